What follows belongs to an exercise in optimizing a design on an open flow for small area, a short achievable clock period and few clock cycles per item; a production flow would make more cautious choices. The RTL was checked by simulation tests, not by an equivalence proof against the original design. The runs stand in the order in which they began. Some may have run side by side, so a run need not build on the results above it, and the first need not be the original design. Not every run is shown, and edits may drop behaviour that the tests do not exercise.

<file path="flow/constraint.sdc">
create_clock -name core_clock -period 35.0 [get_ports {clk}]
set_input_delay 7.0000 -clock core_clock [delete_from_list [all_inputs] [get_ports {clk}]]
set_output_delay 7.0000 -clock core_clock [all_outputs]
set_load 0.01 [all_outputs]
</file>
<file path="flow/design.v">
module fp_mul (
    input  wire [31:0] a,
    input  wire [31:0] b,
    output reg  [31:0] y
);
    wire        sa = a[31];
    wire        sb = b[31];
    wire [7:0]  ea = a[30:23];
    wire [7:0]  eb = b[30:23];
    wire [22:0] fa = a[22:0];
    wire [22:0] fb = b[22:0];
    wire a_zero = (ea == 8'd0);
    wire b_zero = (eb == 8'd0);
    wire a_inf  = (ea == 8'hFF) && (fa == 23'd0);
    wire b_inf  = (eb == 8'hFF) && (fb == 23'd0);
    wire a_nan  = (ea == 8'hFF) && (fa != 23'd0);
    wire b_nan  = (eb == 8'hFF) && (fb != 23'd0);
    wire sy = sa ^ sb;
    wire [47:0] prod = {1'b1, fa} * {1'b1, fb};
    reg  [23:0] mant;
    reg         guard;
    reg         sticky;
    reg  signed [9:0] exp_n;    
    reg  [24:0] mant_r;         
    reg  signed [9:0] exp_r;
    always @(*) begin
        if (prod[47]) begin
            mant   = prod[47:24];
            guard  = prod[23];
            sticky = |prod[22:0];
            exp_n  = $signed({2'b00, ea}) + $signed({2'b00, eb}) - 10'sd126;
        end else begin
            mant   = prod[46:23];
            guard  = prod[22];
            sticky = |prod[21:0];
            exp_n  = $signed({2'b00, ea}) + $signed({2'b00, eb}) - 10'sd127;
        end
        mant_r = {1'b0, mant} + {24'd0, guard & (sticky | mant[0])};
        if (mant_r[24]) begin
            exp_r = exp_n + 10'sd1;
        end else begin
            exp_r = exp_n;
        end
        if (a_nan || b_nan || (a_inf && b_zero) || (a_zero && b_inf)) begin
            y = 32'h7FC00000;
        end else if (a_inf || b_inf) begin
            y = {sy, 8'hFF, 23'd0};
        end else if (a_zero || b_zero) begin
            y = {sy, 31'd0};
        end else if (exp_n < 10'sd1) begin
            y = {sy, 31'd0};
        end else if (exp_r > 10'sd254) begin
            y = {sy, 8'hFF, 23'd0};
        end else if (mant_r[24]) begin
            y = {sy, exp_r[7:0], mant_r[23:1]};
        end else begin
            y = {sy, exp_r[7:0], mant_r[22:0]};
        end
    end
endmodule
module fp_add (
    input  wire [31:0] a,
    input  wire [31:0] b,
    output reg  [31:0] y
);
    wire        sa = a[31];
    wire        sb = b[31];
    wire [7:0]  ea = a[30:23];
    wire [7:0]  eb = b[30:23];
    wire [22:0] fa = a[22:0];
    wire [22:0] fb = b[22:0];
    wire a_zero = (ea == 8'd0);
    wire b_zero = (eb == 8'd0);
    wire a_inf  = (ea == 8'hFF) && (fa == 23'd0);
    wire b_inf  = (eb == 8'hFF) && (fb == 23'd0);
    wire a_nan  = (ea == 8'hFF) && (fa != 23'd0);
    wire b_nan  = (eb == 8'hFF) && (fb != 23'd0);
    wire        swap = {eb, fb} > {ea, fa};
    wire        sp   = swap ? sb : sa;
    wire        sq   = swap ? sa : sb;
    wire [7:0]  ep   = swap ? eb : ea;
    wire [7:0]  eq   = swap ? ea : eb;
    wire [23:0] mp   = swap ? {1'b1, fb} : {1'b1, fa};
    wire [23:0] mq   = swap ? {1'b1, fa} : {1'b1, fb};
    wire [7:0]  diff = ep - eq;
    wire        subtract = sp ^ sq;
    reg  [26:0] q_al;
    reg  [50:0] q_wide;
    reg  [27:0] sum;
    reg  [26:0] norm;
    reg  [4:0]  lz;
    reg  signed [9:0] exp_n;
    reg  [24:0] mant_r;
    reg  signed [9:0] exp_r;
    reg         guard;
    reg         sticky;
    integer     i;
    always @(*) begin
        q_wide = {mq, 27'd0} >> diff;
        if (diff > 8'd26) begin
            q_al = 27'd1;
        end else begin
            q_al = {q_wide[50:25], |q_wide[24:0]};
        end
        if (subtract) begin
            sum = {1'b0, mp, 3'b000} - {1'b0, q_al};
        end else begin
            sum = {1'b0, mp, 3'b000} + {1'b0, q_al};
        end
        lz = 5'd0;
        for (i = 0; i <= 26; i = i + 1) begin
            if (sum[i]) begin
                lz = 5'd26 - i[4:0];
            end
        end
        if (sum[27]) begin
            norm  = {sum[27:2], sum[1] | sum[0]};
            exp_n = $signed({2'b00, ep}) + 10'sd1;
        end else begin
            norm  = sum[26:0] << lz;
            exp_n = $signed({2'b00, ep}) - $signed({5'd0, lz});
        end
        guard  = norm[2];
        sticky = norm[1] | norm[0];
        mant_r = {1'b0, norm[26:3]} + {24'd0, guard & (sticky | norm[3])};
        if (mant_r[24]) begin
            exp_r = exp_n + 10'sd1;
        end else begin
            exp_r = exp_n;
        end
        if (a_nan || b_nan || (a_inf && b_inf && (sa != sb))) begin
            y = 32'h7FC00000;
        end else if (a_inf) begin
            y = {sa, 8'hFF, 23'd0};
        end else if (b_inf) begin
            y = {sb, 8'hFF, 23'd0};
        end else if (a_zero && b_zero) begin
            y = {sa & sb, 31'd0};
        end else if (b_zero) begin
            y = a;
        end else if (a_zero) begin
            y = b;
        end else if (sum == 28'd0) begin
            y = 32'd0;
        end else if (exp_n < 10'sd1) begin
            y = {sp, 31'd0};
        end else if (exp_r > 10'sd254) begin
            y = {sp, 8'hFF, 23'd0};
        end else if (mant_r[24]) begin
            y = {sp, exp_r[7:0], mant_r[23:1]};
        end else begin
            y = {sp, exp_r[7:0], mant_r[22:0]};
        end
    end
endmodule
module poly_stage (
    input  wire        clk,
    input  wire        rst,         
    input  wire        in_valid,
    output wire        in_ready,
    input  wire [31:0] c0,
    input  wire [31:0] c1,
    input  wire [31:0] c2,
    input  wire [31:0] c3,
    input  wire [31:0] c4,
    input  wire [31:0] c5,
    input  wire [31:0] a,           
    input  wire        a_ok,        
    output reg         out_valid,
    output reg  [31:0] x,           
    output reg         x_ok,        
    output reg         num          
);
    reg        busy;
    reg [2:0]  step;                
    reg [31:0] y;
    reg [31:0] r_a;
    reg        r_a_ok;
    reg [31:0] r_c [0:4];
    assign in_ready = !busy;
    wire [31:0] ya;
    wire [31:0] y_next;
    fp_mul mul_ya  (.a(y), .b(r_a), .y(ya));
    fp_add add_c   (.a(ya), .b(r_c[step]), .y(y_next));
    wire finite = (y_next[30:23] != 8'hFF);
    always @(posedge clk) begin
        if (rst) begin
            busy      <= 1'b0;
            step      <= 3'd0;
            out_valid <= 1'b0;
            x         <= 32'd0;
            x_ok      <= 1'b0;
            num       <= 1'b0;
        end else begin
            out_valid <= 1'b0;
            if (!busy) begin
                if (in_valid) begin
                    busy   <= 1'b1;
                    step   <= 3'd4;
                    y      <= c5;
                    r_a    <= a;
                    r_a_ok <= a_ok;
                    r_c[0] <= c0;
                    r_c[1] <= c1;
                    r_c[2] <= c2;
                    r_c[3] <= c3;
                    r_c[4] <= c4;
                end
            end else begin
                y <= y_next;
                if (step == 3'd0) begin
                    busy      <= 1'b0;
                    out_valid <= 1'b1;
                    x_ok      <= r_a_ok && finite;
                    num       <= r_a_ok && !finite;
                    x         <= (r_a_ok && finite) ? y_next : 32'd0;
                end else begin
                    step <= step - 3'd1;
                end
            end
        end
    end
endmodule
</file>
<file path="flow/run.sh">
#!/bin/bash
# synth_recipe.tcl (not shown) runs the flow's synth.tcl, then flattens the netlist and writes it again
# the make line also repeats each setting of config.mk as NAME=value (left out here)
make -C /OpenROAD-flow-scripts/flow DESIGN_CONFIG=/design/flow/config.mk WORK_HOME=/design/flow/orfs CLKGATE_MAP_FILE= SYNTH_SCRIPT=/design/flow/synth_recipe.tcl finish
</file>
<file path="flow/config.mk">
export PLATFORM = sky130hd
export DESIGN_NAME = poly_stage
export DESIGN_NICKNAME = poly_stage
export VERILOG_FILES = /design/flow/design.v
export SDC_FILE = /design/flow/constraint.sdc
export NUM_CORES = 4
export LEC_CHECK = 0
export CAP_MARGIN = 20
export CORE_MARGIN = 2
export CORE_UTILIZATION = 40
export PLACE_DENSITY = 0.6
export SLEW_MARGIN = 20
</file>
==> summary.txt, run 1 <==
H-Tree Depth -> 1
r2r endpoint -> y[2]
final instance area -> 49400 sq um
CP Data Required Time -> 35.30 ns
Post-DP Area -> 48500 sq um
met1 routing resource usage after global routing -> 41.0%
initial antenna violation count -> 5
most frequent CP cell -> a21oi_1
Worst Max-Slew Pin Slew -> 1.18 ns
Worst R2R Path Depth -> 100
Ys Warns -> 5
gr busiest metal -> met2
Final min period -> 26.80 ns
dominant cells by area after synthesis -> fa_1 22%, edfxtp_1 15%, ha_1 7.9%
Layout Skew -> 0.0268 ns
die area -> 113000 sq um
GR Util met2 -> 48.8%
Post-CTS Setup Inserts -> 0
hpwl dp -> 138000 um
cts repair resizes -> 0
fin. max-slew vios -> 0
share of post-route cells with drive strength above 1 -> 5.94%
Worst Hold Class -> flop to flop
Port Buf Inserts -> 263
grt met3 use -> 4.91%
GR Util All Layers -> 30.4%
# fillers -> 10800
post-route ant nets -> 0
row count -> 121
WHS Endpoint -> x_ok
Worst-Skew Late Latency -> 0.64 ns
DR WL/cell -> 25.1 um
dominant synthesized flop cell -> edfxtp_1
Die Y -> 336 um
share of flip-flops with an asynchronous set or reset -> 0%
Via density -> 5.99
WP data arrival -> 27.11 ns
Cell Count, Final, Fillers Out -> 6880
cell family with most CP delay -> compound AO/OA/AOI/OAI gates
DR vias -> 41200
number of max-cap violations -> 0
Synth area leader -> fa_1
Overflow after GRT -> 0
DRC viols -> 0
largest net degree at the start of global routing -> 79
Clk pin slew, worst setup/hold paths -> 0.08 ns
reg2reg start -> r_a[8]
CP max FO -> 41
placed insts -> 6823
Final nets -> 6371
setup TNS -> 0 ns
Max stage delay on crit path -> 0.87 ns
Synth cell types -> 129
CP endpoint kind -> flop
DRT iter0 DRCs -> 3878
Placer Congestion -> 1.00
post-synthesis cell area -> 44100 sq um
cts hold-fix bufs -> 0
Root Buffer -> clkbuf_16
Critical Path Slowest Stage Cell -> edfxtp_1
CTS tree -> built
die span in x -> 336 um
vias in the first global route -> 40400
synth-to-layout area growth -> 12.0%
Initial Utilization -> 40.4%
cells after synthesis -> 5248
R2R setup slack -> 8.20 ns
Max Freq -> 0.0373 GHz
syn_nets -> 6241
Final Hold Fails -> 0
outcome -> timing/DRC/antenna clean
Worst Hold Path Cells -> 2
category of the most critical setup path -> flop to flop
TritonRoute pass-1 iters -> 6
I/O pins -> 264
core area -> 109000 sq um
Post-synth EDFFs -> 225
RSZ-0062 raised after global routing -> no
final worst-path cycle share -> 76.6%
synthesis-stage register bit count -> 264
Clock Path Buffers -> 3
sequential-to-total area share from yosys stat -> 17.1%
most common cell after layout, fill and taps aside -> inv_1
relative slew slack -> 20.6%
HP Start -> x_ok
number of buffers created by CTS -> 29
global-route wire length before repair -> 261000 um
crit path launch type -> flop
highest-count cells in the layout ignoring fill and taps -> 698 x inv_1, 600 x nand2_1, 485 x fa_1
setup violators final -> 0
top cell type's share of synthesized area -> 22.0%
Buf/Inv on CP -> 15
total wire length -> 173000 um
synthesized area per cell -> 8.41 sq um
Clock Sinks -> 264
==> area by class of cell <==
class / count / area [sq um] / area share [%]
antenna: 3 / 7.51 / 0.0152
timing repair buffer: 379 / 3580 / 7.24
multi-input combinational: 3997 / 32900 / 66.6
clock inverter: 23 / 163 / 0.329
inverter: 707 / 2650 / 5.37
clock buffer: 31 / 733 / 1.48
tap: 1476 / 1850 / 3.74
sequential: 264 / 7540 / 15.2
==> through the flow <==
step | hold WS (ns) | util, % | setup slack, ns
2_1_floorplan | 0.467 | - | 12.92
3_3_place_gp | 0.445 | 44.3 | 8.25
3_5_place_dp | 0.442 | 44.4 | 8.83
4_1_cts | 0.458 | 45.3 | 8.70
5_1_grt | 0.488 | 45.3 | 6.74
6_report | 0.454 | 45.3 | 8.20
==> synthesized netlist by cell type, types with 41 or more instances <==
master	instances
mux2i_1	50
buf_2	44
a21o_1	42
nand4_1	86
nor2_1	296
o211ai_1	41
nor4_1	47
nand3_1	159
clkbuf_1	215
a211oi_1	42
a22oi_1	78
and2_1	283
xor2_1	46
edfxtp_1	225
o21ai_0	237
xnor2_1	82
ha_1	280
a31oi_1	48
fa_1	485
inv_1	698
a21oi_1	251
nor3_1	105
nand2_1	600
and3_1	44
==> layer usage <==
metal | part of all wire [%] | vias up
met1 | 42 | 20300
met2 | 46 | 2024
li1 | - | 18500
met4 | 4.5 | 2
met5 | 0.0075 | -
met3 | 8.3 | 362
==> cell families (layout without fill, tap and decap cells) <==
kind of cell	count (synthesis)	count (layout)	synth area share, %
and+or+nand+nor	1818	1818	20.5
AOI/OAI and AO/OA	1196	1196	18.8
buffers and inverters	987	1140	8.58
adders and majority gates	765	765	29.9
DFF	264	264	17.1
xor gates and xnor gates	129	129	2.59
muxes	89	89	2.51
other	0	3	0
==> how the worst max path moves through the flow <==
stage,startpoint,end,slack (ns),depth (start not counted)
2_1_floorplan,y[13],y[1],12.92,111
4_1_cts,r_a[8],y[2],8.70,95
3_3_place_gp,y[8],y[2],8.25,90
3_5_place_dp,r_a[8],y[2],8.83,95
6_report,r_a[8],y[2],8.20,100
5_1_grt,r_a[8],y[2],6.74,90
==> worst register-to-register path, delay by kind of cell (launching register included) <==
kind | cells | cell delay [ns]
xor gates and xnor gates | 2 | 0.40
DFF | 1 | 0.87
muxes | 4 | 1.25
buffers and inverters | 15 | 3.00
and+or+nand+nor | 30 | 7.40
AOI/OAI and AO/OA | 36 | 8.12
adders and majority gates | 13 | 5.41
==> flip-flops by register name (all words and copies together), names as in the netlist <==
signal and flops:
x_ok 1, r_a_ok 1, y 32, step 3, r_a 32, num 1
out_valid 1, x 32, r_c 160, busy 1
Testbench counts, summed over its fixed seeds: cycles 48,008, items 8,000.
Power of run 1 is not shown: default switching activity piles up to over one toggle a cycle in this logic, so the estimate is an artifact.
==> inputs of run 2 (changes only) <==
==> flow/design.v (replaced) <==
module fp_mul_s1 (
    input  wire [31:0] a,
    input  wire [31:0] b,
    output wire [25:0] ph,        
    output wire        pl,        
    output wire [8:0]  es,        
    output wire        sy,
    output wire        m_nan,
    output wire        m_inf,
    output wire        m_zero
);
    wire [7:0]  ea = a[30:23];
    wire [7:0]  eb = b[30:23];
    wire [22:0] fa = a[22:0];
    wire [22:0] fb = b[22:0];
    wire a_zero = (ea == 8'd0);
    wire b_zero = (eb == 8'd0);
    wire a_max  = (ea == 8'hFF);
    wire b_max  = (eb == 8'hFF);
    wire a_inf  = a_max && (fa == 23'd0);
    wire b_inf  = b_max && (fb == 23'd0);
    wire a_nan  = a_max && (fa != 23'd0);
    wire b_nan  = b_max && (fb != 23'd0);
    wire [47:0] prod = {1'b1, fa} * {1'b1, fb};
    assign ph     = prod[47:22];
    assign pl     = |prod[21:0];
    assign es     = {1'b0, ea} + {1'b0, eb};
    assign sy     = a[31] ^ b[31];
    assign m_nan  = a_nan || b_nan || (a_inf && b_zero) || (a_zero && b_inf);
    assign m_inf  = a_inf || b_inf;
    assign m_zero = a_zero || b_zero;
endmodule
module fp_mul_s2 (
    input  wire [25:0] ph,
    input  wire        pl,
    input  wire [8:0]  es,
    input  wire        sy,
    input  wire        m_nan,
    input  wire        m_inf,
    input  wire        m_zero,
    output reg  [31:0] y
);
    reg  [23:0] mant;
    reg         guard;
    reg         sticky;
    reg  signed [9:0] exp_n;
    reg  [24:0] mant_r;
    reg  signed [9:0] exp_r;
    always @(*) begin
        if (ph[25]) begin
            mant   = ph[25:2];
            guard  = ph[1];
            sticky = ph[0] | pl;
            exp_n  = $signed({1'b0, es}) - 10'sd126;
        end else begin
            mant   = ph[24:1];
            guard  = ph[0];
            sticky = pl;
            exp_n  = $signed({1'b0, es}) - 10'sd127;
        end
        mant_r = {1'b0, mant} + {24'd0, guard & (sticky | mant[0])};
        exp_r  = mant_r[24] ? exp_n + 10'sd1 : exp_n;
        if (m_nan) begin
            y = 32'h7FC00000;
        end else if (m_inf) begin
            y = {sy, 8'hFF, 23'd0};
        end else if (m_zero) begin
            y = {sy, 31'd0};
        end else if (exp_n < 10'sd1) begin
            y = {sy, 31'd0};
        end else if (exp_r > 10'sd254) begin
            y = {sy, 8'hFF, 23'd0};
        end else if (mant_r[24]) begin
            y = {sy, exp_r[7:0], mant_r[23:1]};
        end else begin
            y = {sy, exp_r[7:0], mant_r[22:0]};
        end
    end
endmodule
module fp_add_s1 (
    input  wire [31:0] a,
    input  wire [31:0] b,
    output wire        sp,
    output wire [7:0]  ep,
    output wire [22:0] fp,
    output wire [26:0] q_al,
    output wire        subtract,
    output wire        k_nan,     
    output wire        k_inf,     
    output wire        k_zero,    
    output wire        k_pass,    
    output wire        k_sign
);
    wire        sa = a[31];
    wire        sb = b[31];
    wire [7:0]  ea = a[30:23];
    wire [7:0]  eb = b[30:23];
    wire [22:0] fa = a[22:0];
    wire [22:0] fb = b[22:0];
    wire a_zero = (ea == 8'd0);
    wire b_zero = (eb == 8'd0);
    wire a_inf  = (ea == 8'hFF) && (fa == 23'd0);
    wire b_inf  = (eb == 8'hFF) && (fb == 23'd0);
    wire a_nan  = (ea == 8'hFF) && (fa != 23'd0);
    wire b_nan  = (eb == 8'hFF) && (fb != 23'd0);
    wire        swap = {eb, fb} > {ea, fa};
    wire        sq   = swap ? sa : sb;
    wire [7:0]  eq   = swap ? ea : eb;
    wire [23:0] mq   = swap ? {1'b1, fa} : {1'b1, fb};
    wire [7:0]  diff = ep - eq;
    assign sp = swap ? sb : sa;
    assign ep = swap ? eb : ea;
    assign fp = swap ? fb : fa;
    assign subtract = sp ^ sq;
    wire [50:0] q_wide = {mq, 27'd0} >> diff;
    assign q_al = (diff > 8'd26) ? 27'd1 : {q_wide[50:25], |q_wide[24:0]};
    assign k_nan  = a_nan || b_nan || (a_inf && b_inf && (sa != sb));
    assign k_inf  = a_inf || b_inf;
    assign k_zero = a_zero && b_zero;
    assign k_pass = a_zero || b_zero;
    assign k_sign = a_inf ? sa : b_inf ? sb : (sa & sb);
endmodule
module fp_add_s2 (
    input  wire        sp,
    input  wire [7:0]  ep,
    input  wire [22:0] fp,
    input  wire [26:0] q_al,
    input  wire        subtract,
    input  wire        k_nan,
    input  wire        k_inf,
    input  wire        k_zero,
    input  wire        k_pass,
    input  wire        k_sign,
    output reg  [31:0] y,
    output reg         finite
);
    reg  [27:0] sum;
    reg  [26:0] norm;
    reg  [4:0]  lz;
    reg  signed [9:0] exp_n;
    reg  [24:0] mant_r;
    reg  signed [9:0] exp_r;
    reg         guard;
    reg         sticky;
    integer     i;
    always @(*) begin
        if (subtract) begin
            sum = {1'b0, 1'b1, fp, 3'b000} - {1'b0, q_al};
        end else begin
            sum = {1'b0, 1'b1, fp, 3'b000} + {1'b0, q_al};
        end
        lz = 5'd0;
        for (i = 0; i <= 26; i = i + 1) begin
            if (sum[i]) begin
                lz = 5'd26 - i[4:0];
            end
        end
        if (sum[27]) begin
            norm  = {sum[27:2], sum[1] | sum[0]};
            exp_n = $signed({2'b00, ep}) + 10'sd1;
        end else begin
            norm  = sum[26:0] << lz;
            exp_n = $signed({2'b00, ep}) - $signed({5'd0, lz});
        end
        guard  = norm[2];
        sticky = norm[1] | norm[0];
        mant_r = {1'b0, norm[26:3]} + {24'd0, guard & (sticky | norm[3])};
        exp_r  = mant_r[24] ? exp_n + 10'sd1 : exp_n;
        finite = 1'b1;
        if (k_nan) begin
            y = 32'h7FC00000;
            finite = 1'b0;
        end else if (k_inf) begin
            y = {k_sign, 8'hFF, 23'd0};
            finite = 1'b0;
        end else if (k_zero) begin
            y = {k_sign, 31'd0};
        end else if (k_pass) begin
            y = {sp, ep, fp};
        end else if (sum == 28'd0) begin
            y = 32'd0;
        end else if (exp_n < 10'sd1) begin
            y = {sp, 31'd0};
        end else if (exp_r > 10'sd254) begin
            y = {sp, 8'hFF, 23'd0};
            finite = 1'b0;
        end else if (mant_r[24]) begin
            y = {sp, exp_r[7:0], mant_r[23:1]};
        end else begin
            y = {sp, exp_r[7:0], mant_r[22:0]};
        end
    end
endmodule
module poly_stage (
    input  wire        clk,
    input  wire        rst,         
    input  wire        in_valid,
    output wire        in_ready,
    input  wire [31:0] c0,
    input  wire [31:0] c1,
    input  wire [31:0] c2,
    input  wire [31:0] c3,
    input  wire [31:0] c4,
    input  wire [31:0] c5,
    input  wire [31:0] a,           
    input  wire        a_ok,        
    output reg         out_valid,
    output reg  [31:0] x,           
    output reg         x_ok,        
    output reg         num          
);
    reg [31:0]  e0_a, e1_a, e2_a;
    reg [159:0] e0_c, e1_c, e2_c;
    reg         e0_ok, e1_ok, e2_ok;
    reg         e0_v, e1_v, e2_v;
    reg [2:0]   e0_st, e1_st, e2_st;     
    reg         rdy;
    wire e2_last = (e2_st == 3'd4);
    wire load    = rdy;                  
    assign in_ready = rdy;
    reg  [31:0] y;                       
    wire [25:0] s1_ph;
    wire        s1_pl;
    wire [8:0]  s1_es;
    wire        s1_sy, s1_nan, s1_inf, s1_zero;
    fp_mul_s1 u_m1 (
        .a(y), .b(e0_a),
        .ph(s1_ph), .pl(s1_pl), .es(s1_es), .sy(s1_sy),
        .m_nan(s1_nan), .m_inf(s1_inf), .m_zero(s1_zero)
    );
    reg [25:0] p1_ph;
    reg        p1_pl;
    reg [8:0]  p1_es;
    reg        p1_sy, p1_nan, p1_inf, p1_zero;
    wire [31:0] s2_ya;
    fp_mul_s2 u_m2 (
        .ph(p1_ph), .pl(p1_pl), .es(p1_es), .sy(p1_sy),
        .m_nan(p1_nan), .m_inf(p1_inf), .m_zero(p1_zero),
        .y(s2_ya)
    );
    wire        s2_sp, s2_sub;
    wire [7:0]  s2_ep;
    wire [22:0] s2_fp;
    wire [26:0] s2_q;
    wire        s2_knan, s2_kinf, s2_kzero, s2_kpass, s2_ksign;
    fp_add_s1 u_a1 (
        .a(s2_ya), .b(e1_c[31:0]),
        .sp(s2_sp), .ep(s2_ep), .fp(s2_fp), .q_al(s2_q), .subtract(s2_sub),
        .k_nan(s2_knan), .k_inf(s2_kinf), .k_zero(s2_kzero), .k_pass(s2_kpass),
        .k_sign(s2_ksign)
    );
    reg        p2_sp, p2_sub;
    reg [7:0]  p2_ep;
    reg [22:0] p2_fp;
    reg [26:0] p2_q;
    reg        p2_knan, p2_kinf, p2_kzero, p2_kpass, p2_ksign;
    wire [31:0] s3_y;
    wire        s3_finite;
    fp_add_s2 u_a2 (
        .sp(p2_sp), .ep(p2_ep), .fp(p2_fp), .q_al(p2_q), .subtract(p2_sub),
        .k_nan(p2_knan), .k_inf(p2_kinf), .k_zero(p2_kzero), .k_pass(p2_kpass),
        .k_sign(p2_ksign),
        .y(s3_y), .finite(s3_finite)
    );
    wire res_ok = e2_ok && s3_finite;
    always @(posedge clk) begin
        p1_ph   <= s1_ph;
        p1_pl   <= s1_pl;
        p1_es   <= s1_es;
        p1_sy   <= s1_sy;
        p1_nan  <= s1_nan;
        p1_inf  <= s1_inf;
        p1_zero <= s1_zero;
        p2_sp    <= s2_sp;
        p2_sub   <= s2_sub;
        p2_ep    <= s2_ep;
        p2_fp    <= s2_fp;
        p2_q     <= s2_q;
        p2_knan  <= s2_knan;
        p2_kinf  <= s2_kinf;
        p2_kzero <= s2_kzero;
        p2_kpass <= s2_kpass;
        p2_ksign <= s2_ksign;
        y <= load ? c5 : s3_y;
        e1_a  <= e0_a;
        e1_c  <= e0_c;
        e1_ok <= e0_ok;
        e1_st <= e0_st;
        e2_a  <= e1_a;
        e2_c  <= {e1_c[159:128], e1_c[159:32]};
        e2_ok <= e1_ok;
        e2_st <= e1_st;
        if (load) begin
            e0_a  <= a;
            e0_c  <= {c0, c1, c2, c3, c4};
            e0_ok <= a_ok;
            e0_st <= 3'd0;
        end else begin
            e0_a  <= e2_a;
            e0_c  <= e2_c;
            e0_ok <= e2_ok;
            e0_st <= e2_st + 3'd1;
        end
        x    <= res_ok ? s3_y : 32'd0;
        x_ok <= res_ok;
        num  <= e2_ok && !s3_finite;
        if (rst) begin
            e0_v      <= 1'b0;
            e1_v      <= 1'b0;
            e2_v      <= 1'b0;
            rdy       <= 1'b1;
            out_valid <= 1'b0;
        end else begin
            e0_v      <= load ? in_valid : e2_v;
            e1_v      <= e0_v;
            e2_v      <= e1_v;
            rdy       <= !e1_v || (e1_st == 3'd4);
            out_valid <= e2_v && e2_last;
        end
    end
endmodule
==> run 2 against run 1 <==
Net effect:
- non-clock buffer count down 42
- sequential share of layout area up 11 points
- critical path depth down 62
- clock-buffer cell count up 67
- synthesized area up 10%
- register-to-register slack better by 16 ns
- core utilization up 0.95 points
- routed wire length down 18%
==> summary.txt, run 2 <==
outcome -> timing/DRC/antenna clean
most common cell after layout, fill and taps aside -> dfxtp_1
placed insts -> 6892
largest registers -> e0_c (160), e1_c (160), e2_c (128)
Root Buffer -> clkbuf_16
fin. max-slew vios -> 0
synthesized area per cell -> 9.38 sq um
Post-CTS Setup Inserts -> 0
initial antenna violation count -> 20
synth-to-layout area growth -> 14.3%
global-route wire length before repair -> 222000 um
setup TNS -> 0 ns
Worst R2R Path Depth -> 38
CP Data Required Time -> 35.51 ns
Worst-Skew Late Latency -> 0.66 ns
Synth cell types -> 103
I/O pins -> 264
crit path launch type -> flop
dominant cells by area after synthesis -> dfxtp_1 30%, fa_1 20%, ha_1 7.2%
row count -> 127
Layout Skew -> 0.0471 ns
Placer Congestion -> 0.961
Die Y -> 353 um
Initial Utilization -> 40.5%
Hold WS -> 0.306 ns
core area -> 120000 sq um
DRC viols -> 0
relative slew slack -> 24.1%
DR vias -> 37300
Final Hold Fails -> 0
WP data arrival -> 11.13 ns
TritonRoute pass-1 iters -> 7
Post-synth top cells -> 732 x dfxtp_1, 658 x inv_1, 629 x nand2_1, 485 x fa_1, 279 x ha_1
Clock Path Buffers -> 3
Synth area leader -> dfxtp_1
highest-count cells in the layout ignoring fill and taps -> 720 x dfxtp_1, 658 x inv_1, 629 x nand2_1
GR Util All Layers -> 22.7%
DR WL/cell -> 20.2 um
largest net degree at the start of global routing -> 79
Worst Hold Class -> flop to flop
Final nets -> 6350
vias in the first global route -> 37500
Post-synth EDFFs -> 0
Via density -> 5.30
Worst Hold Path Cells -> 0
share of post-route cells with drive strength above 1 -> 8.34%
final worst-path cycle share -> 30.4%
r2r endpoint -> p2_q[0]
Final min period -> 10.62 ns
synthesis-stage register bit count -> 732
die area -> 124000 sq um
Clock Sinks -> 732
post-route ant nets -> 0
R2R setup slack -> 24.38 ns
Ys Warns -> 3
post-synthesis cell area -> 48700 sq um
DRT iter0 DRCs -> 2884
Max Freq -> 0.0941 GHz
Cell Count, Final, Fillers Out -> 7031
Overflow after GRT -> 0
cts hold-fix bufs -> 0
syn_nets -> 6182
Port Buf Inserts -> 263
category of the most critical setup path -> flop to flop
sequential-to-total area share from yosys stat -> 30.1%
Worst Max-Slew Pin Slew -> 1.13 ns
share of flip-flops with an asynchronous set or reset -> 0%
CP max FO -> 58
total wire length -> 142000 um
top cell type's share of synthesized area -> 30.1%
cts repair resizes -> 0
WHS Endpoint -> e2_a[30]
# fillers -> 11500
Critical Path Slowest Stage Cell -> a211oi_1
count leader, synth -> dfxtp_1
HP Start -> e1_a[30]
CP endpoint kind -> flop
dominant synthesized flop cell -> dfxtp_1
Clk pin slew, worst setup/hold paths -> 0.06 ns
number of buffers created by CTS -> 76
H-Tree Depth -> 3
cells after synthesis -> 5190
hpwl dp -> 108000 um
reg2reg start -> p1_ph[25]
number of max-cap violations -> 0
RSZ-0062 raised after global routing -> no
Max stage delay on crit path -> 0.69 ns
setup violators final -> 0
die span in x -> 353 um
CTS tree -> built
-- run 2: layout make-up --
type	instances	area, sq um	share of cell area (%)
flip-flops and latches	732	14700	26.4
inverters	662	2480	4.47
clock buffers	98	2090	3.77
multi-input cells	3549	30600	55.0
clock inverters	39	572	1.03
repair buffers	337	3200	5.75
well taps	1612	2020	3.63
diodes	2	5.00	0.00900
-- run 2: routing by layer --
layer  vias to the layer above  GRT usage [%]  routed length (um)
met5                         -              0                 208
met1                     18200           31.4               63400
met2                      1354           35.7               63100
met3                       292           4.73               11000
li1                      17400              -                   -
met4                        32           6.82                4520
-- run 2: critical path, delay by kind of cell, from the launching register on --
family / cells / cell delay [ns]
AO/OA/AOI/OAI: 18 / 3.88
AND/OR/NAND/NOR: 12 / 3.84
buffers and inverters: 4 / 1.27
adder cells (fa/ha/maj): 3 / 0.77
multiplexers: 1 / 0.39
flip-flops: 1 / 0.31
-- run 2: how the worst max path moves through the flow --
stage | end | from | slack, ns | depth (start not counted)
global route | p2_q[0] | p1_ph[25] | 23.64 | 38
CTS | p2_q[0] | p1_ph[25] | 24.37 | 33
finish | p2_q[0] | p1_ph[25] | 24.38 | 38
detailed placement | p2_q[0] | p1_ph[25] | 24.39 | 33
floorplan | p2_q[0] | p1_ph[25] | 24.57 | 47
global placement | p2_q[0] | p1_ph[25] | 24.60 | 33
-- run 2: cells by family after synthesis --
group | share of synthesized area, %
buffers and inverters | 7.18
adder cells (fa/ha/maj) | 27.1
XOR/XNOR | 3.13
flip-flops | 30.1
multiplexers | 5.81
AO/OA/AOI/OAI | 10.5
AND/OR/NAND/NOR | 16.2
-- run 2: per-stage QoR --
step                util (%)  area (sq um)  setup slack, ns
global placement        44.0         52900            24.60
detailed placement      44.0         52900            24.39
CTS                     46.2         55600            24.37
floorplan                  -         48700            24.57
global route            46.2         55600            23.64
finish                  46.2         55600            24.38
Testbench counts for the RTL of run 2, summed over its fixed seeds: cycles 40,096, items 8,000.
Power of run 2 is left out for the same reason.
--- run 3: outline of the changes from run 2 ---
flow/design.v: 321 -> 2016 lines; modules unchanged: 0
  mul24_cs: new, 1674 lines, shown in part
  fp_mul_s1: edited, 32 -> 38 lines
  fp_mul_s2: edited, 47 -> 50 lines
  fp_add_s1: edited, 43 -> 49 lines
  fp_add_s2: edited, 71 -> 68 lines
  poly_stage: edited, 128 -> 137 lines
==> module mul24_cs as of run 3, first 117 of 1674 lines <==
module mul24_cs (
    input  wire [23:0] x,
    input  wire [23:0] m,
    output wire [47:0] s,
    output wire [47:0] c
);
    wire hs1;
    wire hc2;
    wire fs3;
    wire fc4;
    wire hs5;
    wire hc6;
    wire hs7;
    wire hc8;
    wire hs9;
    wire hc10;
    wire fs11;
    wire fc12;
    wire hs13;
    wire hc14;
    wire fs15;
    wire fc16;
    wire hs17;
    wire hc18;
    wire fs19;
    wire fc20;
    wire fs21;
    wire fc22;
    wire hs23;
    wire hc24;
    wire fs25;
    wire fc26;
    wire fs27;
    wire fc28;
    wire hs29;
    wire hc30;
    wire fs31;
    wire fc32;
    wire fs33;
    wire fc34;
    wire fs35;
    wire fc36;
    wire hs37;
    wire hc38;
    wire fs39;
    wire fc40;
    wire fs41;
    wire fc42;
    wire fs43;
    wire fc44;
    wire hs45;
    wire hc46;
    wire fs47;
    wire fc48;
    wire fs49;
    wire fc50;
    wire fs51;
    wire fc52;
    wire fs53;
    wire fc54;
    wire fs55;
    wire fc56;
    wire fs57;
    wire fc58;
    wire fs59;
    wire fc60;
    wire fs61;
    wire fc62;
    wire fs63;
    wire fc64;
    wire fs65;
    wire fc66;
    wire fs67;
    wire fc68;
    wire fs69;
    wire fc70;
    wire fs71;
    wire fc72;
    wire fs73;
    wire fc74;
    wire fs75;
    wire fc76;
    wire fs77;
    wire fc78;
    wire fs79;
    wire fc80;
    wire fs81;
    wire fc82;
    wire fs83;
    wire fc84;
    wire hs85;
    wire hc86;
    wire fs87;
    wire fc88;
    wire fs89;
    wire fc90;
    wire fs91;
    wire fc92;
    wire fs93;
    wire fc94;
    wire fs95;
    wire fc96;
    wire hs97;
    wire hc98;
    wire fs99;
    wire fc100;
    wire fs101;
    wire fc102;
    wire fs103;
    wire fc104;
    wire hs105;
    wire hc106;
    wire fs107;
    wire fc108;
    wire hs109;
    wire hc110;
    wire hs111;
==> module fp_mul_s1, changes in run 3 <==
@@ -2,5 +2,7 @@
     input  wire [31:0] a,
     input  wire [31:0] b,
-    output wire [25:0] ph,        
+    output wire [25:0] hs,
+    output wire [25:0] hc,
+    output wire        c22,
     output wire        pl,        
     output wire [8:0]  es,        
@@ -22,7 +24,11 @@
     wire a_nan  = a_max && (fa != 23'd0);
     wire b_nan  = b_max && (fb != 23'd0);
-    wire [47:0] prod = {1'b1, fa} * {1'b1, fb};
-    assign ph     = prod[47:22];
-    assign pl     = |prod[21:0];
+    wire [47:0] ps, pc;
+    mul24_cs u_mul (.x({1'b1, fa}), .m({1'b1, fb}), .s(ps), .c(pc));
+    wire [22:0] low = {1'b0, ps[21:0]} + {1'b0, pc[21:0]};
+    assign hs     = ps[47:22];
+    assign hc     = pc[47:22];
+    assign c22    = low[22];
+    assign pl     = |low[21:0];
     assign es     = {1'b0, ea} + {1'b0, eb};
     assign sy     = a[31] ^ b[31];
==> module fp_mul_s2, changes in run 3 <==
@@ -1,4 +1,6 @@
 module fp_mul_s2 (
-    input  wire [25:0] ph,
+    input  wire [25:0] hs,
+    input  wire [25:0] hc,
+    input  wire        c22,
     input  wire        pl,
     input  wire [8:0]  es,
@@ -9,4 +11,5 @@
     output reg  [31:0] y
 );
+    wire [25:0] ph = hs + hc + {25'd0, c22};    
     reg  [23:0] mant;
     reg         guard;
==> module fp_add_s1 as of run 3 <==
module fp_add_s1 (
    input  wire [31:0] a,
    input  wire [31:0] b,
    output wire [27:0] sum,
    output wire        sp,
    output wire [7:0]  ep,
    output wire [22:0] fp,
    output wire        k_nan,     
    output wire        k_inf,     
    output wire        k_zero,    
    output wire        k_pass,    
    output wire        k_sign
);
    wire        sa = a[31];
    wire        sb = b[31];
    wire [7:0]  ea = a[30:23];
    wire [7:0]  eb = b[30:23];
    wire [22:0] fa = a[22:0];
    wire [22:0] fb = b[22:0];
    wire a_zero = (ea == 8'd0);
    wire b_zero = (eb == 8'd0);
    wire a_inf  = (ea == 8'hFF) && (fa == 23'd0);
    wire b_inf  = (eb == 8'hFF) && (fb == 23'd0);
    wire a_nan  = (ea == 8'hFF) && (fa != 23'd0);
    wire b_nan  = (eb == 8'hFF) && (fb != 23'd0);
    wire [8:0]  dab  = {1'b0, ea} - {1'b0, eb};
    wire [8:0]  dba  = {1'b0, eb} - {1'b0, ea};
    wire        e_lt = dab[8];                  
    wire        e_eq = (ea == eb);
    wire        f_lt = (fa < fb);
    wire        swap = e_lt || (e_eq && f_lt);
    assign sp = swap ? sb : sa;
    assign ep = swap ? eb : ea;
    assign fp = swap ? fb : fa;
    wire   sq = swap ? sa : sb;
    wire   subtract = sp ^ sq;
    wire [7:0]  diff = e_lt ? dba[7:0] : dab[7:0];
    wire [23:0] mx   = e_lt ? {1'b1, fa} : {1'b1, fb};
    wire [50:0] q_wide = {mx, 27'd0} >> diff;
    wire [26:0] q_sh = (diff > 8'd26) ? 27'd1 : {q_wide[50:25], |q_wide[24:0]};
    wire [26:0] q_al = (e_eq && swap) ? {1'b1, fa, 3'b000} : q_sh;
    wire [27:0] mp28 = {1'b0, 1'b1, fp, 3'b000};
    assign sum = subtract ? mp28 - {1'b0, q_al} : mp28 + {1'b0, q_al};
    assign k_nan  = a_nan || b_nan || (a_inf && b_inf && (sa != sb));
    assign k_inf  = a_inf || b_inf;
    assign k_zero = a_zero && b_zero;
    assign k_pass = a_zero || b_zero;
    assign k_sign = a_inf ? sa : b_inf ? sb : (sa & sb);
endmodule
==> module fp_add_s2 as of run 3 <==
module fp_add_s2 (
    input  wire [27:0] sum,
    input  wire        sp,
    input  wire [7:0]  ep,
    input  wire [22:0] fp,
    input  wire        k_nan,
    input  wire        k_inf,
    input  wire        k_zero,
    input  wire        k_pass,
    input  wire        k_sign,
    output reg  [31:0] y,
    output reg         finite
);
    wire [31:0] v0 = {sum[26:0], 5'b00000};
    wire        z4 = (v0[31:16] == 16'd0);
    wire [31:0] v1 = z4 ? {v0[15:0], 16'd0} : v0;
    wire        z3 = (v1[31:24] == 8'd0);
    wire [31:0] v2 = z3 ? {v1[23:0], 8'd0} : v1;
    wire        z2 = (v2[31:28] == 4'd0);
    wire [31:0] v3 = z2 ? {v2[27:0], 4'd0} : v2;
    wire        z1 = (v3[31:30] == 2'd0);
    wire [31:0] v4 = z1 ? {v3[29:0], 2'd0} : v3;
    wire        z0 = ~v4[31];
    wire [31:0] v5 = z0 ? {v4[30:0], 1'b0} : v4;
    wire [4:0]  lz = {z4, z3, z2, z1, z0};
    reg  [26:0] norm;
    reg  signed [9:0] exp_n;
    reg  [24:0] mant_r;
    reg  signed [9:0] exp_r;
    reg         guard;
    reg         sticky;
    always @(*) begin
        if (sum[27]) begin
            norm  = {sum[27:2], sum[1] | sum[0]};
            exp_n = $signed({2'b00, ep}) + 10'sd1;
        end else begin
            norm  = v5[31:5];
            exp_n = $signed({2'b00, ep}) - $signed({5'd0, lz});
        end
        guard  = norm[2];
        sticky = norm[1] | norm[0];
        mant_r = {1'b0, norm[26:3]} + {24'd0, guard & (sticky | norm[3])};
        exp_r  = mant_r[24] ? exp_n + 10'sd1 : exp_n;
        finite = 1'b1;
        if (k_nan) begin
            y = 32'h7FC00000;
            finite = 1'b0;
        end else if (k_inf) begin
            y = {k_sign, 8'hFF, 23'd0};
            finite = 1'b0;
        end else if (k_zero) begin
            y = {k_sign, 31'd0};
        end else if (k_pass) begin
            y = {sp, ep, fp};
        end else if (sum == 28'd0) begin
            y = 32'd0;
        end else if (exp_n < 10'sd1) begin
            y = {sp, 31'd0};
        end else if (exp_r > 10'sd254) begin
            y = {sp, 8'hFF, 23'd0};
            finite = 1'b0;
        end else if (mant_r[24]) begin
            y = {sp, exp_r[7:0], mant_r[23:1]};
        end else begin
            y = {sp, exp_r[7:0], mant_r[22:0]};
        end
    end
endmodule
==> module poly_stage as of run 3 <==
module poly_stage (
    input  wire        clk,
    input  wire        rst,         
    input  wire        in_valid,
    output wire        in_ready,
    input  wire [31:0] c0,
    input  wire [31:0] c1,
    input  wire [31:0] c2,
    input  wire [31:0] c3,
    input  wire [31:0] c4,
    input  wire [31:0] c5,
    input  wire [31:0] a,           
    input  wire        a_ok,        
    output reg         out_valid,
    output reg  [31:0] x,           
    output reg         x_ok,        
    output reg         num          
);
    reg [31:0]  e0_a, e1_a, e2_a, e3_a;
    reg [159:0] e0_c, e1_c, e2_c, e3_c;
    reg         e0_ok, e1_ok, e2_ok, e3_ok;
    reg         e0_v, e1_v, e2_v, e3_v;
    reg [2:0]   e0_st, e1_st, e2_st, e3_st;     
    reg         rdy;
    wire e3_last = (e3_st == 3'd4);
    wire load    = rdy;                  
    assign in_ready = rdy;
    reg  [31:0] y;                       
    wire [25:0] s1_hs, s1_hc;
    wire        s1_c22, s1_pl;
    wire [8:0]  s1_es;
    wire        s1_sy, s1_nan, s1_inf, s1_zero;
    fp_mul_s1 u_m1 (
        .a(y), .b(e0_a),
        .hs(s1_hs), .hc(s1_hc), .c22(s1_c22), .pl(s1_pl), .es(s1_es), .sy(s1_sy),
        .m_nan(s1_nan), .m_inf(s1_inf), .m_zero(s1_zero)
    );
    reg [25:0] p1_hs, p1_hc;
    reg        p1_c22, p1_pl;
    reg [8:0]  p1_es;
    reg        p1_sy, p1_nan, p1_inf, p1_zero;
    wire [31:0] s2_ya;
    fp_mul_s2 u_m2 (
        .hs(p1_hs), .hc(p1_hc), .c22(p1_c22), .pl(p1_pl), .es(p1_es), .sy(p1_sy),
        .m_nan(p1_nan), .m_inf(p1_inf), .m_zero(p1_zero),
        .y(s2_ya)
    );
    reg [31:0] p2_ya;
    wire [27:0] s3_sum;
    wire        s3_sp;
    wire [7:0]  s3_ep;
    wire [22:0] s3_fp;
    wire        s3_knan, s3_kinf, s3_kzero, s3_kpass, s3_ksign;
    fp_add_s1 u_a1 (
        .a(p2_ya), .b(e2_c[31:0]),
        .sum(s3_sum), .sp(s3_sp), .ep(s3_ep), .fp(s3_fp),
        .k_nan(s3_knan), .k_inf(s3_kinf), .k_zero(s3_kzero), .k_pass(s3_kpass),
        .k_sign(s3_ksign)
    );
    reg [27:0] p3_sum;
    reg        p3_sp;
    reg [7:0]  p3_ep;
    reg [22:0] p3_fp;
    reg        p3_knan, p3_kinf, p3_kzero, p3_kpass, p3_ksign;
    wire [31:0] s4_y;
    wire        s4_finite;
    fp_add_s2 u_a2 (
        .sum(p3_sum), .sp(p3_sp), .ep(p3_ep), .fp(p3_fp),
        .k_nan(p3_knan), .k_inf(p3_kinf), .k_zero(p3_kzero), .k_pass(p3_kpass),
        .k_sign(p3_ksign),
        .y(s4_y), .finite(s4_finite)
    );
    wire res_ok = e3_ok && s4_finite;
    always @(posedge clk) begin
        p1_hs   <= s1_hs;
        p1_hc   <= s1_hc;
        p1_c22  <= s1_c22;
        p1_pl   <= s1_pl;
        p1_es   <= s1_es;
        p1_sy   <= s1_sy;
        p1_nan  <= s1_nan;
        p1_inf  <= s1_inf;
        p1_zero <= s1_zero;
        p2_ya   <= s2_ya;
        p3_sum   <= s3_sum;
        p3_sp    <= s3_sp;
        p3_ep    <= s3_ep;
        p3_fp    <= s3_fp;
        p3_knan  <= s3_knan;
        p3_kinf  <= s3_kinf;
        p3_kzero <= s3_kzero;
        p3_kpass <= s3_kpass;
        p3_ksign <= s3_ksign;
        y <= load ? c5 : s4_y;
        e1_a  <= e0_a;
        e1_c  <= e0_c;
        e1_ok <= e0_ok;
        e1_st <= e0_st;
        e2_a  <= e1_a;
        e2_c  <= e1_c;
        e2_ok <= e1_ok;
        e2_st <= e1_st;
        e3_a  <= e2_a;
        e3_c  <= {e2_c[159:128], e2_c[159:32]};
        e3_ok <= e2_ok;
        e3_st <= e2_st;
        if (load) begin
            e0_a  <= a;
            e0_c  <= {c0, c1, c2, c3, c4};
            e0_ok <= a_ok;
            e0_st <= 3'd0;
        end else begin
            e0_a  <= e3_a;
            e0_c  <= e3_c;
            e0_ok <= e3_ok;
            e0_st <= e3_st + 3'd1;
        end
        x    <= res_ok ? s4_y : 32'd0;
        x_ok <= res_ok;
        num  <= e3_ok && !s4_finite;
        if (rst) begin
            e0_v      <= 1'b0;
            e1_v      <= 1'b0;
            e2_v      <= 1'b0;
            e3_v      <= 1'b0;
            rdy       <= 1'b1;
            out_valid <= 1'b0;
        end else begin
            e0_v      <= load ? in_valid : e3_v;
            e1_v      <= e0_v;
            e2_v      <= e1_v;
            e3_v      <= e2_v;
            rdy       <= !e2_v || (e2_st == 3'd4);
            out_valid <= e3_v && e3_last;
        end
    end
endmodule
==> run 3 against run 2 <==
Net effect:
- register-to-register slack better by 2.4 ns
- cell area is 12% higher
- critical path depth is 37 lower
- routed wire length is 28% higher
- fmax is 16% higher
- final cell count is 14% higher
- global-route usage is 2.8 points higher
- via count is 24% higher
- first-iteration DRC count is 62% higher
- die area is 12% higher
==> summary.txt, run 3 <==
post-synthesis cell area -> 54600 sq um
Worst Max-Slew Pin Slew -> 1.13 ns
CTS tree -> built
die area -> 139000 sq um
Synth cell types -> 95
highest-count cells in the layout ignoring fill and taps -> 957 x dfxtp_1, 621 x nand2_1, 473 x a21oi_1
H-Tree Depth -> 3
Initial Utilization -> 40.3%
Worst-Skew Late Latency -> 0.75 ns
vias in the first global route -> 44500
Overflow after GRT -> 0
Port Buf Inserts -> 263
Max Freq -> 0.110 GHz
CP endpoint kind -> primary output
TritonRoute pass-1 iters -> 9
final worst-path cycle share -> 26.1%
DRT iter0 DRCs -> 4682
Clk pin slew, worst setup/hold paths -> 0.07 ns
Synth area leader -> dfxtp_1
Die Y -> 373 um
Critical Path Slowest Stage Cell -> dfxtp_4
Final nets -> 6849
synthesized area per cell -> 8.84 sq um
share of flip-flops with an asynchronous set or reset -> 0%
share of post-route cells with drive strength above 1 -> 9.34%
cts hold-fix bufs -> 0
Root Buffer -> clkbuf_16
largest registers -> e0_c (160), e1_c (160), e2_c (160)
number of max-cap violations -> 0
Placer Congestion -> 0.964
synth-to-layout area growth -> 14.0%
count leader, synth -> dfxtp_1
Ys Warns -> 3
Final Hold Fails -> 0
hpwl dp -> 133000 um
category of the most critical setup path -> flop to primary output
setup violators final -> 0
sequential-to-total area share from yosys stat -> 36.2%
Final min period -> 9.13 ns
number of buffers created by CTS -> 101
setup TNS -> 0 ns
DR WL/cell -> 22.7 um
most common cell after layout, fill and taps aside -> dfxtp_1
CP Data Required Time -> 28.00 ns
Hold WS -> 0.282 ns
syn_nets -> 6858
WP data arrival -> 2.13 ns
DRC viols -> 0
RSZ-0062 raised after global routing -> no
Post-synth top cells -> 988 x dfxtp_1, 621 x nand2_1, 473 x a21oi_1, 458 x nor2_1, 402 x clkbuf_1
core area -> 135000 sq um
top cell type's share of synthesized area -> 36.2%
Max stage delay on crit path -> 0.74 ns
largest net degree at the start of global routing -> 95
Clock Path Buffers -> 3
cts repair resizes -> 0
synthesis-stage register bit count -> 988
die span in x -> 373 um
initial antenna violation count -> 5
post-route ant nets -> 0
global-route wire length before repair -> 277000 um
relative slew slack -> 24.5%
Layout Skew -> 0.0795 ns
fin. max-slew vios -> 0
cell family with most CP delay -> flip-flops
outcome -> timing/DRC/antenna clean
dominant synthesized flop cell -> dfxtp_1
Buf/Inv on CP -> 1
row count -> 135
critical path cell sequence -> clkdlybuf4s50_1
total wire length -> 182000 um
Post-synth EDFFs -> 0
Clock Sinks -> 988
crit path launch type -> flop
Post-CTS Setup Inserts -> 0
GR Util All Layers -> 25.5%
DR vias -> 46200
dominant cells by area after synthesis -> dfxtp_1 36%, fa_1 9.2%, ha_1 4.7%
cells after synthesis -> 6175
CP max FO -> 48
Worst Hold Class -> flop to flop
I/O pins -> 264
Via density -> 5.75
Final Util -> 45.9%
[run 3: cells by family (layout without fill, tap and decap cells)]
| family | after synthesis | count (layout) | synth area share, % |
|---|---|---|---|
| adder cells (fa/ha/maj) | 504 | 504 | 14.8 |
| XOR/XNOR | 180 | 180 | 2.89 |
| buffers and inverters | 909 | 985 | 6.30 |
| AO/OA/AOI/OAI | 1724 | 1724 | 20.7 |
| AND/OR/NAND/NOR | 1599 | 1599 | 13.2 |
| other | 0 | 1 | 0 |
| flip-flops | 988 | 988 | 36.2 |
| multiplexers | 271 | 271 | 5.90 |
[run 3: metal layers]
layer | global-route usage [%] | vias to the layer above | wire, um
li1 | - | 21700 | -
met3 | 4.44 | 383 | 13800
met2 | 42.7 | 2043 | 86100
met1 | 32.6 | 22100 | 74900
met5 | 0 | - | 13
met4 | 10.3 | 2 | 7390
[run 3: worst paths after layout]
kind                    from         to  slack (ns)  depth (start not counted)
setup / recovery         rdy   in_ready       25.87                          1
setup reg to reg  p3_sum[24]      y[10]       26.73                         25
hold / removal     e0_c[102]  e1_c[102]        0.28                          0
hold reg to reg    e0_c[102]  e1_c[102]        0.28                          0
[run 3: metrics by stage]
stage / area [sq um] / instances / worst slack (ns)
floorplan: 54600 / 6175 / 27.57
global placement: 58600 / 7844 / 26.59
detailed placement: 58600 / 7844 / 26.57
CTS: 62200 / 8032 / 25.76
global route: 62200 / 8033 / 25.76
finish: 62200 / 8033 / 25.87
[run 3: layout make-up]
class,count,area (sq um)
Antenna cell,1,2.50
Fill cell,13100,73200
Inverter,406,1520
Timing Repair Buffer,391,3590
Clock inverter,55,808
Sequential cell,988,19800
Tap cell,1781,2230
Clock buffer,133,2830
Multi-Input combinational cell,4278,31400
Testbench counts for the RTL of run 3, summed over its fixed seeds: cycles 40,040, items 8,000.
Power of run 3 is not shown: the default activity estimate is doubtful for this run.
==> inputs of run 4 (changes only) <==
--- a/flow/config.mk
+++ b/flow/config.mk
@@ -6,4 +6,5 @@
 export NUM_CORES = 4
 export LEC_CHECK = 0
+export ABC_AREA = 1
 export CAP_MARGIN = 20
 export CORE_MARGIN = 2
==> run 4 against run 3 <==
Net effect:
- via count down 17%
- hold slack better by 0.019 ns
- global-route usage down 3.2 points
- die area down 11%
- clock-buffer cell count down 6
- routed wire length down 22%
- still clean on timing, DRC and antenna
- synthesized area down 11%
- core utilization up 0.80 points
- critical path depth unchanged
- synthesized cell count down 5.1%
- critical path type unchanged
- register-to-register slack better by 0.16 ns
- fmax down 0.67%
==> summary.txt, run 4 <==
Cell Count, Final, Fillers Out -> 7731
share of post-route cells with drive strength above 1 -> 5.38%
TritonRoute pass-1 iters -> 6
Buf/Inv on CP -> 1
Synth cell types -> 63
CTS tree -> built
Die Y -> 353 um
synthesis-stage register bit count -> 988
Overflow after GRT -> 0
synth-to-layout area growth -> 15.5%
die area -> 124000 sq um
sequential-to-total area share from yosys stat -> 40.6%
Final nets -> 6721
category of the most critical setup path -> flop to primary output
global-route wire length before repair -> 218000 um
cells after synthesis -> 5862
Critical Path Slowest Stage Cell -> dfxtp_4
row count -> 127
relative slew slack -> 27.7%
Post-synth EDFFs -> 0
syn_nets -> 6545
Ys Warns -> 3
largest net degree at the start of global routing -> 96
Port Buf Inserts -> 263
CP endpoint kind -> primary output
Via density -> 4.97
I/O pins -> 264
Max stage delay on crit path -> 0.80 ns
Synth area leader -> dfxtp_1
Initial Utilization -> 40.5%
GR Util All Layers -> 22.3%
share of flip-flops with an asynchronous set or reset -> 0%
post-synthesis cell area -> 48700 sq um
Max Freq -> 0.109 GHz
synthesized area per cell -> 8.30 sq um
most common cell after layout, fill and taps aside -> nand2_1
largest registers -> e0_c (160), e1_c (160), e2_c (160)
Final min period -> 9.19 ns
RSZ-0062 raised after global routing -> no
post-route ant nets -> 0
Root Buffer -> clkbuf_16
dominant cells by area after synthesis -> dfxtp_1 41%, nand2_1 11%, fa_1 10%
die span in x -> 353 um
final worst-path cycle share -> 26.3%
setup violators final -> 0
vias in the first global route -> 38000
CP Data Required Time -> 28.00 ns
outcome -> timing/DRC/antenna clean
crit path launch type -> flop
fin. max-slew vios -> 0
Final Hold Fails -> 0
top cell type's share of synthesized area -> 40.6%
DRT iter0 DRCs -> 3023
# fillers -> 11700
CP max FO -> 75
number of max-cap violations -> 0
DRC viols -> 0
Worst-Skew Late Latency -> 0.72 ns
hpwl dp -> 106000 um
Post-CTS Setup Inserts -> 0
Worst Hold Class -> flop to flop
cts hold-fix bufs -> 0
Post-synth top cells -> 1483 x nand2_1, 988 x dfxtp_1, 664 x inv_1, 365 x nor2_1, 359 x xor2_1
Worst Max-Slew Pin Slew -> 1.08 ns
number of buffers created by CTS -> 98
initial antenna violation count -> 5
total wire length -> 141000 um
DR WL/cell -> 18.3 um
Clk pin slew, worst setup/hold paths -> 0.06 ns
highest-count cells in the layout ignoring fill and taps -> 1483 x nand2_1, 987 x dfxtp_1, 663 x inv_1
Final Util -> 46.7%
Layout Skew -> 0.0561 ns
DR vias -> 38400
cts repair resizes -> 0
Placer Congestion -> 0.946
Clock Sinks -> 988
setup TNS -> 0 ns
H-Tree Depth -> 3
core area -> 120000 sq um
Clock Path Buffers -> 3
placed insts -> 7550
critical path cell sequence -> clkdlybuf4s50_1
dominant synthesized flop cell -> dfxtp_1
WP data arrival -> 2.19 ns
count leader, synth -> nand2_1
cell family with most CP delay -> flip-flops
-- run 4: cell count changes after synthesis, moves of 66 or more --
cell and delta:
a21oi_1 -309, clkbuf_1 -193, a22oi_1 -131, inv_1 +266, nand3_1 +66, a211oi_1 -113
o21ai_0 -89, xnor2_1 -77, nand2_1 +862, nor2_1 -93, o22ai_1 +147, mux2_2 -173
xor2_1 +298
-- run 4: cells by family (layout without fill, tap and decap cells) --
logic type                 after synthesis  count (layout)  share of synthesized area (%)
muxes                                   11              11                          0.229
other                                    0               6                              0
AOI/OAI and AO/OA                      842             842                           9.99
adders and majority gates              455             455                           15.6
and+or+nand+nor                       2201            2201                           18.7
buffers and inverters                  964            1215                           7.65
DFF                                    988             988                           40.6
xor gates and xnor gates               401             401                           7.22
-- run 4: worst paths after layout --
| kind | end | startpoint | cells past startpoint | slack (ns) |
|---|---|---|---|---|
| max | in_ready | rdy | 1 | 25.81 |
| min | e2_c[65] | e1_c[65] | 0 | 0.30 |
| max reg2reg | p3_sum[25] | e2_c[27] | 44 | 26.89 |
| min reg2reg | e2_c[65] | e1_c[65] | 0 | 0.30 |
-- run 4: per-layer routing --
metal  track usage [%]  vias to the layer above  part of all wire (%)
met5                 0                        -                     0
met1              28.0                    17800                    42
li1                  -                    19000                     -
met4              10.5                        0                   4.5
met3              3.63                      340                   6.7
met2              37.5                     1383                    47
-- run 4: cell type report --
cell class	instances	area, sq um	area share [%]
Clock inverter	48	689	1.23
Tap cell	1612	2020	3.59
Inverter	697	2630	4.67
Sequential cell	988	19800	35.2
Antenna cell	6	15.0	0.0267
Multi-Input combinational cell	3910	25200	44.8
Timing Repair Buffer	343	3230	5.75
Clock buffer	127	2700	4.80
-- run 4: through the flow --
stage | hold slack (ns) | setup WS, ns | area, sq um
final | 0.301 | 25.81 | 56200
after global routing | 0.312 | 25.67 | 56200
after CTS | 0.300 | 25.72 | 56200
after detailed placement | 0.312 | 26.50 | 52800
after global placement | 0.310 | 26.54 | 52800
after floorplan | 0.310 | 27.66 | 48700
-- run 4: worst reg2reg max path: cells and delay by family, from the launching register on --
family	cells	cell delay, ns
adder cells (fa/ha/maj)	3	0.74
flip-flops	1	0.40
XOR/XNOR	2	0.35
buffers and inverters	10	2.10
AO/OA/AOI/OAI	9	1.97
AND/OR/NAND/NOR	20	2.52
Power of run 4 is not shown: the default activity estimate is doubtful for this run.
==> inputs of run 5 (changes only) <==
--- a/flow/design.v
+++ b/flow/design.v
@@ -1676,7 +1676,5 @@
     input  wire [31:0] a,
     input  wire [31:0] b,
-    output wire [25:0] hs,
-    output wire [25:0] hc,
-    output wire        c22,
+    output wire [25:0] ph,        
     output wire        pl,        
     output wire [8:0]  es,        
@@ -1700,9 +1698,7 @@
     wire [47:0] ps, pc;
     mul24_cs u_mul (.x({1'b1, fa}), .m({1'b1, fb}), .s(ps), .c(pc));
-    wire [22:0] low = {1'b0, ps[21:0]} + {1'b0, pc[21:0]};
-    assign hs     = ps[47:22];
-    assign hc     = pc[47:22];
-    assign c22    = low[22];
-    assign pl     = |low[21:0];
+    wire [47:0] prod = ps + pc;
+    assign ph     = prod[47:22];
+    assign pl     = |prod[21:0];
     assign es     = {1'b0, ea} + {1'b0, eb};
     assign sy     = a[31] ^ b[31];
@@ -1712,7 +1708,5 @@
 endmodule
 module fp_mul_s2 (
-    input  wire [25:0] hs,
-    input  wire [25:0] hc,
-    input  wire        c22,
+    input  wire [25:0] ph,
     input  wire        pl,
     input  wire [8:0]  es,
@@ -1723,5 +1717,4 @@
     output reg  [31:0] y
 );
-    wire [25:0] ph = hs + hc + {25'd0, c22};    
     reg  [23:0] mant;
     reg         guard;
@@ -1767,9 +1760,7 @@
     output wire        sp,
     output wire [7:0]  ep,
-    output wire [22:0] fp,
     output wire        k_nan,     
     output wire        k_inf,     
     output wire        k_zero,    
-    output wire        k_pass,    
     output wire        k_sign
 );
@@ -1794,5 +1785,5 @@
     assign sp = swap ? sb : sa;
     assign ep = swap ? eb : ea;
-    assign fp = swap ? fb : fa;
+    wire [22:0] fp = swap ? fb : fa;
     wire   sq = swap ? sa : sb;
     wire   subtract = sp ^ sq;
@@ -1801,11 +1792,11 @@
     wire [50:0] q_wide = {mx, 27'd0} >> diff;
     wire [26:0] q_sh = (diff > 8'd26) ? 27'd1 : {q_wide[50:25], |q_wide[24:0]};
-    wire [26:0] q_al = (e_eq && swap) ? {1'b1, fa, 3'b000} : q_sh;
+    wire [26:0] q_eq = (e_eq && swap) ? {1'b1, fa, 3'b000} : q_sh;
+    wire [26:0] q_al = (a_zero || b_zero) ? 27'd0 : q_eq;
     wire [27:0] mp28 = {1'b0, 1'b1, fp, 3'b000};
-    assign sum = subtract ? mp28 - {1'b0, q_al} : mp28 + {1'b0, q_al};
+    assign sum = mp28 + ({1'b0, q_al} ^ {28{subtract}}) + {27'd0, subtract};
     assign k_nan  = a_nan || b_nan || (a_inf && b_inf && (sa != sb));
     assign k_inf  = a_inf || b_inf;
     assign k_zero = a_zero && b_zero;
-    assign k_pass = a_zero || b_zero;
     assign k_sign = a_inf ? sa : b_inf ? sb : (sa & sb);
 endmodule
@@ -1814,9 +1805,7 @@
     input  wire        sp,
     input  wire [7:0]  ep,
-    input  wire [22:0] fp,
     input  wire        k_nan,
     input  wire        k_inf,
     input  wire        k_zero,
-    input  wire        k_pass,
     input  wire        k_sign,
     output reg  [31:0] y,
@@ -1862,6 +1851,4 @@
         end else if (k_zero) begin
             y = {k_sign, 31'd0};
-        end else if (k_pass) begin
-            y = {sp, ep, fp};
         end else if (sum == 28'd0) begin
             y = 32'd0;
@@ -1901,25 +1888,26 @@
     reg         e0_v, e1_v, e2_v, e3_v;
     reg [2:0]   e0_st, e1_st, e2_st, e3_st;     
-    reg         rdy;
+    reg         rdy;                     
+    reg         nload;                   
+    wire        load = !nload;
     wire e3_last = (e3_st == 3'd4);
-    wire load    = rdy;                  
     assign in_ready = rdy;
     reg  [31:0] y;                       
-    wire [25:0] s1_hs, s1_hc;
-    wire        s1_c22, s1_pl;
+    wire [25:0] s1_ph;
+    wire        s1_pl;
     wire [8:0]  s1_es;
     wire        s1_sy, s1_nan, s1_inf, s1_zero;
     fp_mul_s1 u_m1 (
         .a(y), .b(e0_a),
-        .hs(s1_hs), .hc(s1_hc), .c22(s1_c22), .pl(s1_pl), .es(s1_es), .sy(s1_sy),
+        .ph(s1_ph), .pl(s1_pl), .es(s1_es), .sy(s1_sy),
         .m_nan(s1_nan), .m_inf(s1_inf), .m_zero(s1_zero)
     );
-    reg [25:0] p1_hs, p1_hc;
-    reg        p1_c22, p1_pl;
+    reg [25:0] p1_ph;
+    reg        p1_pl;
     reg [8:0]  p1_es;
     reg        p1_sy, p1_nan, p1_inf, p1_zero;
     wire [31:0] s2_ya;
     fp_mul_s2 u_m2 (
-        .hs(p1_hs), .hc(p1_hc), .c22(p1_c22), .pl(p1_pl), .es(p1_es), .sy(p1_sy),
+        .ph(p1_ph), .pl(p1_pl), .es(p1_es), .sy(p1_sy),
         .m_nan(p1_nan), .m_inf(p1_inf), .m_zero(p1_zero),
         .y(s2_ya)
@@ -1929,30 +1917,24 @@
     wire        s3_sp;
     wire [7:0]  s3_ep;
-    wire [22:0] s3_fp;
-    wire        s3_knan, s3_kinf, s3_kzero, s3_kpass, s3_ksign;
+    wire        s3_knan, s3_kinf, s3_kzero, s3_ksign;
     fp_add_s1 u_a1 (
         .a(p2_ya), .b(e2_c[31:0]),
-        .sum(s3_sum), .sp(s3_sp), .ep(s3_ep), .fp(s3_fp),
-        .k_nan(s3_knan), .k_inf(s3_kinf), .k_zero(s3_kzero), .k_pass(s3_kpass),
-        .k_sign(s3_ksign)
+        .sum(s3_sum), .sp(s3_sp), .ep(s3_ep),
+        .k_nan(s3_knan), .k_inf(s3_kinf), .k_zero(s3_kzero), .k_sign(s3_ksign)
     );
     reg [27:0] p3_sum;
     reg        p3_sp;
     reg [7:0]  p3_ep;
-    reg [22:0] p3_fp;
-    reg        p3_knan, p3_kinf, p3_kzero, p3_kpass, p3_ksign;
+    reg        p3_knan, p3_kinf, p3_kzero, p3_ksign;
     wire [31:0] s4_y;
     wire        s4_finite;
     fp_add_s2 u_a2 (
-        .sum(p3_sum), .sp(p3_sp), .ep(p3_ep), .fp(p3_fp),
-        .k_nan(p3_knan), .k_inf(p3_kinf), .k_zero(p3_kzero), .k_pass(p3_kpass),
-        .k_sign(p3_ksign),
+        .sum(p3_sum), .sp(p3_sp), .ep(p3_ep),
+        .k_nan(p3_knan), .k_inf(p3_kinf), .k_zero(p3_kzero), .k_sign(p3_ksign),
         .y(s4_y), .finite(s4_finite)
     );
     wire res_ok = e3_ok && s4_finite;
     always @(posedge clk) begin
-        p1_hs   <= s1_hs;
-        p1_hc   <= s1_hc;
-        p1_c22  <= s1_c22;
+        p1_ph   <= s1_ph;
         p1_pl   <= s1_pl;
         p1_es   <= s1_es;
@@ -1965,9 +1947,7 @@
         p3_sp    <= s3_sp;
         p3_ep    <= s3_ep;
-        p3_fp    <= s3_fp;
         p3_knan  <= s3_knan;
         p3_kinf  <= s3_kinf;
         p3_kzero <= s3_kzero;
-        p3_kpass <= s3_kpass;
         p3_ksign <= s3_ksign;
         y <= load ? c5 : s4_y;
@@ -2004,4 +1984,5 @@
             e3_v      <= 1'b0;
             rdy       <= 1'b1;
+            nload     <= 1'b0;
             out_valid <= 1'b0;
         end else begin
@@ -2011,4 +1992,5 @@
             e3_v      <= e2_v;
             rdy       <= !e2_v || (e2_st == 3'd4);
+            nload     <= e2_v && (e2_st != 3'd4);
             out_valid <= e3_v && e3_last;
         end
==> run 5 against run 4 <==
Net effect:
- still clean on timing, DRC and antenna
- non-clock buffer count is 18 lower
- core utilization decreased by 0.32 points
- first-iteration DRC count fell by 7.2%
- cell area down 2.9%
- clock-buffer cell count is 4 lower
- fmax is 7.5% higher
- via count down 4.5%
- routed wire length is 4.2% lower
- synthesized cell count is 4.9% lower
- global-route usage down 0.097 points
- die area is 2.9% lower
- critical path type unchanged
- largest cell class unchanged
==> summary.txt, run 5 <==
placed insts -> 7189
Final Worst Setup Slack -> 26.45 ns
Layout Skew -> 0.0833 ns
Via density -> 4.99
TritonRoute pass-1 iters -> 7
share of post-route cells with drive strength above 1 -> 6.89%
Final Hold Fails -> 0
initial antenna violation count -> 11
Post-synth top cells -> 1275 x nand2_1, 938 x dfxtp_1, 674 x inv_1, 374 x xor2_1, 297 x o22ai_1
category of the most critical setup path -> flop to primary output
highest-count cells in the layout ignoring fill and taps -> 1275 x nand2_1, 937 x dfxtp_1, 674 x inv_1
adder-cell area share of the yosys netlist -> 15.4%
Final min period -> 8.55 ns
Synth area leader -> dfxtp_1
Buf/Inv on CP -> 1
outcome -> timing/DRC/antenna clean
setup violators final -> 0
Critical Path Slowest Stage Cell -> clkdlybuf4s50_1
DRT iter0 DRCs -> 2804
Max stage delay on crit path -> 0.53 ns
post-synthesis cell area -> 47300 sq um
number of buffers created by CTS -> 93
Overflow after GRT -> 0
Worst Max-Slew Pin Slew -> 1.01 ns
Synth cell types -> 67
cell family with most CP delay -> buffers and inverters
Post-synth EDFFs -> 0
fin. max-slew vios -> 0
largest net degree at the start of global routing -> 160
post-synthesis compound-gate area fraction -> 10.1%
total wire length -> 135000 um
synthesized area per cell -> 8.48 sq um
die span in x -> 348 um
setup TNS -> 0 ns
critical path cell sequence -> clkdlybuf4s50_1
largest registers -> e0_c (160), e1_c (160), e2_c (160)
DR WL/cell -> 18.4 um
GR Util All Layers -> 22.2%
hpwl dp -> 102000 um
dominant cells by area after synthesis -> dfxtp_1 40%, fa_1 11%, nand2_1 10%
WP data arrival -> 1.55 ns
Cell Count, Final, Fillers Out -> 7365
cells after synthesis -> 5572
cts repair resizes -> 0
RSZ-0062 raised after global routing -> no
syn_nets -> 6231
Max Freq -> 0.117 GHz
crit path launch type -> flop
die area -> 121000 sq um
Final nets -> 6407
CP max FO -> 1
I/O pins -> 264
Ys Warns -> 3
CTS tree -> built
synth-to-layout area growth -> 15.5%
Worst-Skew Late Latency -> 0.70 ns
Port Buf Inserts -> 263
DRC viols -> 0
multiplexer share of the synthesized area -> 0.447%
relative slew slack -> 32.6%
core area -> 118000 sq um
H-Tree Depth -> 3
global-route wire length before repair -> 210000 um
post-synthesis simple-gate area fraction -> 18.7%
Initial Utilization -> 40.2%
Root Buffer -> clkbuf_16
cts hold-fix bufs -> 0
row count -> 126
vias in the first global route -> 36700
synthesis-stage register bit count -> 938
dominant synthesized flop cell -> dfxtp_1
number of max-cap violations -> 0
Clk pin slew, worst setup/hold paths -> 0.06 ns
xor and xnor area share after synthesis -> 7.73%
CP Data Required Time -> 28.00 ns
share of flip-flops with an asynchronous set or reset -> 0%
final worst-path cycle share -> 24.4%
Placer Congestion -> 0.943
Clock Sinks -> 938
post-route ant nets -> 0
sequential-to-total area share from yosys stat -> 39.7%
Post-CTS Setup Inserts -> 0
DR vias -> 36700
dpl ws -> 27.10 ns
top cell type's share of synthesized area -> 39.7%
CP endpoint kind -> primary output
largest family of logic cells by synthesized area -> simple AND/OR/NAND/NOR gates
Die Y -> 348 um
Worst Hold Class -> flop to flop
most common cell after layout, fill and taps aside -> nand2_1
Clock Path Buffers -> 3
count leader, synth -> nand2_1
-- run 5: cell count changes after synthesis, sizes merged, moves of 21 or more --
cell and delta:
o22ai +25, nand2 -185, o21ai -47, ha -21, nor2 -57, dfxtp -50, clkbuf -36, or2 +21
a21oi -23
-- run 5: logic make-up (layout without fill, tap and decap cells) --
| kind of cell | Yosys count | count (layout) |
|---|---|---|
| and+or+nand+nor | 2000 | 2000 |
| muxes | 21 | 21 |
| other | 0 | 5 |
| buffers and inverters | 955 | 1207 |
| adders and majority gates | 431 | 431 |
| xor gates and xnor gates | 417 | 417 |
| AOI/OAI and AO/OA | 810 | 810 |
| DFF | 938 | 938 |
-- run 5: path summary, 6_finish.rpt --
path	start	end	slack (ns)	cells past startpoint
max reg2reg	e0_a[5]	p1_ph[19]	26.97	27
min reg2reg	e1_c[59]	e2_c[59]	0.25	0
min	e1_c[59]	e2_c[59]	0.25	0
max	x[24]	x[24]	26.45	1
-- run 5: layout make-up --
type                            instances  area [sq um]
Inverter                              711          2680
Sequential cell                       938         18800
Fill cell                           11400         63000
Clock inverter                         48           795
Timing Repair Buffer                  325          3100
Clock buffer                          123          2590
Antenna cell                            5          12.5
Multi-Input combinational cell       3679         24700
Tap cell                             1536          1920
-- run 5: stage by stage --
stage	util, %	hold WS, ns	instance area, sq um
floorplan	-	0.310	47300
global placement	43.5	0.310	51200
detailed placement	43.5	0.312	51200
CTS	46.4	0.248	54600
global route	46.4	0.249	54600
finish	46.4	0.254	54600
-- run 5: routing by layer --
metal  GRT usage [%]  up-vias  routed length, um  share of wire (%)
li1                -    18200                  -                  -
met1            29.0    17100              59500                 44
met2            37.5     1131              63500                 47
met3            3.09      271               7830                5.8
met4            8.07        2               4640                3.4
met5               0        -                  9             0.0066
-- run 5: worst reg2reg max path: cells and delay by family, from the launching register on --
kind                       cells  cell delay, ns
DFF                            1            0.61
AOI/OAI and AO/OA             10            3.08
xor gates and xnor gates       2            0.39
buffers and inverters          5            0.63
adders and majority gates      5            2.34
and+or+nand+nor                5            0.91
Testbench counts for the RTL of run 5, summed over its fixed seeds: cycles 40,040, items 8,000.
Power of run 5 is left out: the tool's default activity adds up to more than one toggle a clock period on the data nets, which glitch-free logic cannot reach.
==> inputs of run 6 (changes only) <==
--- a/flow/config.mk
+++ b/flow/config.mk
@@ -9,5 +9,5 @@
 export CAP_MARGIN = 20
 export CORE_MARGIN = 2
-export CORE_UTILIZATION = 40
-export PLACE_DENSITY = 0.6
+export CORE_UTILIZATION = 55
+export PLACE_DENSITY = 0.7
 export SLEW_MARGIN = 20
==> run 6 against run 5 <==
Net effect:
- clock-buffer cell count is 2 higher
- sequential cell count is the same
- clock skew shrank 0.019 ns
- hold slack better by 0.027 ns
- register-to-register slack better by 0.09 ns
- critical path type unchanged
==> summary.txt, run 6 <==
outcome -> timing/DRC/antenna clean
Post-synth EDFFs -> 0
setup violators final -> 0
DR vias -> 37300
synthesized area per cell -> 8.48 sq um
grt met3 use -> 4.32%
CP endpoint kind -> primary output
share of flip-flops with an asynchronous set or reset -> 0%
dominant cells by area after synthesis -> dfxtp_1 40%, fa_1 11%, nand2_1 10%
number of buffers created by CTS -> 90
cells after synthesis -> 5572
Buf/Inv on CP -> 1
Clk pin slew, worst setup/hold paths -> 0.06 ns
post-synthesis simple-gate area fraction -> 18.7%
die span in x -> 297 um
cts hold-fix bufs -> 0
DRT iter0 DRCs -> 2971
Initial Utilization -> 55.5%
reg2reg start -> e0_a[5]
initial antenna violation count -> 5
largest net degree at the start of global routing -> 149
CP Data Required Time -> 28.00 ns
syn_nets -> 6231
synth-to-layout area growth -> 14.0%
number of max-cap violations -> 0
Final min period -> 8.72 ns
most common cell after layout, fill and taps aside -> nand2_1
Post-synth top cells -> 1275 x nand2_1, 938 x dfxtp_1, 674 x inv_1, 374 x xor2_1, 297 x o22ai_1
Final Hold Fails -> 0
Worst Hold Class -> flop to flop
Max stage delay on crit path -> 0.59 ns
gr busiest metal -> met2
met1 routing resource usage after global routing -> 37.6%
relative slew slack -> 29.2%
CP max FO -> 1
category of the most critical setup path -> flop to primary output
Final nets -> 6398
fin. max-slew vios -> 0
share of post-route cells with drive strength above 1 -> 6.61%
post-synthesis cell area -> 47300 sq um
HP Start -> e1_a[10]
synthesis-stage register bit count -> 938
Ys Warns -> 3
final instance area -> 53800 sq um
WHS Endpoint -> e2_a[10]
DRC viols -> 0
vias in the first global route -> 36900
Via density -> 5.36
H-Tree Depth -> 3
Layout Skew -> 0.0643 ns
Worst-Skew Late Latency -> 0.69 ns
sequential-to-total area share from yosys stat -> 39.7%
xor and xnor area share after synthesis -> 7.73%
TritonRoute pass-1 iters -> 6
post-route ant nets -> 0
Max Freq -> 0.115 GHz
multiplexer share of the synthesized area -> 0.447%
# fillers -> 7466
Overflow after GRT -> 0
Worst Max-Slew Pin Slew -> 1.05 ns
I/O pins -> 264
RSZ-0062 raised after global routing -> no
top cell type's share of synthesized area -> 39.7%
WP data arrival -> 1.72 ns
DR WL/cell -> 18.9 um
Port Buf Inserts -> 263
Worst R2R Path Depth -> 25
critical path cell sequence -> clkdlybuf4s50_1
CTS tree -> built
largest registers -> e0_c (160), e1_c (160), e2_c (160)
cell family with most CP delay -> buffers and inverters
Post-DP Area -> 50700 sq um
R2R setup slack -> 27.06 ns
post-synthesis compound-gate area fraction -> 10.1%
Die Y -> 297 um
cts repair resizes -> 0
Clock Path Buffers -> 3
Synth cell types -> 67
Placer Congestion -> 1.00
highest-count cells in the layout ignoring fill and taps -> 1275 x nand2_1, 937 x dfxtp_1, 674 x inv_1
Post-CTS Setup Inserts -> 0
global-route wire length before repair -> 205000 um
setup TNS -> 0 ns
count leader, synth -> nand2_1
Root Buffer -> clkbuf_16
crit path launch type -> flop
largest family of logic cells by synthesized area -> simple AND/OR/NAND/NOR gates
hpwl dp -> 97400 um
Critical Path Slowest Stage Cell -> clkdlybuf4s50_1
final worst-path cycle share -> 24.9%
total wire length -> 131000 um
adder-cell area share of the yosys netlist -> 15.4%
Clock Sinks -> 938
GR Util All Layers -> 29.4%
die area -> 88300 sq um
Crit. path cell count -> 1
GR Util met2 -> 49.9%
r2r endpoint -> p1_ph[19]
core area -> 85100 sq um
Worst Hold Path Cells -> 0
Synth area leader -> dfxtp_1
row count -> 107
dominant synthesized flop cell -> dfxtp_1
-- run 6: cell types whose count changed in the layout (fill, tap and decap cells not counted), moves of 3 or more --
cell,before,now
clkbuf_1,15,18
buf_4,62,56
clkbuf_16,93,90
diode_2,5,2
bufinv_16,14,10
clkinv_4,6,2
-- run 6: how the worst max path moves through the flow --
stage / startpoint / endpoint
after floorplan: c5[23] / y[23]
after global placement: out_valid / out_valid
after detailed placement: out_valid / out_valid
after CTS: out_valid / out_valid
after global routing: out_valid / out_valid
final: out_valid / out_valid
-- run 6: per-layer routing --
metal / routed length (um) / part of all wire [%] / up-vias
met3: 8390 / 6.4 / 374
met2: 62600 / 48 / 1399
met5: 35 / 0.027 / -
met1: 54700 / 42 / 17400
met4: 5480 / 4.2 / 6
li1: - / - / 18100
-- run 6: area by class of cell --
| type | instances | area (sq um) | share of cell area [%] |
|---|---|---|---|
| inverter | 711 | 2680 | 4.97 |
| clock inverter | 38 | 627 | 1.16 |
| sequential | 938 | 18800 | 34.9 |
| clock buffer | 125 | 2550 | 4.74 |
| timing repair buffer | 319 | 3050 | 5.67 |
| antenna | 2 | 5.00 | 0.00929 |
| tap | 1144 | 1430 | 2.66 |
| multi-input combinational | 3679 | 24700 | 45.9 |
-- run 6: cells by family after synthesis --
group | count (synthesis)
mux | 21
compound gates | 810
fa+ha+maj | 431
buf+inv | 955
simple gates | 2000
xor+xnor | 417
flops | 938
-- run 6: through the flow --
| step | hold WS (ns) | setup slack [ns] | util (%) | cells |
|---|---|---|---|---|
| after floorplan | 0.310 | 27.55 | - | 5572 |
| after global placement | 0.310 | 26.95 | 59.5 | 6791 |
| after detailed placement | 0.312 | 26.94 | 59.5 | 6791 |
| after CTS | 0.274 | 26.21 | 63.2 | 6954 |
| after global routing | 0.283 | 26.24 | 63.2 | 6956 |
| final | 0.281 | 26.28 | 63.2 | 6956 |
Power of run 6 is left out for the same reason.
==> inputs of run 7 (changes only) <==
==> flow/flow/run.sh (new file) <==
#!/bin/bash
# The standard layout, except that the port buffers are plain buf_1 cells
# rather than the delay buffers buffer_ports picks on its own.
set -euo pipefail
export BUFFER_PORTS_ARGS="-buffer_cell sky130_fd_sc_hd__buf_1"
bash standard.sh > standard.log 2>&1
==> flow/standard.sh (new file) <==
#!/bin/bash
# synth_recipe.tcl (not shown) runs the flow's synth.tcl, then flattens the netlist and writes it again
# the make line also repeats each setting of config.mk as NAME=value (left out here)
make -C /OpenROAD-flow-scripts/flow DESIGN_CONFIG=/design/flow/config.mk WORK_HOME=/design/flow/orfs CLKGATE_MAP_FILE= SYNTH_SCRIPT=/design/flow/synth_recipe.tcl "${@:-finish}"
--- a/flow/config.mk
+++ b/flow/config.mk
@@ -9,5 +9,5 @@
 export CAP_MARGIN = 20
 export CORE_MARGIN = 2
-export CORE_UTILIZATION = 55
-export PLACE_DENSITY = 0.7
+export CORE_UTILIZATION = 40
+export PLACE_DENSITY = 0.6
 export SLEW_MARGIN = 20
removed: flow/run.sh
==> run 7 against run 6 <==
Net effect:
- die area is 37% higher
- core utilization is 18 points lower
- critical path type is now flop to flop
- critical path depth is 25 higher
- clock skew is 0.0054 ns lower
- routed wire length is 2.1% higher
- first-iteration DRC count is 6.7% lower
- cell area is 1.6% lower
- register-to-register slack worse by 0.52 ns
- clock-buffer cell count is 11 lower
==> summary.txt, run 7 <==
outcome -> timing/DRC/antenna clean
vias in the first global route -> 36600
fin. max-slew vios -> 0
initial antenna violation count -> 13
RSZ-0062 raised after global routing -> no
die area -> 121000 sq um
share of post-route cells with drive strength above 1 -> 6.91%
Critical Path Slowest Stage Cell -> clkinv_1
largest net degree at the start of global routing -> 145
CP Data Required Time -> 35.55 ns
largest registers -> e0_c (160), e1_c (160), e2_c (160)
WP data arrival -> 9.01 ns
Worst Max-Slew Pin Slew -> 1.01 ns
Port Buf Inserts -> 263
Worst-Skew Late Latency -> 0.70 ns
Root Buffer -> clkbuf_16
Max Freq -> 0.118 GHz
Clk pin slew, worst setup/hold paths -> 0.06 ns
post-route ant nets -> 0
Post-synth top cells -> 1275 x nand2_1, 938 x dfxtp_1, 674 x inv_1, 374 x xor2_1, 297 x o22ai_1
WHS Endpoint -> e3_c[128]
top cell type's share of synthesized area -> 39.7%
global-route wire length before repair -> 208000 um
Final nets -> 6403
Overflow after GRT -> 0
dominant cells by area after synthesis -> dfxtp_1 40%, fa_1 11%, nand2_1 10%
Via density -> 5.01
H-Tree Depth -> 3
CP max FO -> 23
relative slew slack -> 32.3%
R2R setup slack -> 26.54 ns
cells after synthesis -> 5572
core area -> 118000 sq um
dpl ws -> 26.70 ns
TritonRoute pass-1 iters -> 6
number of max-cap violations -> 0
Post-DP Area -> 49500 sq um
# fillers -> 11800
Worst R2R Path Depth -> 26
Clock Path Buffers -> 3
synth-to-layout area growth -> 12.1%
Post-CTS Setup Inserts -> 0
final worst-path cycle share -> 24.2%
r2r endpoint -> p1_ph[25]
dominant synthesized flop cell -> dfxtp_1
DR vias -> 36900
category of the most critical setup path -> flop to flop
Buf/Inv on CP -> 5
Clock Sinks -> 938
cts repair resizes -> 0
highest-count cells in the layout ignoring fill and taps -> 1275 x nand2_1, 937 x dfxtp_1, 674 x inv_1
hpwl dp -> 102000 um
reg2reg start -> e0_a[5]
row count -> 126
setup violators final -> 0
HP Start -> e2_c[128]
syn_nets -> 6231
Layout Skew -> 0.0589 ns
CP endpoint kind -> flop
crit path launch type -> flop
Die Y -> 348 um
Max stage delay on crit path -> 0.61 ns
Worst Hold Class -> flop to flop
most frequent CP cell -> o21ai_0
final instance area -> 53000 sq um
share of flip-flops with an asynchronous set or reset -> 0%
Post-synth EDFFs -> 0
sequential-to-total area share from yosys stat -> 39.7%
Placer Congestion -> 0.932
placed insts -> 7185
Final min period -> 8.46 ns
cell family with most CP delay -> compound AO/OA/AOI/OAI gates
setup TNS -> 0 ns
DR WL/cell -> 18.2 um
Synth area leader -> dfxtp_1
Worst Hold Path Cells -> 0
I/O pins -> 264
synthesized area per cell -> 8.48 sq um
GR Util All Layers -> 21.9%
total wire length -> 134000 um
post-synthesis cell area -> 47300 sq um
cts hold-fix bufs -> 0
DRT iter0 DRCs -> 2773
synthesis-stage register bit count -> 938
die span in x -> 348 um
Synth cell types -> 67
Final Worst Setup Slack -> 26.54 ns
Final Hold Fails -> 0
most common cell after layout, fill and taps aside -> nand2_1
CTS tree -> built
Initial Utilization -> 40.2%
DRC viols -> 0
count leader, synth -> nand2_1
number of buffers created by CTS -> 93
Cell Count, Final, Fillers Out -> 7366
Ys Warns -> 3
[run 7: cell types whose count changed in the layout (fill, tap and decap cells not counted), sizes merged]
cell,previous run,this run
clkinvlp,1,4
clkdlybuf4s50,263,0
inv,699,705
buf,56,321
diode,2,9
bufinv,10,15
clkbuf,125,114
clkinv,39,45
[run 7: worst max-delay path by stage]
stage	slack [ns]	from	end	depth (start not counted)
2_1_floorplan	27.55	c5[23]	y[23]	3
3_3_place_gp	26.71	e0_a[5]	p1_ph[25]	26
3_5_place_dp	26.70	e0_a[5]	p1_ph[25]	26
4_1_cts	26.67	e0_a[5]	p1_ph[25]	26
5_1_grt	26.06	e0_a[5]	p1_ph[23]	26
6_report	26.54	e0_a[5]	p1_ph[25]	26
[run 7: kinds of logic (layout without fill, tap and decap cells)]
| family | after synthesis | count (layout) | synth area share [%] |
|---|---|---|---|
| XOR/XNOR | 417 | 417 | 7.73 |
| buffers and inverters | 955 | 1204 | 7.98 |
| flip-flops | 938 | 938 | 39.7 |
| other | 0 | 9 | 0 |
| AND/OR/NAND/NOR | 2000 | 2000 | 18.7 |
| AO/OA/AOI/OAI | 810 | 810 | 10.1 |
| adder cells (fa/ha/maj) | 431 | 431 | 15.4 |
| multiplexers | 21 | 21 | 0.447 |
[run 7: worst reg2reg max path, stage by stage, from the launching register on]
cell and delay (ns):
dfxtp_1 0.55, clkinv_1 0.61, buf_4 0.44, o21ai_0 0.17, nand2_1 0.55, o22ai_1 0.37, xor2_1 0.22, fa_1 0.47
fa_1 0.56, inv_1 0.06, fa_1 0.50, inv_1 0.06, fa_1 0.47, ha_1 0.36, a21oi_1 0.15, o21ai_0 0.14
a21boi_0 0.53, inv_1 0.09, nand2_1 0.09, nand2_1 0.08, a21oi_1 0.31, o21ai_0 0.23, a21boi_0 0.44, o21ai_0 0.31
a21oi_1 0.31, o21ai_0 0.14, xor2_1 0.15
[run 7: cell type report]
cell class	instances	area [sq um]	share of cell area, %
antenna	9	22.5	0.0425
clock buffer	114	2520	4.75
clock inverter	58	922	1.74
inverter	711	2680	5.05
multi-input combinational	3679	24700	46.6
sequential	938	18800	35.5
tap	1536	1920	3.63
timing repair buffer	321	1420	2.69
[run 7: per-stage QoR]
step	hold slack, ns	util [%]
3_3_place_gp	0.310	42.1
6_report	0.276	45.0
3_5_place_dp	0.312	42.1
4_1_cts	0.281	45.0
2_1_floorplan	0.310	-
5_1_grt	0.278	45.0
[run 7: metal layers]
metal	GRT usage, %	wire [um]	up-vias
met5	0	0	-
met4	8.86	4950	0
met3	2.89	7730	265
met2	36.6	62600	1141
met1	28.7	58600	17400
li1	-	-	18200
Power of run 7 is left out for the same reason.
==> inputs of run 8 (changes only) <==
==> flow/run.sh (new file) <==
#!/bin/bash
# synth_recipe.tcl (not shown) runs the flow's synth.tcl, then flattens the netlist and writes it again
# the make line also repeats each setting of config.mk as NAME=value (left out here)
make -C /OpenROAD-flow-scripts/flow DESIGN_CONFIG=/design/flow/config.mk WORK_HOME=/design/flow/orfs CLKGATE_MAP_FILE= SYNTH_SCRIPT=/design/flow/synth_recipe.tcl finish
--- a/flow/config.mk
+++ b/flow/config.mk
@@ -10,4 +10,6 @@
 export CORE_MARGIN = 2
 export CORE_UTILIZATION = 40
+export CTS_BUF_LIST = sky130_fd_sc_hd__clkbuf_8
+export CTS_CLUSTER_SIZE = 20
 export PLACE_DENSITY = 0.6
 export SLEW_MARGIN = 20
removed: flow/flow/run.sh
removed: flow/standard.sh
==> run 8 against run 7 <==
Net effect:
- critical path type is now flop to primary output
- sequential share of layout area down 0.91 points
- sequential cell count unchanged
- largest cell class unchanged
- core utilization up 1.2 points
- still clean on timing, DRC and antenna
==> summary.txt, run 8 <==
outcome -> timing/DRC/antenna clean
initial antenna violation count -> 13
Synth cell types -> 67
die span in x -> 348 um
WHS Endpoint -> e3_a[11]
Overflow after GRT -> 0
core area -> 118000 sq um
Buf/Inv on CP -> 1
GR Util All Layers -> 22.4%
Post-CTS Setup Inserts -> 0
WP data arrival -> 1.68 ns
cts repair resizes -> 0
Clk pin slew, worst setup/hold paths -> 0.06 ns
# fillers -> 11500
fin. max-slew vios -> 0
critical path cell sequence -> clkdlybuf4s50_1
Die Y -> 348 um
highest-count cells in the layout ignoring fill and taps -> 1275 x nand2_1, 937 x dfxtp_1, 721 x inv_1
hpwl dp -> 102000 um
Worst-Skew Late Latency -> 0.84 ns
setup violators final -> 0
count leader, synth -> nand2_1
Worst R2R Path Depth -> 27
syn_nets -> 6231
relative slew slack -> 33.4%
Clock Sinks -> 938
Port Buf Inserts -> 263
TritonRoute pass-1 iters -> 6
multiplexer share of the synthesized area -> 0.447%
CP max FO -> 1
largest family of logic cells by synthesized area -> simple AND/OR/NAND/NOR gates
global-route wire length before repair -> 212000 um
share of post-route cells with drive strength above 1 -> 7.78%
die area -> 121000 sq um
setup TNS -> 0 ns
final worst-path cycle share -> 24.8%
r2r endpoint -> p1_ph[19]
H-Tree Depth -> 4
Final min period -> 8.68 ns
DR WL/cell -> 18.3 um
Initial Utilization -> 40.2%
post-synthesis compound-gate area fraction -> 10.1%
I/O pins -> 264
synthesized area per cell -> 8.48 sq um
number of buffers created by CTS -> 149
largest net degree at the start of global routing -> 160
number of max-cap violations -> 0
top cell type's share of synthesized area -> 39.7%
Max stage delay on crit path -> 0.54 ns
Post-synth EDFFs -> 0
Layout Skew -> 0.0661 ns
dominant cells by area after synthesis -> dfxtp_1 40%, fa_1 11%, nand2_1 10%
Root Buffer -> clkbuf_8
Worst Max-Slew Pin Slew -> 0.998 ns
Final Hold Fails -> 0
post-route ant nets -> 0
dominant synthesized flop cell -> dfxtp_1
CTS tree -> built
CP Data Required Time -> 28.00 ns
largest registers -> e0_c (160), e1_c (160), e2_c (160)
RSZ-0062 raised after global routing -> no
DR vias -> 37100
DRT iter0 DRCs -> 2556
synth-to-layout area growth -> 15.1%
cell family with most CP delay -> buffers and inverters
most common cell after layout, fill and taps aside -> nand2_1
Final nets -> 6463
R2R setup slack -> 26.96 ns
synthesis-stage register bit count -> 938
reg2reg start -> e0_a[5]
share of flip-flops with an asynchronous set or reset -> 0%
adder-cell area share of the yosys netlist -> 15.4%
HP Start -> e2_a[11]
DRC viols -> 0
vias in the first global route -> 37100
Ys Warns -> 3
xor and xnor area share after synthesis -> 7.73%
Via density -> 4.97
post-synthesis cell area -> 47300 sq um
Synth area leader -> dfxtp_1
row count -> 126
Max Freq -> 0.115 GHz
Worst Hold Class -> flop to flop
cts hold-fix bufs -> 0
Placer Congestion -> 0.943
CP endpoint kind -> primary output
Post-synth top cells -> 1275 x nand2_1, 938 x dfxtp_1, 674 x inv_1, 374 x xor2_1, 297 x o22ai_1
post-synthesis simple-gate area fraction -> 18.7%
total wire length -> 136000 um
sequential-to-total area share from yosys stat -> 39.7%
Worst Hold Path Cells -> 0
Clock Path Buffers -> 3
Critical Path Slowest Stage Cell -> clkdlybuf4s50_1
category of the most critical setup path -> flop to primary output
crit path launch type -> flop
cells after synthesis -> 5572
[run 8: layer usage]
layer  GRT usage, %  part of all wire, %
met5              0                0.018
met3           3.48                  5.7
met4           9.22                  3.5
met1           28.9                   44
met2           37.3                   47
[run 8: per-stage QoR]
step                      util (%)  hold slack, ns  std cells  instance area [sq um]  setup WS [ns]
after floorplan                  -           0.310       5572                  47300          27.55
after global placement        43.5           0.310       7189                  51200          27.11
after detailed placement      43.5           0.312       7189                  51200          27.10
after CTS                     46.2           0.274       7451                  54300          26.21
after global routing          46.2           0.303       7458                  54400          26.22
final                         46.2           0.287       7459                  54400          26.32
[run 8: worst max-delay path by stage]
stage	start	endpoint	slack, ns	depth (start not counted)
after CTS	x[9]	x[9]	26.21	1
after global placement	c5[25]	y[25]	27.11	4
after floorplan	c5[23]	y[23]	27.55	3
final	x[0]	x[0]	26.32	1
after global routing	x[14]	x[14]	26.22	1
after detailed placement	c5[26]	y[26]	27.10	4
[run 8: cells by family (layout without fill, tap and decap cells)]
logic type / Yosys count / count (layout)
mux: 21 / 21
buf+inv: 955 / 1298
compound gates: 810 / 810
xor+xnor: 417 / 417
flops: 938 / 938
fa+ha+maj: 431 / 431
other cells: 0 / 8
simple gates: 2000 / 2000
[run 8: final cells by class]
type / count / area, sq um / area share [%]
flip-flops and latches: 938 / 18800 / 34.5
multi-input cells: 3679 / 24700 / 45.5
clock buffers: 172 / 2370 / 4.35
well taps: 1536 / 1920 / 3.53
clock inverters: 90 / 785 / 1.44
diodes: 8 / 20.0 / 0.0368
inverters: 711 / 2680 / 4.92
repair buffers: 325 / 3100 / 5.70
Power of run 8 is left out for the same reason.
==> inputs of run 9 (changes only) <==
--- a/flow/design.v
+++ b/flow/design.v
@@ -1676,5 +1676,7 @@
     input  wire [31:0] a,
     input  wire [31:0] b,
-    output wire [25:0] ph,        
+    output wire [25:0] hs,
+    output wire [25:0] hc,
+    output wire        c22,
     output wire        pl,        
     output wire [8:0]  es,        
@@ -1698,7 +1700,9 @@
     wire [47:0] ps, pc;
     mul24_cs u_mul (.x({1'b1, fa}), .m({1'b1, fb}), .s(ps), .c(pc));
-    wire [47:0] prod = ps + pc;
-    assign ph     = prod[47:22];
-    assign pl     = |prod[21:0];
+    wire [22:0] low = {1'b0, ps[21:0]} + {1'b0, pc[21:0]};
+    assign hs     = ps[47:22];
+    assign hc     = pc[47:22];
+    assign c22    = low[22];
+    assign pl     = |low[21:0];
     assign es     = {1'b0, ea} + {1'b0, eb};
     assign sy     = a[31] ^ b[31];
@@ -1708,5 +1712,7 @@
 endmodule
 module fp_mul_s2 (
-    input  wire [25:0] ph,
+    input  wire [25:0] hs,
+    input  wire [25:0] hc,
+    input  wire        c22,
     input  wire        pl,
     input  wire [8:0]  es,
@@ -1717,4 +1723,5 @@
     output reg  [31:0] y
 );
+    wire [25:0] ph = hs + hc + {25'd0, c22};    
     reg  [23:0] mant;
     reg         guard;
@@ -1894,20 +1901,20 @@
     assign in_ready = rdy;
     reg  [31:0] y;                       
-    wire [25:0] s1_ph;
-    wire        s1_pl;
+    wire [25:0] s1_hs, s1_hc;
+    wire        s1_c22, s1_pl;
     wire [8:0]  s1_es;
     wire        s1_sy, s1_nan, s1_inf, s1_zero;
     fp_mul_s1 u_m1 (
         .a(y), .b(e0_a),
-        .ph(s1_ph), .pl(s1_pl), .es(s1_es), .sy(s1_sy),
+        .hs(s1_hs), .hc(s1_hc), .c22(s1_c22), .pl(s1_pl), .es(s1_es), .sy(s1_sy),
         .m_nan(s1_nan), .m_inf(s1_inf), .m_zero(s1_zero)
     );
-    reg [25:0] p1_ph;
-    reg        p1_pl;
+    reg [25:0] p1_hs, p1_hc;
+    reg        p1_c22, p1_pl;
     reg [8:0]  p1_es;
     reg        p1_sy, p1_nan, p1_inf, p1_zero;
     wire [31:0] s2_ya;
     fp_mul_s2 u_m2 (
-        .ph(p1_ph), .pl(p1_pl), .es(p1_es), .sy(p1_sy),
+        .hs(p1_hs), .hc(p1_hc), .c22(p1_c22), .pl(p1_pl), .es(p1_es), .sy(p1_sy),
         .m_nan(p1_nan), .m_inf(p1_inf), .m_zero(p1_zero),
         .y(s2_ya)
@@ -1936,5 +1943,7 @@
     wire res_ok = e3_ok && s4_finite;
     always @(posedge clk) begin
-        p1_ph   <= s1_ph;
+        p1_hs   <= s1_hs;
+        p1_hc   <= s1_hc;
+        p1_c22  <= s1_c22;
         p1_pl   <= s1_pl;
         p1_es   <= s1_es;
==> flow/flow/run.sh (new file) <==
#!/bin/bash
# The standard layout, except that the port buffers are plain buf_1 cells
# rather than the delay buffers buffer_ports picks on its own.
set -euo pipefail
export BUFFER_PORTS_ARGS="-buffer_cell sky130_fd_sc_hd__buf_1"
bash standard.sh > standard.log 2>&1
==> flow/standard.sh (new file) <==
#!/bin/bash
# synth_recipe.tcl (not shown) runs the flow's synth.tcl, then flattens the netlist and writes it again
# the make line also repeats each setting of config.mk as NAME=value (left out here)
make -C /OpenROAD-flow-scripts/flow DESIGN_CONFIG=/design/flow/config.mk WORK_HOME=/design/flow/orfs CLKGATE_MAP_FILE= SYNTH_SCRIPT=/design/flow/synth_recipe.tcl "${@:-finish}"
--- a/flow/config.mk
+++ b/flow/config.mk
@@ -10,6 +10,4 @@
 export CORE_MARGIN = 2
 export CORE_UTILIZATION = 40
-export CTS_BUF_LIST = sky130_fd_sc_hd__clkbuf_8
-export CTS_CLUSTER_SIZE = 20
 export PLACE_DENSITY = 0.6
 export SLEW_MARGIN = 20
removed: flow/run.sh
==> run 9 against run 8 <==
Net effect:
- critical path depth is the same
- global-route usage is 0.39 points higher
- sequential share of layout area rose by 1.7 points
- final cell count down 0.54%
- synthesized area up 0.68%
- synthesized cell count up 1.0%
- sequential cell count increased by 27
- die area increased by 0.67%
- register-to-register slack gained 0.70 ns
- routed wire length grew 2.2%
- via count is 1.3% higher
- worst setup slack better by 0.54 ns
==> summary.txt, run 9 <==
outcome -> timing/DRC/antenna clean
hpwl dp -> 104000 um
Post-synth EDFFs -> 0
die span in x -> 349 um
Clk pin slew, worst setup/hold paths -> 0.06 ns
synth-to-layout area growth -> 12.2%
Post-synth top cells -> 1352 x nand2_1, 965 x dfxtp_1, 657 x inv_1, 376 x xor2_1, 266 x o22ai_1
syn_nets -> 6288
Hold WS -> 0.288 ns
relative slew slack -> 17.8%
Final Hold Fails -> 0
fin. max-slew vios -> 0
grt met3 use -> 3.75%
R2R setup slack -> 27.66 ns
Critical Path Slowest Stage Cell -> dfxtp_1
synthesis-stage register bit count -> 965
Final nets -> 6454
post-route ant nets -> 0
Via density -> 5.06
Worst Max-Slew Pin Slew -> 1.22 ns
Clock Sinks -> 965
DR vias -> 37600
top cell type's share of synthesized area -> 40.6%
critical path cell sequence -> buf_1
cts hold-fix bufs -> 0
core area -> 118000 sq um
CP endpoint kind -> primary output
most common cell after layout, fill and taps aside -> nand2_1
met1 routing resource usage after global routing -> 30.6%
Buf/Inv on CP -> 1
dominant cells by area after synthesis -> dfxtp_1 41%, nand2_1 11%, fa_1 11%
Max stage delay on crit path -> 0.31 ns
category of the most critical setup path -> flop to primary output
Layout Skew -> 0.0677 ns
largest registers -> e0_c (160), e1_c (160), e2_c (160)
GR Util All Layers -> 22.8%
Die Y -> 349 um
Final min period -> 8.14 ns
Worst Hold Class -> flop to flop
DRT iter0 DRCs -> 2844
TritonRoute pass-1 iters -> 7
WP data arrival -> 1.14 ns
Final Worst Setup Slack -> 26.86 ns
DRC viols -> 0
I/O pins -> 264
Worst R2R Path Depth -> 36
CP Data Required Time -> 28.00 ns
DR WL/cell -> 18.8 um
Worst Hold Path Cells -> 0
vias in the first global route -> 37300
setup violators final -> 0
Post-CTS Setup Inserts -> 0
Final Util -> 45.2%
Synth cell types -> 66
WHS Endpoint -> e3_c[85]
total wire length -> 139000 um
cell family with most CP delay -> flip-flops
Synth area leader -> dfxtp_1
Clock Path Buffers -> 3
Root Buffer -> clkbuf_16
Worst-Skew Late Latency -> 0.69 ns
initial antenna violation count -> 9
gr busiest metal -> met2
largest net degree at the start of global routing -> 151
sequential-to-total area share from yosys stat -> 40.6%
post-synthesis cell area -> 47600 sq um
Overflow after GRT -> 0
final worst-path cycle share -> 23.3%
dominant synthesized flop cell -> dfxtp_1
H-Tree Depth -> 3
cells after synthesis -> 5629
global-route wire length before repair -> 216000 um
dpl ws -> 27.44 ns
number of buffers created by CTS -> 96
Ys Warns -> 3
CTS tree -> built
die area -> 122000 sq um
reg2reg start -> p1_hs[0]
Initial Utilization -> 40.3%
count leader, synth -> nand2_1
number of max-cap violations -> 0
Max Freq -> 0.123 GHz
crit path launch type -> flop
HP Start -> e2_c[117]
Port Buf Inserts -> 263
share of flip-flops with an asynchronous set or reset -> 0%
share of post-route cells with drive strength above 1 -> 6.38%
row count -> 126
CP max FO -> 1
Placer Congestion -> 0.964
GR Util met2 -> 37.0%
r2r endpoint -> p2_ya[8]
cts repair resizes -> 0
RSZ-0062 raised after global routing -> no
setup TNS -> 0 ns
highest-count cells in the layout ignoring fill and taps -> 1351 x nand2_1, 964 x dfxtp_1, 656 x inv_1
synthesized area per cell -> 8.45 sq um
## run 9: cell types whose count changed in the layout (fill, tap and decap cells not counted), moves of 27 or more
cell             change
inv_1               -65
nand2_1             +76
clkbuf_16           +96
clkbuf_8           -151
nor2_4              -28
buf_1              +263
o21ai_0             +42
o22ai_1             -31
clkdlybuf4s50_1    -263
dfxtp_1             +27
## run 9: logic make-up (layout without fill, tap and decap cells)
logic type | after synthesis | count (layout) | share of synthesized area [%]
XOR/XNOR | 421 | 421 | 7.75
AND/OR/NAND/NOR | 2001 | 2001 | 17.9
adder cells (fa/ha/maj) | 431 | 431 | 15.3
AO/OA/AOI/OAI | 847 | 847 | 10.4
multiplexers | 13 | 13 | 0.274
flip-flops | 965 | 965 | 40.6
buffers and inverters | 951 | 1198 | 7.83
other | 0 | 7 | 0
## run 9: area by class of cell
class	instances	area, sq um
sequential	965	19300
fill	11700	64700
antenna	7	17.5
multi-input combinational	3713	24500
inverter	692	2610
timing repair buffer	327	1470
tap	1536	1920
clock inverter	52	772
clock buffer	127	2730
## run 9: worst max-delay path by stage
stage                     startpoint  cells past startpoint  slack, ns         to
after floorplan               c5[23]                      3      27.55      y[23]
after global placement        c5[23]                      4      27.43      y[23]
after detailed placement      c5[25]                      4      27.44      y[25]
after CTS                        rdy                      1      26.79   in_ready
after global routing        p1_hs[0]                     36      26.71   p2_ya[8]
final                      out_valid                      1      26.86  out_valid
## run 9: through the flow
stage / instances / cell area, sq um
3_3_place_gp: 7233 / 49900
3_5_place_dp: 7233 / 49900
2_1_floorplan: 5629 / 47600
6_report: 7419 / 53400
4_1_cts: 7412 / 53400
5_1_grt: 7419 / 53400
## run 9: routing by layer
metal	vias up	part of all wire, %
met1	17800	44
met5	-	0
li1	18300	-
met4	0	3.2
met2	1242	46
met3	259	6.7
## run 9: worst register-to-register path, delay by kind of cell, from the launching register on
kind	cells	cell delay [ns]
AOI/OAI and AO/OA	9	2.06
adders and majority gates	3	1.02
buffers and inverters	7	1.18
DFF	1	0.32
and+or+nand+nor	17	2.70
Testbench counts for the RTL of run 9, summed over its fixed seeds: cycles 40,040, items 8,000.
Power of run 9 is not shown: the default activity estimate is doubtful for this run.
==> inputs of run 10 (changes only) <==
--- a/flow/design.v
+++ b/flow/design.v
@@ -1891,5 +1891,6 @@
 );
     reg [31:0]  e0_a, e1_a, e2_a, e3_a;
-    reg [159:0] e0_c, e1_c, e2_c, e3_c;
+    reg [127:0] e0_c, e1_c, e2_c, e3_c;
+    reg [31:0]  c4_r;                    
     reg         e0_ok, e1_ok, e2_ok, e3_ok;
     reg         e0_v, e1_v, e2_v, e3_v;
@@ -1921,4 +1922,5 @@
     );
     reg [31:0] p2_ya;
+    wire [31:0] s3_coef = (e2_st == 3'd0) ? c4_r : e2_c[31:0];
     wire [27:0] s3_sum;
     wire        s3_sp;
@@ -1926,5 +1928,5 @@
     wire        s3_knan, s3_kinf, s3_kzero, s3_ksign;
     fp_add_s1 u_a1 (
-        .a(p2_ya), .b(e2_c[31:0]),
+        .a(p2_ya), .b(s3_coef),
         .sum(s3_sum), .sp(s3_sp), .ep(s3_ep),
         .k_nan(s3_knan), .k_inf(s3_kinf), .k_zero(s3_kzero), .k_sign(s3_ksign)
@@ -1961,4 +1963,7 @@
         p3_ksign <= s3_ksign;
         y <= load ? c5 : s4_y;
+        if (rdy) begin
+            c4_r <= c4;
+        end
         e1_a  <= e0_a;
         e1_c  <= e0_c;
@@ -1970,10 +1975,10 @@
         e2_st <= e1_st;
         e3_a  <= e2_a;
-        e3_c  <= {e2_c[159:128], e2_c[159:32]};
+        e3_c  <= {e2_c[31:0], e2_c[127:32]};
         e3_ok <= e2_ok;
         e3_st <= e2_st;
         if (load) begin
             e0_a  <= a;
-            e0_c  <= {c0, c1, c2, c3, c4};
+            e0_c  <= {c1, c2, c3, c0};
             e0_ok <= a_ok;
             e0_st <= 3'd0;
@@ -1992,14 +1997,14 @@
             e2_v      <= 1'b0;
             e3_v      <= 1'b0;
-            rdy       <= 1'b1;
+            rdy       <= 1'b0;
             nload     <= 1'b0;
             out_valid <= 1'b0;
         end else begin
-            e0_v      <= load ? in_valid : e3_v;
+            e0_v      <= load ? in_valid : (e3_v && !e3_last);
             e1_v      <= e0_v;
             e2_v      <= e1_v;
             e3_v      <= e2_v;
-            rdy       <= !e2_v || (e2_st == 3'd4);
-            nload     <= e2_v && (e2_st != 3'd4);
+            rdy       <= load && in_valid;
+            nload     <= (e2_v && (e2_st != 3'd4)) || (load && in_valid);
             out_valid <= e3_v && e3_last;
         end
==> run 10 against run 9 <==
Net effect:
- critical path depth is 1 higher
- clock-buffer cell count stayed put
- global-route usage is 0.55 points higher
==> summary.txt, run 10 <==
outcome -> timing/DRC/antenna clean
critical path cell sequence -> buf_4 > buf_1
cells after synthesis -> 5597
syn_nets -> 6256
CP endpoint kind -> primary output
TritonRoute pass-1 iters -> 7
Buf/Inv on CP -> 2
I/O pins -> 264
DRT met1 WL -> 63400 um
total wire length -> 141000 um
Critical Path Slowest Stage Cell -> buf_4
Port Buf Inserts -> 263
placed insts -> 7190
setup violators final -> 0
CTS tree -> built
hpwl dp -> 106000 um
global-route wire length before repair -> 217000 um
post-route ant nets -> 0
fin. max-slew vios -> 0
Final min period -> 8.60 ns
Overflow after GRT -> 0
largest family of logic cells by synthesized area -> simple AND/OR/NAND/NOR gates
crit path launch type -> flop
Root Buffer -> clkbuf_16
category of the most critical setup path -> flop to primary output
core area -> 116000 sq um
synthesis-stage register bit count -> 901
R2R setup slack -> 26.70 ns
share of post-route cells with drive strength above 1 -> 5.94%
Synth area leader -> dfxtp_1
vias in the first global route -> 36800
top cell type's share of synthesized area -> 37.3%
Synth cell types -> 64
DR vias -> 37500
post-synthesis simple-gate area fraction -> 18.3%
die area -> 119000 sq um
final worst-path cycle share -> 24.6%
Max Freq -> 0.116 GHz
number of buffers created by CTS -> 90
Placer Congestion -> 0.955
H-Tree Depth -> 3
CP max FO -> 33
setup TNS -> 0 ns
Register Area -> 18400 sq um
Ys Warns -> 3
Initial Utilization -> 40.2%
GR Util All Layers -> 23.3%
cts hold-fix bufs -> 0
cts repair resizes -> 0
Clock Path Buffers -> 3
final instance area -> 52000 sq um
# fillers -> 11500
dominant synthesized flop cell -> dfxtp_1
count leader, synth -> nand2_1
xor and xnor area share after synthesis -> 8.04%
Die Y -> 345 um
cell family with most CP delay -> buffers and inverters
Max stage delay on crit path -> 0.37 ns
Post-synth top cells -> 1364 x nand2_1, 869 x dfxtp_1, 643 x inv_1, 381 x xor2_1, 287 x o21ai_0
Via density -> 5.10
DRC viols -> 0
dpl ws -> 26.86 ns
RSZ-0062 raised after global routing -> no
Final nets -> 6417
most common cell after layout, fill and taps aside -> nand2_1
max layer used -> met5
relative slew slack -> 21.2%
met3 WL post-DR -> 10900 um
dominant cells by area after synthesis -> dfxtp_1 37%, nand2_1 11%, fa_1 11%
highest-count cells in the layout ignoring fill and taps -> 1362 x nand2_1, 868 x dfxtp_1, 642 x inv_1
Layout Skew -> 0.0560 ns
CP Data Required Time -> 28.00 ns
Worst Hold Class -> flop to flop
synth-to-layout area growth -> 11.6%
Final Hold Fails -> 0
Clock Sinks -> 901
Cell Count, Final, Fillers Out -> 7358
initial antenna violation count -> 6
post-synthesis cell area -> 46600 sq um
Multi-input gate area -> 24600 sq um
Worst-Skew Late Latency -> 0.68 ns
die span in x -> 345 um
largest net degree at the start of global routing -> 118
DRT iter0 DRCs -> 3047
sequential-to-total area share from yosys stat -> 39.4%
adder-cell area share of the yosys netlist -> 15.6%
Worst Max-Slew Pin Slew -> 1.18 ns
Post-synth EDFFs -> 32
Post-DP Area -> 49000 sq um
DR WL/cell -> 19.2 um
share of flip-flops with an asynchronous set or reset -> 0%
Final Worst Setup Slack -> 26.40 ns
Post-CTS Setup Inserts -> 0
post-synthesis compound-gate area fraction -> 10.5%
Clk pin slew, worst setup/hold paths -> 0.06 ns
number of max-cap violations -> 0
WP data arrival -> 1.60 ns
wire length on met2 -> 61900 um
synthesized area per cell -> 8.33 sq um
multiplexer share of the synthesized area -> 0.343%
row count -> 125
[run 10: final timing paths]
path / start / endpoint / depth (start not counted)
setup / recovery: rdy / in_ready / 2
hold reg to reg: e0_c[107] / e1_c[107] / 0
hold / removal: e0_c[107] / e1_c[107] / 0
setup reg to reg: e2_st[1] / p3_sum[23] / 31
[run 10: layer usage]
metal,vias to the layer above,GRT usage [%]
li1,18200,-
met1,17600,32.0
met2,1421,36.1
met3,299,5.02
met4,6,8.46
met5,-,0.120
[run 10: cell families after synthesis]
family | Yosys count
simple gates | 2032
buf+inv | 938
flops | 901
compound gates | 851
fa+ha+maj | 431
xor+xnor | 428
mux | 16
[run 10: area by class of cell]
cell class                 count  share of cell area, %
multi-input combinational   3758                   47.3
sequential                   901                   35.3
clock buffer                 127                   5.00
timing repair buffer         331                   2.92
inverter                     676                   4.88
clock inverter                34                  0.885
tap                         1524                   3.66
antenna                        7                 0.0337
[run 10: stage by stage]
| stage | hold slack, ns | utilization [%] |
|---|---|---|
| after floorplan | 0.310 | - |
| after global routing | 0.291 | 44.9 |
| after CTS | 0.281 | 44.9 |
| after detailed placement | 0.312 | 42.2 |
| final | 0.288 | 44.9 |
| after global placement | 0.310 | 42.2 |
Testbench counts for the RTL of run 10, summed over its fixed seeds: cycles 40,072, items 8,000.
Power of run 10 is left out: the tool's default activity adds up to more than one toggle a clock period on the data nets, which glitch-free logic cannot reach.
==> inputs of run 11 (changes only) <==
--- a/flow/design.v
+++ b/flow/design.v
@@ -1785,5 +1785,5 @@
     wire b_nan  = (eb == 8'hFF) && (fb != 23'd0);
     wire [8:0]  dab  = {1'b0, ea} - {1'b0, eb};
-    wire [8:0]  dba  = {1'b0, eb} - {1'b0, ea};
+    wire [7:0]  dba  = 8'd0 - dab[7:0];
     wire        e_lt = dab[8];                  
     wire        e_eq = (ea == eb);
@@ -1795,5 +1795,5 @@
     wire   sq = swap ? sa : sb;
     wire   subtract = sp ^ sq;
-    wire [7:0]  diff = e_lt ? dba[7:0] : dab[7:0];
+    wire [7:0]  diff = e_lt ? dba : dab[7:0];
     wire [23:0] mx   = e_lt ? {1'b1, fa} : {1'b1, fb};
     wire [50:0] q_wide = {mx, 27'd0} >> diff;
@@ -1892,8 +1892,9 @@
     reg [31:0]  e0_a, e1_a, e2_a, e3_a;
     reg [127:0] e0_c, e1_c, e2_c, e3_c;
-    reg [31:0]  c4_r;                    
+    reg [31:0]  coef;                    
     reg         e0_ok, e1_ok, e2_ok, e3_ok;
     reg         e0_v, e1_v, e2_v, e3_v;
     reg [2:0]   e0_st, e1_st, e2_st, e3_st;     
+    reg         ld1;                     
     reg         rdy;                     
     reg         nload;                   
@@ -1922,5 +1923,4 @@
     );
     reg [31:0] p2_ya;
-    wire [31:0] s3_coef = (e2_st == 3'd0) ? c4_r : e2_c[31:0];
     wire [27:0] s3_sum;
     wire        s3_sp;
@@ -1928,5 +1928,5 @@
     wire        s3_knan, s3_kinf, s3_kzero, s3_ksign;
     fp_add_s1 u_a1 (
-        .a(p2_ya), .b(s3_coef),
+        .a(p2_ya), .b(coef),
         .sum(s3_sum), .sp(s3_sp), .ep(s3_ep),
         .k_nan(s3_knan), .k_inf(s3_kinf), .k_zero(s3_kzero), .k_sign(s3_ksign)
@@ -1963,7 +1963,5 @@
         p3_ksign <= s3_ksign;
         y <= load ? c5 : s4_y;
-        if (rdy) begin
-            c4_r <= c4;
-        end
+        coef <= (e1_st == 3'd0) ? c4 : e1_c[31:0];
         e1_a  <= e0_a;
         e1_c  <= e0_c;
@@ -1997,4 +1995,5 @@
             e2_v      <= 1'b0;
             e3_v      <= 1'b0;
+            ld1       <= 1'b0;
             rdy       <= 1'b0;
             nload     <= 1'b0;
@@ -2005,6 +2004,7 @@
             e2_v      <= e1_v;
             e3_v      <= e2_v;
-            rdy       <= load && in_valid;
-            nload     <= (e2_v && (e2_st != 3'd4)) || (load && in_valid);
+            ld1       <= load && in_valid;
+            rdy       <= ld1;
+            nload     <= (e2_v && (e2_st != 3'd4)) || (load && in_valid) || ld1;
             out_valid <= e3_v && e3_last;
         end
==> run 11 against run 10 <==
Net effect:
- first-iteration DRC count is 14% higher
- fmax is 5.4% higher
- final cell count is 0.98% lower
- non-clock buffer count is 8 lower
- die area is 0.63% lower
- worst setup slack better by 0.44 ns
- sequential share of layout area is 0.48 points lower
- largest cell class unchanged
- hold slack better by 0.0078 ns
- clock-buffer cell count is 4 lower
- core utilization is 0.36 points higher
- clock skew is 0.020 ns higher
- sequential cell count is 1 higher
==> summary.txt, run 11 <==
outcome -> timing/DRC/antenna clean
Synth cell types -> 62
fin. max-slew vios -> 0
Clock Sinks -> 902
row count -> 124
Final min period -> 8.15 ns
Clk pin slew, worst setup/hold paths -> 0.06 ns
relative slew slack -> 25.1%
number of max-cap violations -> 0
total wire length -> 142000 um
setup violators final -> 0
initial antenna violation count -> 13
Buf/Inv on CP -> 1
Placer Congestion -> 0.988
DR vias -> 37700
Max Freq -> 0.123 GHz
Port Buf Inserts -> 263
CP endpoint kind -> primary output
Layout Skew -> 0.0762 ns
DRC viols -> 0
core area -> 115000 sq um
Synth area leader -> dfxtp_1
cell family with most CP delay -> flip-flops
Post-DP Area -> 48600 sq um
die area -> 119000 sq um
WP data arrival -> 1.15 ns
dominant synthesized flop cell -> dfxtp_1
post-synthesis simple-gate area fraction -> 18.7%
I/O pins -> 264
vias in the first global route -> 36700
Ys Warns -> 3
Final nets -> 6348
Hold WS -> 0.296 ns
Via density -> 5.17
Post-CTS Setup Inserts -> 0
category of the most critical setup path -> flop to primary output
post-synthesis cell area -> 46300 sq um
post-synthesis compound-gate area fraction -> 10.2%
Die Y -> 344 um
syn_nets -> 6191
Worst Hold Class -> flop to flop
H-Tree Depth -> 3
Worst-Skew Late Latency -> 0.70 ns
adder-cell area share of the yosys netlist -> 15.5%
largest family of logic cells by synthesized area -> simple AND/OR/NAND/NOR gates
count leader, synth -> nand2_1
RSZ-0062 raised after global routing -> no
xor and xnor area share after synthesis -> 7.84%
Max stage delay on crit path -> 0.34 ns
share of post-route cells with drive strength above 1 -> 6.45%
CP Data Required Time -> 28.00 ns
post-route ant nets -> 0
synth-to-layout area growth -> 12.0%
GR Util All Layers -> 23.8%
final worst-path cycle share -> 23.3%
TritonRoute pass-1 iters -> 6
cells after synthesis -> 5538
cts hold-fix bufs -> 0
crit path launch type -> flop
DR WL/cell -> 19.5 um
global-route wire length before repair -> 216000 um
synthesis-stage register bit count -> 902
Final Hold Fails -> 0
final instance area -> 51900 sq um
Initial Utilization -> 40.4%
hpwl dp -> 107000 um
share of flip-flops with an asynchronous set or reset -> 0%
sequential-to-total area share from yosys stat -> 39.0%
most common cell after layout, fill and taps aside -> nand2_1
setup TNS -> 0 ns
top cell type's share of synthesized area -> 39.0%
synthesized area per cell -> 8.37 sq um
Clock Path Buffers -> 3
die span in x -> 344 um
dominant cells by area after synthesis -> dfxtp_1 39%, fa_1 11%, nand2_1 10%
critical path cell sequence -> buf_1
CTS tree -> built
highest-count cells in the layout ignoring fill and taps -> 1276 x nand2_1, 901 x dfxtp_1, 621 x inv_1
multiplexer share of the synthesized area -> 1.06%
CP max FO -> 1
Post-synth top cells -> 1278 x nand2_1, 902 x dfxtp_1, 621 x inv_1, 365 x xor2_1, 325 x nor2_1
Root Buffer -> clkbuf_16
number of buffers created by CTS -> 91
Post-synth EDFFs -> 0
Worst Max-Slew Pin Slew -> 1.12 ns
largest net degree at the start of global routing -> 88
DRT iter0 DRCs -> 3474
Overflow after GRT -> 0
Critical Path Slowest Stage Cell -> dfxtp_1
cts repair resizes -> 0
run 11: cell types whose count changed after synthesis, sizes merged, moves of 18 or more:
cell / before / now
clkbuf: 199 / 181
dfxtp: 869 / 902
edfxtp: 32 / 0
inv: 666 / 640
mux2: 0 / 32
nand2: 1388 / 1303
nand3: 154 / 188
nand4: 57 / 75
nor2: 332 / 356
o21ai: 337 / 287
run 11: final timing paths:
path                            slack, ns  depth (start not counted)     start    endpoint
worst max-delay path                26.85                          1     x[20]       x[20]
worst min-delay path                 0.30                          0  e0_c[57]    e1_c[57]
worst max register to register      27.30                         32  coef[23]  p3_sum[27]
worst min register to register       0.30                          0  e0_c[57]    e1_c[57]
run 11: layout make-up:
class,instances,area (sq um)
Antenna cell,4,10.0
Clock inverter,45,713
Tap cell,1512,1890
Sequential cell,902,18100
Inverter,653,2460
Multi-Input combinational cell,3724,24700
Timing Repair Buffer,323,1450
Fill cell,11400,62700
Clock buffer,123,2590
run 11: cells by family after synthesis:
group / after synthesis
DFF: 902
AOI/OAI and AO/OA: 813
adders and majority gates: 425
buffers and inverters: 912
and+or+nand+nor: 2026
xor gates and xnor gates: 415
muxes: 45
run 11: per-stage QoR:
stage	std cells	util (%)	setup slack [ns]
detailed placement	7112	42.4	27.43
finish	7286	45.3	26.85
global placement	7112	42.4	27.42
CTS	7280	45.2	26.78
global route	7286	45.3	26.66
floorplan	5538	-	27.55
run 11: routing by layer:
layer | GRT usage (%) | vias up | routed length (um)
li1 | - | 18100 | -
met1 | 32.7 | 17800 | 63400
met2 | 37.6 | 1530 | 63100
met3 | 4.24 | 298 | 10800
met4 | 8.22 | 4 | 5000
met5 | 0.401 | - | 78
Testbench counts for the RTL of run 11, summed over its fixed seeds: cycles 40,088, items 8,000.
Power of run 11 is left out for the same reason.
==> inputs of run 12 (changes only) <==
--- a/flow/config.mk
+++ b/flow/config.mk
@@ -10,4 +10,6 @@
 export CORE_MARGIN = 2
 export CORE_UTILIZATION = 40
+export CTS_CLUSTER_DIAMETER = 100
+export CTS_CLUSTER_SIZE = 20
 export PLACE_DENSITY = 0.6
 export SLEW_MARGIN = 20
==> run 12 against run 11 <==
Net effect:
- die area unchanged
- fmax is 0.33% lower
- synthesized area did not move
- worst setup slack got worse by 0.027 ns
- first-iteration DRC count shrank 2.3%
- clock-buffer cell count shrank 64
- hold slack gained 0.010 ns
- sequential share of layout area is 1.1 points higher
- critical path depth unchanged
==> summary.txt, run 12 <==
total wire length -> 141000 um
initial antenna violation count -> 13
end point of the critical path -> x[20]
Initial Utilization -> 40.4%
Synth cell types -> 62
cells after synthesis -> 5538
syn_nets -> 6191
Layout Skew -> 0.0417 ns
WP data arrival -> 1.18 ns
Placer Congestion -> 0.988
DRC viols -> 0
cell family with most CP delay -> flip-flops
hpwl dp -> 107000 um
crit path from -> x[20]
Post-synth EDFFs -> 0
setup violators final -> 0
r2r endpoint -> p3_sum[27]
Worst Max-Slew Pin Slew -> 1.16 ns
sequential-to-total area share from yosys stat -> 39.0%
fin. max-slew vios -> 0
number of buffers created by CTS -> 56
critical path cell sequence -> buf_1
Root Buffer -> clkbuf_16
die area -> 119000 sq um
Post-CTS Setup Inserts -> 0
number of max-cap violations -> 0
Ys Warns -> 3
Synth area leader -> dfxtp_1
R2R setup slack -> 27.36 ns
highest-count cells in the layout ignoring fill and taps -> 1276 x nand2_1, 901 x dfxtp_1, 621 x inv_1
count leader, synth -> nand2_1
CP Data Required Time -> 28.00 ns
RSZ-0062 raised after global routing -> no
Crit. path cell count -> 1
vias in the first global route -> 36300
Buf/Inv on CP -> 1
dominant cells by area after synthesis -> dfxtp_1 39%, fa_1 11%, nand2_1 10%
category of the most critical setup path -> flop to primary output
synth-to-layout area growth -> 8.47%
crit path launch type -> flop
cts repair resizes -> 0
Worst-Skew Late Latency -> 0.69 ns
relative slew slack -> 22.7%
Post-synth top cells -> 1278 x nand2_1, 902 x dfxtp_1, 621 x inv_1, 365 x xor2_1, 325 x nor2_1
CP endpoint kind -> primary output
most common cell after layout, fill and taps aside -> nand2_1
Worst Hold Class -> flop to flop
synthesized area per cell -> 8.37 sq um
GR Util All Layers -> 23.5%
top cell type's share of synthesized area -> 39.0%
Final min period -> 8.18 ns
CP max FO -> 1
Clock Sinks -> 902
die span in x -> 344 um
global-route wire length before repair -> 214000 um
DR WL/cell -> 19.6 um
H-Tree Depth -> 2
cts hold-fix bufs -> 0
Worst R2R Path Depth -> 32
Overflow after GRT -> 0
Die Y -> 344 um
post-route ant nets -> 0
Critical Path Slowest Stage Cell -> dfxtp_1
Final Hold Fails -> 0
Final nets -> 6312
setup TNS -> 0 ns
post-synthesis cell area -> 46300 sq um
I/O pins -> 264
Max stage delay on crit path -> 0.35 ns
TritonRoute pass-1 iters -> 6
DR vias -> 37300
DRT iter0 DRCs -> 3395
final worst-path cycle share -> 23.4%
Max Freq -> 0.122 GHz
core area -> 115000 sq um
share of post-route cells with drive strength above 1 -> 5.04%
row count -> 124
reg2reg start -> coef[23]
synthesis-stage register bit count -> 902
Clock Path Buffers -> 3
share of flip-flops with an asynchronous set or reset -> 0%
outcome -> timing/DRC/antenna clean
dominant synthesized flop cell -> dfxtp_1
Clk pin slew, worst setup/hold paths -> 0.08 ns
Port Buf Inserts -> 263
CTS tree -> built
Via density -> 5.19
largest net degree at the start of global routing -> 88
run 12: cell counts after synthesis:
No cell type changed its count.
run 12: per-stage QoR:
step | area (sq um) | instances | util [%] | hold WS [ns] | setup WS (ns)
6_report | 50300 | 7190 | 43.8 | 0.306 | 26.82
5_1_grt | 50300 | 7190 | 43.8 | 0.304 | 26.71
4_1_cts | 50200 | 7184 | 43.8 | 0.317 | 26.77
3_5_place_dp | 48600 | 7112 | 42.4 | 0.312 | 27.43
3_3_place_gp | 48600 | 7112 | 42.4 | 0.310 | 27.42
2_1_floorplan | 46300 | 5538 | - | 0.310 | 27.55
run 12: area by class of cell:
| cell class | instances | area (sq um) |
|---|---|---|
| well taps | 1512 | 1890 |
| inverters | 653 | 2460 |
| flip-flops and latches | 902 | 18100 |
| diodes | 5 | 12.5 |
| clock buffers | 59 | 1420 |
| repair buffers | 322 | 1440 |
| clock inverters | 13 | 253 |
| fillers | 11500 | 64400 |
| multi-input cells | 3724 | 24700 |
run 12: cells by family (layout without fill, tap and decap cells):
kind of cell	Yosys count	after routing	share of synthesized area (%)
AND/OR/NAND/NOR	2026	2026	18.7
multiplexers	45	45	1.06
adder cells (fa/ha/maj)	425	425	15.5
other	0	5	0
flip-flops	902	902	39.0
XOR/XNOR	415	415	7.84
AO/OA/AOI/OAI	813	813	10.2
buffers and inverters	912	1047	7.70
run 12: per-layer routing:
metal	wire (um)	part of all wire (%)	vias to the layer above	track usage, %
met4	4880	3.5	4	7.69
li1	-	-	18000	-
met1	63500	45	17600	32.6
met2	62700	44	1455	37.3
met3	10200	7.2	280	3.88
met5	77	0.055	-	0.401
run 12: how the worst min path moves through the flow:
stage,from,end,depth (start not counted)
after floorplan,e0_c[0],e1_c[0],0
after global placement,e1_c[112],e2_c[112],0
after detailed placement,e2_c[11],e3_c[107],0
after CTS,e1_c[39],e2_c[39],0
after global routing,e1_c[39],e2_c[39],0
final,e0_c[92],e1_c[92],0
Power of run 12 is left out for the same reason.
==> inputs of run 13 (changes only) <==
--- a/flow/config.mk
+++ b/flow/config.mk
@@ -9,7 +9,5 @@
 export CAP_MARGIN = 20
 export CORE_MARGIN = 2
-export CORE_UTILIZATION = 40
-export CTS_CLUSTER_DIAMETER = 100
-export CTS_CLUSTER_SIZE = 20
-export PLACE_DENSITY = 0.6
+export CORE_UTILIZATION = 50
+export PLACE_DENSITY = 0.65
 export SLEW_MARGIN = 20
==> run 13 against run 12 <==
Net effect:
- hold slack worse by 0.015 ns
- non-clock buffer count down 4
- synthesized area unchanged
- synthesized cell count is the same
- clock-buffer cell count rose by 68
- worst setup slack improved by 0.061 ns
- critical path type unchanged
- still clean on timing, DRC and antenna
- register-to-register slack worse by 0.04 ns
- final cell count down 2.5%
==> summary.txt, run 13 <==
largest net degree at the start of global routing -> 87
Overflow after GRT -> 0
dominant cells by area after synthesis -> dfxtp_1 39%, fa_1 11%, nand2_1 10%
Root Buffer -> clkbuf_16
CP Data Required Time -> 28.00 ns
Final Util -> 56.0%
I/O pins -> 264
Clock Path Buffers -> 3
number of max-cap violations -> 0
Layout Skew -> 0.0488 ns
share of post-route cells with drive strength above 1 -> 6.18%
# fillers -> 8484
count leader, synth -> nand2_1
RSZ-0062 raised after global routing -> no
Synth area leader -> dfxtp_1
total wire length -> 138000 um
Ys Warns -> 3
most common cell after layout, fill and taps aside -> nand2_1
synthesis-stage register bit count -> 902
row count -> 111
cells after synthesis -> 5538
number of buffers created by CTS -> 89
DRC viols -> 0
Clock Sinks -> 902
DRT iter0 DRCs -> 3394
outcome -> timing/DRC/antenna clean
cts hold-fix bufs -> 0
Multi-input gate area -> 24700 sq um
synth-to-layout area growth -> 11.0%
setup TNS -> 0 ns
vias in the first global route -> 36000
post-synthesis cell area -> 46300 sq um
CP max FO -> 1
die area -> 95100 sq um
CP endpoint kind -> primary output
Final nets -> 6341
critical path cell sequence -> buf_1
Synth cell types -> 62
final worst-path cycle share -> 23.2%
Buf/Inv on CP -> 1
relative slew slack -> 28.7%
Worst Hold Class -> flop to flop
Post-synth EDFFs -> 0
sequential-to-total area share from yosys stat -> 39.0%
Port Buf Inserts -> 263
DR WL/cell -> 19.6 um
syn_nets -> 6191
Initial Utilization -> 50.5%
highest-count cells in the layout ignoring fill and taps -> 1277 x nand2_1, 901 x dfxtp_1, 621 x inv_1
fin. max-slew vios -> 0
GR Util All Layers -> 28.9%
cts repair resizes -> 0
core area -> 91800 sq um
die span in x -> 308 um
Critical Path Slowest Stage Cell -> dfxtp_1
Post-CTS Setup Inserts -> 0
post-route ant nets -> 0
Final min period -> 8.12 ns
Max stage delay on crit path -> 0.32 ns
Via density -> 5.37
Placer Congestion -> 0.975
category of the most critical setup path -> flop to primary output
TritonRoute pass-1 iters -> 7
setup violators final -> 0
Die Y -> 308 um
dominant synthesized flop cell -> dfxtp_1
share of flip-flops with an asynchronous set or reset -> 0%
global-route wire length before repair -> 211000 um
Final Hold Fails -> 0
initial antenna violation count -> 9
cell family with most CP delay -> flip-flops
DR vias -> 37600
Worst Max-Slew Pin Slew -> 1.07 ns
Max Freq -> 0.123 GHz
top cell type's share of synthesized area -> 39.0%
synthesized area per cell -> 8.37 sq um
H-Tree Depth -> 3
WP data arrival -> 1.12 ns
Worst-Skew Late Latency -> 0.68 ns
hpwl dp -> 103000 um
Clk pin slew, worst setup/hold paths -> 0.06 ns
Register Area -> 18100 sq um
Post-synth top cells -> 1278 x nand2_1, 902 x dfxtp_1, 621 x inv_1, 365 x xor2_1, 325 x nor2_1
crit path launch type -> flop
CTS tree -> built
[run 13: cell counts after synthesis]
Identical to the previous run, type by type.
[run 13: logic make-up after synthesis]
logic type	count (synthesis)	synth area share (%)
flip-flops	902	39.0
buffers and inverters	912	7.70
XOR/XNOR	415	7.84
AND/OR/NAND/NOR	2026	18.7
adder cells (fa/ha/maj)	425	15.5
AO/OA/AOI/OAI	813	10.2
multiplexers	45	1.06
[run 13: worst reg2reg max path, cell delays in order, from the launching register on]
cell and delay, ns:
dfxtp_1 0.42, ha_1 0.83, inv_1 0.64, nor4_1 0.81, nand3_1 0.18, nand2_2 0.78, nand2_1 0.89, nand2_1 0.54
o22ai_1 0.14, nand2_1 0.12, xor2_1 0.16, ha_1 0.36, a21oi_1 0.17, inv_1 0.09, a31oi_1 0.22, o21ai_0 0.11
inv_1 0.11, nor2_1 0.06, a2111oi_0 0.62, nand2_1 0.12, nand2_1 0.09, nand2_1 0.07
[run 13: area by class of cell]
class                      instances  share of cell area [%]
multi-input combinational       3724                    48.1
antenna                            4                  0.0195
sequential                       902                    35.1
clock buffer                     127                    4.94
tap                             1243                    3.02
inverter                         653                    4.78
timing repair buffer             318                    2.72
clock inverter                    38                    1.31
[run 13: through the flow]
step	std cells	hold WS (ns)	setup slack [ns]	cell area (sq um)
finish	7009	0.291	26.88	51400
detailed placement	6840	0.312	27.45	48200
floorplan	5538	0.310	27.55	46300
global placement	6840	0.310	27.44	48200
CTS	7005	0.282	26.83	51400
global route	7008	0.293	26.72	51400
[run 13: final timing paths]
kind                                from    endpoint  slack [ns]  cells past startpoint
worst max-delay path                x[7]        x[7]       26.88                      1
worst min-delay path            e2_c[65]    e3_c[33]        0.29                      0
worst max register to register  coef[23]  p3_sum[26]       27.32                     21
worst min register to register  e2_c[65]    e3_c[33]        0.29                      0
[run 13: layer usage]
layer / up-vias / share of wire (%) / track usage [%]
met1: 17600 / 43 / 39.1
met3: 342 / 7.9 / 5.17
met4: 4 / 4.0 / 11.0
met2: 1574 / 45 / 45.9
met5: - / 0.020 / 0
li1: 18100 / - / -
Power of run 13 is left out for the same reason.
==> inputs of run 14 (changes only) <==
--- a/flow/config.mk
+++ b/flow/config.mk
@@ -9,5 +9,7 @@
 export CAP_MARGIN = 20
 export CORE_MARGIN = 2
-export CORE_UTILIZATION = 50
-export PLACE_DENSITY = 0.65
+export CORE_UTILIZATION = 40
+export CTS_CLUSTER_DIAMETER = 110
+export CTS_CLUSTER_SIZE = 28
+export PLACE_DENSITY = 0.6
 export SLEW_MARGIN = 20
==> run 14 against run 13 <==
Net effect:
- still clean
- worst setup slack worse by 0.050 ns
- global-route usage is 5.3 points lower
- final cell count is 2.4% higher
- sequential share of layout area is 1.1 points higher
- clock-buffer cell count is 83 lower
- fmax is 0.61% lower
- clock skew is 0.0078 ns higher
- synthesized area stayed put
- non-clock buffer count is 4 higher
- synthesized cell count stayed put
- sequential cell count stayed put
- largest cell class unchanged
==> summary.txt, run 14 <==
outcome -> timing/DRC/antenna clean
I/O pins -> 264
post-synthesis cell area -> 46300 sq um
CP max FO -> 1
Worst-Skew Late Latency -> 0.69 ns
hpwl dp -> 107000 um
dominant cells by area after synthesis -> dfxtp_1 39%, fa_1 11%, nand2_1 10%
dominant synthesized flop cell -> dfxtp_1
Die Y -> 344 um
Clock Path Buffers -> 3
H-Tree Depth -> 2
max layer used -> met5
Ys Warns -> 3
RSZ-0062 raised after global routing -> no
met3 WL post-DR -> 10800 um
Final min period -> 8.17 ns
DRC viols -> 0
global-route wire length before repair -> 214000 um
Post-DP Area -> 48600 sq um
Final nets -> 6298
DRT iter0 DRCs -> 3335
number of buffers created by CTS -> 42
share of post-route cells with drive strength above 1 -> 4.81%
fin. max-slew vios -> 0
vias in the first global route -> 36100
reg2reg start -> coef[23]
Synth area leader -> dfxtp_1
Final Util -> 43.6%
Clk pin slew, worst setup/hold paths -> 0.10 ns
Max Freq -> 0.122 GHz
Placer Congestion -> 0.988
top cell type's share of synthesized area -> 39.0%
Post-CTS Setup Inserts -> 0
Max stage delay on crit path -> 0.36 ns
cts hold-fix bufs -> 0
synthesis-stage register bit count -> 902
highest-count cells in the layout ignoring fill and taps -> 1276 x nand2_1, 901 x dfxtp_1, 621 x inv_1
cell family with most CP delay -> flip-flops
CTS tree -> built
Port Buf Inserts -> 263
count leader, synth -> nand2_1
synthesized area per cell -> 8.37 sq um
DRT met1 WL -> 62900 um
Post-synth EDFFs -> 0
sequential-to-total area share from yosys stat -> 39.0%
WP data arrival -> 1.17 ns
Crit. path cell count -> 1
DR WL/cell -> 19.7 um
row count -> 124
Layout Skew -> 0.0566 ns
cts repair resizes -> 0
Via density -> 5.18
largest net degree at the start of global routing -> 88
syn_nets -> 6191
Initial Utilization -> 40.4%
die area -> 119000 sq um
die span in x -> 344 um
cells after synthesis -> 5538
CP Data Required Time -> 28.00 ns
number of max-cap violations -> 0
r2r endpoint -> p3_sum[27]
core area -> 115000 sq um
synth-to-layout area growth -> 7.75%
CP endpoint kind -> primary output
setup violators final -> 0
R2R setup slack -> 27.51 ns
Root Buffer -> clkbuf_16
critical path cell sequence -> buf_1
crit path launch type -> flop
Critical Path Slowest Stage Cell -> dfxtp_1
most common cell after layout, fill and taps aside -> nand2_1
Buf/Inv on CP -> 1
Synth cell types -> 62
Post-synth top cells -> 1278 x nand2_1, 902 x dfxtp_1, 621 x inv_1, 365 x xor2_1, 325 x nor2_1
Worst Max-Slew Pin Slew -> 1.14 ns
TritonRoute pass-1 iters -> 7
Worst Hold Class -> flop to flop
Overflow after GRT -> 0
share of flip-flops with an asynchronous set or reset -> 0%
GR Util All Layers -> 23.5%
initial antenna violation count -> 14
end point of the critical path -> x[20]
total wire length -> 141000 um
wire length on met2 -> 62800 um
final instance area -> 49900 sq um
Clock Sinks -> 902
setup TNS -> 0 ns
Final Hold Fails -> 0
post-route ant nets -> 0
crit path from -> x[20]
category of the most critical setup path -> flop to primary output
HP Start -> e2_c[69]
final worst-path cycle share -> 23.3%
relative slew slack -> 24.1%
Worst R2R Path Depth -> 32
DR vias -> 37200
## run 14: logic make-up after synthesis
kind of cell	share of synthesized area [%]
AO/OA/AOI/OAI	10.2
adder cells (fa/ha/maj)	15.5
AND/OR/NAND/NOR	18.7
multiplexers	1.06
flip-flops	39.0
buffers and inverters	7.70
XOR/XNOR	7.84
## run 14: cell type report
cell class,instances,area (sq um)
Inverter,653,2460
Tap cell,1512,1890
Clock buffer,44,1060
Fill cell,11500,64700
Clock inverter,14,279
Multi-Input combinational cell,3724,24700
Antenna cell,6,15.0
Timing Repair Buffer,322,1440
Sequential cell,902,18100
## run 14: routing by layer
metal  vias to the layer above  GRT usage [%]
met5                         -              0
met4                         2           7.36
met3                       256           4.11
met2                      1452           37.4
met1                     17600           32.5
li1                      17900              -
## run 14: how the worst min path moves through the flow
stage | endpoint | slack, ns | depth (start not counted)
after floorplan | e1_c[0] | 0.31 | 0
after global placement | e2_c[112] | 0.31 | 0
after detailed placement | e3_c[107] | 0.31 | 0
after CTS | e3_c[37] | 0.31 | 0
after global routing | e1_c[21] | 0.31 | 0
final | e3_c[37] | 0.30 | 0
## run 14: metrics by stage
stage	hold slack (ns)	setup slack, ns	cells
floorplan	0.310	27.55	5538
global placement	0.310	27.42	7112
detailed placement	0.312	27.43	7112
CTS	0.310	26.79	7170
global route	0.312	26.76	7177
finish	0.300	26.83	7177
Power of run 14 is left out for the same reason.
==> inputs of run 15 (changes only) <==
--- a/flow/config.mk
+++ b/flow/config.mk
@@ -9,7 +9,7 @@
 export CAP_MARGIN = 20
 export CORE_MARGIN = 2
-export CORE_UTILIZATION = 40
-export CTS_CLUSTER_DIAMETER = 110
-export CTS_CLUSTER_SIZE = 28
-export PLACE_DENSITY = 0.6
+export CORE_UTILIZATION = 50
+export CTS_CLUSTER_DIAMETER = 100
+export CTS_CLUSTER_SIZE = 20
+export PLACE_DENSITY = 0.65
 export SLEW_MARGIN = 20
==> run 15 against run 14 <==
Net effect:
- still clean
- critical path depth stayed put
- routed wire length decreased by 3.7%
- worst setup slack better by 0.017 ns
- final cell count is 3.7% lower
- synthesized cell count unchanged
- register-to-register slack got worse by 0.18 ns
- sequential cell count unchanged
- clock-buffer cell count is 14 higher
- fmax is 0.21% higher
- first-iteration DRC count grew 4.7%
- via count rose by 0.15%
- global-route usage is 4.9 points higher
- critical path type unchanged
==> summary.txt, run 15 <==
Worst R2R Path Depth -> 21
synthesized area per cell -> 8.37 sq um
fin. max-slew vios -> 0
Placer Congestion -> 0.975
Clock Sinks -> 902
Max Freq -> 0.123 GHz
Multi-input gate area -> 24700 sq um
r2r endpoint -> p3_sum[26]
final worst-path cycle share -> 23.3%
cts hold-fix bufs -> 0
synthesis-stage register bit count -> 902
Final min period -> 8.15 ns
Ys Warns -> 3
HP Start -> e2_c[65]
initial antenna violation count -> 8
die span in x -> 308 um
WP data arrival -> 1.15 ns
Post-synth EDFFs -> 0
Synth cell types -> 62
CTS tree -> built
Worst Hold Class -> flop to flop
H-Tree Depth -> 2
Final Hold Fails -> 0
Register Area -> 18100 sq um
row count -> 111
share of flip-flops with an asynchronous set or reset -> 0%
most common cell after layout, fill and taps aside -> nand2_1
Buf/Inv on CP -> 1
DRC viols -> 0
dominant synthesized flop cell -> dfxtp_1
Final Worst Setup Slack -> 26.85 ns
post-synthesis cell area -> 46300 sq um
TritonRoute pass-1 iters -> 6
R2R setup slack -> 27.33 ns
dominant cells by area after synthesis -> dfxtp_1 39%, fa_1 11%, nand2_1 10%
RSZ-0062 raised after global routing -> no
crit path launch type -> flop
critical path cell sequence -> buf_1
setup violators final -> 0
Overflow after GRT -> 0
Final nets -> 6307
largest net degree at the start of global routing -> 87
dpl ws -> 27.45 ns
cells after synthesis -> 5538
die area -> 95100 sq um
WHS Endpoint -> e3_c[33]
Max stage delay on crit path -> 0.32 ns
outcome -> timing/DRC/antenna clean
Post-CTS Setup Inserts -> 0
CP endpoint kind -> primary output
Critical Path Slowest Stage Cell -> dfxtp_1
CP max FO -> 1
core area -> 91800 sq um
DRT iter0 DRCs -> 3491
cts repair resizes -> 0
Port Buf Inserts -> 263
Final Util -> 54.3%
relative slew slack -> 29.0%
post-route ant nets -> 0
synth-to-layout area growth -> 7.52%
Worst Max-Slew Pin Slew -> 1.06 ns
number of max-cap violations -> 0
count leader, synth -> nand2_1
Die Y -> 308 um
GR Util All Layers -> 28.4%
Worst-Skew Late Latency -> 0.69 ns
Clk pin slew, worst setup/hold paths -> 0.08 ns
Crit. path cell count -> 1
DR vias -> 37300
global-route wire length before repair -> 208000 um
reg2reg start -> coef[23]
I/O pins -> 264
DR WL/cell -> 19.7 um
CP Data Required Time -> 28.00 ns
hpwl dp -> 103000 um
Worst Hold Path Cells -> 0
share of post-route cells with drive strength above 1 -> 4.96%
Via density -> 5.39
top cell type's share of synthesized area -> 39.0%
# fillers -> 8693
Post-synth top cells -> 1278 x nand2_1, 902 x dfxtp_1, 621 x inv_1, 365 x xor2_1, 325 x nor2_1
syn_nets -> 6191
Root Buffer -> clkbuf_16
sequential-to-total area share from yosys stat -> 39.0%
setup TNS -> 0 ns
Clock Path Buffers -> 3
total wire length -> 136000 um
number of buffers created by CTS -> 55
Synth area leader -> dfxtp_1
category of the most critical setup path -> flop to primary output
Layout Skew -> 0.0724 ns
vias in the first global route -> 35600
Initial Utilization -> 50.5%
highest-count cells in the layout ignoring fill and taps -> 1277 x nand2_1, 901 x dfxtp_1, 621 x inv_1
cell family with most CP delay -> flip-flops
==> run 15: layout make-up <==
| class | instances | share of cell area (%) |
|---|---|---|
| Antenna cell | 3 | 0.0151 |
| Clock buffer | 58 | 2.82 |
| Clock inverter | 12 | 0.412 |
| Inverter | 653 | 4.93 |
| Multi-Input combinational cell | 3724 | 49.6 |
| Sequential cell | 902 | 36.2 |
| Tap cell | 1243 | 3.12 |
| Timing Repair Buffer | 318 | 2.81 |
==> run 15: how the worst max path moves through the flow <==
stage,startpoint,slack [ns],to
3_5_place_dp,c5[29],27.45,y[29]
6_report,x[31],26.85,x[31]
2_1_floorplan,c5[23],27.55,y[23]
4_1_cts,x[31],26.79,x[31]
5_1_grt,p2_ya[23],26.68,p3_sum[26]
3_3_place_gp,c5[23],27.44,y[23]
==> run 15: stage by stage <==
| step | instance area (sq um) | hold slack [ns] | instances |
|---|---|---|---|
| 2_1_floorplan | 46300 | 0.310 | 5538 |
| 3_3_place_gp | 48200 | 0.310 | 6840 |
| 3_5_place_dp | 48200 | 0.312 | 6840 |
| 4_1_cts | 49800 | 0.275 | 6910 |
| 5_1_grt | 49800 | 0.280 | 6913 |
| 6_report | 49800 | 0.282 | 6913 |
==> run 15: logic make-up after synthesis <==
kind of cell    share of synthesized area, %
mux                                     1.06
buf+inv                                 7.70
simple gates                            18.7
xor+xnor                                7.84
compound gates                          10.2
fa+ha+maj                               15.5
flops                                   39.0
==> run 15: metal layers <==
layer / vias up / GRT usage [%] / routed length (um)
met5: - / 0 / 27
met4: 4 / 9.59 / 4620
met3: 299 / 4.62 / 9980
met2: 1486 / 45.7 / 61500
met1: 17500 / 39.0 / 59700
li1: 18000 / - / -
Power of run 15 is left out for the same reason.

## re-timing with driven ports
How much do the figures lean on ideal ports? The routed layouts below were timed once more, with nothing changed but the port constraints.
Step 1 assumes that a clkbuf_16 drives the clock port and a buf_2 every other input.
Step 2, shift: input delay + t, output delay - t, t = (earliest + latest rising clock arrival at the registers) / 2. This alone moves slack from input paths to output paths.
Slacks: ideal / step 1 / step 2; pairs: ideal / step 1.
run	t (ns)	setup WS [ns]	latest minus earliest clock arrival (ns)	slew at the worst register clock pin (ns)	worst data-port slew with drivers (ns)
run 1	0.701	8.197 / 8.197 / 8.197	0.027 / 0.027	0.08 / 0.08	0.10
run 2	0.708	24.377 / 24.377 / 24.377	0.062 / 0.062	0.07 / 0.07	0.10
run 3	0.784	25.869 / 25.790 / 26.464	0.080 / 0.079	0.07 / 0.07	0.10
run 4	0.757	25.807 / 25.737 / 26.494	0.078 / 0.078	0.06 / 0.06	0.11
run 5	0.729	26.448 / 26.379 / 26.967	0.084 / 0.083	0.08 / 0.08	0.12
run 6	0.738	26.282 / 26.207 / 26.945	0.069 / 0.069	0.08 / 0.08	0.10
run 7	0.738	26.538 / 26.538 / 26.538	0.093 / 0.093	0.07 / 0.07	0.11
run 8	0.871	26.319 / 26.252 / 26.958	0.068 / 0.067	0.09 / 0.09	0.12
run 9	0.748	26.856 / 26.784 / 27.390	0.106 / 0.106	0.07 / 0.07	0.11
run 10	0.744	26.404 / 26.328 / 26.696	0.086 / 0.086	0.07 / 0.07	0.10
run 11	0.736	26.846 / 26.773 / 27.296	0.079 / 0.078	0.07 / 0.07	0.11
run 12	0.748	26.819 / 26.744 / 27.360	0.055 / 0.055	0.08 / 0.08	0.12
run 13	0.727	26.880 / 26.813 / 27.318	0.049 / 0.050	0.07 / 0.07	0.11
run 14	0.738	26.831 / 26.751 / 27.423	0.057 / 0.057	0.11 / 0.11	0.12
run 15	0.730	26.847 / 26.777 / 27.328	0.074 / 0.074	0.09 / 0.09	0.10
After both steps setup and hold are still met in every run listed.
